This design comes from an exercise in tuning for a short achievable clock period and few clock cycles per item on the open sky130 flow, not from production work.
The RTL was checked by simulation tests, not by an equivalence proof against the original design.
The runs stand in the order in which they began. Some may have run side by side, so a run need not build on the results above it, and the first need not be the original design.
Some runs may be left out. An edit can pass the tests and still lose a function that they never use.
Power figures rest on the tool's default switching activity, not on a simulated workload.

==> flow/run.sh <==
#!/bin/bash
# synth_recipe.tcl (not shown) runs the flow's synth.tcl, then flattens the netlist and writes it again
# the make line also repeats each setting of config.mk as NAME=value (left out here)
make -C /OpenROAD-flow-scripts/flow DESIGN_CONFIG=/design/flow/config.mk WORK_HOME=/design/flow/orfs CLKGATE_MAP_FILE= SYNTH_SCRIPT=/design/flow/synth_recipe.tcl finish
==> flow/config.mk <==
export PLATFORM = sky130hd
export DESIGN_NAME = rc_line_decoder
export DESIGN_NICKNAME = rc_line_decoder
export VERILOG_FILES = /design/flow/design.v
export SDC_FILE = /design/flow/constraint.sdc
export NUM_CORES = 4
export LEC_CHECK = 0
export ABC_CLOCK_PERIOD_IN_PS = 8000
export CAP_MARGIN = 20
export CORE_MARGIN = 2
export CORE_UTILIZATION = 40
export PLACE_DENSITY = 0.6
export SLEW_MARGIN = 20
==> flow/constraint.sdc <==
create_clock -name core_clock -period 12.0 [get_ports {clk}]
set_input_delay 2.4000 -clock core_clock [delete_from_list [all_inputs] [get_ports {clk}]]
set_output_delay 2.4000 -clock core_clock [all_outputs]
set_load 0.01 [all_outputs]
==> flow/design.v <==
module rc_line_decoder (
    input             clk,
    input             rst,
    input             start,
    input      [10:0] cfg_segs,    
    input             cfg_ten,     
    input      [16:0] cfg_len,     
    output            idle,
    input             in_valid,
    input      [31:0] in_data,
    output            in_ready,
    input             ab_valid,
    input      [9:0]  ab_px0,
    input      [9:0]  ab_px1,
    output            ab_ready,
    output reg        out_valid,
    output reg [9:0]  out_px0,
    output reg [9:0]  out_px1,
    output reg        done,
    output reg [2:0]  err
);
    localparam [2:0] S_IDLE = 3'd0,
                     S_MODE = 3'd1,
                     S_PIX  = 3'd2,
                     S_END  = 3'd3;
    localparam [1:0] M_PRED = 2'b00,
                     M_RUN  = 2'b01,
                     M_RAW  = 2'b10,
                     M_REP  = 2'b11;
    localparam [2:0] E_NONE     = 3'd0,
                     E_SHORT    = 3'd5,
                     E_TRAILING = 3'd6,
                     E_RUN      = 3'd7;
    reg  [2:0]  state;
    reg         ten;
    reg  [10:0] segs_left;      
    reg  [15:0] words_left;     
    reg  [19:0] rem;            
    reg  [63:0] bbuf;
    reg  [6:0]  bcnt;
    reg  [1:0]  mode;
    reg  [1:0]  pred;
    reg  [3:0]  kpar;
    reg  [16:0] pix_left;       
    reg         first_col;      
    reg         odd;            
    reg  [9:0]  left;           
    reg  [9:0]  ab_prev;        
    reg  [9:0]  ab_hold;        
    reg  [9:0]  pix0_hold;      
    wire [3:0]  bw   = ten ? 4'd10 : 4'd8;
    wire [9:0]  mask = ten ? 10'h3ff : 10'h0ff;
    wire        bits_ok = (bcnt >= 7'd31) || (words_left == 16'd0);
    wire [31:0] peek = bbuf[63:32];
    wire [1:0]  f_mode = peek[31:30];
    wire [1:0]  f_pred = peek[29:28];
    wire [3:0]  f_k    = peek[27:24];
    wire [10:0] f_n    = {1'b0, peek[27:18]} + 11'd1;
    reg  [4:0]  hdr_need;
    always @(*) begin
        case (f_mode)
            M_PRED:  hdr_need = 5'd8;
            M_RUN:   hdr_need = 5'd14;
            default: hdr_need = 5'd2;
        endcase
    end
    reg  [4:0]  ones;
    integer     i;
    always @(*) begin
        ones = 5'd16;
        for (i = 0; i < 16; i = i + 1)
            if (!peek[16 + i])
                ones = 5'd15 - i[4:0];
    end
    wire [31:0] after_zero = peek << (ones + 5'd1);
    wire [15:0] low_bits   = after_zero[31:16] >> (5'd16 - {1'b0, kpar});
    wire [31:0] rice_u     = ({27'd0, ones} << kpar) | {16'd0, low_bits};
    wire [9:0]  esc_u      = ten ? peek[15:6] : {2'b00, peek[15:8]};
    wire [10:0] u          = (ones == 5'd16) ? {1'b0, esc_u} : rice_u[10:0];
    wire [9:0]  s          = u[0] ? ~u[10:1] : u[10:1];
    wire [5:0]  rice_need  = (ones == 5'd16) ? (6'd16 + {2'd0, bw})
                                             : ({1'b0, ones} + 6'd1 + {2'd0, kpar});
    wire [9:0]  raw_pix = ten ? peek[31:22] : {2'b00, peek[31:24]};
    wire [9:0]  nb_b = odd ? ab_hold : ab_px0;
    wire [9:0]  nb_a = first_col ? nb_b : left;
    wire [9:0]  nb_c = first_col ? nb_b : ab_prev;
    wire [9:0]  mn = (nb_a < nb_b) ? nb_a : nb_b;
    wire [9:0]  mx = (nb_a < nb_b) ? nb_b : nb_a;
    wire [10:0] sum_ab = {1'b0, nb_a} + {1'b0, nb_b};
    reg  [9:0]  p;
    always @(*) begin
        case (pred)
            2'd0: p = nb_a;
            2'd1: p = nb_b;
            2'd2: p = sum_ab[10:1];
            default: begin
                if (nb_c >= mx)      p = mn;
                else if (nb_c <= mn) p = mx;
                else                 p = sum_ab[9:0] - nb_c;
            end
        endcase
    end
    reg  [5:0]  pix_need;
    reg  [9:0]  pix_val;
    always @(*) begin
        case (mode)
            M_PRED: begin pix_need = rice_need;     pix_val = (p + s) & mask; end
            M_RUN:  begin pix_need = 6'd0;          pix_val = p;              end
            M_RAW:  begin pix_need = {2'd0, bw};    pix_val = raw_pix;        end
            default: begin pix_need = 6'd0;         pix_val = nb_b;           end
        endcase
    end
    wire        in_pix   = (state == S_PIX);
    wire        need_short = ({14'd0, pix_need} > rem);
    wire        pix_go   = in_pix && bits_ok && (odd || ab_valid);
    wire        pix_short = pix_go && need_short;
    wire        pix_step = pix_go && !pix_short;
    wire        hdr_go    = (state == S_MODE) && bits_ok;
    wire        hdr_short = hdr_go && ({15'd0, hdr_need} > rem);
    wire        hdr_run   = hdr_go && !hdr_short && (f_mode == M_RUN) && (f_n > segs_left);
    wire        hdr_step  = hdr_go && !hdr_short && !hdr_run;
    wire [6:0]  used = hdr_step ? {2'd0, hdr_need} :
                       pix_step ? {1'b0, pix_need} : 7'd0;
    wire [6:0]  bcnt_sh = bcnt - used;
    wire        refill  = in_valid && in_ready;
    assign idle     = (state == S_IDLE);
    assign in_ready = !idle && (state != S_END) && (words_left != 16'd0) && (bcnt <= 7'd32);
    assign ab_ready = in_pix && !odd && bits_ok && !need_short;
    always @(posedge clk) begin
        if (rst) begin
            state     <= S_IDLE;
            done      <= 1'b0;
            err       <= E_NONE;
            out_valid <= 1'b0;
            bcnt      <= 7'd0;
            words_left <= 16'd0;
        end else begin
            done      <= 1'b0;
            out_valid <= 1'b0;
            if (state != S_IDLE) begin
                bbuf <= (bbuf << used) | ({refill ? in_data : 32'd0, 32'd0} >> bcnt_sh);
                bcnt <= bcnt_sh + (refill ? 7'd32 : 7'd0);
                rem  <= rem - {13'd0, used};
                if (refill)
                    words_left <= words_left - 16'd1;
            end
            case (state)
                S_IDLE: begin
                    if (start) begin
                        ten        <= cfg_ten;
                        segs_left  <= cfg_segs;
                        words_left <= {1'b0, cfg_len[16:2]} + {15'd0, |cfg_len[1:0]};
                        rem        <= {cfg_len, 3'b000};
                        bcnt       <= 7'd0;
                        bbuf       <= 64'd0;
                        first_col  <= 1'b1;
                        odd        <= 1'b0;
                        state      <= S_MODE;
                    end
                end
                S_MODE: begin
                    if (hdr_short) begin
                        err   <= E_SHORT;
                        done  <= 1'b1;
                        state <= S_IDLE;
                    end else if (hdr_run) begin
                        err   <= E_RUN;
                        done  <= 1'b1;
                        state <= S_IDLE;
                    end else if (hdr_step) begin
                        mode <= f_mode;
                        pred <= f_pred;
                        kpar <= f_k;
                        if (f_mode == M_RUN) begin
                            pix_left  <= {f_n, 6'd0} - 17'd1;
                            segs_left <= segs_left - f_n;
                        end else begin
                            pix_left  <= 17'd63;
                            segs_left <= segs_left - 11'd1;
                        end
                        state <= S_PIX;
                    end
                end
                S_PIX: begin
                    if (pix_short) begin
                        err   <= E_SHORT;
                        done  <= 1'b1;
                        state <= S_IDLE;
                    end else if (pix_step) begin
                        left      <= pix_val;
                        ab_prev   <= nb_b;
                        first_col <= 1'b0;
                        odd       <= !odd;
                        if (!odd) begin
                            ab_hold   <= ab_px1;
                            pix0_hold <= pix_val;
                        end else begin
                            out_valid <= 1'b1;
                            out_px0   <= pix0_hold;
                            out_px1   <= pix_val;
                        end
                        pix_left <= pix_left - 17'd1;
                        if (pix_left == 17'd0)
                            state <= (segs_left == 11'd0) ? S_END : S_MODE;
                    end
                end
                default: begin   
                    err   <= (rem >= 20'd8) ? E_TRAILING : E_NONE;
                    done  <= 1'b1;
                    state <= S_IDLE;
                end
            endcase
        end
    end
endmodule
==> flow_metrics.py, run 1 <==
metrics = {
    "status": {
        "status": "finished clean",
    },
    "timing": {
        "setup_viol": 0,
        "hold_violations": 0,
        "finClkSkew_ns": 0.01635,
        "postLayoutSetupSlackWorst_ns": 1.696,
        "fin_crit_sh": 0.8587,
        "fmax_mhz": 97.05,
        "relSlewSlack": 0.2845,
        "fin_setup_tns_ns": 0,
        "worst_pin_slew_ns": 1.068,
        "whs_ns": 0.4209,
        "slew_violations": 0,
        "rsz0062_at_grt": "no",
        "finalCriticalPeriod_ns": 10.30,
    },
    "detailed_routing": {
        "via_per_inst": 6.415,
        "detail_route.wl_per_cell_um": 24.21,
        "postRouteAntennaNets": 0,
        "met2_length_um": 42040,
        "met1_length_um": 36490,
        "drc": 0,
        "first_iter_violations": 2679,
        "wl_um": 89280,
        "highest_layer": "met5",
        "vias": 23660,
        "first_pass_iters": 6,
        "wl_met3_um": 5789,
    },
    "setup_path": {
        "required_ns": 12.34,
        "crit_fanout": 29,
        "cp_slowest_cell": "mux4_2",
        "critical-path-max-stage-delay_ns": 0.53,
        "cpMostUsedCell": "a21oi_1",
        "setup.worst_path.class": "in -> reg",
        "startpoint_type": "input pin",
        "crit_path_end_kind": "flop",
        "critPathArrivalTime_ns": 10.65,
    },
    "synthesis": {
        "synth_edf_count": 183,
        "synth_top_area_cell": "edfxtp_1",
        "yosys-top-cells-area": "edfxtp_1 23%, mux2i_1 9.6%, ha_1 5.7%",
        "synth_warnings": 1,
        "netlist_area_mm2": 0.02396,
        "synth-main-ff-cell": "edfxtp_1",
        "avgSynthCellArea_um2": 8.223,
        "ys_seq_elements": 213,
        "ys_types": 96,
        "synth_cells": 2914,
        "yosysMostFrequentCell": "nand2_1",
        "yosysSeqAreaShare": 0.2544,
        "synthArstFlopShare": 0,
        "synthTopCellsByCount": "292 x nand2_1, 283 x nor2_1, 256 x a21oi_1",
        "synth_top_cell_area_share": 0.2293,
    },
    "finish": {
        "nFillCells": 5840,
        "largest-register": "bbuf",
        "nets": 3096,
        "reg_top3": "bbuf x64, rem x20, pix_left x17",
        "area_growth_syn_to_layout_pct": 10.83,
        "drive_gt1_frac": 0.08165,
        "largest_reg_flops": 64,
        "antennaDiodeCount": 0,
        "fin_area_mm2": 0.02656,
    },
    "floorplanning": {
        "die_h_um": 248.8,
        "rows": 89,
        "fp.dieW_um": 248.8,
        "coreArea_mm2": 0.05913,
        "boundaryPins": 114,
        "dieArea_mm2": 0.06188,
        "start_util": 0.4052,
    },
    "cts": {
        "htree_levels": 1,
        "path_clk_slew_ns": 0.06,
        "numCtsBuffers": 27,
        "post_cts_resize_count": 0,
        "clockBufferDepth": 3,
        "root_buffer": "clkbuf_16",
        "post_cts_buffers": 0,
        "cts.sinks": 213,
        "cts_tree": "built",
        "insertion_delay_ns": 0.57,
        "hold_buffers": 0,
    },
    "grt": {
        "grt_overflow": 0,
        "grt_usage": 0.2763,
        "grt_max_degree": 58,
        "grt_pass1_wl_um": 136700,
        "antenna_found_initial": 1,
        "grt_pass1_vias": 23050,
    },
    "place": {
        "place_area_mm2": 0.02561,
        "gp_congestion": 0.9580,
        "place_ws_ns": 1.261,
        "dp_hpwl_um": 66900,
        "portBuffers": 113,
    },
    "run": {
        "cap_violations": 0,
    },
    "hold_path": {
        "min_path_type": "reg -> reg",
    },
    "pwr": {
        "power.density_mw_per_mm2": 282.4,
        "ir_worst_vdd_mv": 0.1376,
        "p_leak_nw": 9.891,
    },
}
-- path summary, 6_finish.rpt --
check / start / end / slack (ns) / cells after the start
min: pix0_hold[5]$_DFFE_PP_ / out_px0[5]$_DFFE_PP_ / 0.42 / 0
max reg2reg: bbuf[52]$_DFFE_PN_ / left[9]$_DFFE_PP_ / 1.80 / 31
min reg2reg: pix0_hold[5]$_DFFE_PP_ / out_px0[5]$_DFFE_PP_ / 0.42 / 0
max: ab_px0[2] / left[9]$_DFFE_PP_ / 1.70 / 37
-- metal layers --
layer	vias to the layer above	track usage
met5	-	0
met4	2	0.1351
met3	264	0.02968
met2	1060	0.4688
met1	11400	0.3501
li1	10940	-
-- through the flow --
stage	total power [W]	utilization	cells
after floorplan	0.004964	-	2915
after global placement	0.006464	0.4332	3639
after detailed placement	0.006491	0.4332	3639
after CTS	0.007402	0.4491	3688
after global routing	0.007984	0.4491	3688
final	0.007500	0.4491	3688
-- layout by cell type, fill, tap and decap left out, types with 14 or more instances in the layout --
cell             count
nor2_1             278
mux4_2              44
nand2b_1            27
o21a_1              23
buf_4               50
a31oi_1             43
inv_1              106
a22oi_1             64
clkbuf_16           27
a21oi_1            256
edfxtp_1           183
a211oi_1            57
xor2_1              52
nor2b_1             20
a221oi_1            24
nor4_1              20
o22ai_1             45
nand2_1            291
a22o_1              18
nand4_1             25
a21o_1              34
o31ai_1             14
mux2_2              37
o211ai_1            30
nor3_1              89
o21ai_0            128
xnor2_1             75
clkdlybuf4s50_1    112
or3_1               14
dfxtp_1             30
and3_1              34
ha_1               107
nand3_1             56
mux2i_1            229
-- critical path: cells and delay by family --
kind | cells | cell delay (ns)
AOI/OAI and AO/OA | 22 | 4.39
adders and majority gates | 3 | 0.94
buffers and inverters | 3 | 1.07
muxes | 3 | 1.11
and+or+nand+nor | 6 | 0.70
-- cell families (layout without fill, tap and decap cells) --
| kind of cell | after synthesis | count (layout) | share of synthesized area |
|---|---|---|---|
| DFF | 213 | 213 | 0.2544 |
| and+or+nand+nor | 926 | 926 | 0.1785 |
| buffers and inverters | 331 | 331 | 0.05744 |
| AOI/OAI and AO/OA | 881 | 881 | 0.2427 |
| adders and majority gates | 116 | 116 | 0.06235 |
| other | 2 | 3 | 0.0003134 |
| xor gates and xnor gates | 132 | 132 | 0.04825 |
| muxes | 313 | 313 | 0.1561 |
-- area by class of cell --
| type | count | area (um^2) | area share |
|---|---|---|---|
| clock inverter | 19 | 255.2 | 0.009611 |
| clock buffer | 30 | 686.9 | 0.02587 |
| inverter | 119 | 452.9 | 0.01706 |
| timing repair buffer | 163 | 1501 | 0.05654 |
| tap | 773 | 967.2 | 0.03642 |
| sequential | 213 | 6096 | 0.2295 |
| multi-input combinational | 2371 | 16600 | 0.6250 |
-- power by group --
part	switching, W	internal (W)	total (W)
clock network	0.000358	0.000525	0.000883
registers	0.000321	0.00109	0.00141
logic	0.00327	0.00193	0.00520
Testbench counts, summed over its fixed seeds: cycles 200,296, pixels 191,616.
==> inputs of run 2 (changes only) <==
==> flow/design.v (replaced) <==
module rc_line_decoder (
    input             clk,
    input             rst,
    input             start,
    input      [10:0] cfg_segs,    
    input             cfg_ten,     
    input      [16:0] cfg_len,     
    output            idle,
    input             in_valid,
    input      [31:0] in_data,
    output            in_ready,
    input             ab_valid,
    input      [9:0]  ab_px0,
    input      [9:0]  ab_px1,
    output            ab_ready,
    output reg        out_valid,
    output reg [9:0]  out_px0,
    output reg [9:0]  out_px1,
    output reg        done,
    output reg [2:0]  err
);
    localparam integer M  = 8;     
    localparam integer VD = 16;    
    localparam integer CD = 4;     
    localparam integer AD = 6;     
    localparam [2:0] P_IDLE = 3'd0,
                     P_HDR  = 3'd1,
                     P_PRED = 3'd2,
                     P_RAW  = 3'd3,
                     P_END  = 3'd4;
    localparam [1:0] M_PRED = 2'b00,
                     M_RUN  = 2'b01,
                     M_RAW  = 2'b10,
                     M_REP  = 2'b11;
    localparam [2:0] E_NONE     = 3'd0,
                     E_SHORT    = 3'd5,
                     E_TRAILING = 3'd6,
                     E_RUN      = 3'd7;
    integer i;
    reg         busy;
    reg         idle_q;
    reg         in_rdy_q;
    reg         ab_rdy_q;
    reg         ten;
    reg  [16:0] bytes_left;     
    reg         perr_q;         
    reg  [2:0]  perr_code;
    reg         pfin_ok;        
    assign idle     = idle_q;
    assign in_ready = in_rdy_q;
    assign ab_ready = ab_rdy_q;
    wire take_start = start && idle_q;
    wire abort      = perr_q;
    reg  [31:0]  w_reg;
    reg          w_vld;
    reg  [127:0] bb;            
    reg  [7:0]   bc;            
    reg  [19:0]  rem;           
    wire         in_acc = in_valid && in_rdy_q;
    wire         all_in = (bytes_left == 17'd0) && !w_vld;
    wire [127:0] wplace = w_vld ? ({w_reg, 96'd0} >> bc) : 128'd0;
    reg  [2:0]   ps;
    reg  [10:0]  psegs;         
    reg  [3:0]   kq;
    reg  [5:0]   cnt;           
    reg  [3:0]   ccnt;          
    reg  [4:0]   vcnt;          
    wire [3:0]   bw = ten ? 4'd10 : 4'd8;
    wire [1:0]   h_mode = bb[127:126];
    wire [1:0]   h_pred = bb[125:124];
    wire [3:0]   h_k    = bb[123:120];
    wire [9:0]   h_nm1  = bb[123:114];
    reg  [4:0]   h_need;
    always @(*) begin
        case (h_mode)
            M_PRED:  h_need = 5'd8;
            M_RUN:   h_need = 5'd14;
            default: h_need = 5'd2;
        endcase
    end
    wire         h_go    = (ps == P_HDR) && ((bc >= 8'd14) || all_in) && (ccnt < CD);
    wire         h_short = ({15'd0, h_need} > rem);
    wire         h_runerr = (h_mode == M_RUN) && ({1'b0, h_nm1} >= psegs);
    wire [10:0]  psegs_dec = psegs - 11'd1 - ((h_mode == M_RUN) ? {1'b0, h_nm1} : 11'd0);
    function [4:0] lones;
        input [15:0] x;
        integer j;
        begin
            lones = 5'd16;
            for (j = 0; j < 16; j = j + 1)
                if (!x[j]) lones = 5'd15 - j[4:0];
        end
    endfunction
    genvar       g;
    wire [5*M+4:0] q_all;
    wire [6*M+5:0] len_all;
    generate
        for (g = 0; g <= M; g = g + 1) begin : g_len
            wire [4:0] qg = lones(bb[127 - g -: 16]);
            assign q_all[5*g +: 5]   = qg;
            assign len_all[6*g +: 6] = (qg == 5'd16) ? (6'd16 + {2'd0, bw})
                                                     : ({1'b0, qg} + 6'd1 + {2'd0, kq});
        end
    endgenerate
    wire [5:0]   len0 = len_all[5:0];
    wire [4:0]   q0   = q_all[4:0];
    reg  [5:0]   len1;
    reg  [4:0]   q1;
    always @(*) begin
        len1 = len_all[11:6];
        q1   = q_all[9:5];
        for (i = 1; i <= M; i = i + 1)
            if (len0 == i) begin
                len1 = len_all[6*i +: 6];
                q1   = q_all[5*i +: 5];
            end
    end
    wire         v_room  = (vcnt <= VD - 3);
    wire         p_go    = (ps == P_PRED) && ((bc >= 8'd31) || all_in) && v_room;
    wire         p_two   = (cnt != 6'd0) && (len0 <= M) && ((bc >= M + 31) || all_in);
    wire [6:0]   p_used  = p_two ? ({1'b0, len0} + {1'b0, len1}) : {1'b0, len0};
    wire         p_short = ({13'd0, p_used} > rem);
    wire         p_segend = (cnt == 6'd0) || (p_two && cnt == 6'd1);
    wire         r_go    = (ps == P_RAW) && ((bc >= 8'd20) || all_in) && v_room;
    wire         r_short = ({15'd0, bw, 1'b0} > rem);
    reg  [6:0]   used;
    always @(*) begin
        if (h_go)      used = {2'd0, h_need};
        else if (p_go) used = p_used;
        else if (r_go) used = {2'd0, bw, 1'b0};
        else           used = 7'd0;
    end
    reg          e_vld;
    reg          e_two;
    reg          e_raw;
    reg  [39:0]  e_snap;
    reg  [4:0]   e_q0, e_q1;
    reg  [5:0]   e_len0;
    reg  [3:0]   e_k;
    function [10:0] rice_u;
        input [39:0] sn;
        input [4:0]  q;
        input [3:0]  k;
        input        tn;
        reg   [39:0] af;
        reg   [15:0] lb;
        reg   [31:0] qk;
        begin
            if (q == 5'd16) begin
                rice_u = tn ? {1'b0, sn[23:14]} : {3'b000, sn[23:16]};
            end else begin
                af = sn << (q + 5'd1);
                lb = af[39:24] >> (5'd16 - {1'b0, k});
                qk = {27'd0, q} << k;
                rice_u = qk[10:0] | lb[10:0];
            end
        end
    endfunction
    wire [39:0]  e_snap1 = e_snap << e_len0;
    wire [10:0]  e_u0 = rice_u(e_snap,  e_q0, e_k, ten);
    wire [10:0]  e_u1 = rice_u(e_snap1, e_q1, e_k, ten);
    wire [9:0]   e_s0 = e_u0[0] ? ~e_u0[10:1] : e_u0[10:1];
    wire [9:0]   e_s1 = e_u1[0] ? ~e_u1[10:1] : e_u1[10:1];
    wire [9:0]   e_r0 = ten ? e_snap[39:30] : {2'b00, e_snap[39:32]};
    wire [9:0]   e_r1 = ten ? e_snap[29:20] : {2'b00, e_snap[31:24]};
    wire [9:0]   e_va = e_raw ? e_r0 : e_s0;
    wire [9:0]   e_vb = e_raw ? e_r1 : e_s1;
    wire         e_n2 = e_raw || e_two;
    reg          half_vld;
    reg  [9:0]   half_v;
    reg          vpush;
    reg  [19:0]  vdin;
    always @(*) begin
        vpush = 1'b0;
        vdin  = {e_vb, e_va};
        if (e_vld) begin
            if (half_vld) begin
                vpush = 1'b1;
                vdin  = {e_va, half_v};
            end else if (e_n2) begin
                vpush = 1'b1;
                vdin  = {e_vb, e_va};
            end
        end
    end
    reg  [VD*20-1:0] vf;            
    reg  [CD*14-1:0] cf;            
    reg  [3:0]   acnt;
    reg          abi_vld;
    reg  [9:0]   abi_b0, abi_b1;
    reg  [9:0]   pb1;               
    reg  [15:0]  ab_left;           
    wire         ab_acc = ab_valid && ab_rdy_q;
    wire [9:0]   ad0 = abi_b0 - pb1;
    wire         ag0 = (abi_b0 >= pb1);
    wire [9:0]   alo0 = ag0 ? pb1 : abi_b0;
    wire [9:0]   ahi0 = ag0 ? abi_b0 : pb1;
    wire [9:0]   ad1 = abi_b1 - abi_b0;
    wire         ag1 = (abi_b1 >= abi_b0);
    wire [9:0]   alo1 = ag1 ? abi_b0 : abi_b1;
    wire [9:0]   ahi1 = ag1 ? abi_b1 : abi_b0;
    wire [81:0]  apk = {ag1, ag0, ahi1, alo1, ad1, ahi0, alo0, ad0, abi_b1, abi_b0};
    reg  [AD*82-1:0] afm;
    reg          cur_vld;
    reg  [1:0]   cur_mode;
    reg  [1:0]   cur_pred;
    reg  [14:0]  cur_left;          
    reg  [14:0]  r_left;            
    reg          r_first;           
    wire         need_val = (cur_mode == M_PRED) || (cur_mode == M_RAW);
    wire         r_last   = (r_left == 15'd0);
    wire         x_go     = busy && cur_vld && (acnt != 4'd0) && (!need_val || vcnt != 5'd0) &&
                            (!r_last || pfin_ok) && !abort;
    wire         cmd_pop  = (ccnt != 4'd0) && (!cur_vld || (x_go && cur_left == 15'd0));
    wire [81:0]  afm0 = afm[81:0];
    wire [19:0]  vf0  = vf[19:0];
    wire [13:0]  cf0  = cf[13:0];
    wire [9:0]   hb0  = afm0[9:0];
    wire [9:0]   hb1  = afm0[19:10];
    wire [9:0]   hd0  = afm0[29:20];
    wire [9:0]   hlo0 = afm0[39:30];
    wire [9:0]   hhi0 = afm0[49:40];
    wire [9:0]   hd1  = afm0[59:50];
    wire [9:0]   hlo1 = afm0[69:60];
    wire [9:0]   hhi1 = afm0[79:70];
    wire         hg0  = afm0[80];
    wire         hg1  = afm0[81];
    wire [9:0]   hv0  = vf0[9:0];
    wire [9:0]   hv1  = vf0[19:10];
    function [62:0] operands;
        input  [1:0]  mode;
        input  [1:0]  pred;
        input  [9:0]  b, d, lo, hi, v;
        input         ge;
        reg    [9:0]  s, ds, y, xlo, xhi, ohi;
        reg    [10:0] olo, z;
        reg           avg;
        begin
            s   = (mode == M_PRED) ? v : 10'd0;
            ds  = d + s;
            y   = (mode == M_RAW) ? v : b + s;
            xlo = s;
            xhi = s;
            olo = 11'd0;
            ohi = 10'h3ff;
            avg = 1'b0;
            z   = {1'b0, b} + {s, 1'b0};
            if (mode == M_PRED || mode == M_RUN) begin
                case (pred)
                    2'd0: olo = 11'h400;
                    2'd1: ;
                    2'd2: avg = 1'b1;
                    default: begin
                        olo = {1'b0, lo};
                        ohi = hi;
                        xlo = ge ? ds : s;
                        xhi = ge ? s : ds;
                    end
                endcase
            end
            operands = {z, avg, ohi, olo, xhi, xlo, y};
        end
    endfunction
    wire [62:0]  op0 = operands(cur_mode, r_first ? 2'd1 : cur_pred, hb0, hd0, hlo0, hhi0, hv0, hg0);
    wire [62:0]  op1 = operands(cur_mode, cur_pred, hb1, hd1, hlo1, hhi1, hv1, hg1);
    wire [9:0]   o_y0 = op0[9:0], o_xlo0 = op0[19:10], o_xhi0 = op0[29:20], o_hi0 = op0[50:41];
    wire [10:0]  o_lo0 = op0[40:30], o_z0 = op0[62:52];
    wire         o_avg0 = op0[51];
    wire [9:0]   o_y1 = op1[9:0], o_xlo1 = op1[19:10], o_xhi1 = op1[29:20], o_hi1 = op1[50:41];
    wire [10:0]  o_lo1 = op1[40:30], o_z1 = op1[62:52];
    wire         o_avg1 = op1[51];
    reg          s_vld, s_last;
    reg  [9:0]   s_y0, s_xlo0, s_xhi0, s_hi0, s_y1, s_xlo1, s_xhi1, s_hi1;
    reg  [10:0]  s_lo0, s_z0, s_lo1, s_z1;
    reg          s_avg0, s_avg1;
    reg  [9:0]   a_q;
    wire [9:0]   pmask = ten ? 10'h3ff : 10'h0ff;
    function [9:0] pixel;
        input [9:0]  a;
        input [9:0]  y, xlo, xhi;
        input [10:0] lo;
        input [9:0]  hi;
        input        avg;
        input [10:0] z;
        input [9:0]  mk;
        reg   [11:0] av;
        reg   [9:0]  p;
        begin
            av = {2'b00, a} + {1'b0, z};
            if (avg)                 p = av[10:1];
            else if ({1'b0, a} < lo) p = a + xlo;
            else if (a > hi)         p = a + xhi;
            else                     p = y;
            pixel = p & mk;
        end
    endfunction
    wire [9:0]   pix0 = pixel(a_q,  s_y0, s_xlo0, s_xhi0, s_lo0, s_hi0, s_avg0, s_z0, pmask);
    wire [9:0]   pix1 = pixel(pix0, s_y1, s_xlo1, s_xhi1, s_lo1, s_hi1, s_avg1, s_z1, pmask);
    wire         vpop  = x_go && need_val;
    wire         apop  = x_go;
    wire         apush = abi_vld;
    wire         cpush = h_go && !h_short && !h_runerr;
    wire [4:0]   vcnt_n = vcnt + {4'd0, vpush} - {4'd0, vpop};
    wire [3:0]   acnt_n = acnt + {3'd0, apush} - {3'd0, apop};
    wire [3:0]   ccnt_n = ccnt + {3'd0, cpush} - {3'd0, cmd_pop};
    wire         line_done = s_vld && s_last;
    wire [VD*20+19:0] vf_x  = {20'd0, vf};
    wire [AD*82+81:0] afm_x = {82'd0, afm};
    wire [CD*14+13:0] cf_x  = {14'd0, cf};
    wire [13:0]       cdin  = {h_nm1, h_pred, h_mode};
    generate
        for (g = 0; g < VD; g = g + 1) begin : g_vf
            always @(posedge clk) begin
                if (vpop) begin
                    if (g + 1 < vcnt)                 vf[20*g +: 20] <= vf_x[20*(g+1) +: 20];
                    else if (vpush && g + 1 == vcnt)  vf[20*g +: 20] <= vdin;
                end else if (vpush && g == vcnt) begin
                    vf[20*g +: 20] <= vdin;
                end
            end
        end
        for (g = 0; g < AD; g = g + 1) begin : g_af
            always @(posedge clk) begin
                if (apop) begin
                    if (g + 1 < acnt)                 afm[82*g +: 82] <= afm_x[82*(g+1) +: 82];
                    else if (apush && g + 1 == acnt)  afm[82*g +: 82] <= apk;
                end else if (apush && g == acnt) begin
                    afm[82*g +: 82] <= apk;
                end
            end
        end
        for (g = 0; g < CD; g = g + 1) begin : g_cf
            always @(posedge clk) begin
                if (cmd_pop) begin
                    if (g + 1 < ccnt)                 cf[14*g +: 14] <= cf_x[14*(g+1) +: 14];
                    else if (cpush && g + 1 == ccnt)  cf[14*g +: 14] <= cdin;
                end else if (cpush && g == ccnt) begin
                    cf[14*g +: 14] <= cdin;
                end
            end
        end
    endgenerate
    always @(posedge clk) begin
        w_vld <= in_acc;
        if (in_acc) w_reg <= in_data;
        bb  <= (bb | wplace) << used;
        bc  <= bc + (w_vld ? 8'd32 : 8'd0) - {1'b0, used};
        rem <= rem - {13'd0, used};
        if (in_acc)
            bytes_left <= (bytes_left <= 17'd4) ? 17'd0 : bytes_left - 17'd4;
        e_vld <= 1'b0;
        if (h_go) begin
            if (h_short) begin
                perr_q <= 1'b1; perr_code <= E_SHORT; ps <= P_IDLE;
            end else if (h_runerr) begin
                perr_q <= 1'b1; perr_code <= E_RUN; ps <= P_IDLE;
            end else begin
                psegs <= psegs_dec;
                kq    <= h_k;
                case (h_mode)
                    M_PRED: begin ps <= P_PRED; cnt <= 6'd63; end
                    M_RAW:  begin ps <= P_RAW;  cnt <= 6'd31; end
                    default: ps <= (psegs_dec == 11'd0) ? P_END : P_HDR;
                endcase
            end
        end
        if (p_go) begin
            if (p_short) begin
                perr_q <= 1'b1; perr_code <= E_SHORT; ps <= P_IDLE;
            end else begin
                cnt <= cnt - (p_two ? 6'd2 : 6'd1);
                if (p_segend) ps <= (psegs == 11'd0) ? P_END : P_HDR;
            end
            e_vld  <= 1'b1;
            e_two  <= p_two;
            e_raw  <= 1'b0;
            e_snap <= bb[127:88];
            e_q0   <= q0;
            e_q1   <= q1;
            e_len0 <= len0;
            e_k    <= kq;
        end
        if (r_go) begin
            if (r_short) begin
                perr_q <= 1'b1; perr_code <= E_SHORT; ps <= P_IDLE;
            end else begin
                cnt <= cnt - 6'd1;
                if (cnt == 6'd0) ps <= (psegs == 11'd0) ? P_END : P_HDR;
            end
            e_vld  <= 1'b1;
            e_two  <= 1'b1;
            e_raw  <= 1'b1;
            e_snap <= bb[127:88];
        end
        if (ps == P_END) begin
            if (rem >= 20'd8) begin
                perr_q <= 1'b1; perr_code <= E_TRAILING;
            end else begin
                pfin_ok <= 1'b1;
            end
            ps <= P_IDLE;
        end
        if (e_vld) begin
            if (half_vld) begin
                half_vld <= e_n2;
                half_v   <= e_vb;
            end else if (!e_n2) begin
                half_vld <= 1'b1;
                half_v   <= e_va;
            end
        end
        abi_vld <= ab_acc;
        if (ab_acc) begin
            abi_b0  <= ab_px0;
            abi_b1  <= ab_px1;
            ab_left <= ab_left - 16'd1;
        end
        if (abi_vld) pb1 <= abi_b1;
        if (cmd_pop) begin
            cur_vld  <= 1'b1;
            cur_mode <= cf0[1:0];
            cur_pred <= cf0[3:2];
            cur_left <= (cf0[1:0] == M_RUN) ? {cf0[13:4], 5'b11111} : 15'd31;
        end else if (x_go && cur_left == 15'd0) begin
            cur_vld  <= 1'b0;
        end else if (x_go) begin
            cur_left <= cur_left - 15'd1;
        end
        s_vld <= x_go;
        if (x_go) begin
            r_left  <= r_left - 15'd1;
            r_first <= 1'b0;
            s_last  <= r_last;
            s_y0 <= o_y0; s_xlo0 <= o_xlo0; s_xhi0 <= o_xhi0; s_lo0 <= o_lo0; s_hi0 <= o_hi0;
            s_avg0 <= o_avg0; s_z0 <= o_z0;
            s_y1 <= o_y1; s_xlo1 <= o_xlo1; s_xhi1 <= o_xhi1; s_lo1 <= o_lo1; s_hi1 <= o_hi1;
            s_avg1 <= o_avg1; s_z1 <= o_z1;
        end
        out_valid <= s_vld;
        if (s_vld) begin
            out_px0 <= pix0;
            out_px1 <= pix1;
            a_q     <= pix1;
        end
        done <= line_done;
        err  <= E_NONE;
        in_rdy_q <= busy && !abort &&
                    ((in_acc ? (bytes_left > 17'd4) : (bytes_left != 17'd0))) &&
                    ({1'b0, bc} + (w_vld ? 9'd32 : 9'd0) + (in_acc ? 9'd32 : 9'd0) <= 9'd96);
        ab_rdy_q <= busy && !abort &&
                    ((ab_acc ? (ab_left > 16'd1) : (ab_left != 16'd0))) &&
                    (acnt + {3'd0, abi_vld} + {3'd0, ab_acc} <= AD - 2);
        vcnt <= vcnt_n;
        acnt <= acnt_n;
        ccnt <= ccnt_n;
        if (line_done) begin
            busy     <= 1'b0;
            idle_q   <= 1'b1;
            in_rdy_q <= 1'b0;
            ab_rdy_q <= 1'b0;
        end
        if (abort) begin
            done      <= 1'b1;
            err       <= perr_code;
            perr_q    <= 1'b0;
            busy      <= 1'b0;
            idle_q    <= 1'b1;
            in_rdy_q  <= 1'b0;
            ab_rdy_q  <= 1'b0;
            out_valid <= 1'b0;
            s_vld     <= 1'b0;
            ps        <= P_IDLE;
        end
        if (take_start) begin
            busy       <= 1'b1;
            idle_q     <= 1'b0;
            in_rdy_q   <= 1'b1;
            ab_rdy_q   <= 1'b1;
            ten        <= cfg_ten;
            bytes_left <= cfg_len;
            rem        <= {cfg_len, 3'b000};
            psegs      <= cfg_segs;
            ab_left    <= {cfg_segs, 5'd0};
            r_left     <= {cfg_segs[9:0], 5'd0} - 15'd1;
            bb         <= 128'd0;
            bc         <= 8'd0;
            w_vld      <= 1'b0;
            ps         <= P_HDR;
            pfin_ok    <= 1'b0;
            perr_q     <= 1'b0;
            e_vld      <= 1'b0;
            half_vld   <= 1'b0;
            abi_vld    <= 1'b0;
            vcnt       <= 5'd0;
            acnt       <= 4'd0;
            ccnt       <= 4'd0;
            cur_vld    <= 1'b0;
            r_first    <= 1'b1;
            s_vld      <= 1'b0;
        end
        if (rst) begin
            busy      <= 1'b0;
            idle_q    <= 1'b1;
            in_rdy_q  <= 1'b0;
            ab_rdy_q  <= 1'b0;
            out_valid <= 1'b0;
            done      <= 1'b0;
            err       <= E_NONE;
            perr_q    <= 1'b0;
            ps        <= P_IDLE;
            e_vld     <= 1'b0;
            s_vld     <= 1'b0;
            w_vld     <= 1'b0;
            abi_vld   <= 1'b0;
            cur_vld   <= 1'b0;
            vcnt      <= 5'd0;
            acnt      <= 4'd0;
            ccnt      <= 4'd0;
            pfin_ok   <= 1'b0;
        end
    end
endmodule
--- a/flow/config.mk
+++ b/flow/config.mk
@@ -7,3 +7,3 @@
 export LEC_CHECK = 0
-export ABC_CLOCK_PERIOD_IN_PS = 8000
+export ABC_CLOCK_PERIOD_IN_PS = 4000
 export CAP_MARGIN = 20
==> run 2 against run 1 <==
- the layout now fails its checks (max-slew violations)
- routed wire length grew to 3.7 times the previous value
- global-route usage is 0.27 points higher
- combinational power rose by 38%
- area after synthesis grew to 3.8 times the previous value
- critical path type is now reg -> reg
- largest power group unchanged
- highest routed layer unchanged
==> flow_metrics.py, run 2 <==
metrics = {
    "synthesis": {
        "synth_cells": 9135,
        "synthArstFlopShare": 0,
        "yosysSeqAreaShare": 0.4529,
        "synth_edf_count": 1225,
        "yosysMostFrequentCell": "edfxtp_1",
        "synth_top_area_cell": "edfxtp_1",
        "synth-main-ff-cell": "edfxtp_1",
        "ys_seq_elements": 1431,
        "avgSynthCellArea_um2": 9.889,
        "synth_top_cell_area_share": 0.4072,
        "yosys-top-cells-area": "edfxtp_1 41%, mux2i_1 7.0%, a21oi_1 5.1%",
        "netlist_area_mm2": 0.09033,
        "ys_types": 107,
        "synthTopCellsByCount": "1,225 x edfxtp_1, 1,046 x nor2_1, 922 x a21oi_1",
        "synth_warnings": 1,
    },
    "finish": {
        "finalNonFillerCells": 12120,
        "fin_area_mm2": 0.1002,
        "drive_gt1_frac": 0.1065,
        "reg_top3": "afm x492, vf x320, bb x128",
        "postLayoutCoreUtil": 0.4461,
        "final_common_cell": "edfxtp_1",
        "largest_reg_flops": 492,
        "largest-register": "afm",
        "area_growth_syn_to_layout_pct": 10.95,
        "final_cell_mix": "1,225 x edfxtp_1, 1,039 x nor2_1, 906 x a21oi_1, 836 x nand2_1, 625 x mux2i_1",
        "nets": 9427,
    },
    "setup_path": {
        "r2r_slack_ns": 1.93,
        "required_ns": 12.70,
        "setup.worst_path.class": "reg -> reg",
        "cp_slowest_cell": "nor2_1",
        "worst_r2r_startpoint": "bb[114]$_SDFF_PP0_",
        "crit_fanout": 50,
        "crit_path_end_kind": "flop",
        "critPathLaunch": "bb[114]$_SDFF_PP0_",
        "startpoint_type": "flop",
        "r2r_end": "bb[63]$_SDFF_PP0_",
        "cpMostUsedCell": "o21ai_0",
        "crit_end": "bb[63]$_SDFF_PP0_",
        "ff2ff_path_depth": 36,
        "critPathArrivalTime_ns": 10.77,
        "critical-path-max-stage-delay_ns": 0.81,
    },
    "timing": {
        "worst_pin_slew_ns": 3.869,
        "relSlewSlack": -1.599,
        "fin_setup_tns_ns": 0,
        "rsz0062_at_grt": "no",
        "hold_violations": 0,
        "fmax_mhz": 99.29,
        "finClkSkew_ns": 0.08811,
        "finalCriticalPeriod_ns": 10.07,
        "setup_viol": 0,
        "slew_violations": 72,
        "fin_crit_sh": 0.8393,
    },
    "grt": {
        "grt_pass1_vias": 70270,
        "grt_overflow": 0,
        "antenna_found_initial": 20,
        "grt_pass1_wl_um": 483500,
        "grt_usage": 0.2790,
        "grt_max_degree": 101,
    },
    "detailed_routing": {
        "first_iter_violations": 8645,
        "vias": 73910,
        "first_pass_iters": 6,
        "postRouteAntennaNets": 0,
        "drc": 0,
        "detail_route.wl_per_cell_um": 27.13,
        "wl_um": 328800,
        "via_per_inst": 6.099,
    },
    "status": {
        "status": "finished with violations",
        "so.violations": "max-slew violations",
    },
    "place": {
        "dp.cells": 11810,
        "gp_congestion": 0.9964,
        "portBuffers": 113,
        "dp_hpwl_um": 239400,
        "place_area_mm2": 0.09474,
    },
    "cts": {
        "post_cts_buffers": 0,
        "cts.sinks": 1431,
        "post_cts_resize_count": 0,
        "cts_tree": "built",
        "htree_levels": 4,
        "root_buffer": "clkbuf_16",
        "hold_buffers": 0,
        "path_clk_slew_ns": 0.06,
        "numCtsBuffers": 162,
        "clockBufferDepth": 3,
        "insertion_delay_ns": 0.85,
    },
    "pwr": {
        "p_leak_nw": 37.34,
        "ir_worst_vdd_mv": 0.1281,
        "power.density_mw_per_mm2": 185.5,
    },
    "hold_path": {
        "min_path_type": "reg -> reg",
    },
    "floorplanning": {
        "rows": 174,
        "coreArea_mm2": 0.2247,
        "fp.dieW_um": 479.2,
        "boundaryPins": 114,
        "dieArea_mm2": 0.2297,
        "die_h_um": 479.2,
        "start_util": 0.4021,
    },
    "run": {
        "cap_violations": 0,
    },
}
run 2: cell types whose count changed after synthesis, sizes merged, moves of 102 or more:
cell    before   now
a21oi      256   923
buf         42   144
clkbuf     170   494
dfxtp       30   206
edfxtp     183  1225
ha         109   315
inv        112   287
mux2        40   250
mux2i      229   632
nand2      292   847
nand3       56   167
nor2       285  1047
o21ai      137   557
run 2: metrics by stage:
stage	hold slack (ns)	power (W)	setup slack, ns
5_1_grt	0.4179	0.01938	1.146
2_1_floorplan	0.3995	0.01108	2.291
3_3_place_gp	0.4083	0.01348	1.810
6_report	0.4072	0.01859	1.929
3_5_place_dp	0.4162	0.01353	1.808
4_1_cts	0.4187	0.01848	1.789
run 2: logic make-up (layout without fill, tap and decap cells):
kind of cell,count (synthesis),count (layout),synth area share
adders and majority gates,349,349,0.05116
AOI/OAI and AO/OA,2416,2416,0.1651
DFF,1431,1431,0.4529
buffers and inverters,941,924,0.04101
xor gates and xnor gates,256,256,0.02490
and+or+nand+nor,2742,2742,0.1342
muxes,999,999,0.1307
other,1,10,0.00004151
run 2: worst min-delay path by stage:
stage	start	to	slack (ns)	cells after the start
2_1_floorplan	bb[102]$_SDFF_PP0_	e_snap[14]$_DFFE_PP_	0.40	0
3_3_place_gp	cf[2]$_DFFE_PP_	cur_pred[0]$_DFFE_PP_	0.41	0
3_5_place_dp	cf[3]$_DFFE_PP_	cur_pred[1]$_DFFE_PP_	0.42	0
4_1_cts	cf[2]$_DFFE_PP_	cur_pred[0]$_DFFE_PP_	0.42	0
5_1_grt	cf[2]$_DFFE_PP_	cur_pred[0]$_DFFE_PP_	0.42	0
6_report	cf[2]$_DFFE_PP_	cur_pred[0]$_DFFE_PP_	0.41	0
run 2: cell type report:
class                      instances  area [um^2]
fill                           21280       124400
timing repair buffer             329         2841
tap                             2992         3744
clock buffer                     201         4280
multi-input combinational       6765        46290
inverter                         303         1144
sequential                      1431        40910
clock inverter                    91        994.7
antenna                            7        17.52
run 2: power breakdown:
group / internal [W] / switching (W)
sequential: 0.00614 / 0.000366
clock: 0.00276 / 0.00218
combinational: 0.00254 / 0.00461
total: 0.0114 / 0.00716
run 2: critical path: cells and delay by family (launching register included):
kind	cells	cell delay (ns)
simple gates	8	1.66
flops	1	0.31
compound gates	14	2.77
mux	6	2.57
buf+inv	5	1.67
fa+ha+maj	3	0.89
run 2: layer usage:
metal	track usage	up-vias	part of all wire	wire length [um]
met1	0.4111	36590	0.46	150300
met5	0	-	0.000049	16
met4	0.1026	2	0.039	12850
li1	-	33500	-	-
met2	0.4106	3267	0.43	140300
met3	0.04519	557	0.077	25270
Testbench counts for the RTL of run 2, summed over its fixed seeds: cycles 98,242, pixels 191,616.
==> inputs of run 3 (changes only) <==
==> flow/design.v (replaced) <==
module rcd_fifo #(
    parameter integer W  = 8,
    parameter integer D  = 4,
    parameter integer AW = 2
) (
    input              clk,
    input              clr,
    input              push,
    input      [W-1:0] din,
    input              pop,
    output     [W-1:0] dout,
    output reg [AW:0]  count
);
    reg [W*D-1:0] mem;
    reg [AW-1:0]  wp, rp;
    reg [W-1:0]   rd;
    integer       i;
    always @(*) begin
        rd = mem[W-1:0];
        for (i = 1; i < D; i = i + 1)
            if (rp == i) rd = mem[W*i +: W];
    end
    assign dout = rd;
    genvar g;
    generate
        for (g = 0; g < D; g = g + 1) begin : g_mem
            always @(posedge clk)
                if (push && wp == g) mem[W*g +: W] <= din;
        end
    endgenerate
    always @(posedge clk) begin
        if (clr) begin
            wp    <= {AW{1'b0}};
            rp    <= {AW{1'b0}};
            count <= {(AW+1){1'b0}};
        end else begin
            if (push) wp <= wp + 1'b1;
            if (pop)  rp <= rp + 1'b1;
            count <= count + {{AW{1'b0}}, push} - {{AW{1'b0}}, pop};
        end
    end
endmodule
module rc_line_decoder (
    input             clk,
    input             rst,
    input             start,
    input      [10:0] cfg_segs,    
    input             cfg_ten,     
    input      [16:0] cfg_len,     
    output            idle,
    input             in_valid,
    input      [31:0] in_data,
    output            in_ready,
    input             ab_valid,
    input      [9:0]  ab_px0,
    input      [9:0]  ab_px1,
    output            ab_ready,
    output reg        out_valid,
    output reg [9:0]  out_px0,
    output reg [9:0]  out_px1,
    output reg        done,
    output reg [2:0]  err
);
    localparam integer VD = 16;    
    localparam integer CD = 4;     
    localparam integer AD = 8;     
    localparam integer NP = 16;    
    localparam integer NL = 62;    
    localparam [2:0] P_IDLE = 3'd0,
                     P_HDR  = 3'd1,
                     P_PRED = 3'd2,
                     P_RAW  = 3'd3,
                     P_END  = 3'd4;
    localparam [1:0] M_PRED = 2'b00,
                     M_RUN  = 2'b01,
                     M_RAW  = 2'b10;
    localparam [2:0] E_NONE     = 3'd0,
                     E_SHORT    = 3'd5,
                     E_TRAILING = 3'd6,
                     E_RUN      = 3'd7;
    integer i;
    genvar  g;
    reg         busy;
    reg         idle_q;
    reg         in_rdy_q;
    reg         ab_rdy_q;
    reg         ten;
    reg  [16:0] bytes_left;     
    reg         perr_q;         
    reg  [2:0]  perr_code;
    reg         pfin_ok;        
    assign idle     = idle_q;
    assign in_ready = in_rdy_q;
    assign ab_ready = ab_rdy_q;
    wire take_start = start && idle_q;
    wire abort      = perr_q;
    wire clr        = rst || take_start;
    reg  [31:0]  w_reg;
    reg          w_vld;
    reg  [127:0] bb;            
    reg  [7:0]   bc;            
    reg  [7:0]   lv;            
    reg          lfin;          
    reg  [19:0]  rem;           
    wire         rem_small = (rem[19:6] == 14'd0);    
    wire [13:0]  rem_hi_m1 = rem[19:6] - 14'd1;
    reg  [5*NP-1:0] lr;         
    wire         in_acc = in_valid && in_rdy_q;
    wire         all_in = (bytes_left == 17'd0) && !w_vld;
    wire [127:0] wplace = w_vld ? ({w_reg, 96'd0} >> bc) : 128'd0;
    reg  [2:0]   ps;
    reg  [10:0]  psegs;         
    reg  [3:0]   kq;
    reg  [5:0]   cnt;           
    wire [2:0]   ccnt;
    wire [4:0]   vcnt;
    wire [4:0]   bw  = ten ? 5'd10 : 5'd8;
    wire [1:0]   h_mode = bb[127:126];
    wire [1:0]   h_pred = bb[125:124];
    wire [3:0]   h_k    = bb[123:120];
    wire [9:0]   h_nm1  = bb[123:114];
    reg  [4:0]   h_need;
    always @(*) begin
        case (h_mode)
            M_PRED:  h_need = 5'd8;
            M_RUN:   h_need = 5'd14;
            default: h_need = 5'd2;
        endcase
    end
    wire         h_go    = (ps == P_HDR) && ((bc >= 8'd14) || all_in) && (ccnt < CD);
    wire         h_short = rem_small && ({1'b0, h_need} > rem[5:0]);
    wire         h_runerr = (h_mode == M_RUN) && ({1'b0, h_nm1} >= psegs);
    wire [10:0]  psegs_dec = psegs - 11'd1 - ((h_mode == M_RUN) ? {1'b0, h_nm1} : 11'd0);
    function [4:0] lones;
        input [15:0] x;
        integer j;
        begin
            lones = 5'd16;
            for (j = 0; j < 16; j = j + 1)
                if (!x[j]) lones = 5'd15 - j[4:0];
        end
    endfunction
    wire [3:0]   k_next = (ps == P_HDR) ? h_k : kq;
    wire [5*NL-1:0] lpre;
    generate
        for (g = 0; g < NL; g = g + 1) begin : g_len
            wire [4:0] qg = lones(bb[127 - g -: 16]);
            assign lpre[5*g +: 5] = (qg == 5'd16) ? (5'd16 + bw) : (qg + 5'd1 + {1'b0, k_next});
        end
    endgenerate
    wire [4:0]   L0 = lr[4:0];
    reg  [5:0]   t_two;             
    reg  [4:0]   L1;
    always @(*) begin
        t_two = 6'd0;
        L1    = 5'd0;
        for (i = 1; i < NP; i = i + 1) begin
            t_two = t_two | ({6{L0 == i}} & (i[5:0] + {1'b0, lr[5*i +: 5]}));
            L1    = L1    | ({5{L0 == i}} & lr[5*i +: 5]);
        end
    end
    wire         v_room  = (vcnt <= VD - 4);
    wire         p_go    = (ps == P_PRED) && (((lv >= 8'd16) && (bc >= 8'd31)) || lfin) && v_room;
    wire         p_two   = (cnt != 6'd0) && (L0 < NP) && (((lv >= 8'd31) && (bc >= 8'd46)) || lfin);
    wire [5:0]   p_used  = p_two ? t_two : {1'b0, L0};
    wire         p_short = rem_small && (p_used > rem[5:0]);
    wire         p_segend = (cnt == 6'd0) || (p_two && cnt == 6'd1);
    wire         r_go    = (ps == P_RAW) && ((bc >= 8'd20) || all_in) && v_room;
    wire         r_short = rem_small && ({bw, 1'b0} > rem[5:0]);
    reg  [5:0]   used;
    always @(*) begin
        if (h_go)      used = {1'b0, h_need};
        else if (p_go) used = p_used;
        else if (r_go) used = {bw, 1'b0};
        else           used = 6'd0;
    end
    wire [127:0] bm  = bb | wplace;
    wire [127:0] bs5 = used[5] ? (bm  << 32) : bm;
    wire [127:0] bs4 = used[4] ? (bs5 << 16) : bs5;
    wire [127:0] bs3 = used[3] ? (bs4 << 8)  : bs4;
    wire [127:0] bs2 = used[2] ? (bs3 << 4)  : bs3;
    wire [127:0] bs1 = used[1] ? (bs2 << 2)  : bs2;
    wire [127:0] bs0 = used[0] ? (bs1 << 1)  : bs1;
    wire [5*NL-1:0] ls5 = used[5] ? (lpre >> 160) : lpre;
    wire [5*NL-1:0] ls4 = used[4] ? (ls5  >> 80)  : ls5;
    wire [5*NL-1:0] ls3 = used[3] ? (ls4  >> 40)  : ls4;
    wire [5*NL-1:0] ls2 = used[2] ? (ls3  >> 20)  : ls3;
    wire [5*NL-1:0] ls1 = used[1] ? (ls2  >> 10)  : ls2;
    wire [5*NL-1:0] ls0 = used[0] ? (ls1  >> 5)   : ls1;
    wire [127:0] bb_c1 = bb << L0;      
    reg          f_vld, f_two, f_raw;
    reg  [30:0]  f_c0, f_c1;        
    reg  [4:0]   f_l0, f_l1;
    reg  [3:0]   f_k;
    function [10:0] rice_u;
        input [30:0] c;             
        input [4:0]  l;             
        input [3:0]  k;
        input        tn;
        reg   [30:0] sh;
        reg   [15:0] fld;
        reg   [4:0]  q;
        reg   [31:0] qk;
        begin
            if (&c[30:15]) begin
                rice_u = tn ? {1'b0, c[14:5]} : {3'b000, c[14:7]};
            end else begin
                sh     = c >> (5'd31 - l);
                fld    = sh[15:0] & ~(16'hffff << k);
                q      = l - 5'd1 - {1'b0, k};
                qk     = {27'd0, q} << k;
                rice_u = qk[10:0] | fld[10:0];
            end
        end
    endfunction
    wire [10:0]  f_u0 = rice_u(f_c0, f_l0, f_k, ten);
    wire [10:0]  f_u1 = rice_u(f_c1, f_l1, f_k, ten);
    wire [9:0]   f_s0 = f_u0[0] ? ~f_u0[10:1] : f_u0[10:1];
    wire [9:0]   f_s1 = f_u1[0] ? ~f_u1[10:1] : f_u1[10:1];
    wire [9:0]   f_r0 = ten ? f_c0[30:21] : {2'b00, f_c0[30:23]};
    wire [9:0]   f_r1 = ten ? f_c0[20:11] : {2'b00, f_c0[22:15]};
    wire [9:0]   f_va = f_raw ? f_r0 : f_s0;
    wire [9:0]   f_vb = f_raw ? f_r1 : f_s1;
    wire         f_n2 = f_raw || f_two;
    reg          half_vld;
    reg  [9:0]   half_v;
    reg          vpush;
    reg  [19:0]  vdin;
    always @(*) begin
        vpush = 1'b0;
        vdin  = {f_vb, f_va};
        if (f_vld) begin
            if (half_vld) begin
                vpush = 1'b1;
                vdin  = {f_va, half_v};
            end else if (f_n2) begin
                vpush = 1'b1;
            end
        end
    end
    reg          abi_vld;
    reg  [9:0]   abi_b0, abi_b1;
    reg  [9:0]   pb1;               
    reg  [15:0]  ab_left;           
    wire [3:0]   acnt;
    wire         ab_acc = ab_valid && ab_rdy_q;
    wire [9:0]   ad0  = abi_b0 - pb1;
    wire         ag0  = (abi_b0 >= pb1);
    wire [9:0]   alo0 = ag0 ? pb1 : abi_b0;
    wire [9:0]   ahi0 = ag0 ? abi_b0 : pb1;
    wire [9:0]   ad1  = abi_b1 - abi_b0;
    wire         ag1  = (abi_b1 >= abi_b0);
    wire [9:0]   alo1 = ag1 ? abi_b0 : abi_b1;
    wire [9:0]   ahi1 = ag1 ? abi_b1 : abi_b0;
    wire [81:0]  apk  = {ag1, ag0, ahi1, alo1, ad1, ahi0, alo0, ad0, abi_b1, abi_b0};
    reg          cur_vld;
    reg  [1:0]   cur_mode;
    reg  [1:0]   cur_pred;
    reg  [14:0]  cur_left;          
    reg          cur_end;           
    reg  [14:0]  r_left;            
    reg          r_last;            
    reg          r_first;           
    wire [13:0]  chead;
    wire [81:0]  ahead;
    wire [19:0]  vhead;
    wire         need_val = (cur_mode == M_PRED) || (cur_mode == M_RAW);
    wire         x_go     = busy && cur_vld && (acnt != 4'd0) && (!need_val || vcnt != 5'd0) &&
                            (!r_last || pfin_ok) && !abort;
    wire         cmd_pop  = (ccnt != 3'd0) && (!cur_vld || (x_go && cur_end));
    wire         h_ok  = h_go && !h_short && !h_runerr;
    wire         cbyp  = h_ok && (ccnt == 3'd0) && (!cur_vld || (x_go && cur_end));
    wire         cpush = h_ok && !cbyp;
    rcd_fifo #(.W(14), .D(CD), .AW(2)) u_cf (
        .clk(clk), .clr(clr), .push(cpush), .din({h_nm1, h_pred, h_mode}),
        .pop(cmd_pop), .dout(chead), .count(ccnt));
    rcd_fifo #(.W(20), .D(VD), .AW(4)) u_vf (
        .clk(clk), .clr(clr), .push(vpush), .din(vdin),
        .pop(x_go && need_val), .dout(vhead), .count(vcnt));
    rcd_fifo #(.W(82), .D(AD), .AW(3)) u_af (
        .clk(clk), .clr(clr), .push(abi_vld), .din(apk),
        .pop(x_go), .dout(ahead), .count(acnt));
    wire [9:0]   hb0  = ahead[9:0];
    wire [9:0]   hb1  = ahead[19:10];
    wire [9:0]   hd0  = ahead[29:20];
    wire [9:0]   hlo0 = ahead[39:30];
    wire [9:0]   hhi0 = ahead[49:40];
    wire [9:0]   hd1  = ahead[59:50];
    wire [9:0]   hlo1 = ahead[69:60];
    wire [9:0]   hhi1 = ahead[79:70];
    wire         hg0  = ahead[80];
    wire         hg1  = ahead[81];
    wire [9:0]   hv0  = vhead[9:0];
    wire [9:0]   hv1  = vhead[19:10];
    function [62:0] operands;
        input  [1:0]  mode;
        input  [1:0]  pred;
        input  [9:0]  b, d, lo, hi, v;
        input         ge;
        reg    [9:0]  s, ds, y, xlo, xhi, ohi;
        reg    [10:0] olo, z;
        reg           avg;
        begin
            s   = (mode == M_PRED) ? v : 10'd0;
            ds  = d + s;
            y   = (mode == M_RAW) ? v : b + s;
            xlo = s;
            xhi = s;
            olo = 11'd0;
            ohi = 10'h3ff;
            avg = 1'b0;
            z   = {1'b0, b} + {s, 1'b0};
            if (mode == M_PRED || mode == M_RUN) begin
                case (pred)
                    2'd0: olo = 11'h400;
                    2'd1: ;
                    2'd2: avg = 1'b1;
                    default: begin
                        olo = {1'b0, lo};
                        ohi = hi;
                        xlo = ge ? ds : s;
                        xhi = ge ? s : ds;
                    end
                endcase
            end
            operands = {z, avg, ohi, olo, xhi, xlo, y};
        end
    endfunction
    wire [62:0]  op0 = operands(cur_mode, r_first ? 2'd1 : cur_pred, hb0, hd0, hlo0, hhi0, hv0, hg0);
    wire [62:0]  op1 = operands(cur_mode, cur_pred, hb1, hd1, hlo1, hhi1, hv1, hg1);
    reg          s_vld, s_last;
    reg  [62:0]  s_op0, s_op1;
    reg  [9:0]   a_q;
    wire [9:0]   pmask = ten ? 10'h3ff : 10'h0ff;
    function [9:0] pixel;
        input [9:0]  a;
        input [62:0] op;
        input [9:0]  mk;
        reg   [9:0]  y, xlo, xhi, hi;
        reg   [10:0] lo, z;
        reg          avg;
        reg   [11:0] av;
        reg   [9:0]  p;
        begin
            {z, avg, hi, lo, xhi, xlo, y} = op;
            av = {2'b00, a} + {1'b0, z};
            if (avg)                 p = av[10:1];
            else if ({1'b0, a} < lo) p = a + xlo;
            else if (a > hi)         p = a + xhi;
            else                     p = y;
            pixel = p & mk;
        end
    endfunction
    wire [9:0]   pix0 = pixel(a_q,  s_op0, pmask);
    wire [9:0]   pix1 = pixel(pix0, s_op1, pmask);
    wire         line_done = s_vld && s_last;
    reg  [6:0]   rem_lo;
    always @(posedge clk) begin
        w_vld <= in_acc;
        if (in_acc) w_reg <= in_data;
        bb   <= bs0;
        lr   <= ls0[5*NP-1:0];
        bc   <= bc + (w_vld ? 8'd32 : 8'd0) - {2'd0, used};
        lv   <= bc - {2'd0, used};
        lfin <= all_in;
        rem_lo = {1'b0, rem[5:0]} - {1'b0, used};
        rem  <= {rem_lo[6] ? rem_hi_m1 : rem[19:6], rem_lo[5:0]};
        if (in_acc)
            bytes_left <= (bytes_left <= 17'd4) ? 17'd0 : bytes_left - 17'd4;
        f_vld <= 1'b0;
        if (h_go) begin
            if (h_short) begin
                perr_q <= 1'b1; perr_code <= E_SHORT; ps <= P_IDLE;
            end else if (h_runerr) begin
                perr_q <= 1'b1; perr_code <= E_RUN; ps <= P_IDLE;
            end else begin
                psegs <= psegs_dec;
                kq    <= h_k;
                case (h_mode)
                    M_PRED: begin ps <= P_PRED; cnt <= 6'd63; end
                    M_RAW:  begin ps <= P_RAW;  cnt <= 6'd31; end
                    default: ps <= (psegs_dec == 11'd0) ? P_END : P_HDR;
                endcase
            end
        end
        if (p_go) begin
            if (p_short) begin
                perr_q <= 1'b1; perr_code <= E_SHORT; ps <= P_IDLE;
            end else begin
                cnt <= cnt - (p_two ? 6'd2 : 6'd1);
                if (p_segend) ps <= (psegs == 11'd0) ? P_END : P_HDR;
            end
            f_vld <= 1'b1;
            f_two <= p_two;
            f_raw <= 1'b0;
        end
        if (r_go) begin
            if (r_short) begin
                perr_q <= 1'b1; perr_code <= E_SHORT; ps <= P_IDLE;
            end else begin
                cnt <= cnt - 6'd1;
                if (cnt == 6'd0) ps <= (psegs == 11'd0) ? P_END : P_HDR;
            end
            f_vld <= 1'b1;
            f_two <= 1'b1;
            f_raw <= 1'b1;
        end
        f_c0   <= bb[127:97];
        f_c1   <= bb_c1[127:97];
        f_l0   <= L0;
        f_l1   <= L1;
        f_k    <= kq;
        if (ps == P_END) begin
            if (rem >= 20'd8) begin
                perr_q <= 1'b1; perr_code <= E_TRAILING;
            end else begin
                pfin_ok <= 1'b1;
            end
            ps <= P_IDLE;
        end
        if (f_vld) begin
            if (half_vld) begin
                half_vld <= f_n2;
                half_v   <= f_vb;
            end else if (!f_n2) begin
                half_vld <= 1'b1;
                half_v   <= f_va;
            end
        end
        abi_vld <= ab_acc;
        if (ab_acc) begin
            abi_b0  <= ab_px0;
            abi_b1  <= ab_px1;
            ab_left <= ab_left - 16'd1;
        end
        if (abi_vld) pb1 <= abi_b1;
        if (cmd_pop) begin
            cur_vld  <= 1'b1;
            cur_mode <= chead[1:0];
            cur_pred <= chead[3:2];
            cur_left <= (chead[1:0] == M_RUN) ? {chead[13:4], 5'b11111} : 15'd31;
            cur_end  <= 1'b0;
        end else if (cbyp) begin
            cur_vld  <= 1'b1;
            cur_mode <= h_mode;
            cur_pred <= h_pred;
            cur_left <= (h_mode == M_RUN) ? {h_nm1, 5'b11111} : 15'd31;
            cur_end  <= 1'b0;
        end else if (x_go && cur_end) begin
            cur_vld  <= 1'b0;
        end else if (x_go) begin
            cur_left <= cur_left - 15'd1;
            cur_end  <= (cur_left == 15'd1);
        end
        s_vld  <= x_go;
        s_last <= r_last;
        s_op0  <= op0;
        s_op1  <= op1;
        if (x_go) begin
            r_left  <= r_left - 15'd1;
            r_last  <= (r_left == 15'd1);
            r_first <= 1'b0;
        end
        out_valid <= s_vld;
        out_px0   <= pix0;
        out_px1   <= pix1;
        if (s_vld) a_q <= pix1;
        done <= line_done;
        err  <= E_NONE;
        in_rdy_q <= busy && !abort &&
                    ((in_acc ? (bytes_left > 17'd4) : (bytes_left != 17'd0))) &&
                    ({1'b0, bc} + (w_vld ? 9'd32 : 9'd0) + (in_acc ? 9'd32 : 9'd0) <= 9'd96);
        ab_rdy_q <= busy && !abort &&
                    ((ab_acc ? (ab_left > 16'd1) : (ab_left != 16'd0))) &&
                    ({1'b0, acnt} + {4'd0, abi_vld} + {4'd0, ab_acc} <= AD - 2);
        if (line_done) begin
            busy     <= 1'b0;
            idle_q   <= 1'b1;
            in_rdy_q <= 1'b0;
            ab_rdy_q <= 1'b0;
        end
        if (abort) begin
            done      <= 1'b1;
            err       <= perr_code;
            perr_q    <= 1'b0;
            busy      <= 1'b0;
            idle_q    <= 1'b1;
            in_rdy_q  <= 1'b0;
            ab_rdy_q  <= 1'b0;
            out_valid <= 1'b0;
            s_vld     <= 1'b0;
            ps        <= P_IDLE;
        end
        if (take_start) begin
            busy       <= 1'b1;
            idle_q     <= 1'b0;
            in_rdy_q   <= 1'b1;
            ab_rdy_q   <= 1'b1;
            ten        <= cfg_ten;
            bytes_left <= cfg_len;
            rem        <= {cfg_len, 3'b000};
            psegs      <= cfg_segs;
            ab_left    <= {cfg_segs, 5'd0};
            r_left     <= {cfg_segs[9:0], 5'd0} - 15'd1;
            r_last     <= 1'b0;
            bb         <= 128'd0;
            bc         <= 8'd0;
            lv         <= 8'd0;
            lfin       <= 1'b0;
            w_vld      <= 1'b0;
            ps         <= P_HDR;
            pfin_ok    <= 1'b0;
            perr_q     <= 1'b0;
            f_vld      <= 1'b0;
            half_vld   <= 1'b0;
            abi_vld    <= 1'b0;
            cur_vld    <= 1'b0;
            r_first    <= 1'b1;
            s_vld      <= 1'b0;
        end
        if (rst) begin
            busy      <= 1'b0;
            idle_q    <= 1'b1;
            in_rdy_q  <= 1'b0;
            ab_rdy_q  <= 1'b0;
            out_valid <= 1'b0;
            done      <= 1'b0;
            err       <= E_NONE;
            perr_q    <= 1'b0;
            ps        <= P_IDLE;
            f_vld     <= 1'b0;
            s_vld     <= 1'b0;
            w_vld     <= 1'b0;
            abi_vld   <= 1'b0;
            cur_vld   <= 1'b0;
            pfin_ok   <= 1'b0;
        end
    end
endmodule
==> flow/flow/run.sh (new file) <==
#!/bin/bash
# Standard layout (standard synthesis, the standard flow's config and constraints), with
# timing repair asked to keep a larger setup margin.
set -euo pipefail
bash standard.sh SETUP_SLACK_MARGIN=8 finish 2>&1 | tee flow_make.log
==> flow/standard.sh (new file) <==
#!/bin/bash
# synth_recipe.tcl (not shown) runs the flow's synth.tcl, then flattens the netlist and writes it again
# the make line also repeats each setting of config.mk as NAME=value (left out here)
make -C /OpenROAD-flow-scripts/flow DESIGN_CONFIG=/design/flow/config.mk WORK_HOME=/design/flow/orfs CLKGATE_MAP_FILE= SYNTH_SCRIPT=/design/flow/synth_recipe.tcl "${@:-finish}"
--- a/flow/config.mk
+++ b/flow/config.mk
@@ -7,7 +7,9 @@
 export LEC_CHECK = 0
-export ABC_CLOCK_PERIOD_IN_PS = 4000
-export CAP_MARGIN = 20
+export ABC_CLOCK_PERIOD_IN_PS = 3000
+export CAP_MARGIN = 30
 export CORE_MARGIN = 2
-export CORE_UTILIZATION = 40
-export PLACE_DENSITY = 0.6
-export SLEW_MARGIN = 20
+export CORE_UTILIZATION = 30
+export PLACE_DENSITY = 0.5
+export SETUP_SLACK_MARGIN = 5
+export SLEW_MARGIN = 30
+export TNS_END_PERCENT = 5
removed: flow/run.sh
==> run 3 against run 2 <==
- the run now finishes clean
- highest routed layer unchanged
- largest power group unchanged
- fmax up 94%
- utilization fell by 7.8 points
- synthesized cell count is 31% higher
- routed wire length increased by 64%
- first-iteration DRC count grew 48%
- critical path depth down 16
- clock power grew 19%
- combinational power grew to 2.7 times the previous value
==> flow_metrics.py, run 3 <==
metrics = {
    "status": {
        "status": "finished clean",
    },
    "detailed_routing": {
        "wl_um": 539400,
        "detail_route.wl_per_cell_um": 30.77,
        "first_pass_iters": 9,
        "first_iter_violations": 12830,
        "drc": 0,
        "postRouteAntennaNets": 0,
        "via_per_inst": 5.951,
        "vias": 104300,
    },
    "grt": {
        "grt_pass1_wl_um": 748700,
        "grt_max_degree": 97,
        "grt_usage": 0.2645,
        "grt_overflow": 0,
        "antenna_found_initial": 46,
        "grt_pass1_vias": 98320,
    },
    "synthesis": {
        "yosysMostFrequentCell": "nor2_1",
        "ys_types": 115,
        "yosysSeqAreaShare": 0.4062,
        "avgSynthCellArea_um2": 9.577,
        "synthArstFlopShare": 0,
        "synth_edf_count": 1206,
        "synth-main-ff-cell": "edfxtp_1",
        "ys_seq_elements": 1727,
        "yosys-top-cells-area": "edfxtp_1 32%, dfxtp_1 9.1%, ha_1 6.0%",
        "synth_top_cell_area_share": 0.3154,
        "synth_top_area_cell": "edfxtp_1",
        "synth_cells": 11990,
        "synth_warnings": 4,
        "netlist_area_mm2": 0.1148,
        "synthTopCellsByCount": "1,271 x nor2_1, 1,206 x edfxtp_1, 1,094 x nand2_1",
    },
    "floorplanning": {
        "start_util": 0.3008,
        "rows": 227,
        "boundaryPins": 114,
        "coreArea_mm2": 0.3817,
        "die_h_um": 622.7,
        "fp.dieW_um": 622.7,
        "dieArea_mm2": 0.3877,
    },
    "finish": {
        "postLayoutCoreUtil": 0.3680,
        "final_common_cell": "edfxtp_1",
        "final_cell_mix": "1,206 x edfxtp_1, 1,203 x nor2_1, 1,059 x nand2_1, 779 x a21oi_1, 536 x mux2i_1",
        "fin_area_mm2": 0.1405,
        "multi_input_area_mm2": 0.06923,
        "regArea_mm2": 0.04679,
        "nets": 13050,
        "largest_reg_flops": 656,
        "largest-register": "u_af.mem",
        "reg_top3": "u_af.mem x656, u_vf.mem x320, bb x128",
        "area_growth_syn_to_layout_pct": 22.35,
        "nFillCells": 38500,
        "drive_gt1_frac": 0.2049,
    },
    "timing": {
        "finalCriticalPeriod_ns": 5.193,
        "postLayoutSetupSlackWorst_ns": 6.807,
        "setup_viol": 0,
        "rsz0062_at_grt": "yes",
        "fin_setup_tns_ns": 0,
        "fmax_mhz": 192.6,
        "fin_crit_sh": 0.4328,
        "worst_pin_slew_ns": 1.359,
        "relSlewSlack": 0.08426,
        "finClkSkew_ns": 0.09270,
        "slew_violations": 0,
        "hold_violations": 0,
    },
    "setup_path": {
        "crit_chain": "buf_6 > or3b_4 > nor2_2 > a221o_1 > nor4_4 > and4_4 > buf_12 > nor2_4 > buf_6 > buf_12 > buf_16 > buf_6 > buf_6 > buf_12 > buf_16 > nor3_1 > a211oi_1 > o31ai_1 > o21ai_0 > o211ai_1",
        "cpMostUsedCell": "buf_6",
        "startpoint_type": "flop",
        "cp_slowest_cell": "o31ai_1",
        "critical-path-max-stage-delay_ns": 0.96,
        "required_ns": 12.72,
        "crit_path_end_kind": "flop",
        "crit_fanout": 8,
        "critPathArrivalTime_ns": 5.91,
        "worst_r2r_startpoint": "lr[2]$_DFF_P_",
        "critPathLaunch": "lr[2]$_DFF_P_",
        "r2r_slack_ns": 6.81,
        "setup.worst_path.class": "reg -> reg",
    },
    "cts": {
        "path_clk_slew_ns": 0.06,
        "cts.sinks": 1727,
        "root_buffer": "clkbuf_16",
        "cts_tree": "built",
        "htree_levels": 4,
        "insertion_delay_ns": 0.90,
        "numCtsBuffers": 194,
        "clockBufferDepth": 4,
        "hold_buffers": 0,
    },
    "pwr": {
        "ir_worst_vdd_mv": 0.1564,
        "power.density_mw_per_mm2": 241.2,
        "p_leak_nw": 51.54,
        "finalPower_w": 0.03389,
    },
    "place": {
        "portBuffers": 113,
        "gp_congestion": 1.045,
        "place_area_mm2": 0.1219,
        "place_ws_ns": 5.418,
        "dp_hpwl_um": 365800,
    },
    "run": {
        "cap_violations": 0,
    },
    "hold_path": {
        "min-delay-start": "r_last$_SDFFE_PP0P_",
        "min_path_type": "reg -> reg",
    },
}
-- run 3: cell count changes in the layout (fill, tap and decap cells not counted), sizes merged, moves of 107 or more --
cell    before   now
nand2      847  1094
ha         315   552
nor3       159   286
nor2      1047  1278
a21o       112   219
dfxtp      206   521
inv        290   400
buf        216   772
a211oi      66   375
-- run 3: timing repair --
action | 4_1_cts | 5_1_grt
resized for setup | 1127 | 502
endpoints found under the hold margin | 0 | 0
pin swaps | 223 | 218
endpoints found under the setup margin | 1088 | 1156
cloned | 71 | 11
setup buffers | 296 | 128
-- run 3: final cells by class --
class	count	share of cell area
timing repair buffer	914	0.07268
clock inverter	68	0.005246
tap	5038	0.04487
inverter	392	0.01140
sequential	1727	0.3330
multi-input combinational	9075	0.4928
clock buffer	275	0.03815
timing repair inverter	15	0.001407
antenna	26	0.0004631
-- run 3: worst max-delay path: cells and delay by family, from the launching register on --
family / cells / cell delay, ns
buf+inv: 9 / 1.21
compound gates: 5 / 1.87
simple gates: 6 / 1.55
flops: 1 / 0.44
-- run 3: per-stage QoR --
stage	std cells	hold WS [ns]
final	17530	0.3720
after global routing	17510	0.3823
after CTS	17360	0.3711
after detailed placement	16650	0.3631
after global placement	16650	0.3598
after floorplan	11990	0.3290
-- run 3: kinds of logic after synthesis --
kind of cell | after synthesis | share of synthesized area
multiplexers | 1061 | 0.1102
buffers and inverters | 1200 | 0.04358
adder cells (fa/ha/maj) | 644 | 0.07618
AND/OR/NAND/NOR | 3546 | 0.1379
AO/OA/AOI/OAI | 3420 | 0.1960
XOR/XNOR | 393 | 0.02997
flip-flops | 1727 | 0.4062
-- run 3: worst paths after layout --
check,endpoint,cells after the start
max reg2reg,lr[0]$_DFF_P_,20
max,lr[0]$_DFF_P_,20
min reg2reg,s_last$_DFF_P_,0
min,s_last$_DFF_P_,0
-- run 3: layer usage --
layer / track usage / wire length (um) / up-vias
met5: 0.004445 / 416 / -
met4: 0.1447 / 37200 / 22
met3: 0.07787 / 57610 / 1774
met2: 0.3959 / 228200 / 5929
met1: 0.3408 / 215900 / 50900
li1: - / - / 45710
-- run 3: power breakdown --
| group | internal, W | switching [W] |
|---|---|---|
| registers | 0.00763 | 0.000989 |
| clock network | 0.00338 | 0.00249 |
| logic | 0.00709 | 0.0123 |
| total | 0.0181 | 0.0158 |
Testbench counts for the RTL of run 3, summed over its fixed seeds: cycles 98,020, pixels 191,616.
==> inputs of run 4 (changes only) <==
--- a/flow/design.v
+++ b/flow/design.v
@@ -88,2 +88,4 @@
     reg  [16:0] bytes_left;     
+    reg         bl_more;        
+    reg         bl_more4;       
     reg         perr_q;         
@@ -103,2 +105,6 @@
     reg          lfin;          
+    reg          ok_bc14;       
+    reg          ok_bc20;       
+    reg          ok_one;        
+    reg          ok_two;        
     reg  [19:0]  rem;           
@@ -108,3 +114,3 @@
     wire         in_acc = in_valid && in_rdy_q;
-    wire         all_in = (bytes_left == 17'd0) && !w_vld;
+    wire         all_in = !bl_more && !w_vld;
     wire [127:0] wplace = w_vld ? ({w_reg, 96'd0} >> bc) : 128'd0;
@@ -112,2 +118,4 @@
     reg  [10:0]  psegs;         
+    reg  [10:0]  psegs_m1;      
+    reg          psegs_z;       
     reg  [3:0]   kq;
@@ -129,6 +137,7 @@
     end
-    wire         h_go    = (ps == P_HDR) && ((bc >= 8'd14) || all_in) && (ccnt < CD);
+    wire         h_go    = (ps == P_HDR) && (ok_bc14 || all_in) && (ccnt < CD);
     wire         h_short = rem_small && ({1'b0, h_need} > rem[5:0]);
     wire         h_runerr = (h_mode == M_RUN) && ({1'b0, h_nm1} >= psegs);
-    wire [10:0]  psegs_dec = psegs - 11'd1 - ((h_mode == M_RUN) ? {1'b0, h_nm1} : 11'd0);
+    wire [10:0]  psegs_dec = psegs_m1 - ((h_mode == M_RUN) ? {1'b0, h_nm1} : 11'd0);
+    wire         h_lastseg = (h_mode == M_RUN) ? ({1'b0, h_nm1} == psegs_m1) : (psegs_m1 == 11'd0);
     function [4:0] lones;
@@ -161,5 +170,5 @@
     end
-    wire         v_room  = (vcnt <= VD - 4);
-    wire         p_go    = (ps == P_PRED) && (((lv >= 8'd16) && (bc >= 8'd31)) || lfin) && v_room;
-    wire         p_two   = (cnt != 6'd0) && (L0 < NP) && (((lv >= 8'd31) && (bc >= 8'd46)) || lfin);
+    wire         v_room  = (vcnt <= VD - 5);
+    wire         p_go    = (ps == P_PRED) && (ok_one || lfin) && v_room;
+    wire         p_two   = (cnt != 6'd0) && (L0 < NP) && (ok_two || lfin);
     wire [5:0]   p_used  = p_two ? t_two : {1'b0, L0};
@@ -167,3 +176,3 @@
     wire         p_segend = (cnt == 6'd0) || (p_two && cnt == 6'd1);
-    wire         r_go    = (ps == P_RAW) && ((bc >= 8'd20) || all_in) && v_room;
+    wire         r_go    = (ps == P_RAW) && (ok_bc20 || all_in) && v_room;
     wire         r_short = rem_small && ({bw, 1'b0} > rem[5:0]);
@@ -176,15 +185,41 @@
     end
+    localparam integer NT = 47;         
+    reg  [NT-1:0] t2oh;                 
+    reg  [NT-1:0] l0oh;                 
+    reg  [NT-1:0] toh;
+    integer       v;
+    always @(*) begin
+        t2oh = {NT{1'b0}};
+        l0oh = {NT{1'b0}};
+        for (v = 1; v < 32; v = v + 1)
+            l0oh[v] = (L0 == v);
+        for (i = 1; i < NP; i = i + 1)
+            for (v = 1; v < 32; v = v + 1)
+                t2oh[i + v] = t2oh[i + v] | ((L0 == i) && (lr[5*i +: 5] == v));
+        toh = {{(NT-1){1'b0}}, 1'b1};
+        if (h_go)
+            toh = (h_mode == M_PRED) ? ({{(NT-1){1'b0}}, 1'b1} << 8) :
+                  (h_mode == M_RUN)  ? ({{(NT-1){1'b0}}, 1'b1} << 14) :
+                                       ({{(NT-1){1'b0}}, 1'b1} << 2);
+        else if (p_go)
+            toh = p_two ? t2oh : l0oh;
+        else if (r_go)
+            toh = ten ? ({{(NT-1){1'b0}}, 1'b1} << 20) : ({{(NT-1){1'b0}}, 1'b1} << 16);
+    end
     wire [127:0] bm  = bb | wplace;
-    wire [127:0] bs5 = used[5] ? (bm  << 32) : bm;
-    wire [127:0] bs4 = used[4] ? (bs5 << 16) : bs5;
-    wire [127:0] bs3 = used[3] ? (bs4 << 8)  : bs4;
-    wire [127:0] bs2 = used[2] ? (bs3 << 4)  : bs3;
-    wire [127:0] bs1 = used[1] ? (bs2 << 2)  : bs2;
-    wire [127:0] bs0 = used[0] ? (bs1 << 1)  : bs1;
-    wire [5*NL-1:0] ls5 = used[5] ? (lpre >> 160) : lpre;
-    wire [5*NL-1:0] ls4 = used[4] ? (ls5  >> 80)  : ls5;
-    wire [5*NL-1:0] ls3 = used[3] ? (ls4  >> 40)  : ls4;
-    wire [5*NL-1:0] ls2 = used[2] ? (ls3  >> 20)  : ls3;
-    wire [5*NL-1:0] ls1 = used[1] ? (ls2  >> 10)  : ls2;
-    wire [5*NL-1:0] ls0 = used[0] ? (ls1  >> 5)   : ls1;
+    reg  [127:0] bs0;
+    reg  [5*NP-1:0] ls0;
+    integer      m;
+    always @(*) begin
+        bs0 = 128'd0;
+        for (i = 0; i < 128; i = i + 1)
+            for (m = 0; m < NT; m = m + 1)
+                if (i + m < 128)
+                    bs0[127 - i] = bs0[127 - i] | (toh[m] & bm[127 - i - m]);
+        ls0 = {5*NP{1'b0}};
+        for (i = 0; i < NP; i = i + 1)
+            for (m = 0; m < NT; m = m + 1)
+                if (i + m < NL)
+                    ls0[5*i +: 5] = ls0[5*i +: 5] | ({5{toh[m]}} & lpre[5*(i + m) +: 5]);
+    end
     wire [127:0] bb_c1 = bb << L0;      
@@ -224,2 +259,4 @@
     wire         f_n2 = f_raw || f_two;
+    reg          g_vld, g_n2;
+    reg  [9:0]   g_va, g_vb;
     reg          half_vld;
@@ -230,8 +267,8 @@
         vpush = 1'b0;
-        vdin  = {f_vb, f_va};
-        if (f_vld) begin
+        vdin  = {g_vb, g_va};
+        if (g_vld) begin
             if (half_vld) begin
                 vpush = 1'b1;
-                vdin  = {f_va, half_v};
-            end else if (f_n2) begin
+                vdin  = {g_va, half_v};
+            end else if (g_n2) begin
                 vpush = 1'b1;
@@ -242,3 +279,3 @@
     reg  [9:0]   abi_b0, abi_b1;
-    reg  [9:0]   pb1;               
+    reg  [9:0]   pbx;               
     reg  [15:0]  ab_left;           
@@ -246,11 +283,3 @@
     wire         ab_acc = ab_valid && ab_rdy_q;
-    wire [9:0]   ad0  = abi_b0 - pb1;
-    wire         ag0  = (abi_b0 >= pb1);
-    wire [9:0]   alo0 = ag0 ? pb1 : abi_b0;
-    wire [9:0]   ahi0 = ag0 ? abi_b0 : pb1;
-    wire [9:0]   ad1  = abi_b1 - abi_b0;
-    wire         ag1  = (abi_b1 >= abi_b0);
-    wire [9:0]   alo1 = ag1 ? abi_b0 : abi_b1;
-    wire [9:0]   ahi1 = ag1 ? abi_b1 : abi_b0;
-    wire [81:0]  apk  = {ag1, ag0, ahi1, alo1, ad1, ahi0, alo0, ad0, abi_b1, abi_b0};
+    wire [19:0]  apk  = {abi_b1, abi_b0};
     reg          cur_vld;
@@ -264,3 +293,3 @@
     wire [13:0]  chead;
-    wire [81:0]  ahead;
+    wire [19:0]  ahead;
     wire [19:0]  vhead;
@@ -279,15 +308,5 @@
         .pop(x_go && need_val), .dout(vhead), .count(vcnt));
-    rcd_fifo #(.W(82), .D(AD), .AW(3)) u_af (
+    rcd_fifo #(.W(20), .D(AD), .AW(3)) u_af (
         .clk(clk), .clr(clr), .push(abi_vld), .din(apk),
         .pop(x_go), .dout(ahead), .count(acnt));
-    wire [9:0]   hb0  = ahead[9:0];
-    wire [9:0]   hb1  = ahead[19:10];
-    wire [9:0]   hd0  = ahead[29:20];
-    wire [9:0]   hlo0 = ahead[39:30];
-    wire [9:0]   hhi0 = ahead[49:40];
-    wire [9:0]   hd1  = ahead[59:50];
-    wire [9:0]   hlo1 = ahead[69:60];
-    wire [9:0]   hhi1 = ahead[79:70];
-    wire         hg0  = ahead[80];
-    wire         hg1  = ahead[81];
     wire [9:0]   hv0  = vhead[9:0];
@@ -297,5 +316,5 @@
         input  [1:0]  pred;
-        input  [9:0]  b, d, lo, hi, v;
-        input         ge;
-        reg    [9:0]  s, ds, y, xlo, xhi, ohi;
+        input  [9:0]  b, c, v;
+        reg    [9:0]  s, ds, y, xlo, xhi, ohi, lo, hi;
+        reg           ge;
         reg    [10:0] olo, z;
@@ -304,3 +323,6 @@
             s   = (mode == M_PRED) ? v : 10'd0;
-            ds  = d + s;
+            ds  = b - c + s;
+            ge  = (b >= c);
+            lo  = ge ? c : b;
+            hi  = ge ? b : c;
             y   = (mode == M_RAW) ? v : b + s;
@@ -328,7 +350,2 @@
     endfunction
-    wire [62:0]  op0 = operands(cur_mode, r_first ? 2'd1 : cur_pred, hb0, hd0, hlo0, hhi0, hv0, hg0);
-    wire [62:0]  op1 = operands(cur_mode, cur_pred, hb1, hd1, hlo1, hhi1, hv1, hg1);
-    reg          s_vld, s_last;
-    reg  [62:0]  s_op0, s_op1;
-    reg  [9:0]   a_q;
     wire [9:0]   pmask = ten ? 10'h3ff : 10'h0ff;
@@ -353,6 +370,154 @@
     endfunction
-    wire [9:0]   pix0 = pixel(a_q,  s_op0, pmask);
-    wire [9:0]   pix1 = pixel(pix0, s_op1, pmask);
+    reg          x_vld, x_last;
+    reg  [1:0]   x_mode, x_pred0, x_pred1;
+    reg  [19:0]  x_ab;
+    reg  [9:0]   x_c0;
+    reg  [19:0]  x_v;
+    reg          y_vld, y_last;
+    reg  [62:0]  y_op0, y_op1;
+    wire [62:0]  op0 = operands(x_mode, x_pred0, x_ab[9:0],   x_c0,       x_v[9:0]);
+    wire [62:0]  op1 = operands(x_mode, x_pred1, x_ab[19:10], x_ab[9:0],  x_v[19:10]);
+    wire [9:0]   y0  = y_op0[9:0],   xlo0 = y_op0[19:10], xhi0 = y_op0[29:20], hi0 = y_op0[50:41];
+    wire [10:0]  lo0 = y_op0[40:30], z0   = y_op0[62:52];
+    wire         avg0 = y_op0[51];
+    wire [9:0]   y1  = y_op1[9:0],   xlo1 = y_op1[19:10], xhi1 = y_op1[29:20], hi1 = y_op1[50:41];
+    wire [10:0]  lo1 = y_op1[40:30], z1   = y_op1[62:52];
+    wire         avg1 = y_op1[51];
+    wire [10:0]  m2  = ten ? 11'h7ff : 11'h1ff;
+    wire [11:0]  m4  = ten ? 12'hfff : 12'h3ff;
+    wire [13:0]  pb  = ten ? 14'd1024 : 14'd256;      
+    wire [13:0]  pbw1 = ten ? 14'd2048 : 14'd512;      
+    wire [9:0]   xl0m = xlo0 & pmask, xh0m = xhi0 & pmask, xl1m = xlo1 & pmask, xh1m = xhi1 & pmask;
+    wire [10:0]  z0m  = z0 & m2, z1m = z1 & m2;
+    wire [9:0]   ka_lo = (xl0m + xl1m) & pmask;
+    wire [9:0]   kb_lo = (xl0m + xh1m) & pmask;
+    wire [10:0]  kc_lo = ({1'b0, xl0m} + z1m) & m2;
+    wire [13:0]  w_lo  = pb - {4'd0, xl0m};
+    wire [13:0]  tl0_lo = {3'd0, lo1} - {4'd0, xl0m};
+    wire [13:0]  tl1_lo = {3'd0, lo1} + pb - {4'd0, xl0m};
+    wire [13:0]  th0_lo = {4'd0, hi1} - {4'd0, xl0m};
+    wire [13:0]  th1_lo = {4'd0, hi1} + pb - {4'd0, xl0m};
+    wire [9:0]   ka_hi = (xh0m + xl1m) & pmask;
+    wire [9:0]   kb_hi = (xh0m + xh1m) & pmask;
+    wire [10:0]  kc_hi = ({1'b0, xh0m} + z1m) & m2;
+    wire [13:0]  w_hi  = pb - {4'd0, xh0m};
+    wire [13:0]  tl0_hi = {3'd0, lo1} - {4'd0, xh0m};
+    wire [13:0]  tl1_hi = {3'd0, lo1} + pb - {4'd0, xh0m};
+    wire [13:0]  th0_hi = {4'd0, hi1} - {4'd0, xh0m};
+    wire [13:0]  th1_hi = {4'd0, hi1} + pb - {4'd0, xh0m};
+    wire [10:0]  ka_av = (z0m + {xl1m, 1'b0}) & m2;
+    wire [10:0]  kb_av = (z0m + {xh1m, 1'b0}) & m2;
+    wire [11:0]  kc_av = ({1'b0, z0m} + {z1m, 1'b0}) & m4;
+    wire [13:0]  w_av  = pbw1 - {3'd0, z0m};
+    wire [13:0]  tl0_av = {2'd0, lo1, 1'b0} - {3'd0, z0m};
+    wire [13:0]  tl1_av = {2'd0, lo1, 1'b0} + pbw1 - {3'd0, z0m};
+    wire [13:0]  th0_av = {3'd0, hi1, 1'b0} + 14'd2 - {3'd0, z0m};
+    wire [13:0]  th1_av = {3'd0, hi1, 1'b0} + 14'd2 + pbw1 - {3'd0, z0m};
+    wire [9:0]   p1y = pixel(y0 & pmask, y_op1, pmask);
+    reg          z_vld, z_last;
+    reg  [9:0]   z_y0, z_xl0, z_xh0, z_hi0, z_y1, z_p1y;
+    reg  [10:0]  z_lo0, z_z0;
+    reg          z_avg0, z_avg1;
+    reg  [9:0]   z_ka_lo, z_kb_lo, z_ka_hi, z_kb_hi;
+    reg  [10:0]  z_kc_lo, z_kc_hi, z_ka_av, z_kb_av;
+    reg  [11:0]  z_kc_av;
+    reg  [13:0]  z_w_lo, z_tl0_lo, z_tl1_lo, z_th0_lo, z_th1_lo;
+    reg  [13:0]  z_w_hi, z_tl0_hi, z_tl1_hi, z_th0_hi, z_th1_hi;
+    reg  [13:0]  z_w_av, z_tl0_av, z_tl1_av, z_th0_av, z_th1_av;
+    wire         s_vld = z_vld;       
+    wire         s_last = z_last;
+    reg  [9:0]   a_q;
+    wire [13:0]  as  = {4'd0, a_q};
+    wire         sel_av = z_avg0;
+    wire         sel_lo = !z_avg0 && ({1'b0, a_q} < z_lo0);
+    wire         sel_hi = !z_avg0 && !({1'b0, a_q} < z_lo0) && (a_q > z_hi0);
+    wire [10:0]  c_lo_s = {1'b0, a_q} + {1'b0, z_xl0};
+    wire [10:0]  c_hi_s = {1'b0, a_q} + {1'b0, z_xh0};
+    wire [11:0]  c_av_s = {2'd0, a_q} + {1'b0, z_z0};
+    wire [9:0]   c_lo = c_lo_s[9:0] & pmask;
+    wire [9:0]   c_hi = c_hi_s[9:0] & pmask;
+    wire [10:0]  c_av2 = c_av_s[10:0] & m2;
+    wire [9:0]   c_av = c_av2[10:1] & pmask;
+    wire [9:0]   pix0 = sel_av ? c_av : sel_lo ? c_lo : sel_hi ? c_hi : (z_y0 & pmask);
+    function slt;
+        input [13:0] a, b;
+        begin
+            slt = {~a[13], a[12:0]} < {~b[13], b[12:0]};
+        end
+    endfunction
+    function [9:0] cand_x;
+        input [9:0]  a;
+        input [9:0]  ka, kb;
+        input [10:0] kc;
+        input [13:0] w, tl0, tl1, th0, th1;
+        input        avg1;
+        input [9:0]  y1;
+        input [9:0]  mk;
+        input [10:0] mk2;
+        input [13:0] pbv;
+        reg   [13:0] a14;
+        reg          wr, lt, gt;
+        reg   [10:0] sa, sb;
+        reg   [11:0] sc;
+        reg   [10:0] sc2;
+        begin
+            a14 = {4'd0, a};
+            wr  = !(a14 < w);
+            lt  = wr ? (slt(a14, tl1)) : (slt(a14, tl0));
+            gt  = wr ? (slt(th1, a14)) : (slt(th0, a14));
+            sa  = {1'b0, a} + {1'b0, ka};
+            sb  = {1'b0, a} + {1'b0, kb};
+            sc  = {2'd0, a} + {1'b0, kc};
+            sc2 = (sc[10:0] & mk2) ^ (wr ? pbv[10:0] : 11'd0);
+            if (avg1)    cand_x = sc2[10:1] & mk;
+            else if (lt) cand_x = sa[9:0] & mk;
+            else if (gt) cand_x = sb[9:0] & mk;
+            else         cand_x = y1;
+        end
+    endfunction
+    function [9:0] cand_av;
+        input [9:0]  a;
+        input [10:0] ka, kb;
+        input [11:0] kc;
+        input [13:0] w, tl0, tl1, th0, th1;
+        input        avg1;
+        input [9:0]  y1;
+        input [9:0]  mk;
+        input [10:0] mk2;
+        input [11:0] mk4;
+        input [13:0] pbv1;
+        reg   [13:0] a14;
+        reg          wr, lt, gt;
+        reg   [11:0] sa, sb;
+        reg   [12:0] sc;
+        reg   [10:0] sa2, sb2;
+        reg   [11:0] sc2;
+        begin
+            a14 = {4'd0, a};
+            wr  = !(a14 < w);
+            lt  = wr ? (slt(a14, tl1)) : (slt(a14, tl0));
+            gt  = wr ? !(slt(a14, th1)) : !(slt(a14, th0));
+            sa  = {2'd0, a} + {1'b0, ka};
+            sb  = {2'd0, a} + {1'b0, kb};
+            sc  = {3'd0, a} + {1'b0, kc};
+            sa2 = sa[10:0] & mk2;
+            sb2 = sb[10:0] & mk2;
+            sc2 = (sc[11:0] & mk4) ^ (wr ? pbv1[11:0] : 12'd0);
+            if (avg1)    cand_av = sc2[11:2] & mk;
+            else if (lt) cand_av = sa2[10:1] & mk;
+            else if (gt) cand_av = sb2[10:1] & mk;
+            else         cand_av = y1;
+        end
+    endfunction
+    wire [9:0]   r_lo = cand_x(a_q, z_ka_lo, z_kb_lo, z_kc_lo, z_w_lo, z_tl0_lo, z_tl1_lo, z_th0_lo, z_th1_lo,
+                               z_avg1, z_y1, pmask, m2, pb);
+    wire [9:0]   r_hi = cand_x(a_q, z_ka_hi, z_kb_hi, z_kc_hi, z_w_hi, z_tl0_hi, z_tl1_hi, z_th0_hi, z_th1_hi,
+                               z_avg1, z_y1, pmask, m2, pb);
+    wire [9:0]   r_av = cand_av(a_q, z_ka_av, z_kb_av, z_kc_av, z_w_av, z_tl0_av, z_tl1_av, z_th0_av, z_th1_av,
+                                z_avg1, z_y1, pmask, m2, m4, pbw1);
+    wire [9:0]   pix1 = sel_av ? r_av : sel_lo ? r_lo : sel_hi ? r_hi : z_p1y;
     wire         line_done = s_vld && s_last;
     reg  [6:0]   rem_lo;
+    wire [7:0]   bc_n = bc + (w_vld ? 8'd32 : 8'd0) - {2'd0, used};
+    wire [7:0]   lv_n = bc - {2'd0, used};
     always @(posedge clk) begin
@@ -362,4 +527,8 @@
         lr   <= ls0[5*NP-1:0];
-        bc   <= bc + (w_vld ? 8'd32 : 8'd0) - {2'd0, used};
-        lv   <= bc - {2'd0, used};
+        bc   <= bc_n;
+        lv   <= lv_n;
+        ok_bc14 <= (bc_n >= 8'd14);
+        ok_bc20 <= (bc_n >= 8'd20);
+        ok_one  <= (lv_n >= 8'd16) && (bc_n >= 8'd31);
+        ok_two  <= (lv_n >= 8'd31) && (bc_n >= 8'd46);
         lfin <= all_in;
@@ -367,4 +536,7 @@
         rem  <= {rem_lo[6] ? rem_hi_m1 : rem[19:6], rem_lo[5:0]};
-        if (in_acc)
+        if (in_acc) begin
             bytes_left <= (bytes_left <= 17'd4) ? 17'd0 : bytes_left - 17'd4;
+            bl_more    <= (bytes_left > 17'd4);
+            bl_more4   <= (bytes_left > 17'd8);
+        end
         f_vld <= 1'b0;
@@ -376,3 +548,5 @@
             end else begin
-                psegs <= psegs_dec;
+                psegs    <= psegs_dec;
+                psegs_m1 <= psegs_dec - 11'd1;
+                psegs_z  <= (psegs_dec == 11'd0);
                 kq    <= h_k;
@@ -381,3 +555,3 @@
                     M_RAW:  begin ps <= P_RAW;  cnt <= 6'd31; end
-                    default: ps <= (psegs_dec == 11'd0) ? P_END : P_HDR;
+                    default: ps <= h_lastseg ? P_END : P_HDR;
                 endcase
@@ -390,3 +564,3 @@
                 cnt <= cnt - (p_two ? 6'd2 : 6'd1);
-                if (p_segend) ps <= (psegs == 11'd0) ? P_END : P_HDR;
+                if (p_segend) ps <= psegs_z ? P_END : P_HDR;
             end
@@ -401,3 +575,3 @@
                 cnt <= cnt - 6'd1;
-                if (cnt == 6'd0) ps <= (psegs == 11'd0) ? P_END : P_HDR;
+                if (cnt == 6'd0) ps <= psegs_z ? P_END : P_HDR;
             end
@@ -420,9 +594,13 @@
         end
-        if (f_vld) begin
+        g_vld <= f_vld;
+        g_n2  <= f_n2;
+        g_va  <= f_va;
+        g_vb  <= f_vb;
+        if (g_vld) begin
             if (half_vld) begin
-                half_vld <= f_n2;
-                half_v   <= f_vb;
-            end else if (!f_n2) begin
+                half_vld <= g_n2;
+                half_v   <= g_vb;
+            end else if (!g_n2) begin
                 half_vld <= 1'b1;
-                half_v   <= f_va;
+                half_v   <= g_va;
             end
@@ -435,3 +613,2 @@
         end
-        if (abi_vld) pb1 <= abi_b1;
         if (cmd_pop) begin
@@ -454,6 +631,25 @@
         end
-        s_vld  <= x_go;
-        s_last <= r_last;
-        s_op0  <= op0;
-        s_op1  <= op1;
+        x_vld   <= x_go;
+        x_last  <= r_last;
+        x_mode  <= cur_mode;
+        x_pred0 <= r_first ? 2'd1 : cur_pred;
+        x_pred1 <= cur_pred;
+        x_ab    <= ahead;
+        x_c0    <= pbx;
+        if (x_go) pbx <= ahead[19:10];
+        x_v     <= vhead;
+        y_vld   <= x_vld;
+        y_last  <= x_last;
+        y_op0   <= op0;
+        y_op1   <= op1;
+        z_vld   <= y_vld;
+        z_last  <= y_last;
+        z_y0 <= y0; z_xl0 <= xl0m; z_xh0 <= xh0m; z_hi0 <= hi0; z_lo0 <= lo0; z_z0 <= z0m;
+        z_avg0 <= avg0; z_avg1 <= avg1; z_y1 <= y1 & pmask; z_p1y <= p1y;
+        z_ka_lo <= ka_lo; z_kb_lo <= kb_lo; z_kc_lo <= kc_lo;
+        z_ka_hi <= ka_hi; z_kb_hi <= kb_hi; z_kc_hi <= kc_hi;
+        z_ka_av <= ka_av; z_kb_av <= kb_av; z_kc_av <= kc_av;
+        z_w_lo <= w_lo; z_tl0_lo <= tl0_lo; z_tl1_lo <= tl1_lo; z_th0_lo <= th0_lo; z_th1_lo <= th1_lo;
+        z_w_hi <= w_hi; z_tl0_hi <= tl0_hi; z_tl1_hi <= tl1_hi; z_th0_hi <= th0_hi; z_th1_hi <= th1_hi;
+        z_w_av <= w_av; z_tl0_av <= tl0_av; z_tl1_av <= tl1_av; z_th0_av <= th0_av; z_th1_av <= th1_av;
         if (x_go) begin
@@ -470,3 +666,3 @@
         in_rdy_q <= busy && !abort &&
-                    ((in_acc ? (bytes_left > 17'd4) : (bytes_left != 17'd0))) &&
+                    (in_acc ? bl_more4 : bl_more) &&
                     ({1'b0, bc} + (w_vld ? 9'd32 : 9'd0) + (in_acc ? 9'd32 : 9'd0) <= 9'd96);
@@ -490,3 +686,5 @@
             out_valid <= 1'b0;
-            s_vld     <= 1'b0;
+            x_vld     <= 1'b0;
+            y_vld     <= 1'b0;
+            z_vld     <= 1'b0;
             ps        <= P_IDLE;
@@ -500,4 +698,8 @@
             bytes_left <= cfg_len;
+            bl_more    <= 1'b1;
+            bl_more4   <= (cfg_len > 17'd4);
             rem        <= {cfg_len, 3'b000};
             psegs      <= cfg_segs;
+            psegs_m1   <= cfg_segs - 11'd1;
+            psegs_z    <= 1'b0;
             ab_left    <= {cfg_segs, 5'd0};
@@ -509,2 +711,6 @@
             lfin       <= 1'b0;
+            ok_bc14    <= 1'b0;
+            ok_bc20    <= 1'b0;
+            ok_one     <= 1'b0;
+            ok_two     <= 1'b0;
             w_vld      <= 1'b0;
@@ -514,2 +720,3 @@
             f_vld      <= 1'b0;
+            g_vld      <= 1'b0;
             half_vld   <= 1'b0;
@@ -518,3 +725,5 @@
             r_first    <= 1'b1;
-            s_vld      <= 1'b0;
+            x_vld      <= 1'b0;
+            y_vld      <= 1'b0;
+            z_vld      <= 1'b0;
         end
@@ -531,3 +740,6 @@
             f_vld     <= 1'b0;
-            s_vld     <= 1'b0;
+            g_vld     <= 1'b0;
+            x_vld     <= 1'b0;
+            y_vld     <= 1'b0;
+            z_vld     <= 1'b0;
             w_vld     <= 1'b0;
--- a/flow/flow/run.sh
+++ b/flow/flow/run.sh
@@ -4,2 +4,2 @@
 set -euo pipefail
-bash standard.sh SETUP_SLACK_MARGIN=8 finish 2>&1 | tee flow_make.log
+bash standard.sh SETUP_SLACK_MARGIN=8.5 finish 2>&1 | tee flow_make.log
--- a/flow/config.mk
+++ b/flow/config.mk
@@ -14,2 +14,2 @@
 export SLEW_MARGIN = 30
-export TNS_END_PERCENT = 5
+export TNS_END_PERCENT = 100
==> run 4 against run 3 <==
- the run now fails in global routing
- area after synthesis is 38% higher
- synthesized cell count is 64% higher
==> flow_metrics.py, run 4 <==
metrics = {
    "place": {
        "place_ws_ns": 5.271,
        "dp_hpwl_um": 823100,
        "gp_congestion": 1.127,
        "place_area_mm2": 0.1712,
        "portBuffers": 113,
    },
    "synthesis": {
        "yosys-top-cells-area": "edfxtp_1 14%, dfxtp_1 12%, o22ai_1 8.8%",
        "yosysMostFrequentCell": "o22ai_1",
        "netlist_area_mm2": 0.1580,
        "ys_seq_elements": 1653,
        "ys_types": 115,
        "synth-main-ff-cell": "dfxtp_1",
        "synthArstFlopShare": 0,
        "synth_warnings": 4,
        "synth_top_area_cell": "edfxtp_1",
        "synthTopCellsByCount": "2,215 x o22ai_1, 1,512 x clkbuf_1, 1,315 x nor2_1",
        "avgSynthCellArea_um2": 8.013,
        "synth_cells": 19720,
        "synth_edf_count": 722,
        "synth_top_cell_area_share": 0.1372,
        "yosysSeqAreaShare": 0.2551,
    },
    "floorplanning": {
        "start_util": 0.3011,
        "boundaryPins": 114,
        "fp.dieW_um": 729.8,
        "die_h_um": 729.8,
        "rows": 266,
    },
    "status": {
        "haltStage": "global routing",
        "status": "stopped before the end",
        "toolErrorMsg": "[ERROR GRT-0116] Global routing finished with congestion. Check the congestion regions in the DRC Viewer.",
    },
    "grt": {
        "grt_pass1_wl_um": 2651000,
        "grt_usage": 0.7229,
        "grt_overflow": 13390,
        "grt_max_degree": 111,
        "grt_pass1_vias": 241600,
    },
    "cts": {
        "clockBufferDepth": 4,
        "root_buffer": "clkbuf_16",
        "htree_levels": 4,
        "cts.sinks": 1653,
        "hold_buffers": 0,
        "numCtsBuffers": 209,
    },
}
[run 4: cell types whose count changed after synthesis, moves of 412 or more]
cell / before / now
a221oi_1: 103 / 796
o22ai_1: 175 / 2215
clkbuf_1: 506 / 1512
edfxtp_1: 1206 / 722
ha_1: 552 / 964
inv_1: 381 / 794
[run 4: power by group through the flow]
stage	clock network (W)	registers, W	logic (W)
global placement	0	0.00894	0.0227
floorplan	0	0.00794	0.0125
CTS	0.00674	0.00880	0.0280
detailed placement	0	0.00894	0.0226
[run 4: worst min-delay path by stage]
| stage | startpoint | endpoint | slack (ns) | depth (start not counted) |
|---|---|---|---|---|
| floorplan | x_last$_DFF_P_ | y_last$_DFF_P_ | 0.31 | 0 |
| global placement | y_last$_DFF_P_ | z_last$_DFF_P_ | 0.31 | 0 |
| detailed placement | y_op0[45]$_SDFF_PP1_ | z_hi0[4]$_DFF_P_ | 0.31 | 0 |
| CTS | pbx[5]$_DFFE_PP_ | x_c0[5]$_DFF_P_ | 0.32 | 0 |
[run 4: metal layers]
layer,GRT overflow,global-route usage
met3,2560,0.6541
met1,3434,0.7644
met5,325,0.5156
met2,4814,0.8089
met4,2256,0.5856
[run 4: cell families after synthesis]
| kind of cell | count (synthesis) | synth area share |
|---|---|---|
| xor+xnor | 623 | 0.03453 |
| buf+inv | 3033 | 0.07531 |
| simple gates | 5219 | 0.1638 |
| flops | 1653 | 0.2551 |
| other cells | 1 | 0.00002373 |
| fa+ha+maj | 1112 | 0.09495 |
| mux | 536 | 0.04512 |
| compound gates | 7545 | 0.3312 |
[run 4: per-stage QoR]
step	std cells	total power (W)	utilization
after floorplan	19720	0.02047	-
after global placement	25640	0.03165	0.3253
after detailed placement	25650	0.03159	0.3262
after CTS	27680	0.04349	0.4057
[run 4: what timing repair did]
action | 4_1_cts
gates cloned | 243
endpoints found under the setup margin | 698
pin swaps | 913
setup buffers | 1408
resized for setup | 3622
Testbench counts for the RTL of run 4, summed over its fixed seeds: cycles 98,614, pixels 191,616.
==> inputs of run 5 (changes only) <==
--- a/flow/design.v
+++ b/flow/design.v
@@ -185,41 +185,15 @@
     end
-    localparam integer NT = 47;         
-    reg  [NT-1:0] t2oh;                 
-    reg  [NT-1:0] l0oh;                 
-    reg  [NT-1:0] toh;
-    integer       v;
-    always @(*) begin
-        t2oh = {NT{1'b0}};
-        l0oh = {NT{1'b0}};
-        for (v = 1; v < 32; v = v + 1)
-            l0oh[v] = (L0 == v);
-        for (i = 1; i < NP; i = i + 1)
-            for (v = 1; v < 32; v = v + 1)
-                t2oh[i + v] = t2oh[i + v] | ((L0 == i) && (lr[5*i +: 5] == v));
-        toh = {{(NT-1){1'b0}}, 1'b1};
-        if (h_go)
-            toh = (h_mode == M_PRED) ? ({{(NT-1){1'b0}}, 1'b1} << 8) :
-                  (h_mode == M_RUN)  ? ({{(NT-1){1'b0}}, 1'b1} << 14) :
-                                       ({{(NT-1){1'b0}}, 1'b1} << 2);
-        else if (p_go)
-            toh = p_two ? t2oh : l0oh;
-        else if (r_go)
-            toh = ten ? ({{(NT-1){1'b0}}, 1'b1} << 20) : ({{(NT-1){1'b0}}, 1'b1} << 16);
-    end
     wire [127:0] bm  = bb | wplace;
-    reg  [127:0] bs0;
-    reg  [5*NP-1:0] ls0;
-    integer      m;
-    always @(*) begin
-        bs0 = 128'd0;
-        for (i = 0; i < 128; i = i + 1)
-            for (m = 0; m < NT; m = m + 1)
-                if (i + m < 128)
-                    bs0[127 - i] = bs0[127 - i] | (toh[m] & bm[127 - i - m]);
-        ls0 = {5*NP{1'b0}};
-        for (i = 0; i < NP; i = i + 1)
-            for (m = 0; m < NT; m = m + 1)
-                if (i + m < NL)
-                    ls0[5*i +: 5] = ls0[5*i +: 5] | ({5{toh[m]}} & lpre[5*(i + m) +: 5]);
-    end
+    wire [127:0] bs5 = used[5] ? (bm  << 32) : bm;
+    wire [127:0] bs4 = used[4] ? (bs5 << 16) : bs5;
+    wire [127:0] bs3 = used[3] ? (bs4 << 8)  : bs4;
+    wire [127:0] bs2 = used[2] ? (bs3 << 4)  : bs3;
+    wire [127:0] bs1 = used[1] ? (bs2 << 2)  : bs2;
+    wire [127:0] bs0 = used[0] ? (bs1 << 1)  : bs1;
+    wire [5*NL-1:0] ls5 = used[5] ? (lpre >> 160) : lpre;
+    wire [5*NL-1:0] ls4 = used[4] ? (ls5  >> 80)  : ls5;
+    wire [5*NL-1:0] ls3 = used[3] ? (ls4  >> 40)  : ls4;
+    wire [5*NL-1:0] ls2 = used[2] ? (ls3  >> 20)  : ls3;
+    wire [5*NL-1:0] ls1 = used[1] ? (ls2  >> 10)  : ls2;
+    wire [5*NL-1:0] ls0 = used[0] ? (ls1  >> 5)   : ls1;
     wire [127:0] bb_c1 = bb << L0;      
@@ -279,3 +253,3 @@
     reg  [9:0]   abi_b0, abi_b1;
-    reg  [9:0]   pbx;               
+    reg  [9:0]   pb1;               
     reg  [15:0]  ab_left;           
@@ -283,3 +257,11 @@
     wire         ab_acc = ab_valid && ab_rdy_q;
-    wire [19:0]  apk  = {abi_b1, abi_b0};
+    wire [9:0]   ad0  = abi_b0 - pb1;
+    wire         ag0  = (abi_b0 >= pb1);
+    wire [9:0]   alo0 = ag0 ? pb1 : abi_b0;
+    wire [9:0]   ahi0 = ag0 ? abi_b0 : pb1;
+    wire [9:0]   ad1  = abi_b1 - abi_b0;
+    wire         ag1  = (abi_b1 >= abi_b0);
+    wire [9:0]   alo1 = ag1 ? abi_b0 : abi_b1;
+    wire [9:0]   ahi1 = ag1 ? abi_b1 : abi_b0;
+    wire [81:0]  apk  = {ag1, ag0, ahi1, alo1, ad1, ahi0, alo0, ad0, abi_b1, abi_b0};
     reg          cur_vld;
@@ -293,3 +275,3 @@
     wire [13:0]  chead;
-    wire [19:0]  ahead;
+    wire [81:0]  ahead;
     wire [19:0]  vhead;
@@ -308,5 +290,15 @@
         .pop(x_go && need_val), .dout(vhead), .count(vcnt));
-    rcd_fifo #(.W(20), .D(AD), .AW(3)) u_af (
+    rcd_fifo #(.W(82), .D(AD), .AW(3)) u_af (
         .clk(clk), .clr(clr), .push(abi_vld), .din(apk),
         .pop(x_go), .dout(ahead), .count(acnt));
+    wire [9:0]   hb0  = ahead[9:0];
+    wire [9:0]   hb1  = ahead[19:10];
+    wire [9:0]   hd0  = ahead[29:20];
+    wire [9:0]   hlo0 = ahead[39:30];
+    wire [9:0]   hhi0 = ahead[49:40];
+    wire [9:0]   hd1  = ahead[59:50];
+    wire [9:0]   hlo1 = ahead[69:60];
+    wire [9:0]   hhi1 = ahead[79:70];
+    wire         hg0  = ahead[80];
+    wire         hg1  = ahead[81];
     wire [9:0]   hv0  = vhead[9:0];
@@ -316,5 +308,5 @@
         input  [1:0]  pred;
-        input  [9:0]  b, c, v;
-        reg    [9:0]  s, ds, y, xlo, xhi, ohi, lo, hi;
-        reg           ge;
+        input  [9:0]  b, d, lo, hi, v;
+        input         ge;
+        reg    [9:0]  s, ds, y, xlo, xhi, ohi;
         reg    [10:0] olo, z;
@@ -323,6 +315,3 @@
             s   = (mode == M_PRED) ? v : 10'd0;
-            ds  = b - c + s;
-            ge  = (b >= c);
-            lo  = ge ? c : b;
-            hi  = ge ? b : c;
+            ds  = d + s;
             y   = (mode == M_RAW) ? v : b + s;
@@ -372,4 +361,3 @@
     reg  [1:0]   x_mode, x_pred0, x_pred1;
-    reg  [19:0]  x_ab;
-    reg  [9:0]   x_c0;
+    reg  [81:0]  x_ab;
     reg  [19:0]  x_v;
@@ -377,4 +365,4 @@
     reg  [62:0]  y_op0, y_op1;
-    wire [62:0]  op0 = operands(x_mode, x_pred0, x_ab[9:0],   x_c0,       x_v[9:0]);
-    wire [62:0]  op1 = operands(x_mode, x_pred1, x_ab[19:10], x_ab[9:0],  x_v[19:10]);
+    wire [62:0]  op0 = operands(x_mode, x_pred0, x_ab[9:0],   x_ab[29:20], x_ab[39:30], x_ab[49:40], x_v[9:0],   x_ab[80]);
+    wire [62:0]  op1 = operands(x_mode, x_pred1, x_ab[19:10], x_ab[59:50], x_ab[69:60], x_ab[79:70], x_v[19:10], x_ab[81]);
     wire [9:0]   y0  = y_op0[9:0],   xlo0 = y_op0[19:10], xhi0 = y_op0[29:20], hi0 = y_op0[50:41];
@@ -613,2 +601,3 @@
         end
+        if (abi_vld) pb1 <= abi_b1;
         if (cmd_pop) begin
@@ -637,4 +626,2 @@
         x_ab    <= ahead;
-        x_c0    <= pbx;
-        if (x_go) pbx <= ahead[19:10];
         x_v     <= vhead;
--- a/flow/flow/run.sh
+++ b/flow/flow/run.sh
@@ -4,2 +4,2 @@
 set -euo pipefail
-bash standard.sh SETUP_SLACK_MARGIN=8.5 finish 2>&1 | tee flow_make.log
+bash standard.sh SETUP_SLACK_MARGIN=8 finish 2>&1 | tee flow_make.log
==> run 5 against run 4 <==
- the run now finishes clean
- area after synthesis down 11%
- synthesized cell count shrank 27%
==> flow_metrics.py, run 5 <==
metrics = {
    "floorplanning": {
        "die_h_um": 687.9,
        "boundaryPins": 114,
        "coreArea_mm2": 0.4667,
        "fp.dieW_um": 687.9,
        "start_util": 0.3007,
        "rows": 251,
        "dieArea_mm2": 0.4732,
    },
    "synthesis": {
        "netlist_area_mm2": 0.1403,
        "yosys-top-cells-area": "edfxtp_1 26%, dfxtp_1 14%, ha_1 8.2%",
        "yosysSeqAreaShare": 0.4009,
        "ys_seq_elements": 2201,
        "synthAdderAreaFrac": 0.1009,
        "synth-simple-area-share": 0.1262,
        "ys_types": 118,
        "synthXorXnorAreaFrac": 0.04157,
        "synth-compound-area-share": 0.1733,
        "synth_edf_count": 1218,
        "synth_mux_area_frac": 0.1144,
        "synthTopCellsByCount": "1,290 x nor2_1, 1,218 x edfxtp_1, 1,070 x a21oi_1",
        "synth_comb_area_leader": "compound AO/OA/AOI/OAI gates",
        "synth_top_cell_area_share": 0.2606,
        "avgSynthCellArea_um2": 9.744,
        "synth_warnings": 4,
        "synthArstFlopShare": 0,
        "yosysMostFrequentCell": "nor2_1",
        "synth_top_area_cell": "edfxtp_1",
        "synth-main-ff-cell": "edfxtp_1",
        "synth_cells": 14400,
    },
    "detailed_routing": {
        "first_pass_iters": 7,
        "wl_um": 685400,
        "drc": 0,
        "via_per_inst": 5.842,
        "first_iter_violations": 14690,
        "vias": 126500,
        "detail_route.wl_per_cell_um": 31.65,
        "postRouteAntennaNets": 0,
    },
    "cts": {
        "root_buffer": "clkbuf_16",
        "clockBufferDepth": 4,
        "htree_levels": 5,
        "hold_buffers": 0,
        "cts_tree": "built",
        "insertion_delay_ns": 0.99,
        "cts.sinks": 2201,
        "path_clk_slew_ns": 0.07,
        "numCtsBuffers": 266,
    },
    "finish": {
        "postLayoutCoreUtil": 0.3877,
        "multi_input_area_mm2": 0.08931,
        "area_growth_syn_to_layout_pct": 28.92,
        "fin_area_mm2": 0.1809,
        "reg_top3": "u_af.mem x656, u_vf.mem x320, bb x128",
        "largest_reg_flops": 656,
        "final_common_cell": "edfxtp_1",
        "regArea_mm2": 0.05645,
        "nFillCells": 45760,
        "final_cell_mix": "1,218 x edfxtp_1, 1,158 x nor2_1, 983 x nand2_1, 960 x a21oi_1, 897 x dfxtp_1",
        "nets": 16360,
        "largest-register": "u_af.mem",
        "drive_gt1_frac": 0.2496,
    },
    "setup_path": {
        "startpoint_type": "flop",
        "crit_path_end_kind": "flop",
        "crit_family": "compound AO/OA/AOI/OAI gates",
        "r2r_end": "lr[2]$_DFF_P_",
        "r2r_slack_ns": 7.43,
        "critical-path-max-stage-delay_ns": 0.55,
        "setup.worst_path.class": "reg -> reg",
        "worst_r2r_startpoint": "bb[64]$_SDFF_PP0_",
        "crit_chain": "buf_12 > nor2b_4 > o21ai_2 > nand2_1 > nand2_2 > a21oi_2 > o21ai_1 > nand2_1 > o21ai_4 > ha_4 > inv_2 > fa_2 > xnor2_2 > nor4_4 > a31oi_4 > mux2i_2 > mux2i_4 > a32oi_2 > nand2_1 > o211ai_1",
        "path_buf_inv": 2,
        "cpMostUsedCell": "nand2_1",
        "critPathArrivalTime_ns": 5.32,
        "required_ns": 12.75,
        "crit_fanout": 7,
        "cp_slowest_cell": "o211ai_1",
        "ff2ff_path_depth": 20,
    },
    "grt": {
        "grt_pass1_wl_um": 919800,
        "grt_max_degree": 88,
        "grt_overflow": 0,
        "antenna_found_initial": 63,
        "grt_pass1_vias": 117500,
        "grt_usage": 0.2710,
    },
    "pwr": {
        "seq_power_share": 0.250,
        "cell_internal_pwr_w": 0.02425,
        "p_leak_nw": 68.69,
        "swShare": 0.4481,
        "clockPowerShare": 0.187,
        "p_comb_frac": 0.563,
        "ir_worst_vdd_mv": 0.1625,
        "finalPower_w": 0.04394,
        "power.density_mw_per_mm2": 242.9,
        "switchingPower_w": 0.01969,
    },
    "hold_path": {
        "min_path_type": "reg -> reg",
        "hold_depth": 0,
        "hold_end": "z_lo0[4]$_DFF_P_",
        "min-delay-start": "y_op0[34]$_SDFF_PP0_",
    },
    "timing": {
        "finClkSkew_ns": 0.09160,
        "worst_pin_slew_ns": 1.169,
        "slew_violations": 0,
        "relSlewSlack": 0.2179,
        "fmax_mhz": 219.0,
        "finalCriticalPeriod_ns": 4.565,
        "fin_crit_sh": 0.3804,
        "hold_violations": 0,
        "fin_setup_tns_ns": 0,
        "rsz0062_at_grt": "yes",
        "setup_viol": 0,
    },
    "place": {
        "dp_hpwl_um": 450200,
        "gp_congestion": 1.025,
        "portBuffers": 113,
        "place_area_mm2": 0.1491,
    },
    "status": {
        "status": "finished clean",
    },
    "run": {
        "cap_violations": 0,
    },
}
run 5: changes by cell type after synthesis, sizes merged, moves of 235 or more:
cell and change:
buf -421, edfxtp +496, a22oi -235, mux2i +776, o221ai -308, a221oi -761, clkbuf -969, o22ai -1911
nor4 -296, nand3 -359
run 5: timing repair:
item	4_1_cts	5_1_grt
endpoints found under the hold margin	0	0
pin swaps	170	453
setup buffers	438	379
setup endpoints to repair	759	610
cloned	81	39
gates resized for setup	1521	1415
run 5: final cells by class:
| type | instances | share of cell area |
|---|---|---|
| Antenna cell | 29 | 0.0004011 |
| Clock inverter | 108 | 0.006674 |
| Tap cell | 6198 | 0.04287 |
| Timing Repair Buffer | 1361 | 0.08680 |
| Sequential cell | 2201 | 0.3120 |
| Inverter | 651 | 0.01477 |
| Timing Repair inverter | 17 | 0.001196 |
| Clock buffer | 371 | 0.04161 |
| Multi-Input combinational cell | 10720 | 0.4937 |
run 5: logic make-up after synthesis:
group                      Yosys count
xor gates and xnor gates           666
and+or+nand+nor                   3812
DFF                               2201
other                                1
buffers and inverters             1489
muxes                             1402
AOI/OAI and AO/OA                 3775
adders and majority gates         1055
run 5: per-stage QoR:
step	std cells	hold WS (ns)	setup slack, ns
floorplan	14400	0.3096	6.535
global placement	20210	0.3120	5.603
detailed placement	20210	0.3121	5.625
CTS	21210	0.3203	7.567
global route	21630	0.3260	7.422
finish	21660	0.3214	7.435
run 5: routing by layer:
layer,up-vias,share of wire,track usage
li1,54920,-,-
met1,62040,0.41,0.3661
met2,7254,0.41,0.3978
met3,2267,0.11,0.06845
met4,39,0.072,0.1409
met5,-,0.00080,0
run 5: how the worst max path moves through the flow:
stage / from / end / slack [ns] / depth (start not counted)
floorplan: ps[0]$_SDFF_PP0_ / lr[28]$_DFF_P_ / 6.54 / 14
global placement: lr[1]$_DFF_P_ / lr[2]$_DFF_P_ / 5.60 / 14
detailed placement: lr[1]$_DFF_P_ / lr[2]$_DFF_P_ / 5.63 / 14
CTS: lr[1]$_DFF_P_ / rem[15]$_DFFE_PP_ / 7.57 / 18
global route: lr[3]$_DFF_P_ / ok_one$_SDFF_PP0_ / 7.42 / 22
finish: bb[64]$_SDFF_PP0_ / lr[2]$_DFF_P_ / 7.43 / 20
run 5: power by group through the flow:
| stage | Sequential (W) | Combinational (W) | Clock [W] |
|---|---|---|---|
| after floorplan | 0.0103 | 0.0122 | 0 |
| after global placement | 0.0111 | 0.0185 | 0 |
| after detailed placement | 0.0111 | 0.0185 | 0 |
| after CTS | 0.0109 | 0.0214 | 0.00835 |
| after global routing | 0.0111 | 0.0258 | 0.00862 |
| final | 0.0110 | 0.0247 | 0.00820 |
Testbench counts for the RTL of run 5, summed over its fixed seeds: cycles 98,614, pixels 191,616.
==> inputs of run 6 (changes only) <==
--- a/flow/design.v
+++ b/flow/design.v
@@ -103,3 +103,2 @@
     reg  [7:0]   bc;            
-    reg  [7:0]   lv;            
     reg          lfin;          
@@ -151,3 +150,2 @@
     endfunction
-    wire [3:0]   k_next = (ps == P_HDR) ? h_k : kq;
     wire [5*NL-1:0] lpre;
@@ -156,21 +154,28 @@
             wire [4:0] qg = lones(bb[127 - g -: 16]);
-            assign lpre[5*g +: 5] = (qg == 5'd16) ? (5'd16 + bw) : (qg + 5'd1 + {1'b0, k_next});
+            assign lpre[5*g +: 5] = qg;
         end
     endgenerate
-    wire [4:0]   L0 = lr[4:0];
-    reg  [5:0]   t_two;             
-    reg  [4:0]   L1;
-    always @(*) begin
-        t_two = 6'd0;
-        L1    = 5'd0;
-        for (i = 1; i < NP; i = i + 1) begin
-            t_two = t_two | ({6{L0 == i}} & (i[5:0] + {1'b0, lr[5*i +: 5]}));
-            L1    = L1    | ({5{L0 == i}} & lr[5*i +: 5]);
+    reg  [6*32-1:0] kc;
+    function lmatch;
+        input [4:0] q;
+        input [5:0] c;
+        input       esc_n;
+        begin
+            if (q[4]) lmatch = esc_n;
+            else      lmatch = (c[5:4] == 2'b00) && (q[3:0] == c[3:0]);
         end
+    endfunction
+    wire [4:0]   q0 = lr[4:0];
+    wire [4:0]   L0 = q0[4] ? (5'd16 + bw) : (q0 + 5'd1 + {1'b0, kq});
+    reg  [4:0]   q1;
+    always @(*) begin
+        q1 = 5'd0;
+        for (i = 1; i < NP; i = i + 1)
+            q1 = q1 | ({5{L0 == i}} & lr[5*i +: 5]);
     end
+    wire [4:0]   L1 = q1[4] ? (5'd16 + bw) : (q1 + 5'd1 + {1'b0, kq});
     wire         v_room  = (vcnt <= VD - 5);
     wire         p_go    = (ps == P_PRED) && (ok_one || lfin) && v_room;
-    wire         p_two   = (cnt != 6'd0) && (L0 < NP) && (ok_two || lfin);
-    wire [5:0]   p_used  = p_two ? t_two : {1'b0, L0};
-    wire         p_short = rem_small && (p_used > rem[5:0]);
+    wire         p_two   = (cnt != 6'd0) && l0small && (ok_two || lfin);
+    reg          p_short;
     wire         p_segend = (cnt == 6'd0) || (p_two && cnt == 6'd1);
@@ -178,22 +183,66 @@
     wire         r_short = rem_small && ({bw, 1'b0} > rem[5:0]);
-    reg  [5:0]   used;
+    localparam integer NT = 47;         
+    reg  [NT-1:0] t2oh;                 
+    reg  [NT-1:0] l0oh;                 
+    reg  [NT-1:0] toh;
+    integer       v;
+    integer       m;
     always @(*) begin
-        if (h_go)      used = {1'b0, h_need};
-        else if (p_go) used = p_used;
-        else if (r_go) used = {bw, 1'b0};
-        else           used = 6'd0;
+        t2oh = {NT{1'b0}};
+        l0oh = {NT{1'b0}};
+        for (v = 1; v < 32; v = v + 1)
+            l0oh[v] = lmatch(q0, kc[6*v +: 6], v == (ten ? 26 : 24));
+        for (i = 1; i < NP; i = i + 1)
+            for (v = 1; v < 32; v = v + 1)
+                t2oh[i + v] = t2oh[i + v] | (l0oh[i] && lmatch(lr[5*i +: 5], kc[6*v +: 6], v == (ten ? 26 : 24)));
+        toh = {{(NT-1){1'b0}}, 1'b1};
+        if (h_go)
+            toh = (h_mode == M_PRED) ? ({{(NT-1){1'b0}}, 1'b1} << 8) :
+                  (h_mode == M_RUN)  ? ({{(NT-1){1'b0}}, 1'b1} << 14) :
+                                       ({{(NT-1){1'b0}}, 1'b1} << 2);
+        else if (p_go)
+            toh = p_two ? t2oh : l0oh;
+        else if (r_go)
+            toh = ten ? ({{(NT-1){1'b0}}, 1'b1} << 20) : ({{(NT-1){1'b0}}, 1'b1} << 16);
+    end
+    wire         l0small = |l0oh[NP-1:1];
+    reg  [NT-1:0] poh;
+    always @(*) begin
+        poh = p_two ? t2oh : l0oh;
+        p_short = 1'b0;
+        for (m = 0; m < NT; m = m + 1)
+            p_short = p_short | (poh[m] && rem_small && (m > rem[5:0]));
+    end
+    wire [7:0]   bcw = bc + (w_vld ? 8'd32 : 8'd0);
+    reg  [7:0]   bc_n;
+    reg  [6:0]   rem_lo;
+    reg          ok_bc14_n, ok_bc20_n, ok_one_n, ok_two_n;
+    always @(*) begin
+        bc_n = 8'd0;
+        rem_lo = 7'd0;
+        ok_bc14_n = 1'b0; ok_bc20_n = 1'b0; ok_one_n = 1'b0; ok_two_n = 1'b0;
+        for (m = 0; m < NT; m = m + 1) begin
+            bc_n      = bc_n   | ({8{toh[m]}} & (bcw - m[7:0]));
+            rem_lo    = rem_lo | ({7{toh[m]}} & ({1'b0, rem[5:0]} - m[6:0]));
+            ok_bc14_n = ok_bc14_n | (toh[m] && ({1'b0, bcw} >= m + 14));
+            ok_bc20_n = ok_bc20_n | (toh[m] && ({1'b0, bcw} >= m + 20));
+            ok_one_n  = ok_one_n  | (toh[m] && ({1'b0, bc} >= m + 16) && ({1'b0, bcw} >= m + 31));
+            ok_two_n  = ok_two_n  | (toh[m] && ({1'b0, bc} >= m + 31) && ({1'b0, bcw} >= m + 46));
+        end
     end
     wire [127:0] bm  = bb | wplace;
-    wire [127:0] bs5 = used[5] ? (bm  << 32) : bm;
-    wire [127:0] bs4 = used[4] ? (bs5 << 16) : bs5;
-    wire [127:0] bs3 = used[3] ? (bs4 << 8)  : bs4;
-    wire [127:0] bs2 = used[2] ? (bs3 << 4)  : bs3;
-    wire [127:0] bs1 = used[1] ? (bs2 << 2)  : bs2;
-    wire [127:0] bs0 = used[0] ? (bs1 << 1)  : bs1;
-    wire [5*NL-1:0] ls5 = used[5] ? (lpre >> 160) : lpre;
-    wire [5*NL-1:0] ls4 = used[4] ? (ls5  >> 80)  : ls5;
-    wire [5*NL-1:0] ls3 = used[3] ? (ls4  >> 40)  : ls4;
-    wire [5*NL-1:0] ls2 = used[2] ? (ls3  >> 20)  : ls3;
-    wire [5*NL-1:0] ls1 = used[1] ? (ls2  >> 10)  : ls2;
-    wire [5*NL-1:0] ls0 = used[0] ? (ls1  >> 5)   : ls1;
+    reg  [127:0] bs0;
+    reg  [5*NP-1:0] ls0;
+    always @(*) begin
+        bs0 = 128'd0;
+        for (i = 0; i < 128; i = i + 1)
+            for (m = 0; m < NT; m = m + 1)
+                if (i + m < 128)
+                    bs0[127 - i] = bs0[127 - i] | (toh[m] & bm[127 - i - m]);
+        ls0 = {5*NP{1'b0}};
+        for (i = 0; i < NP; i = i + 1)
+            for (m = 0; m < NT; m = m + 1)
+                if (i + m < NL)
+                    ls0[5*i +: 5] = ls0[5*i +: 5] | ({5{toh[m]}} & lpre[5*(i + m) +: 5]);
+    end
     wire [127:0] bb_c1 = bb << L0;      
@@ -253,3 +302,3 @@
     reg  [9:0]   abi_b0, abi_b1;
-    reg  [9:0]   pb1;               
+    reg  [9:0]   pbx;               
     reg  [15:0]  ab_left;           
@@ -257,11 +306,3 @@
     wire         ab_acc = ab_valid && ab_rdy_q;
-    wire [9:0]   ad0  = abi_b0 - pb1;
-    wire         ag0  = (abi_b0 >= pb1);
-    wire [9:0]   alo0 = ag0 ? pb1 : abi_b0;
-    wire [9:0]   ahi0 = ag0 ? abi_b0 : pb1;
-    wire [9:0]   ad1  = abi_b1 - abi_b0;
-    wire         ag1  = (abi_b1 >= abi_b0);
-    wire [9:0]   alo1 = ag1 ? abi_b0 : abi_b1;
-    wire [9:0]   ahi1 = ag1 ? abi_b1 : abi_b0;
-    wire [81:0]  apk  = {ag1, ag0, ahi1, alo1, ad1, ahi0, alo0, ad0, abi_b1, abi_b0};
+    wire [19:0]  apk  = {abi_b1, abi_b0};
     reg          cur_vld;
@@ -275,3 +316,3 @@
     wire [13:0]  chead;
-    wire [81:0]  ahead;
+    wire [19:0]  ahead;
     wire [19:0]  vhead;
@@ -290,15 +331,5 @@
         .pop(x_go && need_val), .dout(vhead), .count(vcnt));
-    rcd_fifo #(.W(82), .D(AD), .AW(3)) u_af (
+    rcd_fifo #(.W(20), .D(AD), .AW(3)) u_af (
         .clk(clk), .clr(clr), .push(abi_vld), .din(apk),
         .pop(x_go), .dout(ahead), .count(acnt));
-    wire [9:0]   hb0  = ahead[9:0];
-    wire [9:0]   hb1  = ahead[19:10];
-    wire [9:0]   hd0  = ahead[29:20];
-    wire [9:0]   hlo0 = ahead[39:30];
-    wire [9:0]   hhi0 = ahead[49:40];
-    wire [9:0]   hd1  = ahead[59:50];
-    wire [9:0]   hlo1 = ahead[69:60];
-    wire [9:0]   hhi1 = ahead[79:70];
-    wire         hg0  = ahead[80];
-    wire         hg1  = ahead[81];
     wire [9:0]   hv0  = vhead[9:0];
@@ -308,5 +339,5 @@
         input  [1:0]  pred;
-        input  [9:0]  b, d, lo, hi, v;
-        input         ge;
-        reg    [9:0]  s, ds, y, xlo, xhi, ohi;
+        input  [9:0]  b, c, v;
+        reg    [9:0]  s, ds, y, xlo, xhi, ohi, lo, hi;
+        reg           ge;
         reg    [10:0] olo, z;
@@ -315,3 +346,6 @@
             s   = (mode == M_PRED) ? v : 10'd0;
-            ds  = d + s;
+            ds  = b - c + s;
+            ge  = (b >= c);
+            lo  = ge ? c : b;
+            hi  = ge ? b : c;
             y   = (mode == M_RAW) ? v : b + s;
@@ -361,3 +395,4 @@
     reg  [1:0]   x_mode, x_pred0, x_pred1;
-    reg  [81:0]  x_ab;
+    reg  [19:0]  x_ab;
+    reg  [9:0]   x_c0;
     reg  [19:0]  x_v;
@@ -365,4 +400,4 @@
     reg  [62:0]  y_op0, y_op1;
-    wire [62:0]  op0 = operands(x_mode, x_pred0, x_ab[9:0],   x_ab[29:20], x_ab[39:30], x_ab[49:40], x_v[9:0],   x_ab[80]);
-    wire [62:0]  op1 = operands(x_mode, x_pred1, x_ab[19:10], x_ab[59:50], x_ab[69:60], x_ab[79:70], x_v[19:10], x_ab[81]);
+    wire [62:0]  op0 = operands(x_mode, x_pred0, x_ab[9:0],   x_c0,       x_v[9:0]);
+    wire [62:0]  op1 = operands(x_mode, x_pred1, x_ab[19:10], x_ab[9:0],  x_v[19:10]);
     wire [9:0]   y0  = y_op0[9:0],   xlo0 = y_op0[19:10], xhi0 = y_op0[29:20], hi0 = y_op0[50:41];
@@ -507,5 +542,2 @@
     wire         line_done = s_vld && s_last;
-    reg  [6:0]   rem_lo;
-    wire [7:0]   bc_n = bc + (w_vld ? 8'd32 : 8'd0) - {2'd0, used};
-    wire [7:0]   lv_n = bc - {2'd0, used};
     always @(posedge clk) begin
@@ -516,9 +548,7 @@
         bc   <= bc_n;
-        lv   <= lv_n;
-        ok_bc14 <= (bc_n >= 8'd14);
-        ok_bc20 <= (bc_n >= 8'd20);
-        ok_one  <= (lv_n >= 8'd16) && (bc_n >= 8'd31);
-        ok_two  <= (lv_n >= 8'd31) && (bc_n >= 8'd46);
+        ok_bc14 <= ok_bc14_n;
+        ok_bc20 <= ok_bc20_n;
+        ok_one  <= ok_one_n;
+        ok_two  <= ok_two_n;
         lfin <= all_in;
-        rem_lo = {1'b0, rem[5:0]} - {1'b0, used};
         rem  <= {rem_lo[6] ? rem_hi_m1 : rem[19:6], rem_lo[5:0]};
@@ -540,2 +570,4 @@
                 kq    <= h_k;
+                for (i = 0; i < 32; i = i + 1)
+                    kc[6*i +: 6] <= i[5:0] - 6'd1 - {2'd0, h_k};
                 case (h_mode)
@@ -601,3 +633,2 @@
         end
-        if (abi_vld) pb1 <= abi_b1;
         if (cmd_pop) begin
@@ -626,2 +657,4 @@
         x_ab    <= ahead;
+        x_c0    <= pbx;
+        if (x_go) pbx <= ahead[19:10];
         x_v     <= vhead;
@@ -696,3 +729,2 @@
             bc         <= 8'd0;
-            lv         <= 8'd0;
             lfin       <= 1'b0;
--- a/flow/flow/run.sh
+++ b/flow/flow/run.sh
@@ -4,2 +4,2 @@
 set -euo pipefail
-bash standard.sh SETUP_SLACK_MARGIN=8 finish 2>&1 | tee flow_make.log
+bash standard.sh SETUP_SLACK_MARGIN=8.5 finish 2>&1 | tee flow_make.log
==> run 6 against run 5 <==
- the flow now stops in global routing
- area after synthesis is 15% higher
- synthesized cell count is 44% higher
==> flow_metrics.py, run 6 <==
metrics = {
    "synthesis": {
        "synth_top_cell_area_share": 0.1444,
        "synthTopCellsByCount": "2,637 x o22ai_1, 1,573 x clkbuf_1, 1,550 x nor2_1",
        "synth_edf_count": 776,
        "synth-main-ff-cell": "dfxtp_1",
        "synth_warnings": 4,
        "synth_top_area_cell": "edfxtp_1",
        "ys_seq_elements": 1707,
        "avgSynthCellArea_um2": 7.769,
        "yosys-top-cells-area": "edfxtp_1 14%, dfxtp_1 12%, o22ai_1 10%",
        "yosysMostFrequentCell": "o22ai_1",
        "netlist_area_mm2": 0.1614,
        "synthArstFlopShare": 0,
        "synth_cells": 20770,
        "yosysSeqAreaShare": 0.2599,
        "ys_types": 111,
    },
    "floorplanning": {
        "die_h_um": 737.5,
        "fp.dieW_um": 737.5,
        "rows": 269,
        "boundaryPins": 114,
        "start_util": 0.3010,
    },
    "place": {
        "portBuffers": 113,
        "place_ws_ns": 4.568,
        "dp.cells": 26710,
        "dp_hpwl_um": 833500,
        "gp_congestion": 1.104,
    },
    "status": {
        "toolErrorMsg": "[ERROR GRT-0116] Global routing finished with congestion. Check the congestion regions in the DRC Viewer.",
        "haltStage": "global routing",
        "status": "stopped before the end",
    },
    "grt": {
        "grt_max_degree": 61,
        "grt_pass1_wl_um": 2388000,
        "grt_usage": 0.6446,
        "grt_pass1_vias": 232200,
        "grt_overflow": 1586,
    },
    "cts": {
        "numCtsBuffers": 220,
        "root_buffer": "clkbuf_16",
        "hold_buffers": 0,
        "clockBufferDepth": 4,
        "htree_levels": 4,
        "cts.sinks": 1707,
    },
}
[run 6: cells by family after synthesis]
group	share of synthesized area
compound gates	0.3328
xor+xnor	0.05756
fa+ha+maj	0.06487
buf+inv	0.07736
flops	0.2599
mux	0.04199
other cells	0.00002323
simple gates	0.1655
[run 6: timing repair]
| item | CTS |
|---|---|
| pin swaps | 880 |
| setup buffers | 1368 |
| gates cloned | 368 |
| resized for setup | 3039 |
| endpoints found under the setup margin | 740 |
[run 6: power groups by stage]
stage               sequential [W]  clock [W]  combinational, W
global placement           0.00812          0            0.0119
detailed placement         0.00814          0            0.0120
CTS                        0.00803    0.00743            0.0133
floorplan                  0.00774          0           0.00772
[run 6: routing by layer]
layer	GRT overflow	track usage
met1	168	0.6583
met2	642	0.7732
met3	249	0.5495
met4	496	0.5365
met5	31	0.4216
[run 6: worst max-delay path by stage]
stage                               end              start
global placement          lr[4]$_DFF_P_      lr[3]$_DFF_P_
floorplan           in_rdy_q$_SDFF_PP0_           in_valid
detailed placement    bb[52]$_SDFF_PP0_  kc[180]$_DFFE_PP_
CTS                       lr[4]$_DFF_P_    kq[0]$_DFFE_PP_
[run 6: metrics by stage]
step / cell area [um^2] / util / hold WS (ns)
2_1_floorplan: 164500 / - / 0.3096
3_3_place_gp: 173900 / 0.3244 / 0.3107
3_5_place_dp: 174200 / 0.3249 / 0.3121
4_1_cts: 218500 / 0.4074 / 0.3062
Testbench counts for the RTL of run 6, summed over its fixed seeds: cycles 98,614, pixels 191,616.
==> inputs of run 7 (changes only) <==
--- a/flow/design.v
+++ b/flow/design.v
@@ -103,2 +103,3 @@
     reg  [7:0]   bc;            
+    reg  [7:0]   lv;            
     reg          lfin;          
@@ -150,2 +151,3 @@
     endfunction
+    wire [3:0]   k_next = (ps == P_HDR) ? h_k : kq;
     wire [5*NL-1:0] lpre;
@@ -154,28 +156,21 @@
             wire [4:0] qg = lones(bb[127 - g -: 16]);
-            assign lpre[5*g +: 5] = qg;
+            assign lpre[5*g +: 5] = (qg == 5'd16) ? (5'd16 + bw) : (qg + 5'd1 + {1'b0, k_next});
         end
     endgenerate
-    reg  [6*32-1:0] kc;
-    function lmatch;
-        input [4:0] q;
-        input [5:0] c;
-        input       esc_n;
-        begin
-            if (q[4]) lmatch = esc_n;
-            else      lmatch = (c[5:4] == 2'b00) && (q[3:0] == c[3:0]);
-        end
-    endfunction
-    wire [4:0]   q0 = lr[4:0];
-    wire [4:0]   L0 = q0[4] ? (5'd16 + bw) : (q0 + 5'd1 + {1'b0, kq});
-    reg  [4:0]   q1;
+    wire [4:0]   L0 = lr[4:0];
+    reg  [5:0]   t_two;             
+    reg  [4:0]   L1;
     always @(*) begin
-        q1 = 5'd0;
-        for (i = 1; i < NP; i = i + 1)
-            q1 = q1 | ({5{L0 == i}} & lr[5*i +: 5]);
+        t_two = 6'd0;
+        L1    = 5'd0;
+        for (i = 1; i < NP; i = i + 1) begin
+            t_two = t_two | ({6{L0 == i}} & (i[5:0] + {1'b0, lr[5*i +: 5]}));
+            L1    = L1    | ({5{L0 == i}} & lr[5*i +: 5]);
+        end
     end
-    wire [4:0]   L1 = q1[4] ? (5'd16 + bw) : (q1 + 5'd1 + {1'b0, kq});
     wire         v_room  = (vcnt <= VD - 5);
     wire         p_go    = (ps == P_PRED) && (ok_one || lfin) && v_room;
-    wire         p_two   = (cnt != 6'd0) && l0small && (ok_two || lfin);
-    reg          p_short;
+    wire         p_two   = (cnt != 6'd0) && (L0 < NP) && (ok_two || lfin);
+    wire [5:0]   p_used  = p_two ? t_two : {1'b0, L0};
+    wire         p_short = rem_small && (p_used > rem[5:0]);
     wire         p_segend = (cnt == 6'd0) || (p_two && cnt == 6'd1);
@@ -183,66 +178,22 @@
     wire         r_short = rem_small && ({bw, 1'b0} > rem[5:0]);
-    localparam integer NT = 47;         
-    reg  [NT-1:0] t2oh;                 
-    reg  [NT-1:0] l0oh;                 
-    reg  [NT-1:0] toh;
-    integer       v;
-    integer       m;
+    reg  [5:0]   used;
     always @(*) begin
-        t2oh = {NT{1'b0}};
-        l0oh = {NT{1'b0}};
-        for (v = 1; v < 32; v = v + 1)
-            l0oh[v] = lmatch(q0, kc[6*v +: 6], v == (ten ? 26 : 24));
-        for (i = 1; i < NP; i = i + 1)
-            for (v = 1; v < 32; v = v + 1)
-                t2oh[i + v] = t2oh[i + v] | (l0oh[i] && lmatch(lr[5*i +: 5], kc[6*v +: 6], v == (ten ? 26 : 24)));
-        toh = {{(NT-1){1'b0}}, 1'b1};
-        if (h_go)
-            toh = (h_mode == M_PRED) ? ({{(NT-1){1'b0}}, 1'b1} << 8) :
-                  (h_mode == M_RUN)  ? ({{(NT-1){1'b0}}, 1'b1} << 14) :
-                                       ({{(NT-1){1'b0}}, 1'b1} << 2);
-        else if (p_go)
-            toh = p_two ? t2oh : l0oh;
-        else if (r_go)
-            toh = ten ? ({{(NT-1){1'b0}}, 1'b1} << 20) : ({{(NT-1){1'b0}}, 1'b1} << 16);
-    end
-    wire         l0small = |l0oh[NP-1:1];
-    reg  [NT-1:0] poh;
-    always @(*) begin
-        poh = p_two ? t2oh : l0oh;
-        p_short = 1'b0;
-        for (m = 0; m < NT; m = m + 1)
-            p_short = p_short | (poh[m] && rem_small && (m > rem[5:0]));
-    end
-    wire [7:0]   bcw = bc + (w_vld ? 8'd32 : 8'd0);
-    reg  [7:0]   bc_n;
-    reg  [6:0]   rem_lo;
-    reg          ok_bc14_n, ok_bc20_n, ok_one_n, ok_two_n;
-    always @(*) begin
-        bc_n = 8'd0;
-        rem_lo = 7'd0;
-        ok_bc14_n = 1'b0; ok_bc20_n = 1'b0; ok_one_n = 1'b0; ok_two_n = 1'b0;
-        for (m = 0; m < NT; m = m + 1) begin
-            bc_n      = bc_n   | ({8{toh[m]}} & (bcw - m[7:0]));
-            rem_lo    = rem_lo | ({7{toh[m]}} & ({1'b0, rem[5:0]} - m[6:0]));
-            ok_bc14_n = ok_bc14_n | (toh[m] && ({1'b0, bcw} >= m + 14));
-            ok_bc20_n = ok_bc20_n | (toh[m] && ({1'b0, bcw} >= m + 20));
-            ok_one_n  = ok_one_n  | (toh[m] && ({1'b0, bc} >= m + 16) && ({1'b0, bcw} >= m + 31));
-            ok_two_n  = ok_two_n  | (toh[m] && ({1'b0, bc} >= m + 31) && ({1'b0, bcw} >= m + 46));
-        end
+        if (h_go)      used = {1'b0, h_need};
+        else if (p_go) used = p_used;
+        else if (r_go) used = {bw, 1'b0};
+        else           used = 6'd0;
     end
     wire [127:0] bm  = bb | wplace;
-    reg  [127:0] bs0;
-    reg  [5*NP-1:0] ls0;
-    always @(*) begin
-        bs0 = 128'd0;
-        for (i = 0; i < 128; i = i + 1)
-            for (m = 0; m < NT; m = m + 1)
-                if (i + m < 128)
-                    bs0[127 - i] = bs0[127 - i] | (toh[m] & bm[127 - i - m]);
-        ls0 = {5*NP{1'b0}};
-        for (i = 0; i < NP; i = i + 1)
-            for (m = 0; m < NT; m = m + 1)
-                if (i + m < NL)
-                    ls0[5*i +: 5] = ls0[5*i +: 5] | ({5{toh[m]}} & lpre[5*(i + m) +: 5]);
-    end
+    wire [127:0] bs5 = used[5] ? (bm  << 32) : bm;
+    wire [127:0] bs4 = used[4] ? (bs5 << 16) : bs5;
+    wire [127:0] bs3 = used[3] ? (bs4 << 8)  : bs4;
+    wire [127:0] bs2 = used[2] ? (bs3 << 4)  : bs3;
+    wire [127:0] bs1 = used[1] ? (bs2 << 2)  : bs2;
+    wire [127:0] bs0 = used[0] ? (bs1 << 1)  : bs1;
+    wire [5*NL-1:0] ls5 = used[5] ? (lpre >> 160) : lpre;
+    wire [5*NL-1:0] ls4 = used[4] ? (ls5  >> 80)  : ls5;
+    wire [5*NL-1:0] ls3 = used[3] ? (ls4  >> 40)  : ls4;
+    wire [5*NL-1:0] ls2 = used[2] ? (ls3  >> 20)  : ls3;
+    wire [5*NL-1:0] ls1 = used[1] ? (ls2  >> 10)  : ls2;
+    wire [5*NL-1:0] ls0 = used[0] ? (ls1  >> 5)   : ls1;
     wire [127:0] bb_c1 = bb << L0;      
@@ -542,2 +493,5 @@
     wire         line_done = s_vld && s_last;
+    reg  [6:0]   rem_lo;
+    wire [7:0]   bc_n = bc + (w_vld ? 8'd32 : 8'd0) - {2'd0, used};
+    wire [7:0]   lv_n = bc - {2'd0, used};
     always @(posedge clk) begin
@@ -548,7 +502,9 @@
         bc   <= bc_n;
-        ok_bc14 <= ok_bc14_n;
-        ok_bc20 <= ok_bc20_n;
-        ok_one  <= ok_one_n;
-        ok_two  <= ok_two_n;
+        lv   <= lv_n;
+        ok_bc14 <= (bc_n >= 8'd14);
+        ok_bc20 <= (bc_n >= 8'd20);
+        ok_one  <= (lv_n >= 8'd16) && (bc_n >= 8'd31);
+        ok_two  <= (lv_n >= 8'd31) && (bc_n >= 8'd46);
         lfin <= all_in;
+        rem_lo = {1'b0, rem[5:0]} - {1'b0, used};
         rem  <= {rem_lo[6] ? rem_hi_m1 : rem[19:6], rem_lo[5:0]};
@@ -570,4 +526,2 @@
                 kq    <= h_k;
-                for (i = 0; i < 32; i = i + 1)
-                    kc[6*i +: 6] <= i[5:0] - 6'd1 - {2'd0, h_k};
                 case (h_mode)
@@ -729,2 +683,3 @@
             bc         <= 8'd0;
+            lv         <= 8'd0;
             lfin       <= 1'b0;
==> run 7 against run 6 <==
- now clean on timing, DRC and antenna
- area after synthesis down 26%
- synthesized cell count down 35%
==> flow_metrics.py, run 7 <==
metrics = {
    "pwr": {
        "p_leak_nw": 64.04,
        "power.density_mw_per_mm2": 278.4,
        "ir_worst_vdd_mv": 0.2045,
    },
    "synthesis": {
        "netlist_area_mm2": 0.1202,
        "synth-main-ff-cell": "dfxtp_1",
        "synth_warnings": 4,
        "synth_edf_count": 722,
        "yosysMostFrequentCell": "nor2_1",
        "ys_types": 116,
        "ys_seq_elements": 1653,
        "synthTopCellsByCount": "1,296 x nor2_1, 1,228 x nand2_1, 1,063 x a21oi_1",
        "synthArstFlopShare": 0,
        "synth_cells": 13450,
        "yosysSeqAreaShare": 0.3353,
        "synth_top_cell_area_share": 0.1803,
        "avgSynthCellArea_um2": 8.942,
        "yosys-top-cells-area": "edfxtp_1 18%, dfxtp_1 16%, ha_1 9.6%",
        "synth_top_area_cell": "edfxtp_1",
    },
    "cts": {
        "htree_levels": 4,
        "path_clk_slew_ns": 0.07,
        "cts_tree": "built",
        "cts.sinks": 1653,
        "insertion_delay_ns": 1.03,
        "numCtsBuffers": 197,
        "root_buffer": "clkbuf_16",
        "clockBufferDepth": 4,
        "hold_buffers": 0,
    },
    "detailed_routing": {
        "wl_um": 632500,
        "first_pass_iters": 10,
        "postRouteAntennaNets": 0,
        "first_iter_violations": 16280,
        "vias": 121400,
        "met1_length_um": 246500,
        "via_per_inst": 6.056,
        "met2_length_um": 249600,
        "detail_route.wl_per_cell_um": 31.56,
        "drc": 0,
        "highest_layer": "met5",
        "wl_met3_um": 81120,
    },
    "run": {
        "cap_violations": 0,
    },
    "grt": {
        "grt_pass1_wl_um": 863200,
        "grt_overflow": 0,
        "antenna_found_initial": 72,
        "grt_max_degree": 74,
        "grt_pass1_vias": 112600,
        "grt_usage": 0.2949,
    },
    "timing": {
        "fmax_mhz": 214.5,
        "fin_setup_tns_ns": 0,
        "fin_crit_sh": 0.3885,
        "postLayoutSetupSlackWorst_ns": 7.338,
        "worst_pin_slew_ns": 1.185,
        "finalCriticalPeriod_ns": 4.662,
        "finClkSkew_ns": 0.1206,
        "setup_viol": 0,
        "slew_violations": 0,
        "hold_violations": 0,
        "rsz0062_at_grt": "yes",
        "whs_ns": 0.2991,
        "relSlewSlack": 0.2098,
    },
    "floorplanning": {
        "die_h_um": 637.1,
        "coreArea_mm2": 0.3991,
        "start_util": 0.3012,
        "rows": 232,
        "dieArea_mm2": 0.4058,
        "boundaryPins": 114,
        "fp.dieW_um": 637.1,
    },
    "finish": {
        "fin_area_mm2": 0.1622,
        "nets": 15700,
        "drive_gt1_frac": 0.2817,
        "final_cell_mix": "1,161 x nor2_1, 1,115 x nand2_1, 887 x buf_4, 862 x ha_1, 847 x a21oi_1",
        "largest_reg_flops": 320,
        "reg_top3": "u_vf.mem x320, u_af.mem x160, bb x128",
        "final_common_cell": "nor2_1",
        "nFillCells": 39090,
        "largest-register": "u_vf.mem",
        "area_growth_syn_to_layout_pct": 34.91,
    },
    "setup_path": {
        "cpMostUsedCell": "buf_12",
        "cp_slowest_cell": "a211oi_4",
        "critPathLaunch": "ps[2]$_SDFF_PP0_",
        "setup.worst_path.class": "reg -> reg",
        "critPathArrivalTime_ns": 5.53,
        "worst_r2r_startpoint": "ps[2]$_SDFF_PP0_",
        "startpoint_type": "flop",
        "critical-path-max-stage-delay_ns": 0.61,
        "ff2ff_path_depth": 22,
        "r2r_slack_ns": 7.34,
        "crit_chain": "nor3b_4 > buf_12 > mux2i_4 > buf_12 > clkinvlp_4 > buf_12 > buf_12 > ha_4 > nor2b_4 > o21ai_2 > nor3b_4 > o21ai_4 > a211oi_4 > a31oi_2 > and2_1 > a211oi_2 > a21oi_4 > a21oi_4 > buf_6 > buf_6 > a22o_1 > nor2_1",
        "crit_family": "compound AO/OA/AOI/OAI gates",
        "crit_fanout": 4,
        "required_ns": 12.87,
        "crit_path_end_kind": "flop",
        "path_buf_inv": 7,
        "r2r_end": "lr[28]$_DFF_P_",
    },
    "hold_path": {
        "min_path_type": "reg -> reg",
        "hold_end": "z_hi0[5]$_DFF_P_",
        "min-delay-start": "y_op0[46]$_SDFF_PP1_",
        "hold_depth": 0,
    },
    "place": {
        "portBuffers": 113,
        "place_ws_ns": 5.335,
        "dp_hpwl_um": 397800,
        "gp_congestion": 1.022,
        "place_area_mm2": 0.1283,
    },
    "status": {
        "status": "finished clean",
    },
}
run 7: worst reg2reg max path, cell delays in order, from the launching register on:
cell,delay [ns]
dfxtp_4,0.36
nor3b_4,0.23
buf_12,0.15
mux2i_4,0.23
buf_12,0.15
clkinvlp_4,0.19
buf_12,0.19
buf_12,0.13
ha_4,0.21
nor2b_4,0.12
o21ai_2,0.16
nor3b_4,0.25
o21ai_4,0.19
a211oi_4,0.62
a31oi_2,0.09
and2_1,0.19
a211oi_2,0.24
a21oi_4,0.13
a21oi_4,0.30
buf_6,0.17
buf_6,0.10
a22o_1,0.12
nor2_1,0.04
run 7: cells by family after synthesis:
group	Yosys count	share of synthesized area
fa+ha+maj	1073	0.1206
flops	1653	0.3353
simple gates	3801	0.1423
xor+xnor	652	0.04762
mux	1077	0.1050
buf+inv	1490	0.04981
compound gates	3699	0.1993
other cells	1	0.00003119
run 7: timing repair:
item                                    4_1_cts  5_1_grt
cloned                                      123       19
endpoints found under the setup margin      742      526
gates resized for setup                    2535      842
hold endpoints to repair                      0        0
setup buffers                               831      255
pin swaps                                   484      409
run 7: per-stage QoR:
stage	total power (W)	std cells	utilization
floorplan	0.02213	13450	-
global placement	0.02991	18370	0.3213
detailed placement	0.02987	18380	0.3215
CTS	0.04174	19700	0.3898
global route	0.04653	19980	0.4060
finish	0.04516	20040	0.4064
run 7: worst max-delay path by stage:
stage                     slack, ns  depth (start not counted)            endpoint
final                          7.34                         22      lr[28]$_DFF_P_
after global routing           7.43                         22      lr[28]$_DFF_P_
after CTS                      7.67                         19      lr[48]$_DFF_P_
after detailed placement       5.34                         16  bb[100]$_SDFF_PP0_
after global placement         5.36                         16  bb[100]$_SDFF_PP0_
after floorplan                6.16                         12      lr[54]$_DFF_P_
run 7: power breakdown:
group | leakage, nW | internal [W] | switching (W)
sequential | 14.4 | 0.00753 | 0.00140
combinational | 46.5 | 0.0121 | 0.0180
clock | 3.16 | 0.00344 | 0.00265
run 7: final cells by class:
type,instances,area [um^2],share of cell area
Tap cell,5265,6588,0.04061
Antenna cell,72,180.2,0.001111
Sequential cell,1653,40510,0.2497
Timing Repair inverter,18,211.5,0.001304
Clock inverter,108,1084,0.006680
Timing Repair Buffer,1612,18980,0.1170
Inverter,737,2989,0.01843
Multi-Input combinational cell,10320,86290,0.5320
Clock buffer,255,5371,0.03312
run 7: routing by layer:
layer  vias to the layer above  global-route usage
met5                         -            0.008153
met4                        49              0.1850
met3                      2913              0.1195
met2                      8430              0.4170
met1                     58440              0.3697
li1                      51550                   -
Testbench counts for the RTL of run 7, summed over its fixed seeds: cycles 98,614, pixels 191,616.
==> inputs of run 8 (changes only) <==
--- a/flow/flow/run.sh
+++ b/flow/flow/run.sh
@@ -4,2 +4,2 @@
 set -euo pipefail
-bash standard.sh SETUP_SLACK_MARGIN=8.5 finish 2>&1 | tee flow_make.log
+bash standard.sh SETUP_SLACK_MARGIN=9 finish 2>&1 | tee flow_make.log
==> run 8 against run 7 <==
- clock skew shrank 0.0034 ns
- global-route usage grew 0.50 points
- worst hold slack gained 0.021 ns
- critical path depth shrank 2
- largest power group unchanged
- non-clock buffer count grew 211
- largest cell class unchanged
- sequential power grew 2%
==> flow_metrics.py, run 8 <==
metrics = {
    "cts": {
        "insertion_delay_ns": 0.97,
        "numCtsBuffers": 200,
        "cts_tree": "built",
        "clockBufferDepth": 4,
        "cts.sinks": 1653,
        "path_clk_slew_ns": 0.07,
        "htree_levels": 4,
        "hold_buffers": 0,
        "root_buffer": "clkbuf_16",
    },
    "setup_path": {
        "required_ns": 12.77,
        "setup.worst_path.class": "reg -> reg",
        "crit_fanout": 3,
        "worst_r2r_startpoint": "bb[117]$_SDFF_PP0_",
        "crit_path_end_kind": "flop",
        "startpoint_type": "flop",
        "critPathLaunch": "bb[117]$_SDFF_PP0_",
        "critPathArrivalTime_ns": 5.37,
    },
    "timing": {
        "slew_violations": 0,
        "finClkSkew_ns": 0.1172,
        "fin_setup_tns_ns": 0,
        "rsz0062_at_grt": "yes",
        "hold_violations": 0,
        "fin_crit_sh": 0.3831,
        "relSlewSlack": 0.2877,
        "worst_pin_slew_ns": 1.060,
        "fmax_mhz": 217.5,
        "setup_viol": 0,
        "finalCriticalPeriod_ns": 4.597,
        "postLayoutSetupSlackWorst_ns": 7.403,
    },
    "synthesis": {
        "synth_edf_count": 722,
        "yosysSeqAreaShare": 0.3353,
        "synth_top_cell_area_share": 0.1803,
        "avgSynthCellArea_um2": 8.942,
        "synth-main-ff-cell": "dfxtp_1",
        "synth_top_area_cell": "edfxtp_1",
        "synth_warnings": 4,
        "synthArstFlopShare": 0,
        "synthTopCellsByCount": "1,296 x nor2_1, 1,228 x nand2_1, 1,063 x a21oi_1",
        "yosysMostFrequentCell": "nor2_1",
        "ys_types": 116,
        "ys_seq_elements": 1653,
        "netlist_area_mm2": 0.1202,
        "synth_cells": 13450,
        "yosys-top-cells-area": "edfxtp_1 18%, dfxtp_1 16%, ha_1 9.6%",
    },
    "hold_path": {
        "min_path_type": "reg -> reg",
        "min-delay-start": "y_op0[40]$_SDFF_PN0_",
    },
    "detailed_routing": {
        "detail_route.wl_per_cell_um": 31.82,
        "vias": 121300,
        "first_iter_violations": 15940,
        "first_pass_iters": 10,
        "via_per_inst": 5.995,
        "drc": 0,
        "wl_um": 643900,
        "postRouteAntennaNets": 0,
    },
    "finish": {
        "largest-register": "u_vf.mem",
        "nFillCells": 38600,
        "area_growth_syn_to_layout_pct": 39.56,
        "nets": 15920,
        "final_common_cell": "nor2_1",
        "final_cell_mix": "1,127 x nor2_1, 1,061 x nand2_1, 1,018 x buf_4, 828 x ha_1, 810 x dfxtp_1",
        "reg_top3": "u_vf.mem x320, u_af.mem x160, bb x128",
        "drive_gt1_frac": 0.3238,
        "finalNonFillerCells": 20240,
        "largest_reg_flops": 320,
    },
    "grt": {
        "grt_max_degree": 102,
        "antenna_found_initial": 62,
        "grt_usage": 0.2999,
        "grt_pass1_vias": 113600,
        "grt_overflow": 0,
        "grt_pass1_wl_um": 877500,
    },
    "floorplanning": {
        "coreArea_mm2": 0.3991,
        "rows": 232,
        "boundaryPins": 114,
        "die_h_um": 637.1,
        "dieArea_mm2": 0.4058,
        "start_util": 0.3012,
        "fp.dieW_um": 637.1,
    },
    "pwr": {
        "swShare": 0.4841,
        "switchingPower_w": 0.02286,
        "finalPower_w": 0.04722,
        "p_comb_frac": 0.673,
        "p_leak_nw": 66.49,
        "ir_worst_vdd_mv": 0.1566,
        "clockPowerShare": 0.135,
        "cell_internal_pwr_w": 0.02436,
        "power.density_mw_per_mm2": 281.4,
        "seq_power_share": 0.192,
    },
    "place": {
        "portBuffers": 113,
        "dp_hpwl_um": 412400,
        "dp.cells": 18380,
        "place_ws_ns": 5.161,
        "gp_congestion": 1.017,
    },
    "status": {
        "status": "finished clean",
    },
    "run": {
        "cap_violations": 0,
    },
}
==> run 8: worst max-delay path: stages, from the launching register on <==
cell	delay, ns
dfxtp_1	0.32
buf_6	0.17
clkinvlp_4	0.29
o21ai_2	0.26
nand2_1	0.09
a21boi_2	0.21
nand2b_4	0.18
nand2_2	0.06
o211ai_1	0.43
ha_2	0.33
inv_2	0.05
fa_2	0.35
a21o_1	0.20
a2111oi_4	0.38
a211oi_2	0.09
a21oi_2	0.23
mux2i_1	0.14
mux2i_1	0.16
buf_4	0.15
mux2i_1	0.06
mux2_4	0.27
==> run 8: path summary, 6_finish.rpt <==
kind         slack (ns)                end  depth (start not counted)
min reg2reg        0.32  z_lo0[10]$_DFF_P_                          0
max reg2reg        7.40     lr[14]$_DFF_P_                         20
min                0.32  z_lo0[10]$_DFF_P_                          0
max                7.40     lr[14]$_DFF_P_                         20
==> run 8: cell families (layout without fill, tap and decap cells) <==
family / Yosys count / in the layout / share of synthesized area
simple gates: 3801 / 3820 / 0.1423
compound gates: 3699 / 3703 / 0.1993
flops: 1653 / 1653 / 0.3353
buf+inv: 1490 / 2947 / 0.04981
mux: 1077 / 1077 / 0.1050
fa+ha+maj: 1073 / 1073 / 0.1206
xor+xnor: 652 / 652 / 0.04762
other cells: 1 / 45 / 0.00003119
==> run 8: area by class of cell <==
| class | instances | area, um^2 | area share |
|---|---|---|---|
| antenna | 42 | 105.1 | 0.0006264 |
| timing repair buffer | 1823 | 21490 | 0.1281 |
| inverter | 737 | 3068 | 0.01828 |
| clock inverter | 108 | 1254 | 0.007472 |
| tap | 5265 | 6588 | 0.03926 |
| clock buffer | 262 | 5562 | 0.03315 |
| sequential | 1653 | 40600 | 0.2420 |
| timing repair inverter | 17 | 212.7 | 0.001268 |
| multi-input combinational | 10330 | 88910 | 0.5299 |
==> run 8: layer usage <==
metal | up-vias | wire length [um] | GRT usage
li1 | 51950 | - | -
met1 | 58960 | 258900 | 0.3952
met2 | 7840 | 256000 | 0.4260
met3 | 2513 | 78210 | 0.09630
met4 | 52 | 49910 | 0.1757
met5 | - | 920 | 0.003309
==> run 8: power groups by stage <==
stage          sequential, W  combinational, W  clock [W]
2_1_floorplan        0.00826            0.0142          0
4_1_cts              0.00897            0.0278    0.00650
3_5_place_dp         0.00910            0.0215          0
3_3_place_gp         0.00912            0.0215          0
5_1_grt              0.00913            0.0328    0.00672
6_report             0.00908            0.0318    0.00637
==> run 8: repair_timing <==
action / CTS / global route
setup buffers: 953 / 328
resized for setup: 2697 / 1207
cloned: 142 / 21
endpoints found under the setup margin: 859 / 646
pin swaps: 590 / 629
==> run 8: metrics by stage <==
stage               utilization  hold WS (ns)  instance area, um^2
global placement         0.3243        0.3108               129400
finish                   0.4204        0.3201               167800
global route             0.4202        0.3279               167700
CTS                      0.3980        0.3244               158900
detailed placement       0.3246        0.3121               129500
floorplan                     -        0.3096               123100
==> inputs of run 9 (changes only) <==
--- a/flow/design.v
+++ b/flow/design.v
@@ -186,14 +186,14 @@
     wire [127:0] bm  = bb | wplace;
-    wire [127:0] bs5 = used[5] ? (bm  << 32) : bm;
-    wire [127:0] bs4 = used[4] ? (bs5 << 16) : bs5;
-    wire [127:0] bs3 = used[3] ? (bs4 << 8)  : bs4;
-    wire [127:0] bs2 = used[2] ? (bs3 << 4)  : bs3;
-    wire [127:0] bs1 = used[1] ? (bs2 << 2)  : bs2;
-    wire [127:0] bs0 = used[0] ? (bs1 << 1)  : bs1;
-    wire [5*NL-1:0] ls5 = used[5] ? (lpre >> 160) : lpre;
-    wire [5*NL-1:0] ls4 = used[4] ? (ls5  >> 80)  : ls5;
-    wire [5*NL-1:0] ls3 = used[3] ? (ls4  >> 40)  : ls4;
-    wire [5*NL-1:0] ls2 = used[2] ? (ls3  >> 20)  : ls3;
-    wire [5*NL-1:0] ls1 = used[1] ? (ls2  >> 10)  : ls2;
-    wire [5*NL-1:0] ls0 = used[0] ? (ls1  >> 5)   : ls1;
+    wire [127:0] bs1 = used[0] ? (bm  << 1)  : bm;
+    wire [127:0] bs2 = used[1] ? (bs1 << 2)  : bs1;
+    wire [127:0] bs3 = used[2] ? (bs2 << 4)  : bs2;
+    wire [127:0] bs4 = used[3] ? (bs3 << 8)  : bs3;
+    wire [127:0] bs5 = used[4] ? (bs4 << 16) : bs4;
+    wire [127:0] bs0 = used[5] ? (bs5 << 32) : bs5;
+    wire [5*NL-1:0] ls1 = used[0] ? (lpre >> 5)   : lpre;
+    wire [5*NL-1:0] ls2 = used[1] ? (ls1  >> 10)  : ls1;
+    wire [5*NL-1:0] ls3 = used[2] ? (ls2  >> 20)  : ls2;
+    wire [5*NL-1:0] ls4 = used[3] ? (ls3  >> 40)  : ls3;
+    wire [5*NL-1:0] ls5 = used[4] ? (ls4  >> 80)  : ls4;
+    wire [5*NL-1:0] ls0 = used[5] ? (ls5  >> 160) : ls5;
     wire [127:0] bb_c1 = bb << L0;      
==> run 9 against run 8 <==
- clock skew is 0.024 ns lower
- largest power group unchanged
- utilization is 0.90 points lower
- via count is 7.8% higher
- largest cell class unchanged
- design area is 4.8% higher
- still clean
- sequential power is 1% higher
==> flow_metrics.py, run 9 <==
metrics = {
    "status": {
        "status": "finished clean",
    },
    "cts": {
        "clockBufferDepth": 4,
        "cts_tree": "built",
        "cts.sinks": 1653,
        "path_clk_slew_ns": 0.07,
        "root_buffer": "clkbuf_16",
        "htree_levels": 4,
        "insertion_delay_ns": 1.00,
        "numCtsBuffers": 197,
    },
    "synthesis": {
        "synth_warnings": 4,
        "netlist_area_mm2": 0.1287,
        "synth_cells": 14370,
        "synthAdderAreaFrac": 0.1126,
        "synth_edf_count": 722,
        "synth-simple-area-share": 0.1444,
        "synth_comb_area_leader": "compound AO/OA/AOI/OAI gates",
        "yosysMostFrequentCell": "nor2_1",
        "yosysSeqAreaShare": 0.3133,
        "ys_types": 120,
        "synth_mux_area_frac": 0.1401,
        "synth-compound-area-share": 0.1945,
        "synth_top_cell_area_share": 0.1685,
        "synth-main-ff-cell": "dfxtp_1",
        "synthXorXnorAreaFrac": 0.04417,
        "yosys-top-cells-area": "edfxtp_1 17%, dfxtp_1 14%, ha_1 9.0%",
        "synthArstFlopShare": 0,
        "synthTopCellsByCount": "1,284 x nor2_1, 1,170 x nand2_1, 989 x a21oi_1",
        "avgSynthCellArea_um2": 8.958,
        "ys_seq_elements": 1653,
        "synth_top_area_cell": "edfxtp_1",
    },
    "timing": {
        "rsz0062_at_grt": "yes",
        "finClkSkew_ns": 0.09342,
        "fin_setup_tns_ns": 0,
        "setup_viol": 0,
        "fmax_mhz": 206.0,
        "worst_pin_slew_ns": 1.148,
        "fin_crit_sh": 0.4045,
        "finalCriticalPeriod_ns": 4.854,
        "hold_violations": 0,
        "relSlewSlack": 0.2315,
        "slew_violations": 0,
        "postLayoutSetupSlackWorst_ns": 7.146,
    },
    "grt": {
        "grt_max_degree": 73,
        "grt_usage": 0.3110,
        "antenna_found_initial": 62,
        "grt_overflow": 0,
        "grt_pass1_wl_um": 966100,
        "grt_pass1_vias": 122600,
    },
    "setup_path": {
        "path_buf_inv": 2,
        "setup.worst_path.class": "reg -> reg",
        "crit_path_end_kind": "flop",
        "crit_fanout": 17,
        "r2r_slack_ns": 7.15,
        "crit_chain": "buf_8 > nand4_1 > buf_4 > nor3_1 > and2_1 > ha_1 > or3_4 > a21oi_4 > nand3_2 > and3_4 > a21o_1 > o21ai_2 > o22a_1 > o32a_1 > o221ai_2",
        "critPathArrivalTime_ns": 5.60,
        "critical-path-max-stage-delay_ns": 0.90,
        "startpoint_type": "flop",
        "cp_slowest_cell": "nor3_1",
        "required_ns": 12.75,
        "crit_family": "simple AND/OR/NAND/NOR gates",
    },
    "detailed_routing": {
        "met2_length_um": 291400,
        "first_pass_iters": 13,
        "wl_um": 715000,
        "highest_layer": "met5",
        "wl_met3_um": 88830,
        "postRouteAntennaNets": 0,
        "via_per_inst": 6.126,
        "drc": 0,
        "met1_length_um": 261400,
        "detail_route.wl_per_cell_um": 33.49,
        "vias": 130800,
        "first_iter_violations": 16830,
    },
    "finish": {
        "nets": 16610,
        "postLayoutCoreUtil": 0.4113,
        "fin_area_mm2": 0.1758,
        "drive_gt1_frac": 0.3244,
        "largest_reg_flops": 320,
        "final_cell_mix": "1,065 x nor2_1, 1,027 x nand2_1, 914 x buf_4, 828 x ha_1, 787 x dfxtp_1",
        "final_common_cell": "nor2_1",
        "area_growth_syn_to_layout_pct": 36.58,
        "reg_top3": "u_vf.mem x320, u_af.mem x160, bb x128",
        "largest-register": "u_vf.mem",
    },
    "pwr": {
        "switchingPower_w": 0.02279,
        "seq_power_share": 0.198,
        "p_leak_nw": 69.38,
        "swShare": 0.4919,
        "clockPowerShare": 0.133,
        "power.density_mw_per_mm2": 263.6,
        "cell_internal_pwr_w": 0.02354,
        "ir_worst_vdd_mv": 0.1579,
        "p_comb_frac": 0.668,
        "finalPower_w": 0.04634,
    },
    "floorplanning": {
        "start_util": 0.3012,
        "coreArea_mm2": 0.4273,
        "fp.dieW_um": 659.0,
        "rows": 240,
        "dieArea_mm2": 0.4342,
        "die_h_um": 659.0,
        "boundaryPins": 114,
    },
    "place": {
        "place_ws_ns": 4.687,
        "portBuffers": 113,
        "dp_hpwl_um": 458200,
        "gp_congestion": 1.059,
        "place_area_mm2": 0.1378,
    },
    "hold_path": {
        "min_path_type": "reg -> reg",
    },
    "run": {
        "cap_violations": 0,
    },
}
run 9: final cells by class:
cell class | instances | area, um^2
Sequential cell | 1653 | 40650
Clock inverter | 93 | 991.0
Multi-Input combinational cell | 11130 | 97200
Clock buffer | 265 | 5500
Fill cell | 41320 | 251500
Inverter | 728 | 3035
Tap cell | 5687 | 7116
Antenna cell | 52 | 130.1
Timing Repair Buffer | 1721 | 20760
Timing Repair inverter | 22 | 392.9
run 9: metal layers:
| layer | up-vias | track usage |
|---|---|---|
| met3 | 3301 | 0.1198 |
| met2 | 8989 | 0.4524 |
| li1 | 55330 | - |
| met5 | - | 0.006981 |
| met4 | 41 | 0.2473 |
| met1 | 63110 | 0.3641 |
run 9: logic make-up after synthesis:
family	after synthesis
simple gates	4036
fa+ha+maj	1072
compound gates	3811
other cells	1
flops	1653
xor+xnor	649
mux	1533
buf+inv	1611
run 9: path summary, 6_finish.rpt:
kind | to | startpoint | cells past startpoint
max | lr[73]$_DFF_P_ | bb[92]$_SDFF_PP0_ | 15
min | z_lo0[5]$_DFF_P_ | y_op0[35]$_SDFF_PP0_ | 0
max reg2reg | lr[73]$_DFF_P_ | bb[92]$_SDFF_PP0_ | 15
min reg2reg | z_lo0[5]$_DFF_P_ | y_op0[35]$_SDFF_PP0_ | 0
run 9: power by group through the flow:
stage | Combinational (W) | Sequential, W | Clock (W)
after global routing | 0.0319 | 0.00922 | 0.00648
final | 0.0310 | 0.00919 | 0.00618
after CTS | 0.0271 | 0.00900 | 0.00627
after detailed placement | 0.0214 | 0.00905 | 0
after floorplan | 0.0144 | 0.00816 | 0
after global placement | 0.0214 | 0.00907 | 0
run 9: metrics by stage:
| stage | hold WS (ns) | std cells |
|---|---|---|
| after floorplan | 0.3096 | 14370 |
| after global placement | 0.3100 | 19610 |
| after detailed placement | 0.3121 | 19620 |
| after global routing | 0.3192 | 21310 |
| after CTS | 0.3091 | 20920 |
| final | 0.3183 | 21350 |
run 9: repair_timing:
| action | 4_1_cts | 5_1_grt |
|---|---|---|
| endpoints found under the setup margin | 829 | 602 |
| cloned | 160 | 25 |
| pin swaps | 631 | 617 |
| resized for setup | 2883 | 1213 |
| hold buffers | 0 | 0 |
| setup buffers | 790 | 347 |
Testbench counts for the RTL of run 9, summed over its fixed seeds: cycles 98,614, pixels 191,616.

what the ideal ports hide:
No port has a modelled driver above. Below, the same layouts with a new extraction and two added sets of constraints.
Step 1: set_driving_cell puts a clkbuf_16 on clk and a buf_2 on each other input, an assumption about the parent block.
Step 2 times the ports against the registers' clock, not the clock port: input delays grow and output delays shrink by t, the midpoint of the rising clock arrivals with the driver on.
Slacks: ideal / step 1 / step 2; pairs: ideal / step 1.
run | t, ns | setup WS [ns] | hold WS [ns] | worst setup path at the end | worst data-port slew with drivers (ns)
run 1 | 0.623 | 1.696 / 1.730 / 1.107 | 0.421 / 0.421 / 0.421 | input to register | 0.06
run 2 | 0.910 | 1.929 / 1.929 / 1.929 | 0.407 / 0.407 / 0.407 | register to register | 0.19
run 3 | 0.945 | 6.807 / 6.807 / 6.626 | 0.372 / 0.372 / 0.372 | input to register | 0.15
run 5 | 1.056 | 7.435 / 7.435 / 7.162 | 0.321 / 0.321 / 0.321 | input to register | 0.11
run 7 | 1.065 | 7.338 / 7.338 / 7.284 | 0.299 / 0.299 / 0.299 | input to register | 0.08
run 8 | 1.026 | 7.403 / 7.403 / 7.403 | 0.320 / 0.320 / 0.320 | register to register | 0.08
run 9 | 1.050 | 7.146 / 7.146 / 7.146 | 0.318 / 0.318 / 0.318 | register to register | 0.14
The setup slack of run 1, which loses most, moves by +0.034 ns with the drivers and by -0.589 ns with both steps.
